Context: an optimization exercise on an open-source flow, tuned for small area and a short achievable clock period. The choices shown serve that exercise and are no tape-out recipe.
At most, simulation tests tie the RTL to the original design; equivalence was not proved.
Order is by start time. A run may have started before the one above it ended, and the first run may already hold edits.
The series may have gaps, and a smaller design here may also do less where the tests do not look.
Only the layout flow was run in runs 2 to 4, 7, 8, 14 and 20; the RTL was not checked for function there.
Power is estimated from default activity; no workload was simulated.

**run.sh**
```bash
#!/bin/bash
# synth_recipe.tcl (not shown) runs the flow's synth.tcl, then flattens the netlist and writes it again
# the make line also repeats each setting of config.mk as NAME=value (left out here)
make -C /OpenROAD-flow-scripts/flow DESIGN_CONFIG=/design/flow/config.mk WORK_HOME=/design/flow/orfs CLKGATE_MAP_FILE= SYNTH_SCRIPT=/design/flow/synth_recipe.tcl finish
```
**config.mk**
```make
export PLATFORM = sky130hd
export DESIGN_NAME = vx_conv
export DESIGN_NICKNAME = vx_conv
export VERILOG_FILES = /design/flow/design.v
export SDC_FILE = /design/flow/constraint.sdc
export NUM_CORES = 4
export LEC_CHECK = 0
export ABC_CLOCK_PERIOD_IN_PS = 10000
export CAP_MARGIN = 20
export CORE_MARGIN = 2
export CORE_UTILIZATION = 40
export SLEW_MARGIN = 20
```
**constraint.sdc**
```tcl
create_clock -name core_clock -period 28.0 [get_ports {clk}]
set_input_delay 5.6000 -clock core_clock [delete_from_list [all_inputs] [get_ports {clk}]]
set_output_delay 5.6000 -clock core_clock [all_outputs]
set_load 0.01 [all_outputs]
```
**design.v**
```verilog
module vx_conv (
    input  wire        clk,
    input  wire        rst,         
    input  wire        in_valid,
    input  wire [3:0]  in_src_fmt,
    input  wire [3:0]  in_dst_fmt,
    input  wire        in_blk,      
    input  wire [7:0]  in_s1,       
    input  wire [31:0] in_s2,       
    input  wire [31:0] in_data,     
    output reg         out_valid,
    output reg  [31:0] out_data,    
    output reg         out_sat,     
    output reg         out_nan,     
    output reg         out_rsv,     
    output reg         out_scale_inv,  
    output reg         out_err      
);
    localparam [3:0] F_FP32  = 4'h0, F_BF16 = 4'h1, F_FP16 = 4'h2,
                     F_FP8E4 = 4'h3, F_FP8E5 = 4'h4, F_INT8 = 4'h5,
                     F_FP4   = 4'h6, F_INT4  = 4'h7, F_T2   = 4'hA,
                     F_B1    = 4'hB;
    reg        r_valid;
    reg [3:0]  r_src, r_dst;
    reg        r_blk;
    reg [7:0]  r_s1;
    reg [31:0] r_s2, r_data;
    always @(posedge clk) begin
        if (rst) r_valid <= 1'b0;
        else     r_valid <= in_valid;
        r_src  <= in_src_fmt;
        r_dst  <= in_dst_fmt;
        r_blk  <= in_blk;
        r_s1   <= in_s1;
        r_s2   <= in_s2;
        r_data <= in_data;
    end
    wire src_ok = (r_src <= 4'h7) || (r_src == F_T2) || (r_src == F_B1);
    wire dst_ok = (r_dst <= 4'h7) || (r_dst == F_T2) || (r_dst == F_B1);
    wire err    = !src_ok || !dst_ok;
    reg         c_nan, c_inf, c_sign, c_rsv;
    reg  [23:0] c_sig;
    reg  signed [11:0] c_exp;
    always @* begin
        c_nan  = 1'b0;
        c_inf  = 1'b0;
        c_sign = 1'b0;
        c_rsv  = 1'b0;
        c_sig  = 24'd0;
        c_exp  = 12'sd0;
        case (r_src)
            F_FP32: begin
                c_sign = r_data[31];
                c_nan  = (r_data[30:23] == 8'hFF) && (r_data[22:0] != 0);
                c_inf  = (r_data[30:23] == 8'hFF) && (r_data[22:0] == 0);
                c_sig  = {r_data[30:23] != 0, r_data[22:0]};
                c_exp  = (r_data[30:23] == 0) ? -12'sd149
                                              : $signed({4'd0, r_data[30:23]}) - 12'sd150;
            end
            F_BF16: begin
                c_sign = r_data[15];
                c_nan  = (r_data[14:7] == 8'hFF) && (r_data[6:0] != 0);
                c_inf  = (r_data[14:7] == 8'hFF) && (r_data[6:0] == 0);
                c_sig  = {16'd0, r_data[14:7] != 0, r_data[6:0]};
                c_exp  = (r_data[14:7] == 0) ? -12'sd133
                                             : $signed({4'd0, r_data[14:7]}) - 12'sd134;
            end
            F_FP16: begin
                c_sign = r_data[15];
                c_nan  = (r_data[14:10] == 5'h1F) && (r_data[9:0] != 0);
                c_inf  = (r_data[14:10] == 5'h1F) && (r_data[9:0] == 0);
                c_sig  = {13'd0, r_data[14:10] != 0, r_data[9:0]};
                c_exp  = (r_data[14:10] == 0) ? -12'sd24
                                              : $signed({7'd0, r_data[14:10]}) - 12'sd25;
            end
            F_FP8E4: begin
                c_sign = r_data[7];
                c_nan  = (r_data[6:0] == 7'h7F);
                c_sig  = {20'd0, r_data[6:3] != 0, r_data[2:0]};
                c_exp  = (r_data[6:3] == 0) ? -12'sd9
                                            : $signed({8'd0, r_data[6:3]}) - 12'sd10;
            end
            F_FP8E5: begin
                c_sign = r_data[7];
                c_nan  = (r_data[6:2] == 5'h1F) && (r_data[1:0] != 0);
                c_inf  = (r_data[6:2] == 5'h1F) && (r_data[1:0] == 0);
                c_sig  = {21'd0, r_data[6:2] != 0, r_data[1:0]};
                c_exp  = (r_data[6:2] == 0) ? -12'sd16
                                            : $signed({7'd0, r_data[6:2]}) - 12'sd17;
            end
            F_INT8: begin
                c_sign = r_data[7];
                c_sig  = {16'd0, r_data[7] ? (~r_data[7:0] + 8'd1) : r_data[7:0]};
            end
            F_FP4: begin
                c_sign = r_data[3];
                c_sig  = {22'd0, r_data[2:1] != 0, r_data[0]};
                c_exp  = (r_data[2:1] == 0) ? -12'sd1
                                            : $signed({10'd0, r_data[2:1]}) - 12'sd2;
            end
            F_INT4: begin
                c_sign = r_data[3];
                c_sig  = {20'd0, r_data[3] ? (~r_data[3:0] + 4'd1) : r_data[3:0]};
            end
            F_T2: begin
                c_sign = (r_data[1:0] == 2'b11);
                c_rsv  = (r_data[1:0] == 2'b10);
                c_sig  = {23'd0, r_data[0]};
            end
            F_B1: begin
                c_sign = ~r_data[0];
                c_sig  = 24'd1;
            end
            default: ;
        endcase
    end
    wire scaled = (r_src == F_FP4) || (r_src == F_INT4) || (r_src == F_T2) ||
                  (r_blk && ((r_src == F_FP8E4) || (r_src == F_FP8E5)));
    wire s1_zero    = (r_s1 == 8'h00);
    wire s1_invalid = r_s1[7] || (r_s1 == 8'h7F);
    wire [3:0]  s1_sig = {r_s1[6:3] != 0, r_s1[2:0]};
    wire signed [11:0] s1_exp = (r_s1[6:3] == 0) ? -12'sd9
                                                 : $signed({8'd0, r_s1[6:3]}) - 12'sd10;
    wire s2_nan = (r_s2[30:23] == 8'hFF) && (r_s2[22:0] != 0);
    wire s2_inf = (r_s2[30:23] == 8'hFF) && (r_s2[22:0] == 0);
    wire [23:0] s2_sig = {r_s2[30:23] != 0, r_s2[22:0]};
    wire signed [11:0] s2_exp = (r_s2[30:23] == 0) ? -12'sd149
                                                   : $signed({4'd0, r_s2[30:23]}) - 12'sd150;
    wire [7:0]  p_code_s1 = c_sig[3:0] * s1_sig;
    wire [31:0] p_full    = p_code_s1 * s2_sig;
    reg         v_nan, v_inf, v_sign, v_sinv;
    reg  [31:0] v_sig;
    reg  signed [11:0] v_exp;
    always @* begin
        v_sinv = 1'b0;
        if (!scaled) begin
            v_nan  = c_nan;
            v_inf  = c_inf;
            v_sign = c_sign;
            v_sig  = {8'd0, c_sig};
            v_exp  = c_exp;
        end else if (s1_zero) begin
            v_nan  = 1'b0;
            v_inf  = 1'b0;
            v_sign = 1'b0;
            v_sig  = 32'd0;
            v_exp  = 12'sd0;
        end else if (s1_invalid) begin
            v_nan  = 1'b1;
            v_inf  = 1'b0;
            v_sign = 1'b0;
            v_sig  = 32'd0;
            v_exp  = 12'sd0;
            v_sinv = 1'b1;
        end else begin
            v_nan  = c_nan || s2_nan ||
                     (c_inf && (s2_sig == 0)) || (s2_inf && (c_sig == 0));
            v_inf  = c_inf || s2_inf;
            v_sign = c_sign ^ r_s2[31];
            v_sig  = p_full;
            v_exp  = c_exp + s1_exp + s2_exp;
        end
    end
    reg  [5:0]  lz;
    integer     i;
    always @* begin
        lz = 6'd32;
        for (i = 0; i < 32; i = i + 1)
            if (v_sig[i]) lz = 6'd31 - i[5:0];
    end
    wire        v_zero = (v_sig == 32'd0);
    wire [31:0] n_sig  = v_sig << lz[4:0];
    wire signed [11:0] n_e = v_exp + 12'sd31 - $signed({6'd0, lz});
    reg               t_float;
    reg  [4:0]        t_mb;      
    reg  signed [11:0] t_emin;   
    reg  signed [11:0] t_emax;   
    reg  [7:0]        t_bias;
    always @* begin
        t_float = 1'b1;
        t_mb    = 5'd0;
        t_emin  = 12'sd0;
        t_emax  = 12'sd0;
        t_bias  = 8'd0;
        case (r_dst)
            F_FP32:  begin t_mb = 5'd23; t_emin = -12'sd126; t_emax = 12'sd127; t_bias = 8'd127; end
            F_BF16:  begin t_mb = 5'd7;  t_emin = -12'sd126; t_emax = 12'sd127; t_bias = 8'd127; end
            F_FP16:  begin t_mb = 5'd10; t_emin = -12'sd14;  t_emax = 12'sd15;  t_bias = 8'd15;  end
            F_FP8E4: begin t_mb = 5'd3;  t_emin = -12'sd6;   t_emax = 12'sd8;   t_bias = 8'd7;   end
            F_FP8E5: begin t_mb = 5'd2;  t_emin = -12'sd14;  t_emax = 12'sd15;  t_bias = 8'd15;  end
            F_FP4:   begin t_mb = 5'd1;  t_emin = 12'sd0;    t_emax = 12'sd2;   t_bias = 8'd1;   end
            default: t_float = 1'b0;
        endcase
    end
    wire signed [11:0] e_r   = (n_e < t_emin) ? t_emin : n_e;
    wire signed [11:0] q     = t_float ? (e_r - $signed({7'd0, t_mb})) : 12'sd0;
    wire signed [11:0] sh_s  = q - n_e + 12'sd31;
    wire [5:0]  sh    = (sh_s > 12'sd63) ? 6'd63 : sh_s[5:0];
    wire [63:0] x     = {n_sig, 32'd0} >> sh;
    wire [31:0] rq    = x[63:32];
    wire        rbit  = x[31];
    wire        stick = |x[30:0];
    wire [32:0] rr    = {1'b0, rq} + {32'd0, rbit & (stick | rq[0])};
    wire        carry   = rr[t_mb + 5'd1];
    wire signed [11:0] f_e = carry ? e_r + 12'sd1 : e_r;
    wire [32:0] f_sig   = carry ? (rr >> 1) : rr;
    wire        f_norm  = f_sig[t_mb];
    wire [22:0] f_man   = f_sig[22:0] & ((23'd1 << t_mb) - 23'd1);
    wire [7:0]  f_ebits = f_norm ? (f_e[7:0] + t_bias) : 8'd0;
    wire f_ovf = !v_zero && ((n_e > t_emax) || (f_e > t_emax) ||
                 ((r_dst == F_FP8E4) && (f_e == t_emax) && (f_man[2:0] == 3'b111)));
    wire        i_big = !v_zero && (n_e >= 12'sd8);
    wire [8:0]  i_mag = rr[8:0];
    reg  [31:0] res;
    reg         sat, nanev;
    always @* begin
        res   = 32'd0;
        sat   = 1'b0;
        nanev = 1'b0;
        case (r_dst)
            F_FP32: begin
                if (v_nan)       res = 32'h7FC00000;
                else if (v_inf)  res = {v_sign, 8'hFF, 23'd0};
                else if (f_ovf)  begin res = {v_sign, 8'hFE, 23'h7FFFFF}; sat = 1'b1; end
                else if (v_zero) res = {v_sign, 31'd0};
                else             res = {v_sign, f_ebits, f_man[22:0]};
            end
            F_BF16: begin
                if (v_nan)       res = 32'h7FC0;
                else if (v_inf)  res = {16'd0, v_sign, 8'hFF, 7'd0};
                else if (f_ovf)  begin res = {16'd0, v_sign, 8'hFE, 7'h7F}; sat = 1'b1; end
                else if (v_zero) res = {16'd0, v_sign, 15'd0};
                else             res = {16'd0, v_sign, f_ebits, f_man[6:0]};
            end
            F_FP16: begin
                if (v_nan)       res = 32'h7E00;
                else if (v_inf)  res = {16'd0, v_sign, 5'h1F, 10'd0};
                else if (f_ovf)  begin res = {16'd0, v_sign, 5'h1E, 10'h3FF}; sat = 1'b1; end
                else if (v_zero) res = {16'd0, v_sign, 15'd0};
                else             res = {16'd0, v_sign, f_ebits[4:0], f_man[9:0]};
            end
            F_FP8E4: begin
                if (v_nan)       res = 32'h7F;
                else if (v_inf || f_ovf) begin res = {24'd0, v_sign, 7'h7E}; sat = 1'b1; end
                else if (v_zero) res = {24'd0, v_sign, 7'd0};
                else             res = {24'd0, v_sign, f_ebits[3:0], f_man[2:0]};
            end
            F_FP8E5: begin
                if (v_nan)       res = 32'h7E;
                else if (v_inf)  res = {24'd0, v_sign, 5'h1F, 2'd0};
                else if (f_ovf)  begin res = {24'd0, v_sign, 5'h1E, 2'h3}; sat = 1'b1; end
                else if (v_zero) res = {24'd0, v_sign, 7'd0};
                else             res = {24'd0, v_sign, f_ebits[4:0], f_man[1:0]};
            end
            F_FP4: begin
                if (v_nan)       begin res = 32'h0; nanev = 1'b1; end
                else if (v_inf || f_ovf) begin res = {28'd0, v_sign, 3'h7}; sat = 1'b1; end
                else if (v_zero) res = {28'd0, v_sign, 3'd0};
                else             res = {28'd0, v_sign, f_ebits[1:0], f_man[0]};
            end
            F_INT8: begin
                if (v_nan) begin res = 32'h0; nanev = 1'b1; end
                else if (v_inf || i_big ||
                         (!v_sign && i_mag > 9'd127) || (v_sign && i_mag > 9'd128)) begin
                    res = v_sign ? 32'h80 : 32'h7F;
                    sat = 1'b1;
                end else if (v_zero) res = 32'h0;
                else res = {24'd0, v_sign ? (~i_mag[7:0] + 8'd1) : i_mag[7:0]};
            end
            F_INT4: begin
                if (v_nan) begin res = 32'h0; nanev = 1'b1; end
                else if (v_inf || i_big ||
                         (!v_sign && i_mag > 9'd7) || (v_sign && i_mag > 9'd8)) begin
                    res = v_sign ? 32'h8 : 32'h7;
                    sat = 1'b1;
                end else if (v_zero) res = 32'h0;
                else res = {28'd0, v_sign ? (~i_mag[3:0] + 4'd1) : i_mag[3:0]};
            end
            F_T2: begin
                if (v_nan) begin res = 32'h0; nanev = 1'b1; end
                else if (v_inf || i_big || i_mag > 9'd1) begin
                    res = v_sign ? 32'h3 : 32'h1;
                    sat = 1'b1;
                end else if (v_zero || i_mag == 9'd0) res = 32'h0;
                else res = v_sign ? 32'h3 : 32'h1;
            end
            F_B1: begin
                if (v_nan) begin res = 32'h1; nanev = 1'b1; end
                else begin
                    res = (v_sign && !v_zero) ? 32'h0 : 32'h1;
                    sat = v_inf;
                end
            end
            default: ;
        endcase
    end
    always @(posedge clk) begin
        if (rst) out_valid <= 1'b0;
        else     out_valid <= r_valid;
        out_data      <= err ? 32'd0 : res;
        out_sat       <= !err && sat;
        out_nan       <= !err && nanev;
        out_rsv       <= !err && c_rsv;
        out_scale_inv <= !err && v_sinv;
        out_err       <= err;
    end
endmodule
```
==> qor.csv, run 1 <==
metric,value,unit
outcome,timing/DRC/antenna clean,
finalCritPeriodShare,94.4,%
gp_congestion,1.00,
finalHoldViolCount,0,
dp_cells,4419,
maxSlewViolCount,0,
synth_top_area_share,11.6,%
synth_mux_area_share,1.60,%
synthCells,3551,
slowest_stage,fa_1,
synth.avg_cell_area,7.30,sq um
startpoint_type,flip-flop,
grt_pass1_wl,164,mm
hold_path_class,reg2reg,
holdPathEnd,out_valid$_SDFF_PP0_,
io_pins,122,
crit_path_max_incr_delay,0.58,ns
synth_comb_area_leader,compound AO/OA/AOI/OAI gates,
setup_violations,0,
synthAdderAreaFrac,19.9,%
synth_flop_cell,dfxtp_1,
crit_type,reg2reg,
rows,93,
drt_iter0_drc,3776,
drcViolationCount,0,
root_buffer,clkbuf_16,
clkTransAtPathRegs,0.07,ns
cts_sinks,120,
grt_max_degree,54,
ant_nets,0,
core,0.0642,sq mm
grt_overflow_total,0,
ff2ff_path_depth,110,
worst_slew_pin_slew,1.13,ns
track_usage,31.2,%
firstDrtPassIters,7,
yosysWarnings,1,
cts_tree,done,
synth_compound_area_share,31.6,%
synth_edf_count,0,
numPortBuffers,121,
synth_nets,3958,
r2r_slack,1.56,ns
drive_gt1_share,7.25,%
h-tree-depth,4,
async_flop_share,0,%
numCtsBuffers,17,
postLayoutCellArea,0.0288,sq mm
die_height,259,um
worstReg2RegStart,r_data[1]$_DFF_P_,
ys_types,127,
worstPathArrival,26.82,ns
routedWlPerCell,23.8,um
via_count,29000,
synth_top_cell_by_area,fa_1,
cp_max_fo,24,
antenna_found_initial,0,
vias_per_cell,6.52,
finClkSkew,0.0333,ns
start_util,40.4,%
maxCapViolCount,0,
fp.dieW,259,um
maxSlewHeadroom,24.6,%
worst_ep_required_time,28.38,ns
fin_nets,3995,
synth_seq_cells,120,
ys_seq_area_share,9.26,%
clk_latency,0.50,ns
yosys.area_share.simple,26.9,%
layout.cells.non_filler,4456,
crit_start,r_data[1]$_DFF_P_,
hpwlAfterDp,83.0,mm
yosys-top-cells-area,"fa_1, dfxtp_1, ha_1",
routed_wirelength,106,mm
grt_pass1_vias,27500,
synth_xor_xnor_area_share,3.88,%
hold_buffers,0,
fillCellCount,6652,
min_from,r_valid$_SDFF_PP0_,
hold_path_depth,1,
area_growth,11.0,%
post-route-min-period,26.44,ns
diodes,0,
placed_area,0.0280,sq mm
clockBufferDepth,2,
r2r-end,out_data[6]$_SDFF_PN0_,
end_kind,flip-flop,
max_freq,37.8,MHz
design.die.area,0.0669,sq mm
syn_area,0.0259,sq mm
worst max-delay path by stage:
| stage | end | slack, ns | cells after the start |
|---|---|---|---|
| 6_report | out_data[6]$_SDFF_PN0_ | 1.56 | 110 |
| 4_1_cts | out_data[13]$_SDFF_PN0_ | 0.59 | 99 |
| 2_1_floorplan | out_data[6]$_SDFF_PN0_ | 3.88 | 115 |
| 5_1_grt | out_data[6]$_SDFF_PN0_ | -0.007 | 111 |
| 3_5_place_dp | out_data[1]$_SDFF_PN0_ | 0.68 | 99 |
| 3_3_place_gp | out_data[1]$_SDFF_PN0_ | 1.14 | 102 |
state kept, by name, indices dropped and copies added, names as in the netlist:
name / flops
r_dst: 4
r_src: 4
r_data: 32
out_sat: 1
out_err: 1
r_valid: 1
out_data: 32
r_s1: 8
out_rsv: 1
r_s2: 32
out_scale_inv: 1
out_nan: 1
out_valid: 1
r_blk: 1
cells in the mapped netlist, drive strengths merged, types with 32 or more instances:
| cell | instances |
|---|---|
| buf | 61 |
| ha | 173 |
| xor2 | 38 |
| nand3 | 107 |
| and3 | 40 |
| nor3 | 114 |
| a221oi | 32 |
| a31oi | 42 |
| o21ai | 219 |
| a211oi | 79 |
| nand2 | 331 |
| a21o | 43 |
| o221ai | 53 |
| a21oi | 224 |
| inv | 259 |
| a22oi | 35 |
| nor2 | 303 |
| nand4 | 66 |
| o21a | 43 |
| nor4 | 57 |
| clkbuf | 121 |
| xnor2 | 77 |
| and2 | 188 |
| o22ai | 40 |
| fa | 150 |
| o211ai | 54 |
| dfxtp | 120 |
metal layers:
metal / up-vias / GRT usage [%] / wire [um]
met4: 0 / 13.3 / 4710
met5: - / 0 / 0
met3: 297 / 6.05 / 10700
li1: 13200 / - / -
met2: 1726 / 47.9 / 45900
met1: 13800 / 42.6 / 44700
area by class of cell:
| type | count | area, sq um | area share [%] |
|---|---|---|---|
| Clock inverter | 15 | 181 | 0.630 |
| Inverter | 261 | 980 | 3.40 |
| Multi-Input combinational cell | 2988 | 21900 | 76.1 |
| Clock buffer | 17 | 425 | 1.48 |
| Tap cell | 855 | 1070 | 3.72 |
| Timing Repair Buffer | 200 | 1810 | 6.30 |
| Sequential cell | 120 | 2410 | 8.36 |
worst max-delay path: cells and delay by family, from the launching register on:
kind / cells / cell delay (ns)
compound gates: 45 / 10.82
xor+xnor: 4 / 0.85
fa+ha+maj: 17 / 6.49
buf+inv: 15 / 1.84
flops: 1 / 0.42
mux: 1 / 0.17
simple gates: 28 / 5.65
timing repair:
action | 4_1_cts | 5_1_grt
setup buffers | 0 | 5
setup endpoints to repair | 0 | 32
resized for setup | 0 | 21
through the flow:
| step | hold WS (ns) | TNS [ns] | setup slack (ns) | utilization (%) |
|---|---|---|---|---|
| floorplan | 0.414 | 0 | 3.88 | - |
| global placement | 0.415 | 0 | 1.14 | 43.6 |
| detailed placement | 0.424 | 0 | 0.678 | 43.6 |
| CTS | 0.440 | 0 | 0.593 | 44.6 |
| global route | 0.476 | -0.00685 | -0.00685 | 44.8 |
| finish | 0.442 | 0 | 1.56 | 44.8 |
placed cells by master, fill, tap and decap left out, types with 106 or more instances in the layout:
cell type,instances
ha_1,173
nor2_1,296
dfxtp_1,117
and2_1,185
nand2_1,330
fa_1,150
nor3_1,106
o21ai_0,197
inv_1,257
a21oi_1,220
clkdlybuf4s50_1,121
cells by family (layout without fill, tap and decap cells):
family / after synthesis / in the layout
adders and majority gates: 323 / 323
DFF: 120 / 120
xor gates and xnor gates: 115 / 115
and+or+nand+nor: 1370 / 1370
AOI/OAI and AO/OA: 1142 / 1142
buffers and inverters: 443 / 493
muxes: 38 / 38
Power of run 1 is left out: the tool's default activity adds up to more than one toggle a clock period on the data nets, which glitch-free logic cannot reach.
==> run 2, diff against run 1 <==
==> design.v (replaced) <==
module vx_conv (
    input  wire        clk,
    input  wire        rst,         
    input  wire        in_valid,
    input  wire [3:0]  in_src_fmt,
    input  wire [3:0]  in_dst_fmt,
    input  wire        in_blk,      
    input  wire [7:0]  in_s1,       
    input  wire [31:0] in_s2,       
    input  wire [31:0] in_data,     
    output reg         out_valid,
    output reg  [31:0] out_data,    
    output reg         out_sat,     
    output reg         out_nan,     
    output reg         out_rsv,     
    output reg         out_scale_inv,  
    output reg         out_err      
);
    localparam [3:0] F_FP32  = 4'h0, F_BF16 = 4'h1, F_FP16 = 4'h2,
                     F_FP8E4 = 4'h3, F_FP8E5 = 4'h4, F_INT8 = 4'h5,
                     F_FP4   = 4'h6, F_INT4  = 4'h7, F_T2   = 4'hA,
                     F_B1    = 4'hB;
    reg        r_valid;
    reg [3:0]  r_src, r_dst;
    reg        r_blk;
    reg [7:0]  r_s1;
    reg [31:0] r_s2, r_data;
    always @(posedge clk) begin
        if (rst) r_valid <= 1'b0;
        else     r_valid <= in_valid;
        r_src  <= in_src_fmt;
        r_dst  <= in_dst_fmt;
        r_blk  <= in_blk;
        r_s1   <= in_s1;
        r_s2   <= in_s2;
        r_data <= in_data;
    end
    wire s_fp32 = (r_src == F_FP32);
    wire s_bf16 = (r_src == F_BF16);
    wire s_fp16 = (r_src == F_FP16);
    wire s_e4   = (r_src == F_FP8E4);
    wire s_e5   = (r_src == F_FP8E5);
    wire s_i8   = (r_src == F_INT8);
    wire s_fp4  = (r_src == F_FP4);
    wire s_i4   = (r_src == F_INT4);
    wire s_t2   = (r_src == F_T2);
    wire s_b1   = (r_src == F_B1);
    wire src_ok = !r_src[3] || (r_src[3:1] == 3'b101);
    wire dst_ok = !r_dst[3] || (r_dst[3:1] == 3'b101);
    wire err    = !src_ok || !dst_ok;
    wire scaled = s_fp4 || s_i4 || s_t2 || (r_blk && (s_e4 || s_e5));
    wire [7:0] d8 = r_data[7:0];
    reg  [7:0]  a_ef;      
    reg  [23:0] a_sig;     
    reg  signed [9:0] a_bias;
    reg         a_fix;     
    reg  signed [9:0] a_fixe;
    always @* begin
        a_ef   = 8'd0;
        a_sig  = 24'd0;
        a_bias = 10'sd127;
        a_fix  = 1'b0;
        a_fixe = 10'sd0;
        if (scaled) begin
            a_ef  = r_s2[30:23];
            a_sig = {1'b0, r_s2[22:0]};
        end else if (s_fp32) begin
            a_ef  = r_data[30:23];
            a_sig = {1'b0, r_data[22:0]};
        end else if (s_bf16) begin
            a_ef  = r_data[14:7];
            a_sig = {1'b0, r_data[6:0], 16'd0};
        end else if (s_fp16) begin
            a_ef  = {3'd0, r_data[14:10]};
            a_sig = {1'b0, r_data[9:0], 13'd0};
            a_bias = 10'sd15;
        end else if (s_e4) begin
            a_ef  = {4'd0, d8[6:3]};
            a_sig = {1'b0, d8[2:0], 20'd0};
            a_bias = 10'sd7;
        end else if (s_e5) begin
            a_ef  = {3'd0, d8[6:2]};
            a_sig = {1'b0, d8[1:0], 21'd0};
            a_bias = 10'sd15;
        end else if (s_i8) begin
            a_sig = {(d8[7] ? (~d8 + 8'd1) : d8), 16'd0};
            a_fix = 1'b1;
            a_fixe = 10'sd7;
        end else begin  
            a_sig = {1'b1, 23'd0};
            a_fix = 1'b1;
        end
    end
    wire        a_h  = (a_ef != 8'd0);
    wire [23:0] a_v  = a_sig | {a_h, 23'd0};
    wire signed [9:0] a_e = a_fix ? a_fixe
                          : $signed({2'b00, a_ef[7:1], a_ef[0] | !a_h}) - a_bias;
    reg  [4:0]  lza;
    integer     i;
    always @* begin
        lza = 5'd0;
        for (i = 0; i < 24; i = i + 1)
            if (a_v[i]) lza = 5'd23 - i[4:0];
    end
    wire        a_zero = (a_v == 24'd0);
    wire [23:0] a_n    = a_v << lza;
    reg  [3:0]  c_sig;
    reg  signed [9:0] c_e;
    always @* begin
        c_sig = 4'd0;
        c_e   = 10'sd0;
        if (s_e4) begin
            c_sig = {d8[6:3] != 4'd0, d8[2:0]};
            c_e   = $signed({6'd0, d8[6:4], d8[3] | (d8[6:3] == 4'd0)}) - 10'sd10;
        end else if (s_e5) begin
            c_sig = {1'b0, d8[6:2] != 5'd0, d8[1:0]};
            c_e   = $signed({5'd0, d8[6:3], d8[2] | (d8[6:2] == 5'd0)}) - 10'sd17;
        end else if (s_fp4) begin
            c_sig = {2'b00, d8[2:1] != 2'd0, d8[0]};
            c_e   = $signed({8'd0, d8[2], d8[1] | !d8[2]}) - 10'sd2;
        end else if (s_i4) begin
            c_sig = d8[3] ? (~d8[3:0] + 4'd1) : d8[3:0];
        end else begin  
            c_sig = {3'd0, d8[0]};
        end
    end
    wire [3:0]  s1_sig = {r_s1[6:3] != 4'd0, r_s1[2:0]};
    wire signed [9:0] s1_e = $signed({6'd0, r_s1[6:4], r_s1[3] | (r_s1[6:3] == 4'd0)}) - 10'sd10;
    wire [7:0]  b_v = c_sig * s1_sig;
    reg  [2:0]  lzb;
    always @* begin
        lzb = 3'd0;
        for (i = 0; i < 8; i = i + 1)
            if (b_v[i]) lzb = 3'd7 - i[2:0];
    end
    wire [7:0]  b_n = b_v << lzb;
    wire signed [9:0] b_e = c_e + s1_e + 10'sd7 - $signed({7'd0, lzb});
    wire signed [9:0] eb = a_e - $signed({5'd0, lza}) + (scaled ? b_e : 10'sd0);
    wire d_nan32 = (r_data[30:23] == 8'hFF) && (r_data[22:0] != 23'd0);
    wire d_inf32 = (r_data[30:23] == 8'hFF) && (r_data[22:0] == 23'd0);
    wire d_nanbf = (r_data[14:7] == 8'hFF) && (r_data[6:0] != 7'd0);
    wire d_infbf = (r_data[14:7] == 8'hFF) && (r_data[6:0] == 7'd0);
    wire d_nan16 = (r_data[14:10] == 5'h1F) && (r_data[9:0] != 10'd0);
    wire d_inf16 = (r_data[14:10] == 5'h1F) && (r_data[9:0] == 10'd0);
    wire d_nane4 = (d8[6:0] == 7'h7F);
    wire d_nane5 = (d8[6:2] == 5'h1F) && (d8[1:0] != 2'd0);
    wire d_infe5 = (d8[6:2] == 5'h1F) && (d8[1:0] == 2'd0);
    reg c_nan, c_inf, c_sign;
    always @* begin
        c_nan  = 1'b0;
        c_inf  = 1'b0;
        c_sign = 1'b0;
        case (r_src)
            F_FP32:  begin c_nan = d_nan32; c_inf = d_inf32; c_sign = r_data[31]; end
            F_BF16:  begin c_nan = d_nanbf; c_inf = d_infbf; c_sign = r_data[15]; end
            F_FP16:  begin c_nan = d_nan16; c_inf = d_inf16; c_sign = r_data[15]; end
            F_FP8E4: begin c_nan = d_nane4; c_sign = d8[7]; end
            F_FP8E5: begin c_nan = d_nane5; c_inf = d_infe5; c_sign = d8[7]; end
            F_INT8:  c_sign = d8[7];
            F_FP4:   c_sign = d8[3];
            F_INT4:  c_sign = d8[3];
            F_T2:    c_sign = (d8[1:0] == 2'b11);
            F_B1:    c_sign = ~d8[0];
            default: ;
        endcase
    end
    wire c_rsv  = s_t2 && (d8[1:0] == 2'b10);
    wire s1_zero    = (r_s1 == 8'h00);
    wire s1_invalid = r_s1[7] || (r_s1 == 8'h7F);
    wire s2_nan  = (r_s2[30:23] == 8'hFF) && (r_s2[22:0] != 23'd0);
    wire s2_inf  = (r_s2[30:23] == 8'hFF) && (r_s2[22:0] == 23'd0);
    wire s2_zero = (r_s2[30:0] == 31'd0);
    wire c_zero  = (c_sig == 4'd0);
    reg v_nan, v_inf, v_sign, v_zero, v_sinv;
    always @* begin
        v_sinv = 1'b0;
        if (!scaled) begin
            v_nan  = c_nan;
            v_inf  = c_inf;
            v_sign = c_sign;
            v_zero = a_zero;
        end else if (s1_zero) begin
            v_nan  = 1'b0;
            v_inf  = 1'b0;
            v_sign = 1'b0;
            v_zero = 1'b1;
        end else if (s1_invalid) begin
            v_nan  = 1'b1;
            v_inf  = 1'b0;
            v_sign = 1'b0;
            v_zero = 1'b0;
            v_sinv = 1'b1;
        end else begin
            v_nan  = c_nan || s2_nan || (c_inf && s2_zero) || (s2_inf && c_zero);
            v_inf  = c_inf || s2_inf;
            v_sign = c_sign ^ r_s2[31];
            v_zero = c_zero || s2_zero;
        end
    end
    reg  [4:0]        t_mb;
    reg  signed [9:0] t_emin;
    reg  [7:0]        t_bias;
    always @* begin
        t_mb   = 5'd0;
        t_emin = 10'sd0;
        t_bias = 8'd0;
        case (r_dst)
            F_FP32:  begin t_mb = 5'd23; t_emin = -10'sd126; t_bias = 8'd127; end
            F_BF16:  begin t_mb = 5'd7;  t_emin = -10'sd126; t_bias = 8'd127; end
            F_FP16:  begin t_mb = 5'd10; t_emin = -10'sd14;  t_bias = 8'd15;  end
            F_FP8E4: begin t_mb = 5'd3;  t_emin = -10'sd6;   t_bias = 8'd7;   end
            F_FP8E5: begin t_mb = 5'd2;  t_emin = -10'sd14;  t_bias = 8'd15;  end
            F_FP4:   begin t_mb = 5'd1;  t_emin = 10'sd0;    t_bias = 8'd1;   end
            F_INT8:  begin t_mb = 5'd7;  t_emin = 10'sd7;    end
            F_INT4:  begin t_mb = 5'd3;  t_emin = 10'sd3;    end
            F_T2:    begin t_mb = 5'd1;  t_emin = 10'sd1;    end
            default: ;
        endcase
    end
    reg        p2_valid;
    reg [22:0] p2_a;
    reg [6:0]  p2_b;
    reg signed [9:0] p2_eb;
    reg [3:0]  p2_dst;
    reg [4:0]  p2_mb;
    reg signed [9:0] p2_emin;
    reg [7:0]  p2_bias;
    reg        p2_nan, p2_inf, p2_sign, p2_zero, p2_sinv, p2_rsv, p2_err;
    always @(posedge clk) begin
        if (rst) p2_valid <= 1'b0;
        else     p2_valid <= r_valid;
        p2_a    <= a_n[22:0];
        p2_b    <= scaled ? b_n[6:0] : 7'd0;
        p2_eb   <= eb;
        p2_dst  <= r_dst;
        p2_mb   <= t_mb;
        p2_emin <= t_emin;
        p2_bias <= t_bias;
        p2_nan  <= v_nan;
        p2_inf  <= v_inf;
        p2_sign <= v_sign;
        p2_zero <= v_zero;
        p2_sinv <= v_sinv;
        p2_rsv  <= c_rsv;
        p2_err  <= err;
    end
    wire [31:0] prod = {1'b1, p2_a} * {1'b1, p2_b};
    wire        p31  = prod[31];
    wire signed [9:0] dd  = p2_emin - p2_eb;
    wire signed [9:0] sdd = dd + 10'sd23 - $signed({5'd0, p2_mb});
    wire        sub  = (dd > 10'sd0);
    wire [4:0]  s_n  = 5'd23 - p2_mb + {4'd0, p31};
    wire [4:0]  s_sh = !sub ? s_n : ((sdd > 10'sd31) ? 5'd31 : sdd[4:0]);
    wire signed [9:0] e_true = p2_eb + {9'd0, p31};
    wire signed [9:0] e_bias = e_true + $signed({2'b00, p2_bias});
    wire        i_big  = (e_true > p2_emin);
    reg        p3_valid;
    reg [25:0] p3_x;
    reg        p3_st;
    reg [4:0]  p3_sh;
    reg        p3_norm;
    reg signed [9:0] p3_ebias;
    reg        p3_ibig;
    reg [3:0]  p3_dst;
    reg        p3_nan, p3_inf, p3_sign, p3_zero, p3_sinv, p3_rsv, p3_err;
    always @(posedge clk) begin
        if (rst) p3_valid <= 1'b0;
        else     p3_valid <= p2_valid;
        p3_x     <= prod[31:6];
        p3_st    <= |prod[5:0];
        p3_sh    <= s_sh;
        p3_norm  <= (dd <= 10'sd0) || (dd == 10'sd1 && p31);
        p3_ebias <= e_bias;
        p3_ibig  <= i_big;
        p3_dst   <= p2_dst;
        p3_nan   <= p2_nan;
        p3_inf   <= p2_inf;
        p3_sign  <= p2_sign;
        p3_zero  <= p2_zero;
        p3_sinv  <= p2_sinv;
        p3_rsv   <= p2_rsv;
        p3_err   <= p2_err;
    end
    wire [25:0] xs = p3_x >> p3_sh;
    wire [25:0] lost_mask = ~(26'h3FFFFFF << p3_sh);
    wire        stick = p3_st || |(p3_x & lost_mask);
    wire [24:0] rq    = xs[25:1];
    wire        rbit  = xs[0];
    wire [24:0] rqi   = rq + {24'd0, rbit & (stick | rq[0])};
    reg  [7:0]  fmax;
    reg         carry, hid;
    always @* begin
        fmax  = 8'd0;
        carry = 1'b0;
        hid   = 1'b0;
        case (p3_dst)
            F_FP32:  begin fmax = 8'd254; carry = rqi[24]; hid = rqi[23]; end
            F_BF16:  begin fmax = 8'd254; carry = rqi[8];  hid = rqi[7];  end
            F_FP16:  begin fmax = 8'd30;  carry = rqi[11]; hid = rqi[10]; end
            F_FP8E4: begin fmax = 8'd15;  carry = rqi[4];  hid = rqi[3];  end
            F_FP8E5: begin fmax = 8'd30;  carry = rqi[3];  hid = rqi[2];  end
            F_FP4:   begin fmax = 8'd3;   carry = rqi[2];  hid = rqi[1];  end
            default: ;
        endcase
    end
    wire signed [9:0] fe   = p3_ebias + {9'd0, carry};
    wire [7:0]  f_ebits    = p3_norm ? fe[7:0] : {7'd0, hid};
    wire        f_ovf      = !p3_zero && p3_norm &&
                             ((fe > $signed({2'b00, fmax})) ||
                              ((p3_dst == F_FP8E4) && (fe == 10'sd15) && (rqi[2:0] == 3'b111)));
    wire        i_big3 = p3_ibig;
    wire [8:0]  i_mag  = rqi[8:0];
    reg  [31:0] res;
    reg         sat, nanev;
    always @* begin
        res   = 32'd0;
        sat   = 1'b0;
        nanev = 1'b0;
        case (p3_dst)
            F_FP32: begin
                if (p3_nan)       res = 32'h7FC00000;
                else if (p3_inf)  res = {p3_sign, 8'hFF, 23'd0};
                else if (f_ovf)  begin res = {p3_sign, 8'hFE, 23'h7FFFFF}; sat = 1'b1; end
                else if (p3_zero) res = {p3_sign, 31'd0};
                else             res = {p3_sign, f_ebits, rqi[22:0]};
            end
            F_BF16: begin
                if (p3_nan)       res = 32'h7FC0;
                else if (p3_inf)  res = {16'd0, p3_sign, 8'hFF, 7'd0};
                else if (f_ovf)  begin res = {16'd0, p3_sign, 8'hFE, 7'h7F}; sat = 1'b1; end
                else if (p3_zero) res = {16'd0, p3_sign, 15'd0};
                else             res = {16'd0, p3_sign, f_ebits, rqi[6:0]};
            end
            F_FP16: begin
                if (p3_nan)       res = 32'h7E00;
                else if (p3_inf)  res = {16'd0, p3_sign, 5'h1F, 10'd0};
                else if (f_ovf)  begin res = {16'd0, p3_sign, 5'h1E, 10'h3FF}; sat = 1'b1; end
                else if (p3_zero) res = {16'd0, p3_sign, 15'd0};
                else             res = {16'd0, p3_sign, f_ebits[4:0], rqi[9:0]};
            end
            F_FP8E4: begin
                if (p3_nan)       res = 32'h7F;
                else if (p3_inf || f_ovf) begin res = {24'd0, p3_sign, 7'h7E}; sat = 1'b1; end
                else if (p3_zero) res = {24'd0, p3_sign, 7'd0};
                else             res = {24'd0, p3_sign, f_ebits[3:0], rqi[2:0]};
            end
            F_FP8E5: begin
                if (p3_nan)       res = 32'h7E;
                else if (p3_inf)  res = {24'd0, p3_sign, 5'h1F, 2'd0};
                else if (f_ovf)  begin res = {24'd0, p3_sign, 5'h1E, 2'h3}; sat = 1'b1; end
                else if (p3_zero) res = {24'd0, p3_sign, 7'd0};
                else             res = {24'd0, p3_sign, f_ebits[4:0], rqi[1:0]};
            end
            F_FP4: begin
                if (p3_nan)       begin res = 32'h0; nanev = 1'b1; end
                else if (p3_inf || f_ovf) begin res = {28'd0, p3_sign, 3'h7}; sat = 1'b1; end
                else if (p3_zero) res = {28'd0, p3_sign, 3'd0};
                else             res = {28'd0, p3_sign, f_ebits[1:0], rqi[0]};
            end
            F_INT8: begin
                if (p3_nan) begin res = 32'h0; nanev = 1'b1; end
                else if (p3_inf || (!p3_zero && (i_big3 ||
                         (!p3_sign && i_mag > 9'd127) || (p3_sign && i_mag > 9'd128)))) begin
                    res = p3_sign ? 32'h80 : 32'h7F;
                    sat = 1'b1;
                end else if (p3_zero) res = 32'h0;
                else res = {24'd0, p3_sign ? (~i_mag[7:0] + 8'd1) : i_mag[7:0]};
            end
            F_INT4: begin
                if (p3_nan) begin res = 32'h0; nanev = 1'b1; end
                else if (p3_inf || (!p3_zero && (i_big3 ||
                         (!p3_sign && i_mag > 9'd7) || (p3_sign && i_mag > 9'd8)))) begin
                    res = p3_sign ? 32'h8 : 32'h7;
                    sat = 1'b1;
                end else if (p3_zero) res = 32'h0;
                else res = {28'd0, p3_sign ? (~i_mag[3:0] + 4'd1) : i_mag[3:0]};
            end
            F_T2: begin
                if (p3_nan) begin res = 32'h0; nanev = 1'b1; end
                else if (p3_inf || (!p3_zero && (i_big3 || i_mag > 9'd1))) begin
                    res = p3_sign ? 32'h3 : 32'h1;
                    sat = 1'b1;
                end else if (p3_zero || i_mag == 9'd0) res = 32'h0;
                else res = p3_sign ? 32'h3 : 32'h1;
            end
            F_B1: begin
                if (p3_nan) begin res = 32'h1; nanev = 1'b1; end
                else begin
                    res = (p3_sign && !p3_zero) ? 32'h0 : 32'h1;
                    sat = p3_inf;
                end
            end
            default: ;
        endcase
    end
    always @(posedge clk) begin
        if (rst) out_valid <= 1'b0;
        else     out_valid <= p3_valid;
        out_data      <= p3_err ? 32'd0 : res;
        out_sat       <= !p3_err && sat;
        out_nan       <= !p3_err && nanev;
        out_rsv       <= !p3_err && p3_rsv;
        out_scale_inv <= !p3_err && p3_sinv;
        out_err       <= p3_err;
    end
endmodule
==> run 2 against run 1 <==
Effect of this change: maximum frequency rose to 2.8 times the previous value; routed wire length down 37%; register-to-register slack better by 17 ns; clock-buffer cell count up 20; via count down 32%; die area down 13%; first-iteration DRC count down 56%.
==> qor.csv, run 2 <==
metric,value,unit
outcome,timing/DRC/antenna clean,
gp_congestion,0.958,
syn_area,0.0225,sq mm
h-tree-depth,1,
maxSlewHeadroom,23.0,%
crit_top_cell,inv_1,
reg_top3,"out_data (32), r_data (32), r_s2 (32)",
worstPathArrival,9.91,ns
hold_path_class,reg2reg,
slowest_stage,dfxtp_1,
grt_overflow_total,0,
synth_edf_count,0,
ctsResizeCount,0,
placed_area,0.0243,sq mm
end_kind,flip-flop,
crit_start,r_data[0]$_DFF_P_,
startpoint_type,flip-flop,
async_flop_share,0,%
hpwlAfterDp,52.7,mm
firstDrtPassIters,6,
fin_setup_tns,0,ns
worst_ep_required_time,28.44,ns
ys_seq_area_share,21.5,%
numCtsBuffers,28,
holdWs,0.325,ns
finalHoldViolCount,0,
clkTransAtPathRegs,0.06,ns
cts_tree,done,
start_util,40.6,%
synth.avg_cell_area,8.59,sq um
max_freq,106,MHz
fin_nets,3067,
worst_slew_pin_slew,1.14,ns
sequentialPowerShare,24.0,%
core,0.0553,sq mm
fin_ws,18.53,ns
post-route-min-period,9.47,ns
track_usage,22.7,%
fp.dieW,241,um
routed_wirelength,66.4,mm
drt_iter0_drc,1659,
p_comb_share,56.5,%
ant_nets,0,
setup_violations,0,
yosys-top-cells-area,"dfxtp_1, fa_1, ha_1",
synth_seq_cells,241,
via_count,19700,
cellLeakagePower,11.1,nW
worstReg2RegStart,r_data[0]$_DFF_P_,
synth_flop_cell,dfxtp_1,
design.die.area,0.0581,sq mm
io_pins,122,
numPortBuffers,121,
power.switching,0.850,mW
diodes,0,
synth_top_cell_by_area,dfxtp_1,
synthCells,2615,
die_height,241,um
cp_max_fo,13,
rsz0062_at_grt,no,
area_growth,12.4,%
min_from,p2_dst[3]$_DFF_P_,
clk_latency,0.56,ns
yosysWarnings,1,
synth_nets,3012,
cts_sinks,241,
clockPowerShare,19.5,%
maxSlewViolCount,0,
crit_type,reg2reg,
drcViolationCount,0,
ir_drop,0.0607,mV
final_util,45.7,%
dp_cells,3388,
root_buffer,clkbuf_16,
finClkSkew,0.0172,ns
power.density,76.4,mW/mm^2
grt_pass1_wl,106,mm
vias_per_cell,5.72,
layout_commonest_cell,dfxtp_1,
hold_buffers,0,
routedWlPerCell,19.3,um
clockBufferDepth,3,
fillCellCount,5465,
maxCapViolCount,0,
finalCritPeriodShare,33.8,%
drive_gt1_share,5.95,%
synth_top_area_share,21.5,%
synth_most_common_cell,dfxtp_1,
design_power_total,1.93,mW
layout.cells.non_filler,3438,
antenna_found_initial,1,
synth_commonest_cells,"dfxtp_1, inv_1, nor2_1",
swShare,44.1,%
grt_pass1_vias,19700,
post_cts_buffers,0,
grt_max_degree,60,
internal-power,1.08,mW
postLayoutCellArea,0.0253,sq mm
crit_path_max_incr_delay,0.64,ns
ys_types,99,
most-common-layout-cells,"dfxtp_1, inv_1, nor2_1, nand2_1, ha_1",
rows,86,
place_ws,18.44,ns
## run 2: cell count changes in the layout (fill, tap and decap cells not counted), moves of 46 or more
cell	before	now
a211oi_1	69	20
a21oi_1	220	154
and2_1	185	139
buf_4	77	22
dfxtp_1	117	239
inv_1	257	211
mux2i_1	23	98
nand2_1	330	181
nand3_1	105	56
nand4_1	66	17
nor2_1	296	204
o21ai_0	197	104
## run 2: final timing paths
check                           end  slack, ns  cells past startpoint
setup reg to reg   p2_eb[9]$_DFF_P_      18.53                     37
hold reg to reg   p3_dst[3]$_DFF_P_       0.32                      0
hold / removal    p3_dst[3]$_DFF_P_       0.32                      0
setup / recovery   p2_eb[9]$_DFF_P_      18.53                     37
## run 2: kinds of logic after synthesis
logic type                 share of synthesized area [%]
DFF                                                 21.5
and+or+nand+nor                                     19.5
AOI/OAI and AO/OA                                   18.0
adders and majority gates                           22.4
muxes                                               7.39
xor gates and xnor gates                            5.11
buffers and inverters                               6.05
## run 2: layout make-up
| cell class | instances | area [sq um] | area share (%) |
|---|---|---|---|
| inverters | 218 | 818 | 3.24 |
| clock inverters | 13 | 180 | 0.714 |
| repair buffers | 143 | 1380 | 5.45 |
| well taps | 748 | 936 | 3.71 |
| multi-input cells | 2038 | 16300 | 64.7 |
| clock buffers | 37 | 786 | 3.11 |
| flip-flops and latches | 241 | 4830 | 19.1 |
## run 2: per-layer routing
layer	share of wire [%]	track usage [%]	vias to the layer above
li1	-	-	9337
met1	42	28.3	9443
met2	48	39.2	704
met3	5.1	2.55	169
met4	5.0	10.6	0
met5	0	0	-
## run 2: worst max-delay path: cells and delay by family, from the launching register on
| family | cells | cell delay (ns) |
|---|---|---|
| flip-flops | 1 | 0.64 |
| buffers and inverters | 6 | 0.73 |
| XOR/XNOR | 4 | 0.55 |
| adder cells (fa/ha/maj) | 10 | 3.99 |
| AO/OA/AOI/OAI | 11 | 2.63 |
| AND/OR/NAND/NOR | 6 | 0.82 |
## run 2: power groups by stage
stage	sequential, mW	clock (mW)	combinational [mW]
floorplan	0.442	0	0.841
global placement	0.469	0	1.06
detailed placement	0.470	0	1.08
CTS	0.463	0.386	1.09
global route	0.471	0.398	1.21
finish	0.464	0.376	1.09
==> run 3, diff against run 2 <==
--- a/design.v
+++ b/design.v
@@ -52,15 +52,9 @@
     wire [7:0] d8 = r_data[7:0];
     reg  [7:0]  a_ef;      
     reg  [23:0] a_sig;     
-    reg  signed [9:0] a_bias;
-    reg         a_fix;     
-    reg  signed [9:0] a_fixe;
     always @* begin
         a_ef   = 8'd0;
         a_sig  = 24'd0;
-        a_bias = 10'sd127;
-        a_fix  = 1'b0;
-        a_fixe = 10'sd0;
         if (scaled) begin
             a_ef  = r_s2[30:23];
             a_sig = {1'b0, r_s2[22:0]};
@@ -73,28 +67,21 @@
         end else if (s_fp16) begin
             a_ef  = {3'd0, r_data[14:10]};
             a_sig = {1'b0, r_data[9:0], 13'd0};
-            a_bias = 10'sd15;
         end else if (s_e4) begin
             a_ef  = {4'd0, d8[6:3]};
             a_sig = {1'b0, d8[2:0], 20'd0};
-            a_bias = 10'sd7;
         end else if (s_e5) begin
             a_ef  = {3'd0, d8[6:2]};
             a_sig = {1'b0, d8[1:0], 21'd0};
-            a_bias = 10'sd15;
         end else if (s_i8) begin
             a_sig = {(d8[7] ? (~d8 + 8'd1) : d8), 16'd0};
-            a_fix = 1'b1;
-            a_fixe = 10'sd7;
         end else begin  
             a_sig = {1'b1, 23'd0};
-            a_fix = 1'b1;
         end
     end
     wire        a_h  = (a_ef != 8'd0);
     wire [23:0] a_v  = a_sig | {a_h, 23'd0};
-    wire signed [9:0] a_e = a_fix ? a_fixe
-                          : $signed({2'b00, a_ef[7:1], a_ef[0] | !a_h}) - a_bias;
+    wire [7:0]  a_e1 = {a_ef[7:1], a_ef[0] | (!a_h && !s_i8 && !s_b1)};
     reg  [4:0]  lza;
     integer     i;
     always @* begin
@@ -105,19 +92,19 @@
     wire        a_zero = (a_v == 24'd0);
     wire [23:0] a_n    = a_v << lza;
     reg  [3:0]  c_sig;
-    reg  signed [9:0] c_e;
+    reg  [4:0]  c_e1;      
     always @* begin
         c_sig = 4'd0;
-        c_e   = 10'sd0;
+        c_e1  = 5'd0;
         if (s_e4) begin
             c_sig = {d8[6:3] != 4'd0, d8[2:0]};
-            c_e   = $signed({6'd0, d8[6:4], d8[3] | (d8[6:3] == 4'd0)}) - 10'sd10;
+            c_e1  = {1'b0, d8[6:4], d8[3] | (d8[6:3] == 4'd0)};
         end else if (s_e5) begin
             c_sig = {1'b0, d8[6:2] != 5'd0, d8[1:0]};
-            c_e   = $signed({5'd0, d8[6:3], d8[2] | (d8[6:2] == 5'd0)}) - 10'sd17;
+            c_e1  = {d8[6:3], d8[2] | (d8[6:2] == 5'd0)};
         end else if (s_fp4) begin
             c_sig = {2'b00, d8[2:1] != 2'd0, d8[0]};
-            c_e   = $signed({8'd0, d8[2], d8[1] | !d8[2]}) - 10'sd2;
+            c_e1  = {3'd0, d8[2], d8[1] | !d8[2]};
         end else if (s_i4) begin
             c_sig = d8[3] ? (~d8[3:0] + 4'd1) : d8[3:0];
         end else begin  
@@ -125,7 +112,7 @@
         end
     end
     wire [3:0]  s1_sig = {r_s1[6:3] != 4'd0, r_s1[2:0]};
-    wire signed [9:0] s1_e = $signed({6'd0, r_s1[6:4], r_s1[3] | (r_s1[6:3] == 4'd0)}) - 10'sd10;
+    wire [3:0]  s1_e1  = {r_s1[6:4], r_s1[3] | (r_s1[6:3] == 4'd0)};
     wire [7:0]  b_v = c_sig * s1_sig;
     reg  [2:0]  lzb;
     always @* begin
@@ -134,8 +121,32 @@
             if (b_v[i]) lzb = 3'd7 - i[2:0];
     end
     wire [7:0]  b_n = b_v << lzb;
-    wire signed [9:0] b_e = c_e + s1_e + 10'sd7 - $signed({7'd0, lzb});
-    wire signed [9:0] eb = a_e - $signed({5'd0, lza}) + (scaled ? b_e : 10'sd0);
+    wire signed [9:0] x_emin =
+        (r_dst == F_FP32 || r_dst == F_BF16)  ? -10'sd126 :
+        (r_dst == F_FP16 || r_dst == F_FP8E5) ? -10'sd14  :
+        (r_dst == F_FP8E4) ? -10'sd6 :
+        (r_dst == F_INT8)  ? 10'sd7  :
+        (r_dst == F_INT4)  ? 10'sd3  :
+        (r_dst == F_T2)    ? 10'sd1  : 10'sd0;
+    reg  signed [9:0] x_src;
+    always @* begin
+        x_src = 10'sd0;
+        if (scaled) begin
+            if (s_e4)       x_src = 10'sd127 + 10'sd13;
+            else if (s_e5)  x_src = 10'sd127 + 10'sd20;
+            else if (s_fp4) x_src = 10'sd127 + 10'sd5;
+            else            x_src = 10'sd127 + 10'sd3;
+        end else if (s_fp32 || s_bf16) x_src = 10'sd127;
+        else if (s_fp16 || s_e5)       x_src = 10'sd15;
+        else if (s_e4)                 x_src = 10'sd7;
+        else if (s_i8)                 x_src = -10'sd7;
+        else                           x_src = 10'sd0;
+    end
+    wire [4:0]  c_x  = scaled ? c_e1 : 5'd0;
+    wire [3:0]  s1_x = scaled ? s1_e1 : 4'd0;
+    wire [2:0]  lzb_x = scaled ? lzb : 3'd0;
+    wire signed [9:0] xx = x_emin + x_src - $signed({2'b00, a_e1}) - $signed({5'd0, c_x})
+                         - $signed({6'd0, s1_x}) + $signed({5'd0, lza}) + $signed({7'd0, lzb_x});
     wire d_nan32 = (r_data[30:23] == 8'hFF) && (r_data[22:0] != 23'd0);
     wire d_inf32 = (r_data[30:23] == 8'hFF) && (r_data[22:0] == 23'd0);
     wire d_nanbf = (r_data[14:7] == 8'hFF) && (r_data[6:0] != 7'd0);
@@ -197,45 +208,19 @@
             v_zero = c_zero || s2_zero;
         end
     end
-    reg  [4:0]        t_mb;
-    reg  signed [9:0] t_emin;
-    reg  [7:0]        t_bias;
-    always @* begin
-        t_mb   = 5'd0;
-        t_emin = 10'sd0;
-        t_bias = 8'd0;
-        case (r_dst)
-            F_FP32:  begin t_mb = 5'd23; t_emin = -10'sd126; t_bias = 8'd127; end
-            F_BF16:  begin t_mb = 5'd7;  t_emin = -10'sd126; t_bias = 8'd127; end
-            F_FP16:  begin t_mb = 5'd10; t_emin = -10'sd14;  t_bias = 8'd15;  end
-            F_FP8E4: begin t_mb = 5'd3;  t_emin = -10'sd6;   t_bias = 8'd7;   end
-            F_FP8E5: begin t_mb = 5'd2;  t_emin = -10'sd14;  t_bias = 8'd15;  end
-            F_FP4:   begin t_mb = 5'd1;  t_emin = 10'sd0;    t_bias = 8'd1;   end
-            F_INT8:  begin t_mb = 5'd7;  t_emin = 10'sd7;    end
-            F_INT4:  begin t_mb = 5'd3;  t_emin = 10'sd3;    end
-            F_T2:    begin t_mb = 5'd1;  t_emin = 10'sd1;    end
-            default: ;
-        endcase
-    end
     reg        p2_valid;
     reg [22:0] p2_a;
     reg [6:0]  p2_b;
-    reg signed [9:0] p2_eb;
+    reg signed [9:0] p2_x;
     reg [3:0]  p2_dst;
-    reg [4:0]  p2_mb;
-    reg signed [9:0] p2_emin;
-    reg [7:0]  p2_bias;
     reg        p2_nan, p2_inf, p2_sign, p2_zero, p2_sinv, p2_rsv, p2_err;
     always @(posedge clk) begin
         if (rst) p2_valid <= 1'b0;
         else     p2_valid <= r_valid;
         p2_a    <= a_n[22:0];
         p2_b    <= scaled ? b_n[6:0] : 7'd0;
-        p2_eb   <= eb;
+        p2_x    <= xx;
         p2_dst  <= r_dst;
-        p2_mb   <= t_mb;
-        p2_emin <= t_emin;
-        p2_bias <= t_bias;
         p2_nan  <= v_nan;
         p2_inf  <= v_inf;
         p2_sign <= v_sign;
@@ -246,20 +231,33 @@
     end
     wire [31:0] prod = {1'b1, p2_a} * {1'b1, p2_b};
     wire        p31  = prod[31];
-    wire signed [9:0] dd  = p2_emin - p2_eb;
-    wire signed [9:0] sdd = dd + 10'sd23 - $signed({5'd0, p2_mb});
-    wire        sub  = (dd > 10'sd0);
-    wire [4:0]  s_n  = 5'd23 - p2_mb + {4'd0, p31};
+    wire [4:0]  t_mb =
+        (p2_dst == F_FP32)  ? 5'd23 :
+        (p2_dst == F_BF16 || p2_dst == F_INT8) ? 5'd7 :
+        (p2_dst == F_FP16)  ? 5'd10 :
+        (p2_dst == F_FP8E4 || p2_dst == F_INT4) ? 5'd3 :
+        (p2_dst == F_FP8E5) ? 5'd2 :
+        (p2_dst == F_FP4 || p2_dst == F_T2) ? 5'd1 : 5'd0;
+    wire [7:0]  t_fmax =
+        (p2_dst == F_FP32 || p2_dst == F_BF16)  ? 8'd254 :
+        (p2_dst == F_FP16 || p2_dst == F_FP8E5) ? 8'd30  :
+        (p2_dst == F_FP8E4) ? 8'd15 :
+        (p2_dst == F_FP4)   ? 8'd3  : 8'd0;
+    wire [4:0]  t_base = 5'd23 - t_mb;
+    wire signed [9:0] sdd = p2_x + $signed({5'd0, t_base});
+    wire        sub  = (p2_x > 10'sd0);
+    wire [4:0]  s_n  = t_base + {4'd0, p31};
     wire [4:0]  s_sh = !sub ? s_n : ((sdd > 10'sd31) ? 5'd31 : sdd[4:0]);
-    wire signed [9:0] e_true = p2_eb + {9'd0, p31};
-    wire signed [9:0] e_bias = e_true + $signed({2'b00, p2_bias});
-    wire        i_big  = (e_true > p2_emin);
+    wire signed [9:0] ebn  = 10'sd1 - p2_x + $signed({9'd0, p31});
+    wire        norm = (p2_x <= 10'sd0) || (p2_x == 10'sd1 && p31);
+    wire        i_big = (p2_x < 10'sd0) || (p2_x == 10'sd0 && p31);
     reg        p3_valid;
     reg [25:0] p3_x;
     reg        p3_st;
     reg [4:0]  p3_sh;
     reg        p3_norm;
-    reg signed [9:0] p3_ebias;
+    reg [7:0]  p3_ebn;
+    reg        p3_ovf0, p3_eqm;
     reg        p3_ibig;
     reg [3:0]  p3_dst;
     reg        p3_nan, p3_inf, p3_sign, p3_zero, p3_sinv, p3_rsv, p3_err;
@@ -269,8 +267,10 @@
         p3_x     <= prod[31:6];
         p3_st    <= |prod[5:0];
         p3_sh    <= s_sh;
-        p3_norm  <= (dd <= 10'sd0) || (dd == 10'sd1 && p31);
-        p3_ebias <= e_bias;
+        p3_norm  <= norm;
+        p3_ebn   <= ebn[7:0];
+        p3_ovf0  <= ebn > $signed({2'b00, t_fmax});
+        p3_eqm   <= ebn == $signed({2'b00, t_fmax});
         p3_ibig  <= i_big;
         p3_dst   <= p2_dst;
         p3_nan   <= p2_nan;
@@ -287,27 +287,25 @@
     wire [24:0] rq    = xs[25:1];
     wire        rbit  = xs[0];
     wire [24:0] rqi   = rq + {24'd0, rbit & (stick | rq[0])};
-    reg  [7:0]  fmax;
     reg         carry, hid;
     always @* begin
-        fmax  = 8'd0;
         carry = 1'b0;
         hid   = 1'b0;
         case (p3_dst)
-            F_FP32:  begin fmax = 8'd254; carry = rqi[24]; hid = rqi[23]; end
-            F_BF16:  begin fmax = 8'd254; carry = rqi[8];  hid = rqi[7];  end
-            F_FP16:  begin fmax = 8'd30;  carry = rqi[11]; hid = rqi[10]; end
-            F_FP8E4: begin fmax = 8'd15;  carry = rqi[4];  hid = rqi[3];  end
-            F_FP8E5: begin fmax = 8'd30;  carry = rqi[3];  hid = rqi[2];  end
-            F_FP4:   begin fmax = 8'd3;   carry = rqi[2];  hid = rqi[1];  end
+            F_FP32:  begin carry = rqi[24]; hid = rqi[23]; end
+            F_BF16:  begin carry = rqi[8];  hid = rqi[7];  end
+            F_FP16:  begin carry = rqi[11]; hid = rqi[10]; end
+            F_FP8E4: begin carry = rqi[4];  hid = rqi[3];  end
+            F_FP8E5: begin carry = rqi[3];  hid = rqi[2];  end
+            F_FP4:   begin carry = rqi[2];  hid = rqi[1];  end
             default: ;
         endcase
     end
-    wire signed [9:0] fe   = p3_ebias + {9'd0, carry};
-    wire [7:0]  f_ebits    = p3_norm ? fe[7:0] : {7'd0, hid};
+    wire [7:0]  fe         = p3_ebn + {7'd0, carry};
+    wire [7:0]  f_ebits    = p3_norm ? fe : {7'd0, hid};
     wire        f_ovf      = !p3_zero && p3_norm &&
-                             ((fe > $signed({2'b00, fmax})) ||
-                              ((p3_dst == F_FP8E4) && (fe == 10'sd15) && (rqi[2:0] == 3'b111)));
+                             (p3_ovf0 || (p3_eqm && (carry ||
+                              ((p3_dst == F_FP8E4) && (rqi[2:0] == 3'b111)))));
     wire        i_big3 = p3_ibig;
     wire [8:0]  i_mag  = rqi[8:0];
     reg  [31:0] res;
==> run 3 against run 2 <==
Effect of this change: core utilization shrank 0.29 points; maximum frequency increased by 13%; flip-flop and latch count is 13 lower; clock power decreased by 9.8%; synthesized cell count fell by 5.2%; largest cell class unchanged; largest power group unchanged; highest routed layer unchanged.
==> qor.csv, run 3 <==
metric,value,unit
outcome,timing/DRC/antenna clean,
area_growth,12.3,%
rsz0062_at_grt,no,
synth_edf_count,0,
io_pins,122,
die_height,234,um
vias_per_cell,5.79,
cts_sinks,228,
crit_top_cell,a21oi_1,
power.density,68.4,mW/mm^2
track_usage,22.8,%
r2r-end,p3_ovf0$_DFF_P_,
ff_latch_area,0.00457,sq mm
clockBufferDepth,3,
power.switching,0.696,mW
fin_setup_tns,0,ns
reg_top3,"out_data (32), r_data (32), r_s2 (32)",
internal-power,0.935,mW
crit_path_max_incr_delay,0.86,ns
dp_cells,3192,
core,0.0526,sq mm
synth_most_common_cell,inv_1,
synth_top_area_share,21.5,%
crit_start,p2_b[6]$_SDFF_PN0_,
ys_seq_area_share,21.5,%
worst_ep_required_time,28.43,ns
maxSlewHeadroom,19.9,%
clk_latency,0.56,ns
synthCells,2479,
fp.dieW,234,um
async_flop_share,0,%
rows,84,
numPortBuffers,121,
worstReg2RegStart,p2_b[6]$_SDFF_PN0_,
clkTransAtPathRegs,0.06,ns
grt_max_degree,61,
synth_seq_cells,228,
ant_nets,0,
post-route-min-period,8.38,ns
crit_type,reg2reg,
finClkSkew,0.0185,ns
synth_nets,2838,
setup_violations,0,
gp_congestion,0.947,
slowest_stage,dfxtp_1,
syn_area,0.0212,sq mm
drive_gt1_share,5.88,%
ys_types,98,
max_freq,119,MHz
endpoint,p3_ovf0$_DFF_P_,
clockPowerShare,20.8,%
p_comb_share,51.1,%
ctsResizeCount,0,
firstDrtPassIters,6,
layout_commonest_cell,inv_1,
finalCritPeriodShare,29.9,%
ff2ff_path_depth,30,
start_util,40.4,%
routedWlPerCell,19.5,um
yosysWarnings,1,
hold_path_class,reg2reg,
layout.cells.non_filler,3238,
fillCellCount,5216,
finalHoldViolCount,0,
startpoint_type,flip-flop,
synth.avg_cell_area,8.57,sq um
swShare,42.7,%
worstPathArrival,8.80,ns
sequentialPowerShare,28.1,%
grt_pass1_wl,100,mm
fin_nets,2890,
r2r_slack,19.62,ns
cts_tree,done,
cp_max_fo,24,
most-common-layout-cells,"inv_1, dfxtp_1, nor2_1, nand2_1, fa_1",
grt_overflow_total,0,
multi_input_area,0.0153,sq mm
post_cts_buffers,0,
synth_commonest_cells,"inv_1, dfxtp_1, nor2_1",
end_kind,flip-flop,
design.die.area,0.0550,sq mm
drt_iter0_drc,1458,
worst_slew_pin_slew,1.19,ns
hpwlAfterDp,49.4,mm
hold_buffers,0,
via_count,18700,
routed_wirelength,63.3,mm
synth_top_cell_by_area,dfxtp_1,
grt_pass1_vias,18500,
cellLeakagePower,9.84,nW
maxSlewViolCount,0,
diodes,0,
antenna_found_initial,0,
numCtsBuffers,25,
drcViolationCount,0,
synth_flop_cell,dfxtp_1,
yosys-top-cells-area,"dfxtp_1, fa_1, ha_1",
root_buffer,clkbuf_16,
h-tree-depth,1,
maxCapViolCount,0,
ir_drop,0.0685,mV
[run 3: final cells by class]
class / instances / area share, %
repair buffers: 144 / 5.80
clock buffers: 34 / 2.93
multi-input cells: 1898 / 64.1
well taps: 688 / 3.61
inverters: 234 / 3.68
clock inverters: 12 / 0.688
flip-flops and latches: 228 / 19.2
[run 3: kinds of logic (layout without fill, tap and decap cells)]
| logic type | count (synthesis) | after routing | synth area share [%] |
|---|---|---|---|
| DFF | 228 | 228 | 21.5 |
| muxes | 114 | 114 | 7.34 |
| xor gates and xnor gates | 82 | 82 | 3.38 |
| buffers and inverters | 353 | 424 | 6.60 |
| adders and majority gates | 275 | 275 | 21.9 |
| AOI/OAI and AO/OA | 603 | 603 | 19.4 |
| and+or+nand+nor | 824 | 824 | 19.8 |
[run 3: layer usage]
layer	up-vias	part of all wire [%]	wire length (um)	global-route usage, %
li1	8833	-	-	-
met1	9081	43	27200	28.9
met2	677	48	30400	39.8
met3	149	4.9	3110	2.62
met4	0	4.2	2640	8.47
met5	-	0	0	0
[run 3: worst min path at each step]
stage,startpoint,to,depth (start not counted)
floorplan,p2_err$_DFF_P_,p3_err$_DFF_P_,0
global placement,p2_zero$_DFF_P_,p3_zero$_DFF_P_,0
detailed placement,p2_err$_DFF_P_,p3_err$_DFF_P_,0
CTS,p2_sinv$_SDFF_PP0_,p3_sinv$_DFF_P_,0
global route,p2_err$_DFF_P_,p3_err$_DFF_P_,0
finish,p2_sinv$_SDFF_PP0_,p3_sinv$_DFF_P_,0
[run 3: metrics by stage]
stage	hold slack (ns)	utilization, %	worst slack (ns)	cell area, sq um	total power [mW]
detailed placement	0.312	43.7	19.66	23000	1.28
global route	0.334	45.4	19.08	23800	1.75
CTS	0.326	45.4	19.62	23800	1.63
finish	0.322	45.4	19.62	23800	1.63
global placement	0.312	43.7	19.84	23000	1.27
floorplan	0.310	-	20.86	21200	1.07
[run 3: worst max-delay path: cells and delay by family (launching register included)]
family | cells | cell delay [ns]
XOR/XNOR | 2 | 0.54
AO/OA/AOI/OAI | 14 | 2.93
adder cells (fa/ha/maj) | 8 | 3.15
buffers and inverters | 1 | 0.06
flip-flops | 1 | 0.86
AND/OR/NAND/NOR | 5 | 0.70
[run 3: power by group through the flow]
| stage | clock network, mW | logic [mW] | registers [mW] |
|---|---|---|---|
| floorplan | 0 | 0.642 | 0.428 |
| global placement | 0 | 0.809 | 0.462 |
| detailed placement | 0 | 0.820 | 0.465 |
| CTS | 0.350 | 0.825 | 0.457 |
| global route | 0.361 | 0.922 | 0.468 |
| finish | 0.339 | 0.833 | 0.459 |
==> run 4, diff against run 3 <==
--- a/design.v
+++ b/design.v
@@ -287,105 +287,131 @@
     wire [24:0] rq    = xs[25:1];
     wire        rbit  = xs[0];
     wire [24:0] rqi   = rq + {24'd0, rbit & (stick | rq[0])};
+    reg        p4_valid;
+    reg [24:0] p4_rqi;
+    reg        p4_norm;
+    reg [7:0]  p4_ebn;
+    reg        p4_ovf0, p4_eqm;
+    reg        p4_ibig;
+    reg [3:0]  p4_dst;
+    reg        p4_nan, p4_inf, p4_sign, p4_zero, p4_sinv, p4_rsv, p4_err;
+    always @(posedge clk) begin
+        if (rst) p4_valid <= 1'b0;
+        else     p4_valid <= p3_valid;
+        p4_rqi   <= rqi;
+        p4_norm  <= p3_norm;
+        p4_ebn   <= p3_ebn;
+        p4_ovf0  <= p3_ovf0;
+        p4_eqm   <= p3_eqm;
+        p4_ibig  <= p3_ibig;
+        p4_dst   <= p3_dst;
+        p4_nan   <= p3_nan;
+        p4_inf   <= p3_inf;
+        p4_sign  <= p3_sign;
+        p4_zero  <= p3_zero;
+        p4_sinv  <= p3_sinv;
+        p4_rsv   <= p3_rsv;
+        p4_err   <= p3_err;
+    end
     reg         carry, hid;
     always @* begin
         carry = 1'b0;
         hid   = 1'b0;
-        case (p3_dst)
-            F_FP32:  begin carry = rqi[24]; hid = rqi[23]; end
-            F_BF16:  begin carry = rqi[8];  hid = rqi[7];  end
-            F_FP16:  begin carry = rqi[11]; hid = rqi[10]; end
-            F_FP8E4: begin carry = rqi[4];  hid = rqi[3];  end
-            F_FP8E5: begin carry = rqi[3];  hid = rqi[2];  end
-            F_FP4:   begin carry = rqi[2];  hid = rqi[1];  end
+        case (p4_dst)
+            F_FP32:  begin carry = p4_rqi[24]; hid = p4_rqi[23]; end
+            F_BF16:  begin carry = p4_rqi[8];  hid = p4_rqi[7];  end
+            F_FP16:  begin carry = p4_rqi[11]; hid = p4_rqi[10]; end
+            F_FP8E4: begin carry = p4_rqi[4];  hid = p4_rqi[3];  end
+            F_FP8E5: begin carry = p4_rqi[3];  hid = p4_rqi[2];  end
+            F_FP4:   begin carry = p4_rqi[2];  hid = p4_rqi[1];  end
             default: ;
         endcase
     end
-    wire [7:0]  fe         = p3_ebn + {7'd0, carry};
-    wire [7:0]  f_ebits    = p3_norm ? fe : {7'd0, hid};
-    wire        f_ovf      = !p3_zero && p3_norm &&
-                             (p3_ovf0 || (p3_eqm && (carry ||
-                              ((p3_dst == F_FP8E4) && (rqi[2:0] == 3'b111)))));
-    wire        i_big3 = p3_ibig;
-    wire [8:0]  i_mag  = rqi[8:0];
+    wire [7:0]  fe         = p4_ebn + {7'd0, carry};
+    wire [7:0]  f_ebits    = p4_norm ? fe : {7'd0, hid};
+    wire        f_ovf      = !p4_zero && p4_norm &&
+                             (p4_ovf0 || (p4_eqm && (carry ||
+                              ((p4_dst == F_FP8E4) && (p4_rqi[2:0] == 3'b111)))));
+    wire        i_big3 = p4_ibig;
+    wire [8:0]  i_mag  = p4_rqi[8:0];
     reg  [31:0] res;
     reg         sat, nanev;
     always @* begin
         res   = 32'd0;
         sat   = 1'b0;
         nanev = 1'b0;
-        case (p3_dst)
+        case (p4_dst)
             F_FP32: begin
-                if (p3_nan)       res = 32'h7FC00000;
-                else if (p3_inf)  res = {p3_sign, 8'hFF, 23'd0};
-                else if (f_ovf)  begin res = {p3_sign, 8'hFE, 23'h7FFFFF}; sat = 1'b1; end
-                else if (p3_zero) res = {p3_sign, 31'd0};
-                else             res = {p3_sign, f_ebits, rqi[22:0]};
+                if (p4_nan)       res = 32'h7FC00000;
+                else if (p4_inf)  res = {p4_sign, 8'hFF, 23'd0};
+                else if (f_ovf)  begin res = {p4_sign, 8'hFE, 23'h7FFFFF}; sat = 1'b1; end
+                else if (p4_zero) res = {p4_sign, 31'd0};
+                else             res = {p4_sign, f_ebits, p4_rqi[22:0]};
             end
             F_BF16: begin
-                if (p3_nan)       res = 32'h7FC0;
-                else if (p3_inf)  res = {16'd0, p3_sign, 8'hFF, 7'd0};
-                else if (f_ovf)  begin res = {16'd0, p3_sign, 8'hFE, 7'h7F}; sat = 1'b1; end
-                else if (p3_zero) res = {16'd0, p3_sign, 15'd0};
-                else             res = {16'd0, p3_sign, f_ebits, rqi[6:0]};
+                if (p4_nan)       res = 32'h7FC0;
+                else if (p4_inf)  res = {16'd0, p4_sign, 8'hFF, 7'd0};
+                else if (f_ovf)  begin res = {16'd0, p4_sign, 8'hFE, 7'h7F}; sat = 1'b1; end
+                else if (p4_zero) res = {16'd0, p4_sign, 15'd0};
+                else             res = {16'd0, p4_sign, f_ebits, p4_rqi[6:0]};
             end
             F_FP16: begin
-                if (p3_nan)       res = 32'h7E00;
-                else if (p3_inf)  res = {16'd0, p3_sign, 5'h1F, 10'd0};
-                else if (f_ovf)  begin res = {16'd0, p3_sign, 5'h1E, 10'h3FF}; sat = 1'b1; end
-                else if (p3_zero) res = {16'd0, p3_sign, 15'd0};
-                else             res = {16'd0, p3_sign, f_ebits[4:0], rqi[9:0]};
+                if (p4_nan)       res = 32'h7E00;
+                else if (p4_inf)  res = {16'd0, p4_sign, 5'h1F, 10'd0};
+                else if (f_ovf)  begin res = {16'd0, p4_sign, 5'h1E, 10'h3FF}; sat = 1'b1; end
+                else if (p4_zero) res = {16'd0, p4_sign, 15'd0};
+                else             res = {16'd0, p4_sign, f_ebits[4:0], p4_rqi[9:0]};
             end
             F_FP8E4: begin
-                if (p3_nan)       res = 32'h7F;
-                else if (p3_inf || f_ovf) begin res = {24'd0, p3_sign, 7'h7E}; sat = 1'b1; end
-                else if (p3_zero) res = {24'd0, p3_sign, 7'd0};
-                else             res = {24'd0, p3_sign, f_ebits[3:0], rqi[2:0]};
+                if (p4_nan)       res = 32'h7F;
+                else if (p4_inf || f_ovf) begin res = {24'd0, p4_sign, 7'h7E}; sat = 1'b1; end
+                else if (p4_zero) res = {24'd0, p4_sign, 7'd0};
+                else             res = {24'd0, p4_sign, f_ebits[3:0], p4_rqi[2:0]};
             end
             F_FP8E5: begin
-                if (p3_nan)       res = 32'h7E;
-                else if (p3_inf)  res = {24'd0, p3_sign, 5'h1F, 2'd0};
-                else if (f_ovf)  begin res = {24'd0, p3_sign, 5'h1E, 2'h3}; sat = 1'b1; end
-                else if (p3_zero) res = {24'd0, p3_sign, 7'd0};
-                else             res = {24'd0, p3_sign, f_ebits[4:0], rqi[1:0]};
+                if (p4_nan)       res = 32'h7E;
+                else if (p4_inf)  res = {24'd0, p4_sign, 5'h1F, 2'd0};
+                else if (f_ovf)  begin res = {24'd0, p4_sign, 5'h1E, 2'h3}; sat = 1'b1; end
+                else if (p4_zero) res = {24'd0, p4_sign, 7'd0};
+                else             res = {24'd0, p4_sign, f_ebits[4:0], p4_rqi[1:0]};
             end
             F_FP4: begin
-                if (p3_nan)       begin res = 32'h0; nanev = 1'b1; end
-                else if (p3_inf || f_ovf) begin res = {28'd0, p3_sign, 3'h7}; sat = 1'b1; end
-                else if (p3_zero) res = {28'd0, p3_sign, 3'd0};
-                else             res = {28'd0, p3_sign, f_ebits[1:0], rqi[0]};
+                if (p4_nan)       begin res = 32'h0; nanev = 1'b1; end
+                else if (p4_inf || f_ovf) begin res = {28'd0, p4_sign, 3'h7}; sat = 1'b1; end
+                else if (p4_zero) res = {28'd0, p4_sign, 3'd0};
+                else             res = {28'd0, p4_sign, f_ebits[1:0], p4_rqi[0]};
             end
             F_INT8: begin
-                if (p3_nan) begin res = 32'h0; nanev = 1'b1; end
-                else if (p3_inf || (!p3_zero && (i_big3 ||
-                         (!p3_sign && i_mag > 9'd127) || (p3_sign && i_mag > 9'd128)))) begin
-                    res = p3_sign ? 32'h80 : 32'h7F;
+                if (p4_nan) begin res = 32'h0; nanev = 1'b1; end
+                else if (p4_inf || (!p4_zero && (i_big3 ||
+                         (!p4_sign && i_mag > 9'd127) || (p4_sign && i_mag > 9'd128)))) begin
+                    res = p4_sign ? 32'h80 : 32'h7F;
                     sat = 1'b1;
-                end else if (p3_zero) res = 32'h0;
-                else res = {24'd0, p3_sign ? (~i_mag[7:0] + 8'd1) : i_mag[7:0]};
+                end else if (p4_zero) res = 32'h0;
+                else res = {24'd0, p4_sign ? (~i_mag[7:0] + 8'd1) : i_mag[7:0]};
             end
             F_INT4: begin
-                if (p3_nan) begin res = 32'h0; nanev = 1'b1; end
-                else if (p3_inf || (!p3_zero && (i_big3 ||
-                         (!p3_sign && i_mag > 9'd7) || (p3_sign && i_mag > 9'd8)))) begin
-                    res = p3_sign ? 32'h8 : 32'h7;
+                if (p4_nan) begin res = 32'h0; nanev = 1'b1; end
+                else if (p4_inf || (!p4_zero && (i_big3 ||
+                         (!p4_sign && i_mag > 9'd7) || (p4_sign && i_mag > 9'd8)))) begin
+                    res = p4_sign ? 32'h8 : 32'h7;
                     sat = 1'b1;
-                end else if (p3_zero) res = 32'h0;
-                else res = {28'd0, p3_sign ? (~i_mag[3:0] + 4'd1) : i_mag[3:0]};
+                end else if (p4_zero) res = 32'h0;
+                else res = {28'd0, p4_sign ? (~i_mag[3:0] + 4'd1) : i_mag[3:0]};
             end
             F_T2: begin
-                if (p3_nan) begin res = 32'h0; nanev = 1'b1; end
-                else if (p3_inf || (!p3_zero && (i_big3 || i_mag > 9'd1))) begin
-                    res = p3_sign ? 32'h3 : 32'h1;
+                if (p4_nan) begin res = 32'h0; nanev = 1'b1; end
+                else if (p4_inf || (!p4_zero && (i_big3 || i_mag > 9'd1))) begin
+                    res = p4_sign ? 32'h3 : 32'h1;
                     sat = 1'b1;
-                end else if (p3_zero || i_mag == 9'd0) res = 32'h0;
-                else res = p3_sign ? 32'h3 : 32'h1;
+                end else if (p4_zero || i_mag == 9'd0) res = 32'h0;
+                else res = p4_sign ? 32'h3 : 32'h1;
             end
             F_B1: begin
-                if (p3_nan) begin res = 32'h1; nanev = 1'b1; end
+                if (p4_nan) begin res = 32'h1; nanev = 1'b1; end
                 else begin
-                    res = (p3_sign && !p3_zero) ? 32'h0 : 32'h1;
-                    sat = p3_inf;
+                    res = (p4_sign && !p4_zero) ? 32'h0 : 32'h1;
+                    sat = p4_inf;
                 end
             end
             default: ;
@@ -393,12 +419,12 @@
     end
     always @(posedge clk) begin
         if (rst) out_valid <= 1'b0;
-        else     out_valid <= p3_valid;
-        out_data      <= p3_err ? 32'd0 : res;
-        out_sat       <= !p3_err && sat;
-        out_nan       <= !p3_err && nanev;
-        out_rsv       <= !p3_err && p3_rsv;
-        out_scale_inv <= !p3_err && p3_sinv;
-        out_err       <= p3_err;
+        else     out_valid <= p4_valid;
+        out_data      <= p4_err ? 32'd0 : res;
+        out_sat       <= !p4_err && sat;
+        out_nan       <= !p4_err && nanev;
+        out_rsv       <= !p4_err && p4_rsv;
+        out_scale_inv <= !p4_err && p4_sinv;
+        out_err       <= p4_err;
     end
 endmodule
==> run 4 against run 3 <==
Effect of this change: routed wire length is 8.4% lower; sequential share of layout area rose by 4.0 points; final area is 0.67% higher; critical path depth fell by 5; sequential power grew 21%; critical endpoint is now p2_x[9]$_DFF_P_; largest cell class unchanged.
==> qor.csv, run 4 <==
metric,value,unit
root_buffer,clkbuf_16,
outcome,timing/DRC/antenna clean,
fp.dieW,234,um
vias_per_cell,5.59,
yosys-top-cells-area,"dfxtp_1, fa_1, ha_1",
fin_nets,2796,
io_pins,122,
track_usage,21.1,%
critPathTopFamily,adder cells,
ant_nets,0,
synth_top_cell_by_area,dfxtp_1,
finalCritPeriodShare,28.5,%
crit_top_cell,fa_1,
firstDrtPassIters,6,
synthCells,2373,
path_buf_inv,6,
power.density,67.6,mW/mm^2
area_growth,13.4,%
drive_gt1_share,7.11,%
maxCapViolCount,0,
h-tree-depth,1,
grt_pass1_wl,93.5,mm
cts_tree,done,
synth_nets,2732,
numCtsBuffers,30,
design.die.area,0.0548,sq mm
diodes,0,
crit_path_max_incr_delay,0.88,ns
async_flop_share,0,%
grt_max_degree,61,
routed_wirelength,58.0,mm
startpoint_type,flip-flop,
synth_top_area_share,26.2,%
worst_slew_pin_slew,1.05,ns
place_ws,20.10,ns
most-common-layout-cells,"dfxtp_1, inv_1, nand2_1, nor2_1, fa_1",
multi_input_area,0.0144,sq mm
fin_ws,20.01,ns
ctsResizeCount,0,
clkTransAtPathRegs,0.06,ns
clk_latency,0.58,ns
yosysWarnings,1,
max_freq,125,MHz
post_cts_buffers,0,
clockBufferDepth,3,
ff_latch_area,0.00555,sq mm
synth_flop_cell,dfxtp_1,
ys_seq_area_share,26.2,%
synth_seq_cells,277,
hold_buffers,0,
synth.avg_cell_area,8.92,sq um
hpwlAfterDp,45.3,mm
end_kind,flip-flop,
layout_commonest_cell,dfxtp_1,
gp_congestion,0.950,
rows,84,
ys_types,90,
fillCellCount,5058,
post-route-min-period,7.99,ns
rsz0062_at_grt,no,
routedWlPerCell,18.4,um
drt_iter0_drc,1184,
die_height,234,um
slowest_stage,a211o_2,
finalHoldViolCount,0,
cp_max_fo,60,
core,0.0524,sq mm
worst_ep_required_time,28.45,ns
start_util,40.4,%
syn_area,0.0212,sq mm
grt_overflow_total,0,
setup_violations,0,
grt_pass1_vias,17500,
cts_sinks,277,
reg_top3,"out_data (32), r_data (32), r_s2 (32)",
cellLeakagePower,10.3,nW
synth_edf_count,0,
via_count,17600,
antenna_found_initial,0,
fin_setup_tns,0,ns
hold_path_class,reg2reg,
synth_commonest_cells,"dfxtp_1, inv_1, nand2_1",
maxSlewHeadroom,30.2,%
crit_type,reg2reg,
ir_drop,0.0497,mV
finClkSkew,0.0282,ns
drcViolationCount,0,
numPortBuffers,121,
synth_most_common_cell,dfxtp_1,
maxSlewViolCount,0,
worstPathArrival,8.44,ns
-- run 4: cell count changes after synthesis, sizes merged, moves of 13 or more --
cell and change:
dfxtp +49, inv -42, o21ai +23, nor2b +18, and2 -17, nor2 -17, clkbuf -14, o211ai -14
mux2 +13
-- run 4: area by class of cell --
type,instances,share of cell area [%]
clock buffers,41,3.55
clock inverters,14,0.819
inverters,191,3.00
multi-input cells,1791,60.1
flip-flops and latches,277,23.1
well taps,688,3.59
repair buffers,146,5.83
-- run 4: cell families (layout without fill, tap and decap cells) --
logic type | after synthesis | count (layout) | synth area share [%]
XOR/XNOR | 84 | 84 | 3.48
flip-flops | 277 | 277 | 26.2
AO/OA/AOI/OAI | 529 | 529 | 16.2
multiplexers | 127 | 127 | 7.56
buffers and inverters | 305 | 392 | 5.77
AND/OR/NAND/NOR | 774 | 774 | 18.7
adder cells (fa/ha/maj) | 277 | 277 | 22.1
-- run 4: stage by stage --
stage          power, mW  area, sq um  utilization [%]  cells  hold WS [ns]
6_report            1.62        24000             45.8   3148         0.325
2_1_floorplan       1.03        21200                -   2373         0.310
3_3_place_gp        1.21        22900             43.7   3093         0.311
4_1_cts             1.63        24000             45.7   3148         0.325
3_5_place_dp        1.22        22900             43.7   3093         0.312
5_1_grt             1.74        24000             45.8   3148         0.328
-- run 4: final timing paths --
path / start / endpoint / slack (ns) / cells past startpoint
setup / recovery: r_src[3]$_DFF_P_ / p2_x[9]$_DFF_P_ / 20.01 / 25
setup reg to reg: r_src[3]$_DFF_P_ / p2_x[9]$_DFF_P_ / 20.01 / 25
hold / removal: p3_ebn[3]$_DFF_P_ / p4_ebn[3]$_DFF_P_ / 0.33 / 0
hold reg to reg: p3_ebn[3]$_DFF_P_ / p4_ebn[3]$_DFF_P_ / 0.33 / 0
-- run 4: report_power, final --
part / switching, mW / internal (mW)
logic: 0.368 / 0.294
registers: 0.0923 / 0.462
clock network: 0.157 / 0.250
total: 0.617 / 1.01
-- run 4: metal layers --
layer / global-route usage, % / vias to the layer above / wire length, um
met3: 2.37 / 150 / 2770
met1: 26.9 / 8493 / 24700
met2: 36.3 / 574 / 27900
met5: 0 / - / 0
li1: - / 8365 / -
met4: 8.80 / 0 / 2580
==> run 5, diff against run 4 <==
--- a/design.v
+++ b/design.v
@@ -145,8 +145,8 @@
     wire [4:0]  c_x  = scaled ? c_e1 : 5'd0;
     wire [3:0]  s1_x = scaled ? s1_e1 : 4'd0;
     wire [2:0]  lzb_x = scaled ? lzb : 3'd0;
-    wire signed [9:0] xx = x_emin + x_src - $signed({2'b00, a_e1}) - $signed({5'd0, c_x})
-                         - $signed({6'd0, s1_x}) + $signed({5'd0, lza}) + $signed({7'd0, lzb_x});
+    wire signed [9:0] xk = x_emin + x_src - $signed({2'b00, a_e1}) - $signed({5'd0, c_x})
+                         - $signed({6'd0, s1_x});
     wire d_nan32 = (r_data[30:23] == 8'hFF) && (r_data[22:0] != 23'd0);
     wire d_inf32 = (r_data[30:23] == 8'hFF) && (r_data[22:0] == 23'd0);
     wire d_nanbf = (r_data[14:7] == 8'hFF) && (r_data[6:0] != 7'd0);
@@ -211,7 +211,9 @@
     reg        p2_valid;
     reg [22:0] p2_a;
     reg [6:0]  p2_b;
-    reg signed [9:0] p2_x;
+    reg signed [9:0] p2_k;
+    reg [4:0]  p2_lza;
+    reg [2:0]  p2_lzb;
     reg [3:0]  p2_dst;
     reg        p2_nan, p2_inf, p2_sign, p2_zero, p2_sinv, p2_rsv, p2_err;
     always @(posedge clk) begin
@@ -219,7 +221,9 @@
         else     p2_valid <= r_valid;
         p2_a    <= a_n[22:0];
         p2_b    <= scaled ? b_n[6:0] : 7'd0;
-        p2_x    <= xx;
+        p2_k    <= xk;
+        p2_lza  <= lza;
+        p2_lzb  <= lzb_x;
         p2_dst  <= r_dst;
         p2_nan  <= v_nan;
         p2_inf  <= v_inf;
@@ -238,27 +242,18 @@
         (p2_dst == F_FP8E4 || p2_dst == F_INT4) ? 5'd3 :
         (p2_dst == F_FP8E5) ? 5'd2 :
         (p2_dst == F_FP4 || p2_dst == F_T2) ? 5'd1 : 5'd0;
-    wire [7:0]  t_fmax =
-        (p2_dst == F_FP32 || p2_dst == F_BF16)  ? 8'd254 :
-        (p2_dst == F_FP16 || p2_dst == F_FP8E5) ? 8'd30  :
-        (p2_dst == F_FP8E4) ? 8'd15 :
-        (p2_dst == F_FP4)   ? 8'd3  : 8'd0;
+    wire signed [9:0] p2_x = p2_k + $signed({5'd0, p2_lza}) + $signed({7'd0, p2_lzb});
     wire [4:0]  t_base = 5'd23 - t_mb;
+    wire [4:0]  t_base1 = 5'd24 - t_mb;
     wire signed [9:0] sdd = p2_x + $signed({5'd0, t_base});
     wire        sub  = (p2_x > 10'sd0);
-    wire [4:0]  s_n  = t_base + {4'd0, p31};
-    wire [4:0]  s_sh = !sub ? s_n : ((sdd > 10'sd31) ? 5'd31 : sdd[4:0]);
-    wire signed [9:0] ebn  = 10'sd1 - p2_x + $signed({9'd0, p31});
-    wire        norm = (p2_x <= 10'sd0) || (p2_x == 10'sd1 && p31);
-    wire        i_big = (p2_x < 10'sd0) || (p2_x == 10'sd0 && p31);
+    wire [4:0]  s_sub = (sdd > 10'sd31) ? 5'd31 : sdd[4:0];
+    wire [4:0]  s_sh = sub ? s_sub : (p31 ? t_base1 : t_base);
     reg        p3_valid;
     reg [25:0] p3_x;
     reg        p3_st;
     reg [4:0]  p3_sh;
-    reg        p3_norm;
-    reg [7:0]  p3_ebn;
-    reg        p3_ovf0, p3_eqm;
-    reg        p3_ibig;
+    reg signed [9:0] p3_xe;
     reg [3:0]  p3_dst;
     reg        p3_nan, p3_inf, p3_sign, p3_zero, p3_sinv, p3_rsv, p3_err;
     always @(posedge clk) begin
@@ -267,11 +262,7 @@
         p3_x     <= prod[31:6];
         p3_st    <= |prod[5:0];
         p3_sh    <= s_sh;
-        p3_norm  <= norm;
-        p3_ebn   <= ebn[7:0];
-        p3_ovf0  <= ebn > $signed({2'b00, t_fmax});
-        p3_eqm   <= ebn == $signed({2'b00, t_fmax});
-        p3_ibig  <= i_big;
+        p3_xe    <= p2_x;
         p3_dst   <= p2_dst;
         p3_nan   <= p2_nan;
         p3_inf   <= p2_inf;
@@ -281,137 +272,123 @@
         p3_rsv   <= p2_rsv;
         p3_err   <= p2_err;
     end
+    wire [7:0]  t_fmax =
+        (p3_dst == F_FP32 || p3_dst == F_BF16)  ? 8'd254 :
+        (p3_dst == F_FP16 || p3_dst == F_FP8E5) ? 8'd30  :
+        (p3_dst == F_FP8E4) ? 8'd15 :
+        (p3_dst == F_FP4)   ? 8'd3  : 8'd0;
+    wire        p31_3  = p3_x[25];
+    wire signed [9:0] ebn  = 10'sd1 - p3_xe + $signed({9'd0, p31_3});
+    wire signed [9:0] ebn1 = 10'sd2 - p3_xe + $signed({9'd0, p31_3});
+    wire        p3_norm = (p3_xe <= 10'sd0) || (p3_xe == 10'sd1 && p31_3);
+    wire        p3_ibig = (p3_xe < 10'sd0) || (p3_xe == 10'sd0 && p31_3);
+    wire        p3_ovf0 = ebn > $signed({2'b00, t_fmax});
+    wire        p3_eqm  = ebn == $signed({2'b00, t_fmax});
     wire [25:0] xs = p3_x >> p3_sh;
     wire [25:0] lost_mask = ~(26'h3FFFFFF << p3_sh);
     wire        stick = p3_st || |(p3_x & lost_mask);
     wire [24:0] rq    = xs[25:1];
     wire        rbit  = xs[0];
     wire [24:0] rqi   = rq + {24'd0, rbit & (stick | rq[0])};
-    reg        p4_valid;
-    reg [24:0] p4_rqi;
-    reg        p4_norm;
-    reg [7:0]  p4_ebn;
-    reg        p4_ovf0, p4_eqm;
-    reg        p4_ibig;
-    reg [3:0]  p4_dst;
-    reg        p4_nan, p4_inf, p4_sign, p4_zero, p4_sinv, p4_rsv, p4_err;
-    always @(posedge clk) begin
-        if (rst) p4_valid <= 1'b0;
-        else     p4_valid <= p3_valid;
-        p4_rqi   <= rqi;
-        p4_norm  <= p3_norm;
-        p4_ebn   <= p3_ebn;
-        p4_ovf0  <= p3_ovf0;
-        p4_eqm   <= p3_eqm;
-        p4_ibig  <= p3_ibig;
-        p4_dst   <= p3_dst;
-        p4_nan   <= p3_nan;
-        p4_inf   <= p3_inf;
-        p4_sign  <= p3_sign;
-        p4_zero  <= p3_zero;
-        p4_sinv  <= p3_sinv;
-        p4_rsv   <= p3_rsv;
-        p4_err   <= p3_err;
-    end
     reg         carry, hid;
     always @* begin
         carry = 1'b0;
         hid   = 1'b0;
-        case (p4_dst)
-            F_FP32:  begin carry = p4_rqi[24]; hid = p4_rqi[23]; end
-            F_BF16:  begin carry = p4_rqi[8];  hid = p4_rqi[7];  end
-            F_FP16:  begin carry = p4_rqi[11]; hid = p4_rqi[10]; end
-            F_FP8E4: begin carry = p4_rqi[4];  hid = p4_rqi[3];  end
-            F_FP8E5: begin carry = p4_rqi[3];  hid = p4_rqi[2];  end
-            F_FP4:   begin carry = p4_rqi[2];  hid = p4_rqi[1];  end
+        case (p3_dst)
+            F_FP32:  begin carry = rqi[24]; hid = rqi[23]; end
+            F_BF16:  begin carry = rqi[8];  hid = rqi[7];  end
+            F_FP16:  begin carry = rqi[11]; hid = rqi[10]; end
+            F_FP8E4: begin carry = rqi[4];  hid = rqi[3];  end
+            F_FP8E5: begin carry = rqi[3];  hid = rqi[2];  end
+            F_FP4:   begin carry = rqi[2];  hid = rqi[1];  end
             default: ;
         endcase
     end
-    wire [7:0]  fe         = p4_ebn + {7'd0, carry};
-    wire [7:0]  f_ebits    = p4_norm ? fe : {7'd0, hid};
-    wire        f_ovf      = !p4_zero && p4_norm &&
-                             (p4_ovf0 || (p4_eqm && (carry ||
-                              ((p4_dst == F_FP8E4) && (p4_rqi[2:0] == 3'b111)))));
-    wire        i_big3 = p4_ibig;
-    wire [8:0]  i_mag  = p4_rqi[8:0];
+    wire [7:0]  fe         = carry ? ebn1[7:0] : ebn[7:0];
+    wire [7:0]  f_ebits    = p3_norm ? fe : {7'd0, hid};
+    wire        f_ovf      = !p3_zero && p3_norm &&
+                             (p3_ovf0 || (p3_eqm && (carry ||
+                              ((p3_dst == F_FP8E4) && (rqi[2:0] == 3'b111)))));
+    wire        i_big3 = p3_ibig;
+    wire [8:0]  i_mag  = rqi[8:0];
     reg  [31:0] res;
     reg         sat, nanev;
     always @* begin
         res   = 32'd0;
         sat   = 1'b0;
         nanev = 1'b0;
-        case (p4_dst)
+        case (p3_dst)
             F_FP32: begin
-                if (p4_nan)       res = 32'h7FC00000;
-                else if (p4_inf)  res = {p4_sign, 8'hFF, 23'd0};
-                else if (f_ovf)  begin res = {p4_sign, 8'hFE, 23'h7FFFFF}; sat = 1'b1; end
-                else if (p4_zero) res = {p4_sign, 31'd0};
-                else             res = {p4_sign, f_ebits, p4_rqi[22:0]};
+                if (p3_nan)       res = 32'h7FC00000;
+                else if (p3_inf)  res = {p3_sign, 8'hFF, 23'd0};
+                else if (f_ovf)  begin res = {p3_sign, 8'hFE, 23'h7FFFFF}; sat = 1'b1; end
+                else if (p3_zero) res = {p3_sign, 31'd0};
+                else             res = {p3_sign, f_ebits, rqi[22:0]};
             end
             F_BF16: begin
-                if (p4_nan)       res = 32'h7FC0;
-                else if (p4_inf)  res = {16'd0, p4_sign, 8'hFF, 7'd0};
-                else if (f_ovf)  begin res = {16'd0, p4_sign, 8'hFE, 7'h7F}; sat = 1'b1; end
-                else if (p4_zero) res = {16'd0, p4_sign, 15'd0};
-                else             res = {16'd0, p4_sign, f_ebits, p4_rqi[6:0]};
+                if (p3_nan)       res = 32'h7FC0;
+                else if (p3_inf)  res = {16'd0, p3_sign, 8'hFF, 7'd0};
+                else if (f_ovf)  begin res = {16'd0, p3_sign, 8'hFE, 7'h7F}; sat = 1'b1; end
+                else if (p3_zero) res = {16'd0, p3_sign, 15'd0};
+                else             res = {16'd0, p3_sign, f_ebits, rqi[6:0]};
             end
             F_FP16: begin
-                if (p4_nan)       res = 32'h7E00;
-                else if (p4_inf)  res = {16'd0, p4_sign, 5'h1F, 10'd0};
-                else if (f_ovf)  begin res = {16'd0, p4_sign, 5'h1E, 10'h3FF}; sat = 1'b1; end
-                else if (p4_zero) res = {16'd0, p4_sign, 15'd0};
-                else             res = {16'd0, p4_sign, f_ebits[4:0], p4_rqi[9:0]};
+                if (p3_nan)       res = 32'h7E00;
+                else if (p3_inf)  res = {16'd0, p3_sign, 5'h1F, 10'd0};
+                else if (f_ovf)  begin res = {16'd0, p3_sign, 5'h1E, 10'h3FF}; sat = 1'b1; end
+                else if (p3_zero) res = {16'd0, p3_sign, 15'd0};
+                else             res = {16'd0, p3_sign, f_ebits[4:0], rqi[9:0]};
             end
             F_FP8E4: begin
-                if (p4_nan)       res = 32'h7F;
-                else if (p4_inf || f_ovf) begin res = {24'd0, p4_sign, 7'h7E}; sat = 1'b1; end
-                else if (p4_zero) res = {24'd0, p4_sign, 7'd0};
-                else             res = {24'd0, p4_sign, f_ebits[3:0], p4_rqi[2:0]};
+                if (p3_nan)       res = 32'h7F;
+                else if (p3_inf || f_ovf) begin res = {24'd0, p3_sign, 7'h7E}; sat = 1'b1; end
+                else if (p3_zero) res = {24'd0, p3_sign, 7'd0};
+                else             res = {24'd0, p3_sign, f_ebits[3:0], rqi[2:0]};
             end
             F_FP8E5: begin
-                if (p4_nan)       res = 32'h7E;
-                else if (p4_inf)  res = {24'd0, p4_sign, 5'h1F, 2'd0};
-                else if (f_ovf)  begin res = {24'd0, p4_sign, 5'h1E, 2'h3}; sat = 1'b1; end
-                else if (p4_zero) res = {24'd0, p4_sign, 7'd0};
-                else             res = {24'd0, p4_sign, f_ebits[4:0], p4_rqi[1:0]};
+                if (p3_nan)       res = 32'h7E;
+                else if (p3_inf)  res = {24'd0, p3_sign, 5'h1F, 2'd0};
+                else if (f_ovf)  begin res = {24'd0, p3_sign, 5'h1E, 2'h3}; sat = 1'b1; end
+                else if (p3_zero) res = {24'd0, p3_sign, 7'd0};
+                else             res = {24'd0, p3_sign, f_ebits[4:0], rqi[1:0]};
             end
             F_FP4: begin
-                if (p4_nan)       begin res = 32'h0; nanev = 1'b1; end
-                else if (p4_inf || f_ovf) begin res = {28'd0, p4_sign, 3'h7}; sat = 1'b1; end
-                else if (p4_zero) res = {28'd0, p4_sign, 3'd0};
-                else             res = {28'd0, p4_sign, f_ebits[1:0], p4_rqi[0]};
+                if (p3_nan)       begin res = 32'h0; nanev = 1'b1; end
+                else if (p3_inf || f_ovf) begin res = {28'd0, p3_sign, 3'h7}; sat = 1'b1; end
+                else if (p3_zero) res = {28'd0, p3_sign, 3'd0};
+                else             res = {28'd0, p3_sign, f_ebits[1:0], rqi[0]};
             end
             F_INT8: begin
-                if (p4_nan) begin res = 32'h0; nanev = 1'b1; end
-                else if (p4_inf || (!p4_zero && (i_big3 ||
-                         (!p4_sign && i_mag > 9'd127) || (p4_sign && i_mag > 9'd128)))) begin
-                    res = p4_sign ? 32'h80 : 32'h7F;
+                if (p3_nan) begin res = 32'h0; nanev = 1'b1; end
+                else if (p3_inf || (!p3_zero && (i_big3 ||
+                         (!p3_sign && i_mag > 9'd127) || (p3_sign && i_mag > 9'd128)))) begin
+                    res = p3_sign ? 32'h80 : 32'h7F;
                     sat = 1'b1;
-                end else if (p4_zero) res = 32'h0;
-                else res = {24'd0, p4_sign ? (~i_mag[7:0] + 8'd1) : i_mag[7:0]};
+                end else if (p3_zero) res = 32'h0;
+                else res = {24'd0, p3_sign ? (~i_mag[7:0] + 8'd1) : i_mag[7:0]};
             end
             F_INT4: begin
-                if (p4_nan) begin res = 32'h0; nanev = 1'b1; end
-                else if (p4_inf || (!p4_zero && (i_big3 ||
-                         (!p4_sign && i_mag > 9'd7) || (p4_sign && i_mag > 9'd8)))) begin
-                    res = p4_sign ? 32'h8 : 32'h7;
+                if (p3_nan) begin res = 32'h0; nanev = 1'b1; end
+                else if (p3_inf || (!p3_zero && (i_big3 ||
+                         (!p3_sign && i_mag > 9'd7) || (p3_sign && i_mag > 9'd8)))) begin
+                    res = p3_sign ? 32'h8 : 32'h7;
                     sat = 1'b1;
-                end else if (p4_zero) res = 32'h0;
-                else res = {28'd0, p4_sign ? (~i_mag[3:0] + 4'd1) : i_mag[3:0]};
+                end else if (p3_zero) res = 32'h0;
+                else res = {28'd0, p3_sign ? (~i_mag[3:0] + 4'd1) : i_mag[3:0]};
             end
             F_T2: begin
-                if (p4_nan) begin res = 32'h0; nanev = 1'b1; end
-                else if (p4_inf || (!p4_zero && (i_big3 || i_mag > 9'd1))) begin
-                    res = p4_sign ? 32'h3 : 32'h1;
+                if (p3_nan) begin res = 32'h0; nanev = 1'b1; end
+                else if (p3_inf || (!p3_zero && (i_big3 || i_mag > 9'd1))) begin
+                    res = p3_sign ? 32'h3 : 32'h1;
                     sat = 1'b1;
-                end else if (p4_zero || i_mag == 9'd0) res = 32'h0;
-                else res = p4_sign ? 32'h3 : 32'h1;
+                end else if (p3_zero || i_mag == 9'd0) res = 32'h0;
+                else res = p3_sign ? 32'h3 : 32'h1;
             end
             F_B1: begin
-                if (p4_nan) begin res = 32'h1; nanev = 1'b1; end
+                if (p3_nan) begin res = 32'h1; nanev = 1'b1; end
                 else begin
-                    res = (p4_sign && !p4_zero) ? 32'h0 : 32'h1;
-                    sat = p4_inf;
+                    res = (p3_sign && !p3_zero) ? 32'h0 : 32'h1;
+                    sat = p3_inf;
                 end
             end
             default: ;
@@ -419,12 +396,12 @@
     end
     always @(posedge clk) begin
         if (rst) out_valid <= 1'b0;
-        else     out_valid <= p4_valid;
-        out_data      <= p4_err ? 32'd0 : res;
-        out_sat       <= !p4_err && sat;
-        out_nan       <= !p4_err && nanev;
-        out_rsv       <= !p4_err && p4_rsv;
-        out_scale_inv <= !p4_err && p4_sinv;
-        out_err       <= p4_err;
+        else     out_valid <= p3_valid;
+        out_data      <= p3_err ? 32'd0 : res;
+        out_sat       <= !p3_err && sat;
+        out_nan       <= !p3_err && nanev;
+        out_rsv       <= !p3_err && p3_rsv;
+        out_scale_inv <= !p3_err && p3_sinv;
+        out_err       <= p3_err;
     end
 endmodule
==> flow/run.sh (new file) <==
#!/bin/bash
# Layout flow: the standard flow (standard synthesis, floorplan, place,
# CTS, route), except that the port buffers that global placement inserts
# on every input and output are the small sky130_fd_sc_hd__buf_1 instead of
# the flow's default pick (a clkdlybuf4s50 delay cell).
# Each tool's full output is kept under orfs/logs/; the make output is in
# flow_make.log in this folder.
set -euo pipefail
echo 'export BUFFER_PORTS_ARGS = -buffer_cell sky130_fd_sc_hd__buf_1' >> config.mk
bash standard.sh finish > flow_make.log 2>&1
==> standard.sh (new file) <==
#!/bin/bash
# synth_recipe.tcl (not shown) runs the flow's synth.tcl, then flattens the netlist and writes it again
# the make line also repeats each setting of config.mk as NAME=value (left out here)
make -C /OpenROAD-flow-scripts/flow DESIGN_CONFIG=/design/flow/config.mk WORK_HOME=/design/flow/orfs CLKGATE_MAP_FILE= SYNTH_SCRIPT=/design/flow/synth_recipe.tcl "${@:-finish}"
--- a/config.mk
+++ b/config.mk
@@ -10,3 +10,4 @@
 export CORE_MARGIN = 2
 export CORE_UTILIZATION = 40
 export SLEW_MARGIN = 20
+export BUFFER_PORTS_ARGS = -buffer_cell sky130_fd_sc_hd__buf_1
removed: run.sh
==> run 5 against run 4 <==
Effect of this change: maximum frequency increased by 21%; routed wire length increased by 0.97%; die area down 0.68%; global-route usage increased by 0.18 points; power grew 5.2%.
==> qor.csv, run 5 <==
metric,value,unit
outcome,timing/DRC/antenna clean,
rows,84,
drt_iter0_drc,1742,
yosysWarnings,1,
design.die.area,0.0544,sq mm
track_usage,21.3,%
crit_path_max_incr_delay,0.31,ns
ys_seq_area_share,22.3,%
grt_overflow_total,0,
ant_nets,0,
power.density,74.6,mW/mm^2
worstPathArrival,1.01,ns
clkTransAtPathRegs,0.07,ns
design_power_total,1.71,mW
root_buffer,clkbuf_16,
antenna_found_initial,1,
slowest_stage,dfxtp_1,
critPathTopFamily,flip-flops,
fin_nets,2860,
ctsResizeCount,0,
ir_drop,0.0652,mV
routedWlPerCell,18.2,um
path_cells,buf_1,
firstDrtPassIters,6,
finalHoldViolCount,0,
synth_flop_cell,dfxtp_1,
numPortBuffers,121,
synth_seq_cells,234,
io_pins,122,
synth_edf_count,0,
hold_path_class,reg2reg,
die_height,233,um
h-tree-depth,1,
cts_tree,done,
crit_type,reg2out,
most-common-layout-cells,"dfxtp_1, nand2_1, inv_1, nor2_1, fa_1",
end_kind,primary output,
path_buf_inv,1,
synth_most_common_cell,dfxtp_1,
synth.avg_cell_area,8.57,sq um
area_growth,8.86,%
max_freq,151,MHz
fin_setup_tns,0,ns
reg_top3,"out_data (32), r_data (32), r_s2 (32)",
hpwlAfterDp,45.7,mm
worst_ep_required_time,22.40,ns
ys_types,93,
fillCellCount,5153,
setup_violations,0,
start_util,40.2,%
cts_sinks,234,
post-route-min-period,6.61,ns
synthCells,2453,
layout_commonest_cell,dfxtp_1,
post_cts_buffers,0,
syn_area,0.0210,sq mm
clockBufferDepth,3,
r2r-end,p2_k[9]$_DFF_P_,
maxCapViolCount,0,
drive_gt1_share,6.38,%
holdPathEnd,p3_sign$_DFF_P_,
numCtsBuffers,25,
vias_per_cell,5.67,
finClkSkew,0.0101,ns
grt_max_degree,64,
grt_pass1_wl,94.4,mm
yosys-top-cells-area,"dfxtp_1, fa_1, ha_1",
maxSlewViolCount,0,
worstReg2RegStart,r_src[2]$_DFF_P_,
synth_commonest_cells,"dfxtp_1, nand2_1, inv_1",
worst_slew_pin_slew,1.04,ns
async_flop_share,0,%
min_from,p2_sign$_DFF_P_,
cellLeakagePower,9.77,nW
fin_ws,21.39,ns
hold_buffers,0,
gp_congestion,0.989,
rsz0062_at_grt,no,
drcViolationCount,0,
maxSlewHeadroom,30.6,%
finalCritPeriodShare,23.6,%
via_count,18200,
diodes,0,
synth_top_cell_by_area,dfxtp_1,
grt_pass1_vias,17900,
synth_top_area_share,22.3,%
r2r_slack,21.48,ns
synth_nets,2807,
startpoint_type,flip-flop,
place_ws,21.64,ns
routed_wirelength,58.5,mm
core,0.0522,sq mm
cp_max_fo,1,
fp.dieW,233,um
hold_path_depth,0,
clk_latency,0.54,ns
ff2ff_path_depth,21,
-- run 5: changes by cell type after synthesis, sizes merged, moves of 14 or more --
cell,delta
and2,+15
mux2i,+23
nor2,+19
o21ai,-14
dfxtp,-43
nand2,+32
-- run 5: kinds of logic (layout without fill, tap and decap cells) --
group | after synthesis | in the layout | synth area share [%]
AND/OR/NAND/NOR | 862 | 862 | 20.7
AO/OA/AOI/OAI | 540 | 540 | 17.3
buffers and inverters | 314 | 385 | 5.83
adder cells (fa/ha/maj) | 270 | 270 | 21.7
flip-flops | 234 | 234 | 22.3
multiplexers | 149 | 149 | 8.58
XOR/XNOR | 84 | 84 | 3.50
-- run 5: through the flow --
step | cells | util, % | hold slack (ns) | instance area [sq um]
floorplan | 2453 | - | 0.310 | 21000
global placement | 3167 | 42.2 | 0.313 | 22000
detailed placement | 3167 | 42.2 | 0.312 | 22000
CTS | 3212 | 43.8 | 0.326 | 22900
global route | 3212 | 43.8 | 0.349 | 22900
finish | 3212 | 43.8 | 0.326 | 22900
-- run 5: report_power, final --
part | switching (mW) | internal, mW | leakage [nW]
combinational | 0.533 | 0.369 | 7.40
sequential | 0.0824 | 0.385 | 1.94
clock | 0.137 | 0.202 | 0.423
-- run 5: cell type report --
type / count / area, sq um / area share [%]
Multi-Input combinational cell: 1905 / 15100 / 66.1
Sequential cell: 234 / 4690 / 20.5
Tap cell: 688 / 861 / 3.76
Inverter: 199 / 747 / 3.26
Clock buffer: 34 / 729 / 3.19
Timing Repair Buffer: 141 / 604 / 2.64
Clock inverter: 11 / 130 / 0.569
-- run 5: worst max path at each step --
stage	start	cells past startpoint	endpoint
CTS	out_valid$_SDFF_PP0_	1	out_valid
finish	out_valid$_SDFF_PP0_	1	out_valid
detailed placement	p2_b[2]$_SDFF_PP0_	20	p3_x[24]$_DFF_P_
global placement	p2_b[2]$_SDFF_PP0_	20	p3_x[24]$_DFF_P_
global route	r_src[2]$_DFF_P_	22	p2_k[9]$_DFF_P_
floorplan	out_data[0]$_SDFF_PP0_	0	out_data[0]
-- run 5: layer usage --
layer / vias to the layer above / wire length [um] / GRT usage, %
li1: 8692 / - / -
met1: 8660 / 25300 / 27.9
met2: 733 / 27700 / 36.3
met3: 122 / 3750 / 2.87
met4: 0 / 1790 / 6.49
met5: - / 0 / 0
==> run 6, diff against run 5 <==
==> run.sh (new file) <==
#!/bin/bash
# synth_recipe.tcl (not shown) runs the flow's synth.tcl, then flattens the netlist and writes it again
# the make line also repeats each setting of config.mk as NAME=value (left out here)
make -C /OpenROAD-flow-scripts/flow DESIGN_CONFIG=/design/flow/config.mk WORK_HOME=/design/flow/orfs CLKGATE_MAP_FILE= SYNTH_SCRIPT=/design/flow/synth_recipe.tcl finish
--- a/config.mk
+++ b/config.mk
@@ -10,4 +10,3 @@
 export CORE_MARGIN = 2
 export CORE_UTILIZATION = 40
 export SLEW_MARGIN = 20
-export BUFFER_PORTS_ARGS = -buffer_cell sky130_fd_sc_hd__buf_1
removed: flow/run.sh
removed: standard.sh
==> run 6 against run 5 <==
Effect of this change: die area did not move; global-route usage rose by 0.42 points; clock-buffer cell count fell by 4; synthesized cell count did not move; combinational power rose by 2%; routed wire length rose by 1.7%; core utilization rose by 1.7 points; final area rose by 3.9%; cell count rose by 0.16%; sequential share of layout area fell by 0.78 points; maximum frequency fell by 5.5%.
==> qor.csv, run 6 <==
metric,value,unit
outcome,timing/DRC/antenna clean,
postLayoutCellArea,0.0238,sq mm
async_flop_share,0,%
slowest_stage,clkdlybuf4s50_1,
fillCellCount,5072,
routed_wirelength,59.5,mm
drt_iter0_drc,1642,
layout.cells.non_filler,3217,
fin_ws,21.01,ns
synth_flop_cell,dfxtp_1,
routedWlPerCell,18.5,um
dp_cells,3169,
maxSlewViolCount,0,
grt_overflow_total,0,
crit_path_max_incr_delay,0.53,ns
hold_buffers,0,
cts_sinks,234,
synth_seq_cells,234,
ir_drop,0.0459,mV
maxCapViolCount,0,
synth.avg_cell_area,8.57,sq um
clockPowerShare,21.7,%
root_buffer,clkbuf_16,
setup_violations,0,
p_comb_share,52.1,%
placed_area,0.0228,sq mm
swShare,43.1,%
yosys-top-cells-area,"dfxtp_1, fa_1, ha_1",
hpwlAfterDp,46.7,mm
io_pins,122,
ant_nets,0,
grt_pass1_wl,96.0,mm
h-tree-depth,1,
critPathTopFamily,buffers and inverters,
firstDrtPassIters,5,
cellLeakagePower,10.2,nW
end_kind,primary output,
syn_area,0.0210,sq mm
rsz0062_at_grt,no,
clkTransAtPathRegs,0.06,ns
numPortBuffers,121,
rows,84,
reg_top3,"out_data (32), r_data (32), r_s2 (32)",
internal-power,1.01,mW
clk_latency,0.55,ns
numCtsBuffers,27,
worstPathArrival,1.39,ns
synth_top_area_share,22.3,%
design_power_total,1.77,mW
post-route-min-period,6.99,ns
gp_congestion,0.928,
hold_path_class,reg2reg,
synth_edf_count,0,
grt_pass1_vias,18200,
finalHoldViolCount,0,
yosysWarnings,1,
max_freq,143,MHz
ctsResizeCount,0,
diodes,0,
vias_per_cell,5.64,
sequentialPowerShare,26.3,%
finalCritPeriodShare,25.0,%
grt_max_degree,64,
drcViolationCount,0,
most-common-layout-cells,"dfxtp_1, nand2_1, inv_1, nor2_1, fa_1",
place_ws,21.56,ns
synth_most_common_cell,dfxtp_1,
worst_slew_pin_slew,1.02,ns
power.switching,0.763,mW
design.die.area,0.0544,sq mm
synthCells,2453,
area_growth,13.1,%
final_util,45.5,%
cp_max_fo,1,
track_usage,21.7,%
via_count,18100,
power.density,74.4,mW/mm^2
synth_top_cell_by_area,dfxtp_1,
synth_commonest_cells,"dfxtp_1, nand2_1, inv_1",
die_height,233,um
antenna_found_initial,0,
synth_nets,2807,
holdWs,0.322,ns
finClkSkew,0.0106,ns
fin_nets,2864,
path_cells,clkdlybuf4s50_1,
fp.dieW,233,um
post_cts_buffers,0,
path_buf_inv,1,
start_util,40.2,%
ys_seq_area_share,22.3,%
core,0.0522,sq mm
crit_type,reg2out,
layout_commonest_cell,dfxtp_1,
drive_gt1_share,6.64,%
clockBufferDepth,3,
cts_tree,done,
maxSlewHeadroom,31.3,%
worst_ep_required_time,22.40,ns
startpoint_type,flip-flop,
fin_setup_tns,0,ns
ys_types,93,
## run 6: routing by layer
layer / global-route usage, % / vias to the layer above / wire length [um]
met5: 0 / - / 0
li1: - / 8680 / -
met2: 37.9 / 605 / 28900
met3: 1.99 / 98 / 3000
met4: 6.07 / 0 / 1620
met1: 28.6 / 8765 / 26000
## run 6: logic make-up after synthesis
family	after synthesis	synth area share, %
compound gates	540	17.3
xor+xnor	84	3.50
flops	234	22.3
buf+inv	314	5.83
mux	149	8.58
simple gates	862	20.7
fa+ha+maj	270	21.7
## run 6: layout make-up
class,count,area (sq um),area share [%]
clock buffer,30,717,3.01
clock inverter,18,275,1.16
inverter,199,747,3.14
multi-input combinational,1905,15100,63.6
sequential,234,4690,19.7
tap,688,861,3.62
timing repair buffer,143,1380,5.79
## run 6: power groups by stage
stage          sequential (mW)  clock (mW)  combinational, mW
2_1_floorplan            0.432           0              0.706
5_1_grt                  0.474       0.405               1.02
4_1_cts                  0.464       0.393              0.916
6_report                 0.465       0.383              0.921
3_3_place_gp             0.469           0              0.901
3_5_place_dp             0.472           0              0.910
## run 6: final timing paths
path	from	end	slack, ns	depth (start not counted)
hold reg to reg	p2_err$_DFF_P_	p3_err$_DFF_P_	0.32	0
hold / removal	p2_err$_DFF_P_	p3_err$_DFF_P_	0.32	0
setup reg to reg	p2_b[5]$_SDFF_PN0_	p3_x[24]$_DFF_P_	21.81	19
setup / recovery	out_err$_DFF_P_	out_err	21.01	1
==> run 7, diff against run 6 <==
--- a/design.v
+++ b/design.v
@@ -22,7 +22,7 @@
                      F_B1    = 4'hB;
     reg        r_valid;
     reg [3:0]  r_src, r_dst;
-    reg        r_blk;
+    reg        r_scaled;    
     reg [7:0]  r_s1;
     reg [31:0] r_s2, r_data;
     always @(posedge clk) begin
@@ -30,7 +30,9 @@
         else     r_valid <= in_valid;
         r_src  <= in_src_fmt;
         r_dst  <= in_dst_fmt;
-        r_blk  <= in_blk;
+        r_scaled <= (in_src_fmt == F_FP4) || (in_src_fmt == F_INT4) ||
+                    (in_src_fmt == F_T2) ||
+                    (in_blk && ((in_src_fmt == F_FP8E4) || (in_src_fmt == F_FP8E5)));
         r_s1   <= in_s1;
         r_s2   <= in_s2;
         r_data <= in_data;
@@ -48,7 +50,7 @@
     wire src_ok = !r_src[3] || (r_src[3:1] == 3'b101);
     wire dst_ok = !r_dst[3] || (r_dst[3:1] == 3'b101);
     wire err    = !src_ok || !dst_ok;
-    wire scaled = s_fp4 || s_i4 || s_t2 || (r_blk && (s_e4 || s_e5));
+    wire scaled = r_scaled;
     wire [7:0] d8 = r_data[7:0];
     reg  [7:0]  a_ef;      
     reg  [23:0] a_sig;     
@@ -121,13 +123,6 @@
             if (b_v[i]) lzb = 3'd7 - i[2:0];
     end
     wire [7:0]  b_n = b_v << lzb;
-    wire signed [9:0] x_emin =
-        (r_dst == F_FP32 || r_dst == F_BF16)  ? -10'sd126 :
-        (r_dst == F_FP16 || r_dst == F_FP8E5) ? -10'sd14  :
-        (r_dst == F_FP8E4) ? -10'sd6 :
-        (r_dst == F_INT8)  ? 10'sd7  :
-        (r_dst == F_INT4)  ? 10'sd3  :
-        (r_dst == F_T2)    ? 10'sd1  : 10'sd0;
     reg  signed [9:0] x_src;
     always @* begin
         x_src = 10'sd0;
@@ -145,7 +140,7 @@
     wire [4:0]  c_x  = scaled ? c_e1 : 5'd0;
     wire [3:0]  s1_x = scaled ? s1_e1 : 4'd0;
     wire [2:0]  lzb_x = scaled ? lzb : 3'd0;
-    wire signed [9:0] xk = x_emin + x_src - $signed({2'b00, a_e1}) - $signed({5'd0, c_x})
+    wire signed [9:0] xk = x_src - $signed({2'b00, a_e1}) - $signed({5'd0, c_x})
                          - $signed({6'd0, s1_x});
     wire d_nan32 = (r_data[30:23] == 8'hFF) && (r_data[22:0] != 23'd0);
     wire d_inf32 = (r_data[30:23] == 8'hFF) && (r_data[22:0] == 23'd0);
@@ -242,7 +237,14 @@
         (p2_dst == F_FP8E4 || p2_dst == F_INT4) ? 5'd3 :
         (p2_dst == F_FP8E5) ? 5'd2 :
         (p2_dst == F_FP4 || p2_dst == F_T2) ? 5'd1 : 5'd0;
-    wire signed [9:0] p2_x = p2_k + $signed({5'd0, p2_lza}) + $signed({7'd0, p2_lzb});
+    wire signed [9:0] x_emin =
+        (p2_dst == F_FP32 || p2_dst == F_BF16)  ? -10'sd126 :
+        (p2_dst == F_FP16 || p2_dst == F_FP8E5) ? -10'sd14  :
+        (p2_dst == F_FP8E4) ? -10'sd6 :
+        (p2_dst == F_INT8)  ? 10'sd7  :
+        (p2_dst == F_INT4)  ? 10'sd3  :
+        (p2_dst == F_T2)    ? 10'sd1  : 10'sd0;
+    wire signed [9:0] p2_x = p2_k + x_emin + $signed({5'd0, p2_lza}) + $signed({7'd0, p2_lzb});
     wire [4:0]  t_base = 5'd23 - t_mb;
     wire [4:0]  t_base1 = 5'd24 - t_mb;
     wire signed [9:0] sdd = p2_x + $signed({5'd0, t_base});
==> flow/run.sh (new file) <==
#!/bin/bash
# Layout flow: the standard flow (standard synthesis, floorplan, place,
# CTS, route), except that the port buffers that global placement inserts
# on every input and output are the small sky130_fd_sc_hd__buf_1 instead of
# the flow's default pick (a clkdlybuf4s50 delay cell).
# Each tool's full output is kept under orfs/logs/; the make output is in
# flow_make.log in this folder.
set -euo pipefail
echo 'export BUFFER_PORTS_ARGS = -buffer_cell sky130_fd_sc_hd__buf_1' >> config.mk
bash standard.sh finish > flow_make.log 2>&1
==> standard.sh (new file) <==
#!/bin/bash
# synth_recipe.tcl (not shown) runs the flow's synth.tcl, then flattens the netlist and writes it again
# the make line also repeats each setting of config.mk as NAME=value (left out here)
make -C /OpenROAD-flow-scripts/flow DESIGN_CONFIG=/design/flow/config.mk WORK_HOME=/design/flow/orfs CLKGATE_MAP_FILE= SYNTH_SCRIPT=/design/flow/synth_recipe.tcl "${@:-finish}"
--- a/config.mk
+++ b/config.mk
@@ -10,3 +10,4 @@
 export CORE_MARGIN = 2
 export CORE_UTILIZATION = 40
 export SLEW_MARGIN = 20
+export BUFFER_PORTS_ARGS = -buffer_cell sky130_fd_sc_hd__buf_1
removed: run.sh
==> run 7 against run 6 <==
Effect of this change: final area fell by 3.0%; core utilization fell by 1.4 points; register-to-register slack got worse by 0.16 ns.
==> qor.csv, run 7 <==
metric,value,unit
outcome,timing/DRC/antenna clean,
start_util,40.4,%
finClkSkew,0.0169,ns
routedWlPerCell,18.9,um
firstDrtPassIters,6,
synth_nets,2836,
via_count,18500,
routed_wirelength,61.3,mm
crit_path_max_incr_delay,0.35,ns
track_usage,22.4,%
clk_latency,0.58,ns
ant_nets,0,
fp.dieW,234,um
maxCapViolCount,0,
yosysWarnings,1,
fin_setup_tns,0,ns
synth_most_common_cell,dfxtp_1,
hold_path_class,reg2reg,
fin_nets,2894,
h-tree-depth,1,
worst_slew_pin_slew,1.14,ns
finalHoldViolCount,0,
numPortBuffers,121,
slowest_stage,dfxtp_1,
fillCellCount,5265,
cp_max_fo,1,
worst_ep_required_time,22.40,ns
drcViolationCount,0,
placed_area,0.0221,sq mm
clkTransAtPathRegs,0.06,ns
area_growth,9.23,%
drive_gt1_share,6.07,%
grt_overflow_total,0,
rsz0062_at_grt,no,
power.density,75.0,mW/mm^2
core,0.0523,sq mm
most-common-layout-cells,"dfxtp_1, inv_1, nand2_1, nor2_1, fa_1",
critPathTopFamily,flip-flops,
grt_pass1_vias,18600,
design.die.area,0.0547,sq mm
synth.avg_cell_area,8.53,sq um
synth_edf_count,0,
grt_pass1_wl,98.8,mm
worstReg2RegStart,p3_sh[0]$_DFF_P_,
yosys-top-cells-area,"dfxtp_1, fa_1, ha_1",
ff2ff_path_depth,17,
maxSlewViolCount,0,
synth_top_cell_by_area,dfxtp_1,
ctsResizeCount,0,
clockBufferDepth,3,
reg_top3,"out_data (32), r_data (32), r_s2 (32)",
path_buf_inv,1,
postLayoutCellArea,0.0231,sq mm
post-route-min-period,6.67,ns
r2r-end,out_data[2]$_SDFF_PP0_,
synthCells,2476,
numCtsBuffers,26,
rows,84,
async_flop_share,0,%
die_height,234,um
cts_tree,done,
finalCritPeriodShare,23.8,%
cellLeakagePower,9.82,nW
setup_violations,0,
r2r_slack,21.65,ns
root_buffer,clkbuf_16,
max_freq,150,MHz
worstPathArrival,1.07,ns
final_util,44.1,%
path_cells,buf_1,
ys_types,97,
hold_buffers,0,
drt_iter0_drc,1291,
hold_path_depth,0,
synth_flop_cell,dfxtp_1,
cts_sinks,234,
holdPathEnd,p3_nan$_DFF_P_,
synth_commonest_cells,"dfxtp_1, inv_1, nand2_1",
crit_type,reg2out,
maxSlewHeadroom,23.4,%
layout_commonest_cell,dfxtp_1,
post_cts_buffers,0,
ys_seq_area_share,22.2,%
grt_max_degree,82,
diodes,0,
end_kind,primary output,
syn_area,0.0211,sq mm
gp_congestion,0.966,
synth_top_area_share,22.2,%
vias_per_cell,5.71,
hpwlAfterDp,48.2,mm
synth_seq_cells,234,
min_from,p2_nan$_DFF_P_,
startpoint_type,flip-flop,
antenna_found_initial,0,
ir_drop,0.0538,mV
io_pins,122,
run 7: changes by cell type after synthesis, sizes merged, moves of 11 or more:
cell   before  now
nor2      192  181
or3        12   25
a21o       19   30
mux2i      97   71
xnor2      57   78
inv       197  218
nand2     211  186
run 7: cell families after synthesis:
group | after synthesis | synth area share (%)
multiplexers | 114 | 6.79
buffers and inverters | 337 | 6.28
XOR/XNOR | 103 | 4.31
AO/OA/AOI/OAI | 571 | 18.0
adder cells (fa/ha/maj) | 276 | 21.9
AND/OR/NAND/NOR | 841 | 20.6
flip-flops | 234 | 22.2
run 7: final cells by class:
| class | count | area [sq um] | share of cell area, % |
|---|---|---|---|
| inverter | 222 | 833 | 3.61 |
| sequential | 234 | 4690 | 20.3 |
| multi-input combinational | 1905 | 15100 | 65.6 |
| tap | 688 | 861 | 3.73 |
| clock buffer | 34 | 711 | 3.08 |
| timing repair buffer | 145 | 634 | 2.75 |
| clock inverter | 14 | 213 | 0.922 |
run 7: power by group:
part	switching [mW]	internal, mW
combinational	0.533	0.367
sequential	0.0789	0.388
clock	0.145	0.218
total	0.757	0.973
run 7: routing by layer:
layer	track usage, %	share of wire (%)	up-vias
li1	-	-	8775
met4	7.83	3.6	0
met5	0	0	-
met3	2.41	5.2	130
met2	39.2	48	649
met1	28.6	43	8943
run 7: how the worst max path moves through the flow:
stage	from	to	slack (ns)	cells after the start
floorplan	in_src_fmt[1]	r_scaled$_DFF_P_	21.97	4
global placement	in_src_fmt[1]	r_scaled$_DFF_P_	21.75	5
detailed placement	p2_b[4]$_SDFF_PN0_	p3_sh[1]$_DFF_P_	21.74	18
CTS	out_data[1]$_SDFF_PP0_	out_data[1]	21.27	1
global route	p2_b[4]$_SDFF_PN0_	p3_sh[1]$_DFF_P_	21.15	18
finish	out_data[1]$_SDFF_PP0_	out_data[1]	21.33	1
run 7: through the flow:
step,setup WS (ns),hold slack [ns],power [mW],cells
6_report,21.33,0.319,1.73,3242
5_1_grt,21.15,0.324,1.86,3242
4_1_cts,21.27,0.316,1.73,3242
3_5_place_dp,21.74,0.312,1.36,3194
3_3_place_gp,21.75,0.311,1.35,3194
2_1_floorplan,21.97,0.310,1.12,2476
==> run 8, diff against run 7 <==
--- a/config.mk
+++ b/config.mk
@@ -6,8 +6,8 @@
 export NUM_CORES = 4
 export LEC_CHECK = 0
 export ABC_CLOCK_PERIOD_IN_PS = 10000
-export CAP_MARGIN = 20
+export CAP_MARGIN = 5
 export CORE_MARGIN = 2
 export CORE_UTILIZATION = 40
-export SLEW_MARGIN = 20
+export SLEW_MARGIN = 5
 export BUFFER_PORTS_ARGS = -buffer_cell sky130_fd_sc_hd__buf_1
==> run 8 against run 7 <==
Effect of this change: largest power group unchanged; power about the same; core utilization barely moved; clock-buffer cell count unchanged; synthesized cell count stayed put; largest cell class unchanged; clock skew about the same; sequential share of layout area barely moved; still clean; flip-flop and latch count stayed put; register-to-register slack improved by 0.03 ns.
==> qor.csv, run 8 <==
metric,value,unit
cp_max_fo,1,
finClkSkew,0.0168,ns
core,0.0523,sq mm
drive_gt1_share,6.07,%
numCtsBuffers,26,
maxSlewViolCount,0,
path_cells,buf_1,
worstPathArrival,1.07,ns
ff2ff_path_depth,17,
clkTransAtPathRegs,0.06,ns
gp_congestion,0.966,
fin_nets,2894,
syn_area,0.0211,sq mm
ir_drop,0.0541,mV
internal-power,0.973,mW
grt_overflow_total,0,
hold_buffers,0,
routedWlPerCell,18.9,um
synth_top_cell_by_area,dfxtp_1,
diodes,0,
cts_tree,done,
numPortBuffers,121,
synth_edf_count,0,
hold_path_class,reg2reg,
routed_wirelength,61.2,mm
ys_seq_area_share,22.2,%
hpwlAfterDp,48.2,mm
fillCellCount,5267,
holdWs,0.319,ns
start_util,40.4,%
swShare,43.8,%
area_growth,9.19,%
vias_per_cell,5.69,
slowest_stage,dfxtp_1,
r2r_slack,21.68,ns
rows,84,
maxCapViolCount,0,
post-route-min-period,6.67,ns
hold_path_depth,0,
min_from,p2_nan$_DFF_P_,
path_buf_inv,1,
ctsResizeCount,0,
critPathTopFamily,flip-flops,
track_usage,22.4,%
grt_max_degree,82,
max_freq,150,MHz
outcome,timing/DRC/antenna clean,
die_height,234,um
ant_nets,0,
startpoint_type,flip-flop,
synth_seq_cells,234,
synthCells,2476,
finalHoldViolCount,0,
most-common-layout-cells,"dfxtp_1, inv_1, nand2_1, nor2_1, fa_1",
synth_nets,2836,
synth_most_common_cell,dfxtp_1,
ys_types,97,
holdPathEnd,p3_nan$_DFF_P_,
synth_flop_cell,dfxtp_1,
design.die.area,0.0547,sq mm
clockPowerShare,20.9,%
crit_path_max_incr_delay,0.35,ns
crit_type,reg2out,
power.density,75.0,mW/mm^2
clk_latency,0.58,ns
r2r-end,out_data[2]$_SDFF_PP0_,
drt_iter0_drc,1232,
synth_top_area_share,22.2,%
worstReg2RegStart,p3_sh[0]$_DFF_P_,
grt_pass1_wl,98.8,mm
post_cts_buffers,0,
reg_top3,"out_data (32), r_data (32), r_s2 (32)",
layout_commonest_cell,dfxtp_1,
fp.dieW,234,um
power.switching,0.757,mW
synth.avg_cell_area,8.53,sq um
cellLeakagePower,9.82,nW
rsz0062_at_grt,no,
sequentialPowerShare,27.0,%
grt_pass1_vias,18600,
setup_violations,0,
via_count,18400,
yosys-top-cells-area,"dfxtp_1, fa_1, ha_1",
yosysWarnings,1,
cts_sinks,234,
clockBufferDepth,3,
firstDrtPassIters,5,
synth_commonest_cells,"dfxtp_1, inv_1, nand2_1",
p_comb_share,52.1,%
drcViolationCount,0,
fin_setup_tns,0,ns
maxSlewHeadroom,14.8,%
async_flop_share,0,%
root_buffer,clkbuf_16,
worst_slew_pin_slew,1.27,ns
io_pins,122,
finalCritPeriodShare,23.8,%
worst_ep_required_time,22.40,ns
antenna_found_initial,0,
h-tree-depth,1,
end_kind,primary output,
[run 8: final cells by class]
class / instances / area (sq um) / area share (%)
Inverter: 222 / 833 / 3.61
Clock buffer: 34 / 711 / 3.08
Timing Repair Buffer: 145 / 634 / 2.75
Sequential cell: 234 / 4690 / 20.3
Clock inverter: 14 / 213 / 0.922
Multi-Input combinational cell: 1905 / 15100 / 65.6
Tap cell: 688 / 861 / 3.73
[run 8: cells by family after synthesis]
logic type | Yosys count | share of synthesized area (%)
AND/OR/NAND/NOR | 841 | 20.6
AO/OA/AOI/OAI | 571 | 18.0
adder cells (fa/ha/maj) | 276 | 21.9
flip-flops | 234 | 22.2
multiplexers | 114 | 6.79
XOR/XNOR | 103 | 4.31
buffers and inverters | 337 | 6.28
[run 8: power by group through the flow]
stage | clock network (mW) | logic (mW) | registers, mW
4_1_cts | 0.373 | 0.895 | 0.465
5_1_grt | 0.386 | 0.995 | 0.474
3_5_place_dp | 0 | 0.888 | 0.473
2_1_floorplan | 0 | 0.688 | 0.434
6_report | 0.362 | 0.902 | 0.466
3_3_place_gp | 0 | 0.880 | 0.471
[run 8: worst max-delay path by stage]
stage / depth (start not counted) / endpoint / start / slack [ns]
detailed placement: 20 / p2_b[5]$_SDFF_PN0_ / r_data[0]$_DFF_P_ / 21.72
floorplan: 4 / r_scaled$_DFF_P_ / in_src_fmt[1] / 21.97
global route: 18 / p3_sh[1]$_DFF_P_ / p2_b[4]$_SDFF_PN0_ / 21.15
finish: 1 / out_data[1] / out_data[1]$_SDFF_PP0_ / 21.33
CTS: 1 / out_data[1] / out_data[1]$_SDFF_PP0_ / 21.27
global placement: 5 / r_scaled$_DFF_P_ / in_src_fmt[1] / 21.75
[run 8: through the flow]
stage / cells / setup WS [ns] / power [mW] / area (sq um) / utilization [%]
after floorplan: 2476 / 21.97 / 1.12 / 21100 / -
after global placement: 3194 / 21.75 / 1.35 / 22100 / 42.3
after detailed placement: 3194 / 21.72 / 1.36 / 22100 / 42.3
after CTS: 3242 / 21.27 / 1.73 / 23100 / 44.1
after global routing: 3242 / 21.15 / 1.86 / 23100 / 44.1
final: 3242 / 21.33 / 1.73 / 23100 / 44.1
[run 8: routing by layer]
layer | wire [um] | up-vias | GRT usage [%]
met3 | 2970 | 118 | 2.41
met1 | 26500 | 8966 | 28.6
met5 | 0 | - | 0
li1 | - | 8773 | -
met2 | 29700 | 586 | 39.2
met4 | 2090 | 0 | 7.83
==> run 9, diff against run 8 <==
--- a/design.v
+++ b/design.v
@@ -24,18 +24,20 @@
     reg [3:0]  r_src, r_dst;
     reg        r_scaled;    
     reg [7:0]  r_s1;
-    reg [31:0] r_s2, r_data;
+    reg [31:0] r_w;         
+    reg [7:0]  r_c;         
+    wire in_scaled = (in_src_fmt == F_FP4) || (in_src_fmt == F_INT4) ||
+                     (in_src_fmt == F_T2) ||
+                     (in_blk && ((in_src_fmt == F_FP8E4) || (in_src_fmt == F_FP8E5)));
     always @(posedge clk) begin
         if (rst) r_valid <= 1'b0;
         else     r_valid <= in_valid;
         r_src  <= in_src_fmt;
         r_dst  <= in_dst_fmt;
-        r_scaled <= (in_src_fmt == F_FP4) || (in_src_fmt == F_INT4) ||
-                    (in_src_fmt == F_T2) ||
-                    (in_blk && ((in_src_fmt == F_FP8E4) || (in_src_fmt == F_FP8E5)));
+        r_scaled <= in_scaled;
         r_s1   <= in_s1;
-        r_s2   <= in_s2;
-        r_data <= in_data;
+        r_w    <= in_scaled ? in_s2 : in_data;
+        r_c    <= in_data[7:0];
     end
     wire s_fp32 = (r_src == F_FP32);
     wire s_bf16 = (r_src == F_BF16);
@@ -51,24 +53,21 @@
     wire dst_ok = !r_dst[3] || (r_dst[3:1] == 3'b101);
     wire err    = !src_ok || !dst_ok;
     wire scaled = r_scaled;
-    wire [7:0] d8 = r_data[7:0];
+    wire [7:0] d8 = r_c;
     reg  [7:0]  a_ef;      
     reg  [23:0] a_sig;     
     always @* begin
         a_ef   = 8'd0;
         a_sig  = 24'd0;
-        if (scaled) begin
-            a_ef  = r_s2[30:23];
-            a_sig = {1'b0, r_s2[22:0]};
-        end else if (s_fp32) begin
-            a_ef  = r_data[30:23];
-            a_sig = {1'b0, r_data[22:0]};
+        if (scaled || s_fp32) begin
+            a_ef  = r_w[30:23];
+            a_sig = {1'b0, r_w[22:0]};
         end else if (s_bf16) begin
-            a_ef  = r_data[14:7];
-            a_sig = {1'b0, r_data[6:0], 16'd0};
+            a_ef  = r_w[14:7];
+            a_sig = {1'b0, r_w[6:0], 16'd0};
         end else if (s_fp16) begin
-            a_ef  = {3'd0, r_data[14:10]};
-            a_sig = {1'b0, r_data[9:0], 13'd0};
+            a_ef  = {3'd0, r_w[14:10]};
+            a_sig = {1'b0, r_w[9:0], 13'd0};
         end else if (s_e4) begin
             a_ef  = {4'd0, d8[6:3]};
             a_sig = {1'b0, d8[2:0], 20'd0};
@@ -142,12 +141,12 @@
     wire [2:0]  lzb_x = scaled ? lzb : 3'd0;
     wire signed [9:0] xk = x_src - $signed({2'b00, a_e1}) - $signed({5'd0, c_x})
                          - $signed({6'd0, s1_x});
-    wire d_nan32 = (r_data[30:23] == 8'hFF) && (r_data[22:0] != 23'd0);
-    wire d_inf32 = (r_data[30:23] == 8'hFF) && (r_data[22:0] == 23'd0);
-    wire d_nanbf = (r_data[14:7] == 8'hFF) && (r_data[6:0] != 7'd0);
-    wire d_infbf = (r_data[14:7] == 8'hFF) && (r_data[6:0] == 7'd0);
-    wire d_nan16 = (r_data[14:10] == 5'h1F) && (r_data[9:0] != 10'd0);
-    wire d_inf16 = (r_data[14:10] == 5'h1F) && (r_data[9:0] == 10'd0);
+    wire d_nan32 = (r_w[30:23] == 8'hFF) && (r_w[22:0] != 23'd0);
+    wire d_inf32 = (r_w[30:23] == 8'hFF) && (r_w[22:0] == 23'd0);
+    wire d_nanbf = (r_w[14:7] == 8'hFF) && (r_w[6:0] != 7'd0);
+    wire d_infbf = (r_w[14:7] == 8'hFF) && (r_w[6:0] == 7'd0);
+    wire d_nan16 = (r_w[14:10] == 5'h1F) && (r_w[9:0] != 10'd0);
+    wire d_inf16 = (r_w[14:10] == 5'h1F) && (r_w[9:0] == 10'd0);
     wire d_nane4 = (d8[6:0] == 7'h7F);
     wire d_nane5 = (d8[6:2] == 5'h1F) && (d8[1:0] != 2'd0);
     wire d_infe5 = (d8[6:2] == 5'h1F) && (d8[1:0] == 2'd0);
@@ -157,9 +156,9 @@
         c_inf  = 1'b0;
         c_sign = 1'b0;
         case (r_src)
-            F_FP32:  begin c_nan = d_nan32; c_inf = d_inf32; c_sign = r_data[31]; end
-            F_BF16:  begin c_nan = d_nanbf; c_inf = d_infbf; c_sign = r_data[15]; end
-            F_FP16:  begin c_nan = d_nan16; c_inf = d_inf16; c_sign = r_data[15]; end
+            F_FP32:  begin c_nan = d_nan32; c_inf = d_inf32; c_sign = r_w[31]; end
+            F_BF16:  begin c_nan = d_nanbf; c_inf = d_infbf; c_sign = r_w[15]; end
+            F_FP16:  begin c_nan = d_nan16; c_inf = d_inf16; c_sign = r_w[15]; end
             F_FP8E4: begin c_nan = d_nane4; c_sign = d8[7]; end
             F_FP8E5: begin c_nan = d_nane5; c_inf = d_infe5; c_sign = d8[7]; end
             F_INT8:  c_sign = d8[7];
@@ -173,9 +172,9 @@
     wire c_rsv  = s_t2 && (d8[1:0] == 2'b10);
     wire s1_zero    = (r_s1 == 8'h00);
     wire s1_invalid = r_s1[7] || (r_s1 == 8'h7F);
-    wire s2_nan  = (r_s2[30:23] == 8'hFF) && (r_s2[22:0] != 23'd0);
-    wire s2_inf  = (r_s2[30:23] == 8'hFF) && (r_s2[22:0] == 23'd0);
-    wire s2_zero = (r_s2[30:0] == 31'd0);
+    wire s2_nan  = (r_w[30:23] == 8'hFF) && (r_w[22:0] != 23'd0);
+    wire s2_inf  = (r_w[30:23] == 8'hFF) && (r_w[22:0] == 23'd0);
+    wire s2_zero = (r_w[30:0] == 31'd0);
     wire c_zero  = (c_sig == 4'd0);
     reg v_nan, v_inf, v_sign, v_zero, v_sinv;
     always @* begin
@@ -199,7 +198,7 @@
         end else begin
             v_nan  = c_nan || s2_nan || (c_inf && s2_zero) || (s2_inf && c_zero);
             v_inf  = c_inf || s2_inf;
-            v_sign = c_sign ^ r_s2[31];
+            v_sign = c_sign ^ r_w[31];
             v_zero = c_zero || s2_zero;
         end
     end
--- a/config.mk
+++ b/config.mk
@@ -6,8 +6,9 @@
 export NUM_CORES = 4
 export LEC_CHECK = 0
 export ABC_CLOCK_PERIOD_IN_PS = 10000
-export CAP_MARGIN = 5
+export CAP_MARGIN = 20
 export CORE_MARGIN = 2
 export CORE_UTILIZATION = 40
-export SLEW_MARGIN = 5
+export CTS_BUF_LIST = sky130_fd_sc_hd__clkbuf_4 sky130_fd_sc_hd__clkbuf_8
+export SLEW_MARGIN = 20
 export BUFFER_PORTS_ARGS = -buffer_cell sky130_fd_sc_hd__buf_1
==> run 9 against run 8 <==
Effect of this change: core utilization up 0.34 points; first-iteration DRC count up 28%; final area down 3.0%; critical endpoint is now out_data[3]; register-to-register slack better by 0.02 ns; still clean; combinational power down 5.4%; non-clock buffer count unchanged; synthesized cell count down 4.0%; worst setup slack better by 0.024 ns; cell count down 2.7%; maximum frequency up 0.36%.
==> qor.csv, run 9 <==
metric,value,unit
clkTransAtPathRegs,0.06,ns
synth_nets,2737,
yosysWarnings,1,
path_buf_inv,1,
maxSlewViolCount,0,
cellLeakagePower,9.71,nW
crit_type,reg2out,
reg_top3,"out_data (32), r_w (32), p3_x (26)",
core,0.0504,sq mm
yosys.area_share.simple,20.1,%
synth_most_common_cell,inv_1,
worst_slew_pin_slew,1.12,ns
synth_seq_cells,210,
hold_buffers,0,
grt.met1_usage,28.3,%
rsz0062_at_grt,no,
cts_sinks,210,
syn_area,0.0205,sq mm
post-route-min-period,6.65,ns
antenna_found_initial,1,
end_kind,primary output,
grt_use_met2,37.7,%
worstPathArrival,1.05,ns
maxSlewHeadroom,24.9,%
layout_commonest_cell,inv_1,
grt_overflow_total,0,
ys_types,92,
crit_start,out_data[3]$_SDFF_PP0_,
synth_mux_area_share,9.37,%
synth_flop_cell,dfxtp_1,
synth_compound_area_share,17.3,%
synthAdderAreaFrac,22.5,%
async_flop_share,0,%
min_from,p2_nan$_DFF_P_,
slowest_stage,dfxtp_1,
hpwlAfterDp,45.9,mm
synthCells,2377,
synth_commonest_cells,"inv_1, dfxtp_1, nand2_1",
drt_iter0_drc,1575,
clockBufferDepth,3,
area_growth,9.13,%
finClkSkew,0.0282,ns
dp_cells,3088,
track_usage,22.0,%
worstReg2RegStart,r_src[0]$_DFF_P_,
startpoint_type,flip-flop,
fin_setup_tns,0,ns
synth_top_area_share,20.5,%
firstDrtPassIters,7,
maxCapViolCount,0,
numPortBuffers,121,
start_util,40.7,%
yosys-top-cells-area,"dfxtp_1, fa_1, ha_1",
ys_seq_area_share,20.5,%
io_pins,122,
most-common-layout-cells,"inv_1, dfxtp_1, nand2_1, nor2_1, fa_1",
routedWlPerCell,18.8,um
vias_per_cell,5.71,
design_power_total,1.61,mW
design.die.area,0.0531,sq mm
synth_comb_area_leader,adder cells,
post_cts_buffers,0,
hold_path_class,reg2reg,
outcome,timing/DRC/antenna clean,
drive_gt1_share,8.26,%
fp.dieW,230,um
synth_edf_count,0,
cts_tree,done,
grt_pass1_wl,95.1,mm
rows,82,
layout.cells.non_filler,3154,
max_freq,150,MHz
fin_nets,2815,
cp_max_fo,1,
grt_pass1_vias,17800,
grt_use_met3,2.53,%
root_buffer,clkbuf_8,
ant_nets,0,
crit_path_max_incr_delay,0.31,ns
path_cells,buf_1,
finalCritPeriodShare,23.7,%
ctsResizeCount,0,
synth_xor_xnor_area_share,3.89,%
gp_congestion,1.00,
grt_max_degree,56,
clk_latency,0.59,ns
h-tree-depth,2,
top_usage_layer,met2,
synth_top_cell_by_area,dfxtp_1,
die_height,230,um
power.density,72.1,mW/mm^2
finalHoldViolCount,0,
drcViolationCount,0,
ir_drop,0.0363,mV
setup_violations,0,
via_count,18000,
numCtsBuffers,37,
critPathTopFamily,flip-flops,
routed_wirelength,59.4,mm
worst_ep_required_time,22.40,ns
synth.avg_cell_area,8.62,sq um
[run 9: cell count changes in the layout (fill, tap and decap cells not counted), moves of 12 or more]
cell | before | now
dfxtp_1 | 232 | 209
clkbuf_16 | 26 | 0
nor2_1 | 181 | 160
or3_1 | 25 | 13
mux2_2 | 21 | 49
o21ai_0 | 111 | 86
clkbuf_8 | 3 | 47
[run 9: routing by layer]
layer,wire [um],vias up
met3,3120,152
met2,28400,661
met4,2230,0
li1,-,8522
met1,25600,8667
met5,0,-
[run 9: stage by stage]
step | utilization [%] | area (sq um) | setup slack [ns] | hold WS (ns)
floorplan | - | 20500 | 21.12 | 0.310
global placement | 42.7 | 21500 | 21.10 | 0.313
detailed placement | 42.7 | 21500 | 21.06 | 0.312
CTS | 44.4 | 22400 | 21.29 | 0.326
global route | 44.4 | 22400 | 21.28 | 0.346
finish | 44.4 | 22400 | 21.35 | 0.325
[run 9: cells by family after synthesis]
group	after synthesis
simple gates	801
xor+xnor	91
mux	148
buf+inv	320
fa+ha+maj	276
flops	210
compound gates	531
[run 9: worst paths after layout]
path,endpoint,slack [ns],cells after the start
min reg2reg,p3_nan$_DFF_P_,0.33,0
max reg2reg,p2_k[8]$_DFF_P_,21.70,19
min,p3_nan$_DFF_P_,0.33,0
max,out_data[3],21.35,1
[run 9: power breakdown]
group	total (mW)	switching [mW]	internal [mW]
Combinational	0.853	0.503	0.350
Sequential	0.430	0.0787	0.351
Clock	0.329	0.130	0.199
[run 9: final cells by class]
class | instances | area (sq um)
fillers | 5039 | 28000
multi-input cells | 1847 | 15000
flip-flops and latches | 210 | 4210
well taps | 672 | 841
inverters | 214 | 803
clock buffers | 55 | 707
repair buffers | 145 | 634
clock inverters | 10 | 160
diodes | 1 | 2.50
==> run 10, diff against run 9 <==
--- a/config.mk
+++ b/config.mk
@@ -9,6 +9,5 @@
 export CAP_MARGIN = 20
 export CORE_MARGIN = 2
 export CORE_UTILIZATION = 40
-export CTS_BUF_LIST = sky130_fd_sc_hd__clkbuf_4 sky130_fd_sc_hd__clkbuf_8
 export SLEW_MARGIN = 20
 export BUFFER_PORTS_ARGS = -buffer_cell sky130_fd_sc_hd__buf_1
==> run 10 against run 9 <==
Effect of this change: clock-buffer cell count decreased by 24; first-iteration DRC count decreased by 7.5%; register-to-register slack improved by 0.02 ns; worst setup slack improved by 0.033 ns; highest routed layer unchanged; sequential power about the same; area after synthesis unchanged; maximum frequency increased by 0.50%; global-route usage decreased by 0.32 points; still clean on timing, DRC and antenna.
==> qor.csv, run 10 <==
metric,value,unit
grt_max_degree,56,
synth_nets,2737,
die_height,230,um
ir_drop,0.0491,mV
wl_met2,28.4,mm
power.density,71.4,mW/mm^2
worst_slew_pin_slew,1.09,ns
root_buffer,clkbuf_16,
finalCritPeriodShare,23.6,%
async_flop_share,0,%
diodes,0,
rows,82,
routed_wirelength,58.8,mm
max_freq,151,MHz
sequentialPowerShare,26.9,%
wl_met1,25.4,mm
gp_congestion,1.00,
synth.avg_cell_area,8.62,sq um
maxSlewViolCount,0,
routedWlPerCell,18.8,um
worst-path-stages,1,
antenna_found_initial,0,
synth_flop_cell,dfxtp_1,
fin_setup_tns,0,ns
core,0.0504,sq mm
syn_area,0.0205,sq mm
end_kind,primary output,
rsz0062_at_grt,no,
cellLeakagePower,9.65,nW
numCtsBuffers,25,
ant_nets,0,
cts_sinks,210,
p_comb_share,53.5,%
numPortBuffers,121,
ys_seq_area_share,20.5,%
ys_types,92,
synthCells,2377,
clockPowerShare,19.6,%
post_cts_buffers,0,
h-tree-depth,1,
vias_per_cell,5.72,
track_usage,21.7,%
fin_nets,2803,
place_ws,21.06,ns
post-route-min-period,6.61,ns
io_pins,122,
synth_top_area_share,20.5,%
ctsResizeCount,0,
path_cells,buf_1,
most-common-layout-cells,"inv_1, dfxtp_1, nand2_1, nor2_1, fa_1",
finalHoldViolCount,0,
power.switching,0.704,mW
grt_pass1_wl,94.5,mm
r2r_slack,21.72,ns
grt_pass1_vias,17700,
clockBufferDepth,3,
top_layer,met4,
firstDrtPassIters,6,
grt_overflow_total,0,
dp_cells,3088,
fp.dieW,230,um
path_buf_inv,1,
layout_commonest_cell,inv_1,
synth_edf_count,0,
maxCapViolCount,0,
synth_most_common_cell,inv_1,
r2r-end,p2_k[8]$_DFF_P_,
fin_ws,21.39,ns
worst_ep_required_time,22.40,ns
hold_path_depth,0,
synth_commonest_cells,"inv_1, dfxtp_1, nand2_1",
worstPathArrival,1.01,ns
internal-power,0.888,mW
met3WireLength,3.03,mm
design_power_total,1.59,mW
drive_gt1_share,7.28,%
worstReg2RegStart,r_src[0]$_DFF_P_,
holdPathEnd,p3_nan$_DFF_P_,
cp_max_fo,1,
yosysWarnings,1,
drcViolationCount,0,
ff2ff_path_depth,19,
clkTransAtPathRegs,0.06,ns
design.die.area,0.0531,sq mm
setup_violations,0,
reg_top3,"out_data (32), r_w (32), p3_x (26)",
via_count,17900,
crit_path_max_incr_delay,0.32,ns
drt_iter0_drc,1457,
finClkSkew,0.0187,ns
swShare,44.2,%
crit_type,reg2out,
synth_top_cell_by_area,dfxtp_1,
placed_area,0.0215,sq mm
slowest_stage,dfxtp_1,
hpwlAfterDp,45.9,mm
hold_path_class,reg2reg,
area_growth,8.75,%
postLayoutCellArea,0.0223,sq mm
outcome,timing/DRC/antenna clean,
start_util,40.7,%
hold_buffers,0,
cts_tree,done,
layout.cells.non_filler,3131,
critPathTopFamily,flip-flops,
startpoint_type,flip-flop,
clk_latency,0.55,ns
yosys-top-cells-area,"dfxtp_1, fa_1, ha_1",
min_from,p2_nan$_DFF_P_,
maxSlewHeadroom,26.9,%
synth_seq_cells,210,
-- run 10: worst max path at each step --
stage / start / to / slack (ns)
floorplan: in_blk / r_w[10]$_DFF_P_ / 21.12
global placement: in_src_fmt[3] / r_w[10]$_DFF_P_ / 21.10
detailed placement: in_src_fmt[3] / r_w[9]$_DFF_P_ / 21.06
CTS: out_data[14]$_SDFF_PP0_ / out_data[14] / 21.34
global route: r_src[0]$_DFF_P_ / p2_k[9]$_DFF_P_ / 21.29
finish: out_data[14]$_SDFF_PP0_ / out_data[14] / 21.39
-- run 10: routing by layer --
layer | vias to the layer above | track usage, %
met4 | 0 | 7.56
met2 | 660 | 37.8
li1 | 8479 | -
met1 | 8636 | 28.2
met5 | - | 0
met3 | 124 | 1.93
-- run 10: cells by family (layout without fill, tap and decap cells) --
| family | after synthesis | in the layout | synth area share (%) |
|---|---|---|---|
| AND/OR/NAND/NOR | 801 | 801 | 20.1 |
| AO/OA/AOI/OAI | 531 | 531 | 17.3 |
| buffers and inverters | 320 | 402 | 6.32 |
| adder cells (fa/ha/maj) | 276 | 276 | 22.5 |
| flip-flops | 210 | 210 | 20.5 |
| multiplexers | 148 | 148 | 9.37 |
| XOR/XNOR | 91 | 91 | 3.89 |
-- run 10: metrics by stage --
step           hold slack [ns]  util, %
6_report                 0.326     44.3
5_1_grt                  0.337     44.3
4_1_cts                  0.326     44.3
3_5_place_dp             0.312     42.7
3_3_place_gp             0.313     42.7
2_1_floorplan            0.310        -
-- run 10: power groups by stage --
| stage | clock (mW) | sequential, mW | combinational [mW] |
|---|---|---|---|
| 2_1_floorplan | 0 | 0.395 | 0.663 |
| 3_3_place_gp | 0 | 0.433 | 0.829 |
| 3_5_place_dp | 0 | 0.434 | 0.840 |
| 4_1_cts | 0.321 | 0.428 | 0.846 |
| 5_1_grt | 0.331 | 0.436 | 0.945 |
| 6_report | 0.312 | 0.429 | 0.852 |
-- run 10: worst reg2reg max path: stages, from the launching register on --
cell and delay [ns]:
dfxtp_1 0.89, nor4_1 0.27, or2_2 0.53, a221oi_1 0.39
nor2_1 0.12, or4b_2 0.64, a2111oi_0 0.35, or2_2 0.19
ha_1 0.23, inv_1 0.08, fa_1 0.41, fa_1 0.46
fa_1 0.43, a21o_1 0.18, a21oi_1 0.24, o21bai_1 0.11
a21oi_1 0.23, o21bai_1 0.09, a21oi_1 0.17, xnor2_1 0.17
-- run 10: area by class of cell --
| cell class | instances | area [sq um] |
|---|---|---|
| timing repair buffer | 145 | 634 |
| fill | 5024 | 28100 |
| inverter | 214 | 803 |
| clock buffer | 31 | 668 |
| clock inverter | 12 | 124 |
| sequential | 210 | 4210 |
| tap | 672 | 841 |
| multi-input combinational | 1847 | 15000 |
==> run 11, diff against run 10 <==
--- a/design.v
+++ b/design.v
@@ -246,9 +246,9 @@
     wire signed [9:0] p2_x = p2_k + x_emin + $signed({5'd0, p2_lza}) + $signed({7'd0, p2_lzb});
     wire [4:0]  t_base = 5'd23 - t_mb;
     wire [4:0]  t_base1 = 5'd24 - t_mb;
-    wire signed [9:0] sdd = p2_x + $signed({5'd0, t_base});
-    wire        sub  = (p2_x > 10'sd0);
-    wire [4:0]  s_sub = (sdd > 10'sd31) ? 5'd31 : sdd[4:0];
+    wire [5:0]  sdd  = {1'b0, p2_x[4:0]} + {1'b0, t_base};
+    wire        sub  = !p2_x[9] && (p2_x[8:0] != 9'd0);
+    wire [4:0]  s_sub = ((p2_x[8:5] != 4'd0) || sdd[5]) ? 5'd31 : sdd[4:0];
     wire [4:0]  s_sh = sub ? s_sub : (p31 ? t_base1 : t_base);
     reg        p3_valid;
     reg [25:0] p3_x;
@@ -279,8 +279,8 @@
         (p3_dst == F_FP8E4) ? 8'd15 :
         (p3_dst == F_FP4)   ? 8'd3  : 8'd0;
     wire        p31_3  = p3_x[25];
-    wire signed [9:0] ebn  = 10'sd1 - p3_xe + $signed({9'd0, p31_3});
-    wire signed [9:0] ebn1 = 10'sd2 - p3_xe + $signed({9'd0, p31_3});
+    wire signed [9:0] ebn  = ~p3_xe + (p31_3 ? 10'sd3 : 10'sd2);
+    wire signed [9:0] ebn1 = ~p3_xe + (p31_3 ? 10'sd4 : 10'sd3);
     wire        p3_norm = (p3_xe <= 10'sd0) || (p3_xe == 10'sd1 && p31_3);
     wire        p3_ibig = (p3_xe < 10'sd0) || (p3_xe == 10'sd0 && p31_3);
     wire        p3_ovf0 = ebn > $signed({2'b00, t_fmax});
--- a/config.mk
+++ b/config.mk
@@ -5,6 +5,7 @@
 export SDC_FILE = /design/flow/constraint.sdc
 export NUM_CORES = 4
 export LEC_CHECK = 0
+export ABC_AREA = 1
 export ABC_CLOCK_PERIOD_IN_PS = 10000
 export CAP_MARGIN = 20
 export CORE_MARGIN = 2
==> run 11 against run 10 <==
Effect of this change: combinational power grew 4.1%; final area is 1.3% lower; routed wire length fell by 4.2%; sequential share of layout area is 0.25 points higher; clock-buffer cell count down 4; critical endpoint is now out_data[23]; synthesized cell count is 22% higher; worst setup slack improved by 0.0036 ns; largest cell class unchanged; cell count up 17%; highest routed layer unchanged; critical path depth unchanged; global-route usage is 0.17 points lower; area after synthesis down 1.7%; core utilization down 0.23 points.
==> qor.csv, run 11 <==
metric,value,unit
outcome,timing/DRC/antenna clean,
cts_tree,done,
slowest_stage,dfxtp_1,
yosys-top-cells-area,"dfxtp_1, fa_1, nand2_1",
synth_compound_area_share,12.2,%
synth_nets,3252,
max_freq,151,MHz
ctsResizeCount,0,
clk_latency,0.56,ns
yosys.area_share.simple,27.1,%
clkTransAtPathRegs,0.06,ns
power.density,73.6,mW/mm^2
yosysWarnings,1,
swShare,48.4,%
worst_ep_required_time,22.40,ns
drcViolationCount,0,
clockPowerShare,19.7,%
layout.cells.non_filler,3668,
postLayoutCellArea,0.0220,sq mm
hpwlAfterDp,45.4,mm
track_usage,21.5,%
synthCells,2890,
numCtsBuffers,25,
diodes,0,
worst_slew_pin_slew,1.01,ns
finalHoldViolCount,0,
root_buffer,clkbuf_16,
maxSlewViolCount,0,
design.die.area,0.0522,sq mm
drive_gt1_share,6.38,%
startpoint_type,flip-flop,
synth_mux_area_share,1.84,%
finClkSkew,0.0211,ns
synth_edf_count,0,
ant_nets,0,
post-route-min-period,6.61,ns
layout_commonest_cell,nand2_1,
cellLeakagePower,11.3,nW
maxSlewHeadroom,31.1,%
clockBufferDepth,3,
via_count,18800,
path_cells,buf_1,
hold_buffers,0,
ys_seq_area_share,20.9,%
syn_area,0.0202,sq mm
core,0.0500,sq mm
post_cts_buffers,0,
crit_path_max_incr_delay,0.32,ns
fin_nets,3339,
fin_ws,21.39,ns
routedWlPerCell,15.4,um
reg_top3,"out_data (32), r_w (32), p3_x (26)",
p_comb_share,54.7,%
holdWs,0.327,ns
io_pins,122,
end_kind,primary output,
synth_comb_area_leader,simple AND/OR/NAND/NOR gates,
area_growth,9.14,%
start_util,40.3,%
rsz0062_at_grt,no,
grt_pass1_wl,94.1,mm
synth_flop_cell,dfxtp_1,
finalCritPeriodShare,23.6,%
final_util,44.0,%
ys_types,69,
grt_pass1_vias,18700,
synth_top_area_share,20.9,%
synth_seq_cells,210,
synth.avg_cell_area,6.97,sq um
cts_sinks,210,
firstDrtPassIters,6,
numPortBuffers,121,
dp_cells,3622,
worstPathArrival,1.01,ns
antenna_found_initial,0,
crit_type,reg2out,
gp_congestion,1.01,
die_height,228,um
design_power_total,1.62,mW
critPathTopFamily,flip-flops,
synthAdderAreaFrac,23.1,%
async_flop_share,0,%
h-tree-depth,1,
cp_max_fo,1,
fp.dieW,228,um
placed_area,0.0212,sq mm
vias_per_cell,5.14,
synth_xor_xnor_area_share,2.78,%
setup_violations,0,
path_buf_inv,1,
fin_setup_tns,0,ns
ir_drop,0.0547,mV
internal-power,0.835,mW
synth_top_cell_by_area,dfxtp_1,
grt_overflow_total,0,
synth_commonest_cells,"nand2_1, inv_1, nor2_1",
sequentialPowerShare,25.5,%
routed_wirelength,56.3,mm
maxCapViolCount,0,
grt_max_degree,37,
hold_path_class,reg2reg,
synth_most_common_cell,nand2_1,
rows,82,
drt_iter0_drc,1224,
most-common-layout-cells,"nand2_1, inv_1, nor2_1, nand3_1, dfxtp_1",
power.switching,0.784,mW
place_ws,20.97,ns
## run 11: cell types whose count changed after synthesis, moves of 30 or more
cell and change:
nand2_1 +458, nand3_1 +166, nand2b_1 -30, mux2i_1 -69, nor2b_1 -39, nor2_1 +78
o21ai_1 +61, clkbuf_1 -40, inv_1 +301, and2_1 -144, xnor2_1 -51
## run 11: final timing paths
kind                                              start                end  slack, ns  cells past startpoint
worst max-delay path            out_data[23]$_SDFF_PP0_       out_data[23]      21.39                      1
worst min-delay path                   r_dst[0]$_DFF_P_  p2_dst[0]$_DFF_P_       0.33                      0
worst min register to register         r_dst[0]$_DFF_P_  p2_dst[0]$_DFF_P_       0.33                      0
worst max register to register         r_scaled$_DFF_P_    p2_k[8]$_DFF_P_      21.94                     23
## run 11: per-layer routing
| metal | track usage, % | vias up | wire (um) |
|---|---|---|---|
| li1 | - | 9398 | - |
| met1 | 28.4 | 8806 | 25400 |
| met2 | 37.3 | 541 | 26700 |
| met3 | 1.98 | 97 | 2590 |
| met4 | 6.64 | 0 | 1660 |
| met5 | 0 | - | 0 |
## run 11: final cells by class
class / instances / area [sq um]
fill: 5232 / 28000
multi-input combinational: 2064 / 13500
sequential: 210 / 4200
inverter: 539 / 2030
tap: 672 / 841
clock buffer: 27 / 653
timing repair buffer: 137 / 574
clock inverter: 19 / 165
## run 11: power by group through the flow
| stage | logic [mW] | registers (mW) | clock network (mW) |
|---|---|---|---|
| finish | 0.887 | 0.413 | 0.320 |
| global route | 1.00 | 0.421 | 0.343 |
| CTS | 0.880 | 0.413 | 0.330 |
| detailed placement | 0.874 | 0.420 | 0 |
| global placement | 0.864 | 0.419 | 0 |
| floorplan | 0.684 | 0.398 | 0 |
## run 11: cells by family (layout without fill, tap and decap cells)
| group | after synthesis | in the layout |
|---|---|---|
| simple gates | 1259 | 1259 |
| buf+inv | 616 | 722 |
| compound gates | 430 | 430 |
| fa+ha+maj | 278 | 278 |
| flops | 210 | 210 |
| xor+xnor | 64 | 64 |
| mux | 33 | 33 |
==> run 12, diff against run 11 <==
--- a/config.mk
+++ b/config.mk
@@ -10,5 +10,7 @@
 export CAP_MARGIN = 20
 export CORE_MARGIN = 2
 export CORE_UTILIZATION = 40
+export CTS_CLUSTER_DIAMETER = 100
+export CTS_CLUSTER_SIZE = 30
 export SLEW_MARGIN = 20
 export BUFFER_PORTS_ARGS = -buffer_cell sky130_fd_sc_hd__buf_1
==> run 12 against run 11 <==
Effect of this change: global-route usage down 0.16 points; maximum frequency increased by 0.31%; final area shrank 1.4%; via count down 0.18%; still clean; clock power down 27%; largest power group unchanged; sequential power about the same; sequential share of layout area rose by 0.26 points; die area stayed put; hold slack better by 0.0075 ns; combinational power about the same; clock-buffer cell count shrank 11; first-iteration DRC count grew 16%; critical endpoint unchanged.
==> qor.csv, run 12 <==
metric,value,unit
outcome,timing/DRC/antenna clean,
end_kind,primary output,
clkTransAtPathRegs,0.10,ns
routed_wirelength,55.9,mm
h-tree-depth,1,
die_height,228,um
power.density,70.7,mW/mm^2
core,0.0500,sq mm
drcViolationCount,0,
io_pins,122,
finalHoldViolCount,0,
synth_most_common_cell,nand2_1,
fillCellCount,5258,
post_cts_buffers,0,
grt_overflow_total,0,
layout_commonest_cell,nand2_1,
synth_top_area_share,20.9,%
synth_nets,3252,
ff_latch_area,0.00420,sq mm
numPortBuffers,121,
synth_edf_count,0,
cp_max_fo,1,
final_util,43.4,%
setup_violations,0,
synth_seq_cells,210,
crit_type,reg2out,
track_usage,21.4,%
path_cells,buf_1,
root_buffer,clkbuf_16,
ctsResizeCount,0,
synth_commonest_cells,"nand2_1, inv_1, nor2_1",
clockBufferDepth,3,
drive_gt1_share,5.65,%
antenna_found_initial,0,
reg_top3,"out_data (32), r_w (32), p3_x (26)",
via_count,18800,
worstPathArrival,0.99,ns
rsz0062_at_grt,no,
fin_setup_tns,0,ns
ant_nets,0,
ys_types,69,
path_buf_inv,1,
cts_sinks,210,
synth_flop_cell,dfxtp_1,
worst_ep_required_time,22.40,ns
cellLeakagePower,11.2,nW
post-route-min-period,6.59,ns
hold_path_class,reg2reg,
startpoint_type,flip-flop,
fp.dieW,228,um
clk_latency,0.52,ns
rows,82,
ys_seq_area_share,20.9,%
top_layer,met4,
layout.cells.non_filler,3646,
dp_cells,3622,
grt_pass1_wl,93.5,mm
hold_buffers,0,
numCtsBuffers,14,
ir_drop,0.0376,mV
finClkSkew,0.0288,ns
maxSlewViolCount,0,
grt_max_degree,37,
gp_congestion,1.01,
async_flop_share,0,%
critPathTopFamily,flip-flops,
synth.avg_cell_area,6.97,sq um
hpwlAfterDp,45.4,mm
diodes,0,
cts_tree,done,
drt_iter0_drc,1416,
max_freq,152,MHz
maxCapViolCount,0,
finalCritPeriodShare,23.5,%
synth_top_cell_by_area,dfxtp_1,
slowest_stage,dfxtp_1,
multi_input_area,0.0135,sq mm
wl_met1,25.5,mm
crit_path_max_incr_delay,0.33,ns
firstDrtPassIters,5,
fin_nets,3328,
yosysWarnings,1,
design.die.area,0.0522,sq mm
area_growth,7.65,%
maxSlewHeadroom,32.4,%
yosys-top-cells-area,"dfxtp_1, fa_1, nand2_1",
worst_slew_pin_slew,1.01,ns
synthCells,2890,
routedWlPerCell,15.3,um
vias_per_cell,5.16,
most-common-layout-cells,"nand2_1, inv_1, nor2_1, nand3_1, dfxtp_1",
grt_pass1_vias,18600,
met3WireLength,2.30,mm
wl_met2,26.6,mm
syn_area,0.0202,sq mm
start_util,40.3,%
run 12: changes by cell type in the layout (fill, tap and decap cells not counted), sizes merged:
cell,change
bufinv,-1
clkbuf,-11
clkinv,-5
clkinvlp,-5
run 12: report_power, final:
part | internal (mW) | switching (mW) | total [mW]
Clock | 0.108 | 0.125 | 0.234
Sequential | 0.355 | 0.0582 | 0.413
Combinational | 0.299 | 0.587 | 0.886
Total | 0.762 | 0.771 | 1.53
run 12: cell families after synthesis:
kind of cell | after synthesis | synth area share (%)
compound gates | 430 | 12.2
xor+xnor | 64 | 2.78
fa+ha+maj | 278 | 23.1
buf+inv | 616 | 12.1
flops | 210 | 20.9
mux | 33 | 1.84
simple gates | 1259 | 27.1
run 12: final timing paths:
| kind | start | to | slack [ns] | cells past startpoint |
|---|---|---|---|---|
| min | r_dst[0]$_DFF_P_ | p2_dst[0]$_DFF_P_ | 0.33 | 0 |
| max | out_data[23]$_SDFF_PP0_ | out_data[23] | 21.41 | 1 |
| max reg2reg | r_scaled$_DFF_P_ | p2_k[8]$_DFF_P_ | 21.95 | 23 |
| min reg2reg | r_dst[0]$_DFF_P_ | p2_dst[0]$_DFF_P_ | 0.33 | 0 |
run 12: worst register-to-register path: stages (launching register included):
cell     delay [ns]
dfxtp_1        0.77
inv_1          0.41
nand2_1        0.69
inv_2          0.39
o21ai_0        0.34
nand2_1        0.08
nor2_1         0.18
nand3_1        0.09
o21ai_0        0.26
ha_1           0.29
inv_1          0.07
fa_1           0.43
fa_1           0.45
fa_1           0.48
nand3_1        0.10
nand2_1        0.08
a21oi_1        0.13
inv_1          0.05
a21oi_1        0.19
nor2_1         0.07
nor2_1         0.09
nor2_1         0.05
nor2_1         0.11
xor2_1         0.17
run 12: routing by layer:
layer,vias to the layer above,track usage [%]
met5,-,0
met4,0,6.19
met3,86,1.82
met2,555,37.2
met1,8815,28.3
li1,9352,-
run 12: final cells by class:
cell class | instances | share of cell area [%]
Multi-Input combinational cell | 2064 | 62.4
Sequential cell | 210 | 19.4
Inverter | 539 | 9.34
Tap cell | 672 | 3.87
Timing Repair Buffer | 137 | 2.65
Clock buffer | 16 | 1.75
Clock inverter | 8 | 0.646
run 12: metrics by stage:
stage	instance area, sq um	power (mW)	hold slack, ns	setup slack, ns
after floorplan	20200	1.08	0.310	20.96
after global placement	21200	1.28	0.312	21.04
after detailed placement	21200	1.29	0.315	20.97
after CTS	21700	1.54	0.334	21.37
after global routing	21700	1.68	0.338	21.35
final	21700	1.53	0.335	21.41
==> run 13, diff against run 12 <==
--- a/config.mk
+++ b/config.mk
@@ -10,7 +10,7 @@
 export CAP_MARGIN = 20
 export CORE_MARGIN = 2
 export CORE_UTILIZATION = 40
-export CTS_CLUSTER_DIAMETER = 100
-export CTS_CLUSTER_SIZE = 30
+export CTS_CLUSTER_DIAMETER = 120
+export CTS_CLUSTER_SIZE = 40
 export SLEW_MARGIN = 20
 export BUFFER_PORTS_ARGS = -buffer_cell sky130_fd_sc_hd__buf_1
==> run 13 against run 12 <==
Effect of this change: die area is the same; hold slack gained 0.0073 ns; worst setup slack gained 0.0054 ns; power shrank 2.8%; clock skew is essentially flat.
==> qor.csv, run 13 <==
metric,value,unit
outcome,timing/DRC/antenna clean,
fp.dieW,228,um
fin_ws,21.42,ns
rsz0062_at_grt,no,
fin_setup_tns,0,ns
max_freq,152,MHz
ant_nets,0,
die_height,228,um
drt_iter0_drc,1293,
async_flop_share,0,%
power.density,69.1,mW/mm^2
finClkSkew,0.0288,ns
design.die.area,0.0522,sq mm
root_buffer,clkbuf_16,
routedWlPerCell,15.3,um
yosysWarnings,1,
ir_drop,0.0543,mV
most-common-layout-cells,"nand2_1, inv_1, nor2_1, nand3_1, dfxtp_1",
routed_wirelength,55.7,mm
worstReg2RegStart,r_scaled$_DFF_P_,
finalHoldViolCount,0,
grt_pass1_vias,18600,
clkTransAtPathRegs,0.12,ns
final_util,43.1,%
finalCritPeriodShare,23.5,%
end_kind,primary output,
crit_type,reg2out,
endpoint,out_nan,
synth_flop_cell,dfxtp_1,
via_count,18700,
setup_violations,0,
synth_nets,3252,
post-route-min-period,6.58,ns
ff2ff_path_depth,23,
postLayoutCellArea,0.0216,sq mm
fillCellCount,5266,
track_usage,21.3,%
holdWs,0.342,ns
startpoint_type,flip-flop,
cp_max_fo,1,
clockBufferDepth,3,
yosys-top-cells-area,"dfxtp_1, fa_1, nand2_1",
critPathTopFamily,flip-flops,
synth_edf_count,0,
path_buf_inv,1,
synth_commonest_cells,"nand2_1, inv_1, nor2_1",
crit_path_max_incr_delay,0.33,ns
numPortBuffers,121,
ctsResizeCount,0,
cellLeakagePower,11.1,nW
maxCapViolCount,0,
cts_tree,done,
crit_start,out_nan$_DFF_P_,
synth.avg_cell_area,6.97,sq um
post_cts_buffers,0,
numCtsBuffers,11,
synth_most_common_cell,nand2_1,
syn_area,0.0202,sq mm
reg_top3,"out_data (32), r_w (32), p3_x (26)",
synth_top_cell_by_area,dfxtp_1,
synth_top_area_share,20.9,%
worstPathArrival,0.98,ns
io_pins,122,
start_util,40.3,%
min_from,r_dst[0]$_DFF_P_,
fin_nets,3325,
layout_commonest_cell,nand2_1,
synthCells,2890,
placed_area,0.0212,sq mm
grt_pass1_wl,93.2,mm
r2r-end,p2_k[8]$_DFF_P_,
slowest_stage,dfxtp_1,
ys_types,69,
h-tree-depth,1,
grt_max_degree,38,
area_growth,6.96,%
drive_gt1_share,5.43,%
r2r_slack,21.93,ns
drcViolationCount,0,
firstDrtPassIters,6,
rows,82,
place_ws,20.97,ns
diodes,0,
ys_seq_area_share,20.9,%
vias_per_cell,5.14,
maxSlewViolCount,0,
antenna_found_initial,0,
hold_path_class,reg2reg,
clk_latency,0.51,ns
cts_sinks,210,
worst_slew_pin_slew,1.03,ns
grt_overflow_total,0,
worst-path-stages,1,
hpwlAfterDp,45.4,mm
maxSlewHeadroom,31.2,%
path_cells,buf_1,
worst_ep_required_time,22.40,ns
hold_buffers,0,
core,0.0500,sq mm
gp_congestion,1.01,
synth_seq_cells,210,
[run 13: cell counts after synthesis]
No cell type changed its count.
[run 13: worst min path at each step]
stage / slack, ns / endpoint / depth (start not counted)
final: 0.34 / p2_dst[0]$_DFF_P_ / 0
after detailed placement: 0.31 / p2_dst[0]$_DFF_P_ / 0
after CTS: 0.34 / p3_nan$_DFF_P_ / 0
after global placement: 0.31 / p3_err$_DFF_P_ / 0
after global routing: 0.34 / p3_nan$_DFF_P_ / 0
after floorplan: 0.31 / p2_dst[0]$_DFF_P_ / 0
[run 13: through the flow]
step | cells | power, mW
global route | 3638 | 1.63
detailed placement | 3622 | 1.29
CTS | 3638 | 1.49
finish | 3638 | 1.49
floorplan | 2890 | 1.08
global placement | 3622 | 1.28
[run 13: final cells by class]
class	count	area, sq um	share of cell area [%]
inverters	539	2030	9.40
clock inverters	5	104	0.482
flip-flops and latches	210	4200	19.5
repair buffers	137	574	2.66
multi-input cells	2064	13500	62.8
well taps	672	841	3.90
clock buffers	11	275	1.28
[run 13: kinds of logic after synthesis]
logic type,count (synthesis),synth area share [%]
AND/OR/NAND/NOR,1259,27.1
buffers and inverters,616,12.1
AO/OA/AOI/OAI,430,12.2
adder cells (fa/ha/maj),278,23.1
flip-flops,210,20.9
XOR/XNOR,64,2.78
multiplexers,33,1.84
[run 13: worst reg2reg max path, delay by kind of cell, from the launching register on]
kind                       cells  cell delay (ns)
DFF                            1             0.79
AOI/OAI and AO/OA              4             0.92
buffers and inverters          4             0.92
adders and majority gates      4             1.65
xor gates and xnor gates       1             0.16
and+or+nand+nor               10             1.54
[run 13: routing by layer]
layer	share of wire, %	up-vias	track usage (%)
met4	2.7	0	5.98
met1	46	8742	28.3
met2	47	533	36.9
met5	0	-	0
met3	4.1	84	1.72
li1	-	9341	-
[run 13: power breakdown]
part	switching, mW	internal (mW)	leakage, nW	total, mW
Clock	0.112	0.0797	0.175	0.191
Sequential	0.0578	0.355	1.74	0.413
Combinational	0.587	0.299	9.17	0.886
==> run 14, diff against run 13 <==
--- a/design.v
+++ b/design.v
@@ -20,6 +20,17 @@
                      F_FP8E4 = 4'h3, F_FP8E5 = 4'h4, F_INT8 = 4'h5,
                      F_FP4   = 4'h6, F_INT4  = 4'h7, F_T2   = 4'hA,
                      F_B1    = 4'hB;
+    function [7:0] cneg8(input neg, input [7:0] x);
+        integer k;
+        reg any;
+        begin
+            any = 1'b0;
+            for (k = 0; k < 8; k = k + 1) begin
+                cneg8[k] = x[k] ^ (neg & any);
+                any = any | x[k];
+            end
+        end
+    endfunction
     reg        r_valid;
     reg [3:0]  r_src, r_dst;
     reg        r_scaled;    
@@ -75,7 +86,7 @@
             a_ef  = {3'd0, d8[6:2]};
             a_sig = {1'b0, d8[1:0], 21'd0};
         end else if (s_i8) begin
-            a_sig = {(d8[7] ? (~d8 + 8'd1) : d8), 16'd0};
+            a_sig = {cneg8(d8[7], d8), 16'd0};
         end else begin  
             a_sig = {1'b1, 23'd0};
         end
@@ -107,7 +118,7 @@
             c_sig = {2'b00, d8[2:1] != 2'd0, d8[0]};
             c_e1  = {3'd0, d8[2], d8[1] | !d8[2]};
         end else if (s_i4) begin
-            c_sig = d8[3] ? (~d8[3:0] + 4'd1) : d8[3:0];
+            c_sig = cneg8(d8[3], {4'd0, d8[3:0]});
         end else begin  
             c_sig = {3'd0, d8[0]};
         end
@@ -290,7 +301,24 @@
     wire        stick = p3_st || |(p3_x & lost_mask);
     wire [24:0] rq    = xs[25:1];
     wire        rbit  = xs[0];
-    wire [24:0] rqi   = rq + {24'd0, rbit & (stick | rq[0])};
+    wire        r_up  = rbit & (stick | rq[0]);
+    reg  [24:0] rqi;
+    reg  [4:0]  blk_all;
+    reg         cblk, cin;
+    integer     bi, bj;
+    always @* begin
+        for (bi = 0; bi < 5; bi = bi + 1)
+            blk_all[bi] = &rq[5*bi +: 5];
+        cblk = r_up;
+        for (bi = 0; bi < 5; bi = bi + 1) begin
+            cin = cblk;
+            for (bj = 0; bj < 5; bj = bj + 1) begin
+                rqi[5*bi+bj] = rq[5*bi+bj] ^ cin;
+                cin = cin & rq[5*bi+bj];
+            end
+            cblk = cblk & blk_all[bi];
+        end
+    end
     reg         carry, hid;
     always @* begin
         carry = 1'b0;
@@ -312,6 +340,7 @@
                               ((p3_dst == F_FP8E4) && (rqi[2:0] == 3'b111)))));
     wire        i_big3 = p3_ibig;
     wire [8:0]  i_mag  = rqi[8:0];
+    wire [7:0]  i4_neg = cneg8(p3_sign, {4'd0, i_mag[3:0]});
     reg  [31:0] res;
     reg         sat, nanev;
     always @* begin
@@ -366,7 +395,7 @@
                     res = p3_sign ? 32'h80 : 32'h7F;
                     sat = 1'b1;
                 end else if (p3_zero) res = 32'h0;
-                else res = {24'd0, p3_sign ? (~i_mag[7:0] + 8'd1) : i_mag[7:0]};
+                else res = {24'd0, cneg8(p3_sign, i_mag[7:0])};
             end
             F_INT4: begin
                 if (p3_nan) begin res = 32'h0; nanev = 1'b1; end
@@ -375,7 +404,7 @@
                     res = p3_sign ? 32'h8 : 32'h7;
                     sat = 1'b1;
                 end else if (p3_zero) res = 32'h0;
-                else res = {28'd0, p3_sign ? (~i_mag[3:0] + 4'd1) : i_mag[3:0]};
+                else res = {28'd0, i4_neg[3:0]};
             end
             F_T2: begin
                 if (p3_nan) begin res = 32'h0; nanev = 1'b1; end
--- a/config.mk
+++ b/config.mk
@@ -10,7 +10,7 @@
 export CAP_MARGIN = 20
 export CORE_MARGIN = 2
 export CORE_UTILIZATION = 40
-export CTS_CLUSTER_DIAMETER = 120
-export CTS_CLUSTER_SIZE = 40
+export CTS_CLUSTER_DIAMETER = 100
+export CTS_CLUSTER_SIZE = 30
 export SLEW_MARGIN = 20
 export BUFFER_PORTS_ARGS = -buffer_cell sky130_fd_sc_hd__buf_1
==> run 14 against run 13 <==
Effect of this change: still clean on timing, DRC and antenna; sequential power increased by 2%; die area decreased by 2.2%; hold slack got worse by 0.0044 ns; power decreased by 2.7%; register-to-register slack about the same; final area decreased by 1.6%; flip-flop and latch count unchanged; combinational power decreased by about 10%; critical path type unchanged.
==> qor.csv, run 14 <==
metric,value,unit
synth_xor_xnor_area_share,2.75,%
fp.dieW,226,um
clk_latency,0.52,ns
path_buf_inv,1,
setup_violations,0,
cp_max_fo,1,
synth_comb_area_leader,adder cells,
grt_overflow_total,0,
numCtsBuffers,15,
numPortBuffers,121,
post-route-min-period,6.60,ns
crit_path_max_incr_delay,0.32,ns
routedWlPerCell,15.6,um
ir_drop,0.0559,mV
die_height,226,um
critPathTopFamily,flip-flops,
r2r-end,out_data[1]$_SDFF_PP0_,
synthCells,2784,
hpwlAfterDp,44.3,mm
end_kind,primary output,
finalHoldViolCount,0,
outcome,timing/DRC/antenna clean,
synth.avg_cell_area,7.08,sq um
layout_commonest_cell,nand2_1,
vias_per_cell,5.15,
dp_cells,3506,
firstDrtPassIters,5,
grt_pass1_wl,89.9,mm
fin_setup_tns,0,ns
rsz0062_at_grt,no,
synth_mux_area_share,1.93,%
h-tree-depth,1,
synthAdderAreaFrac,24.3,%
io_pins,122,
cts_sinks,210,
synth_compound_area_share,12.7,%
ff2ff_path_depth,32,
start_util,40.4,%
maxSlewHeadroom,32.0,%
ant_nets,0,
post_cts_buffers,0,
area_growth,7.68,%
startpoint_type,flip-flop,
routed_wirelength,54.9,mm
worst_ep_required_time,22.40,ns
synth_top_area_share,21.3,%
synth_seq_cells,210,
maxCapViolCount,0,
clockBufferDepth,3,
synth_nets,3157,
root_buffer,clkbuf_16,
grt_pass1_vias,18000,
hold_path_depth,0,
synth_most_common_cell,nand2_1,
r2r_slack,21.93,ns
synth_top_cell_by_area,dfxtp_1,
synth_edf_count,0,
design.die.area,0.0510,sq mm
diodes,0,
core,0.0487,sq mm
slowest_stage,dfxtp_1,
ctsResizeCount,0,
ys_seq_area_share,21.3,%
holdPathEnd,p3_sinv$_DFF_P_,
worstPathArrival,1.00,ns
cellLeakagePower,10.6,nW
drcViolationCount,0,
yosysWarnings,1,
grt_max_degree,37,
reg_top3,"out_data (32), r_w (32), p3_x (26)",
track_usage,21.6,%
most-common-layout-cells,"nand2_1, inv_1, nor2_1, dfxtp_1, nand3_1",
drive_gt1_share,4.78,%
worst-path-stages,1,
via_count,18200,
maxSlewViolCount,0,
drt_iter0_drc,1382,
cts_tree,done,
hold_buffers,0,
fin_nets,3232,
finalCritPeriodShare,23.6,%
synth_commonest_cells,"nand2_1, inv_1, nor2_1",
crit_type,reg2out,
yosys.area_share.simple,24.1,%
layout.cells.non_filler,3531,
hold_path_class,reg2reg,
rows,81,
finClkSkew,0.0244,ns
syn_area,0.0197,sq mm
clkTransAtPathRegs,0.10,ns
antenna_found_initial,0,
path_cells,buf_1,
power.density,68.4,mW/mm^2
worstReg2RegStart,p3_sh[1]$_DFF_P_,
synth_flop_cell,dfxtp_1,
yosys-top-cells-area,"dfxtp_1, fa_1, nand2_1",
worst_slew_pin_slew,1.02,ns
max_freq,152,MHz
min_from,p2_sinv$_SDFF_PP0_,
gp_congestion,0.961,
async_flop_share,0,%
ys_types,67,
run 14: cell type report:
cell class	count	area [sq um]
well taps	664	831
clock inverters	10	141
inverters	569	2140
flip-flops and latches	210	4200
clock buffers	15	375
repair buffers	132	537
fillers	5119	27500
multi-input cells	1931	13000
run 14: stage by stage:
stage	area [sq um]	hold WS, ns	util (%)	total power, mW	setup WS (ns)
after floorplan	19700	0.310	-	1.00	20.96
after global placement	20700	0.313	42.4	1.20	21.04
after detailed placement	20700	0.316	42.4	1.21	20.99
after CTS	21200	0.341	43.5	1.45	21.36
after global routing	21200	0.349	43.5	1.59	21.30
final	21200	0.337	43.5	1.45	21.40
run 14: metal layers:
metal	share of wire, %	vias to the layer above	global-route usage [%]
met5	0	-	0
met1	45	8540	27.8
li1	-	8980	-
met2	47	547	37.6
met3	4.3	114	2.21
met4	3.5	0	7.54
run 14: logic make-up (layout without fill, tap and decap cells):
family                     Yosys count  in the layout
and+or+nand+nor                   1113           1113
buffers and inverters              643            726
AOI/OAI and AO/OA                  434            434
adders and majority gates          289            289
DFF                                210            210
xor gates and xnor gates            61             61
muxes                               34             34
run 14: worst max path at each step:
stage / to / startpoint / slack, ns
after global routing: out_data[1]$_SDFF_PP0_ / p3_sh[1]$_DFF_P_ / 21.30
after floorplan: r_w[10]$_DFF_P_ / in_src_fmt[0] / 20.96
after CTS: out_data[6] / out_data[6]$_SDFF_PP0_ / 21.36
after detailed placement: r_w[20]$_DFF_P_ / in_src_fmt[0] / 20.99
after global placement: r_w[18]$_DFF_P_ / in_src_fmt[0] / 21.04
final: out_data[6] / out_data[6]$_SDFF_PP0_ / 21.40
run 14: where the power goes:
part	total, mW	switching [mW]	internal [mW]
combinational	0.796	0.524	0.272
clock	0.234	0.126	0.107
sequential	0.420	0.0666	0.354
total	1.45	0.717	0.733
==> run 15, diff against run 14 <==
--- a/design.v
+++ b/design.v
@@ -284,18 +284,44 @@
         p3_rsv   <= p2_rsv;
         p3_err   <= p2_err;
     end
-    wire [7:0]  t_fmax =
-        (p3_dst == F_FP32 || p3_dst == F_BF16)  ? 8'd254 :
-        (p3_dst == F_FP16 || p3_dst == F_FP8E5) ? 8'd30  :
-        (p3_dst == F_FP8E4) ? 8'd15 :
-        (p3_dst == F_FP4)   ? 8'd3  : 8'd0;
+    wire d_w8 = (p3_dst == F_FP32) || (p3_dst == F_BF16);     
+    wire d_w5 = (p3_dst == F_FP16) || (p3_dst == F_FP8E5);    
+    wire d_e4 = (p3_dst == F_FP8E4);
+    wire d_f4 = (p3_dst == F_FP4);
     wire        p31_3  = p3_x[25];
-    wire signed [9:0] ebn  = ~p3_xe + (p31_3 ? 10'sd3 : 10'sd2);
-    wire signed [9:0] ebn1 = ~p3_xe + (p31_3 ? 10'sd4 : 10'sd3);
-    wire        p3_norm = (p3_xe <= 10'sd0) || (p3_xe == 10'sd1 && p31_3);
-    wire        p3_ibig = (p3_xe < 10'sd0) || (p3_xe == 10'sd0 && p31_3);
-    wire        p3_ovf0 = ebn > $signed({2'b00, t_fmax});
-    wire        p3_eqm  = ebn == $signed({2'b00, t_fmax});
+    reg  [9:0]  ebn;
+    reg  [7:0]  ebn1;
+    reg         ec;
+    integer     ek;
+    always @* begin
+        ebn[0] = ~p3_xe[0] ^ p31_3;
+        ec     = ~p3_xe[0] & p31_3;
+        ebn[1] = ~(~p3_xe[1] ^ ec);
+        ec     = ~p3_xe[1] | ec;
+        for (ek = 2; ek < 10; ek = ek + 1) begin
+            ebn[ek] = ~p3_xe[ek] ^ ec;
+            ec      = ~p3_xe[ek] & ec;
+        end
+        ec = 1'b1;
+        for (ek = 0; ek < 8; ek = ek + 1) begin
+            ebn1[ek] = ebn[ek] ^ ec;
+            ec       = ebn[ek] & ec;
+        end
+    end
+    wire        x_0  = (p3_xe == 10'd0);
+    wire        x_1  = (p3_xe == 10'd1);
+    wire        p3_norm = p3_xe[9] || x_0 || (x_1 && p31_3);
+    wire        p3_ibig = p3_xe[9] || (x_0 && p31_3);
+    wire        p3_ovf0 = !ebn[9] &&
+                          ((d_w8 && (ebn[8] || (ebn[7:0] == 8'hFF))) ||
+                           (d_w5 && ((ebn[8:5] != 4'd0) || (ebn[4:0] == 5'h1F))) ||
+                           (d_e4 && (ebn[8:4] != 5'd0)) ||
+                           (d_f4 && (ebn[8:2] != 7'd0)));
+    wire        p3_eqm  = !ebn[9] &&
+                          ((d_w8 && (ebn[8:0] == 9'd254)) ||
+                           (d_w5 && (ebn[8:0] == 9'd30)) ||
+                           (d_e4 && (ebn[8:0] == 9'd15)) ||
+                           (d_f4 && (ebn[8:0] == 9'd3)));
     wire [25:0] xs = p3_x >> p3_sh;
     wire [25:0] lost_mask = ~(26'h3FFFFFF << p3_sh);
     wire        stick = p3_st || |(p3_x & lost_mask);
@@ -333,13 +359,18 @@
             default: ;
         endcase
     end
-    wire [7:0]  fe         = carry ? ebn1[7:0] : ebn[7:0];
+    wire [7:0]  fe         = carry ? ebn1 : ebn[7:0];
     wire [7:0]  f_ebits    = p3_norm ? fe : {7'd0, hid};
     wire        f_ovf      = !p3_zero && p3_norm &&
                              (p3_ovf0 || (p3_eqm && (carry ||
                               ((p3_dst == F_FP8E4) && (rqi[2:0] == 3'b111)))));
     wire        i_big3 = p3_ibig;
     wire [8:0]  i_mag  = rqi[8:0];
+    wire        i_gt127 = i_mag[8] || i_mag[7];
+    wire        i_gt128 = i_mag[8] || (i_mag[7] && (i_mag[6:0] != 7'd0));
+    wire        i_gt7   = (i_mag[8:3] != 6'd0);
+    wire        i_gt8   = (i_mag[8:4] != 5'd0) || (i_mag[3] && (i_mag[2:0] != 3'd0));
+    wire        i_gt1   = (i_mag[8:1] != 8'd0);
     wire [7:0]  i4_neg = cneg8(p3_sign, {4'd0, i_mag[3:0]});
     reg  [31:0] res;
     reg         sat, nanev;
@@ -391,7 +422,7 @@
             F_INT8: begin
                 if (p3_nan) begin res = 32'h0; nanev = 1'b1; end
                 else if (p3_inf || (!p3_zero && (i_big3 ||
-                         (!p3_sign && i_mag > 9'd127) || (p3_sign && i_mag > 9'd128)))) begin
+                         (!p3_sign && i_gt127) || (p3_sign && i_gt128)))) begin
                     res = p3_sign ? 32'h80 : 32'h7F;
                     sat = 1'b1;
                 end else if (p3_zero) res = 32'h0;
@@ -400,7 +431,7 @@
             F_INT4: begin
                 if (p3_nan) begin res = 32'h0; nanev = 1'b1; end
                 else if (p3_inf || (!p3_zero && (i_big3 ||
-                         (!p3_sign && i_mag > 9'd7) || (p3_sign && i_mag > 9'd8)))) begin
+                         (!p3_sign && i_gt7) || (p3_sign && i_gt8)))) begin
                     res = p3_sign ? 32'h8 : 32'h7;
                     sat = 1'b1;
                 end else if (p3_zero) res = 32'h0;
@@ -408,7 +439,7 @@
             end
             F_T2: begin
                 if (p3_nan) begin res = 32'h0; nanev = 1'b1; end
-                else if (p3_inf || (!p3_zero && (i_big3 || i_mag > 9'd1))) begin
+                else if (p3_inf || (!p3_zero && (i_big3 || i_gt1))) begin
                     res = p3_sign ? 32'h3 : 32'h1;
                     sat = 1'b1;
                 end else if (p3_zero || i_mag == 9'd0) res = 32'h0;
==> run 15 against run 14 <==
Effect of this change: register-to-register slack hardly changed; clock skew is 0.020 ns higher; core utilization is 0.13 points higher; critical path type unchanged; critical endpoint is now out_data[2]; largest cell class unchanged.
==> qor.csv, run 15 <==
metric,value,unit
ys_types,62,
root_buffer,clkbuf_16,
ant_nets,0,
worst_slew_pin_slew,1.04,ns
hold_buffers,0,
worst-path-stages,1,
synth_top_cell_by_area,dfxtp_1,
synth_flop_cell,dfxtp_1,
routed_wirelength,53.9,mm
design_power_total,1.40,mW
track_usage,21.5,%
critPathTopFamily,flip-flops,
routedWlPerCell,15.7,um
start_util,40.6,%
fin_setup_tns,0,ns
cts_tree,done,
grt_pass1_vias,17500,
startpoint_type,flip-flop,
synth.avg_cell_area,7.13,sq um
synthCells,2726,
fp.dieW,224,um
postLayoutCellArea,0.0209,sq mm
finalCritPeriodShare,23.6,%
synth_top_area_share,21.6,%
post_cts_buffers,0,
cp_max_fo,1,
synth_nets,3101,
vias_per_cell,5.17,
post-route-min-period,6.61,ns
finalHoldViolCount,0,
syn_area,0.0194,sq mm
crit_type,reg2out,
layout_commonest_cell,nand2_1,
gp_congestion,0.933,
die_height,224,um
path_cells,buf_1,
grt_max_degree,46,
synth_edf_count,0,
power.density,67.1,mW/mm^2
most-common-layout-cells,"nand2_1, inv_1, dfxtp_1, nor2_1, nand3_1",
final_util,43.6,%
max_freq,151,MHz
slowest_stage,dfxtp_1,
hold_path_depth,0,
yosysWarnings,1,
fin_nets,3178,
area_growth,7.39,%
via_count,17700,
hold_path_class,reg2reg,
clockBufferDepth,3,
fillCellCount,4993,
maxCapViolCount,0,
antenna_found_initial,0,
drive_gt1_share,5.02,%
rows,80,
ff_latch_area,0.00420,sq mm
setup_violations,0,
ctsResizeCount,0,
path_buf_inv,1,
design.die.area,0.0504,sq mm
clkTransAtPathRegs,0.10,ns
io_pins,122,
outcome,timing/DRC/antenna clean,
yosys-top-cells-area,"dfxtp_1, fa_1, nand2_1",
numPortBuffers,121,
cts_sinks,210,
reg_top3,"out_data (32), r_w (32), p3_x (26)",
cellLeakagePower,10.5,nW
firstDrtPassIters,5,
diodes,0,
ir_drop,0.0422,mV
maxSlewHeadroom,30.6,%
synth_commonest_cells,"nand2_1, inv_1, dfxtp_1",
multi_input_area,0.0128,sq mm
grt_overflow_total,0,
worstPathArrival,1.01,ns
placed_area,0.0204,sq mm
synth_seq_cells,210,
core,0.0478,sq mm
rsz0062_at_grt,no,
clk_latency,0.53,ns
crit_path_max_incr_delay,0.33,ns
worst_ep_required_time,22.40,ns
maxSlewViolCount,0,
synth_most_common_cell,nand2_1,
ff2ff_path_depth,27,
hpwlAfterDp,43.6,mm
drcViolationCount,0,
h-tree-depth,1,
grt_pass1_wl,88.5,mm
numCtsBuffers,14,
async_flop_share,0,%
drt_iter0_drc,1260,
finClkSkew,0.0446,ns
ys_seq_area_share,21.6,%
end_kind,primary output,
-- run 15: worst paths after layout --
path | start | endpoint | slack [ns]
hold / removal | p2_rsv$_DFF_P_ | p3_rsv$_DFF_P_ | 0.33
setup reg to reg | p3_sh[1]$_DFF_P_ | out_data[4]$_SDFF_PP0_ | 21.92
setup / recovery | out_data[2]$_SDFF_PP0_ | out_data[2] | 21.39
hold reg to reg | p2_rsv$_DFF_P_ | p3_rsv$_DFF_P_ | 0.33
-- run 15: area by class of cell --
cell class,instances,share of cell area [%]
inverters,550,9.90
clock buffers,16,1.86
multi-input cells,1894,61.3
flip-flops and latches,210,20.1
well taps,615,3.69
repair buffers,133,2.61
clock inverters,8,0.527
-- run 15: metrics by stage --
step                      worst slack [ns]  std cells  hold WS (ns)
after floorplan                      20.96       2726         0.310
after global placement               21.04       3402         0.310
after detailed placement             21.01       3402         0.312
after CTS                            21.34       3426         0.335
after global routing                 21.20       3426         0.340
final                                21.39       3426         0.334
-- run 15: cell families (layout without fill, tap and decap cells) --
group,after synthesis,in the layout,share of synthesized area [%]
and+or+nand+nor,1082,1082,23.7
adders and majority gates,291,291,24.7
buffers and inverters,622,707,12.6
xor gates and xnor gates,56,56,2.56
AOI/OAI and AO/OA,427,427,12.6
muxes,38,38,2.16
DFF,210,210,21.6
-- run 15: power by group --
part / internal [mW] / total, mW / switching, mW
sequential: 0.354 / 0.417 / 0.0631
clock: 0.108 / 0.229 / 0.121
combinational: 0.262 / 0.756 / 0.494
-- run 15: metal layers --
layer / vias to the layer above / track usage [%] / routed length (um)
met2: 482 / 37.2 / 25600
li1: 8804 / - / -
met4: 0 / 6.69 / 1560
met5: - / 0 / 0
met1: 8315 / 28.4 / 24400
met3: 96 / 1.91 / 2320
==> run 16, diff against run 15 <==
--- a/config.mk
+++ b/config.mk
@@ -9,7 +9,7 @@
 export ABC_CLOCK_PERIOD_IN_PS = 10000
 export CAP_MARGIN = 20
 export CORE_MARGIN = 2
-export CORE_UTILIZATION = 40
+export CORE_UTILIZATION = 55
 export CTS_CLUSTER_DIAMETER = 100
 export CTS_CLUSTER_SIZE = 30
 export SLEW_MARGIN = 20
==> run 16 against run 15 <==
Effect of this change: sequential share of layout area is 0.17 points higher; non-clock buffer count is 2 higher; clock-buffer cell count is 2 higher; synthesized cell count stayed put; power is 1.7% higher; highest routed layer is now met5; hold slack worse by 0.0030 ns; final area is 0.85% lower; routed wire length is 2.4% higher; area after synthesis stayed put; worst setup slack better by 0.015 ns; sequential power hardly changed.
==> qor.csv, run 16 <==
metric,value,unit
p_comb_share,54.5,%
path_cells,buf_1,
layout_commonest_cell,nand2_1,
place_ws,20.99,ns
area_growth,6.47,%
synth_commonest_cells,"nand2_1, inv_1, dfxtp_1",
maxCapViolCount,0,
path_buf_inv,1,
hold_path_class,reg2reg,
fp.dieW,192,um
ant_nets,0,
startpoint_type,flip-flop,
drive_gt1_share,5.08,%
root_buffer,clkbuf_16,
reg_top3,"out_data (32), r_w (32), p3_x (26)",
firstDrtPassIters,8,
grt_pass1_wl,89.7,mm
setup_violations,0,
synth_seq_cells,210,
via_count,18100,
sequentialPowerShare,29.1,%
hpwlAfterDp,44.1,mm
fin_nets,3180,
finClkSkew,0.0457,ns
numCtsBuffers,14,
cellLeakagePower,10.5,nW
antenna_found_initial,1,
clockPowerShare,16.4,%
synthCells,2726,
finalHoldViolCount,0,
design_power_total,1.42,mW
rsz0062_at_grt,no,
cts_tree,done,
power.switching,0.687,mW
power.density,68.8,mW/mm^2
postLayoutCellArea,0.0207,sq mm
synth_top_area_share,21.6,%
rows,68,
ir_drop,0.0454,mV
most-common-layout-cells,"nand2_1, inv_1, dfxtp_1, nor2_1, nand3_1",
grt_max_degree,46,
synth_flop_cell,dfxtp_1,
synth.avg_cell_area,7.13,sq um
synth_top_cell_by_area,dfxtp_1,
track_usage,30.3,%
hold_buffers,0,
synth_edf_count,0,
cp_max_fo,1,
io_pins,122,
h-tree-depth,1,
drt_iter0_drc,1654,
internal-power,0.738,mW
worstPathArrival,1.00,ns
clk_latency,0.51,ns
final_util,59.6,%
numPortBuffers,121,
core,0.0347,sq mm
fin_ws,21.40,ns
yosysWarnings,1,
vias_per_cell,5.54,
slowest_stage,dfxtp_1,
gp_congestion,0.959,
ys_seq_area_share,21.6,%
cts_sinks,210,
grt_pass1_vias,17800,
maxSlewViolCount,0,
ys_types,62,
worst_ep_required_time,22.40,ns
diodes,0,
finalCritPeriodShare,23.6,%
crit_path_max_incr_delay,0.33,ns
clkTransAtPathRegs,0.11,ns
async_flop_share,0,%
grt_overflow_total,0,
yosys-top-cells-area,"dfxtp_1, fa_1, nand2_1",
ctsResizeCount,0,
crit_type,reg2out,
swShare,48.2,%
drcViolationCount,0,
clockBufferDepth,3,
critPathTopFamily,flip-flops,
maxSlewHeadroom,24.9,%
max_freq,152,MHz
post-route-min-period,6.60,ns
routedWlPerCell,16.9,um
design.die.area,0.0369,sq mm
outcome,timing/DRC/antenna clean,
worst_slew_pin_slew,1.12,ns
post_cts_buffers,0,
placed_area,0.0202,sq mm
synth_nets,3101,
synth_most_common_cell,nand2_1,
syn_area,0.0194,sq mm
routed_wirelength,55.2,mm
fillCellCount,3313,
fin_setup_tns,0,ns
start_util,56.0,%
die_height,192,um
end_kind,primary output,
[run 16: cells by family (layout without fill, tap and decap cells)]
| kind of cell | after synthesis | after routing | synth area share (%) |
|---|---|---|---|
| compound gates | 427 | 427 | 12.6 |
| xor+xnor | 56 | 56 | 2.56 |
| fa+ha+maj | 291 | 291 | 24.7 |
| buf+inv | 622 | 709 | 12.6 |
| flops | 210 | 210 | 21.6 |
| mux | 38 | 38 | 2.16 |
| simple gates | 1082 | 1082 | 23.7 |
[run 16: power by group through the flow]
stage	clock network [mW]	registers, mW	logic [mW]
2_1_floorplan	0	0.394	0.585
3_3_place_gp	0	0.419	0.748
3_5_place_dp	0	0.421	0.757
4_1_cts	0.240	0.413	0.762
5_1_grt	0.249	0.421	0.873
6_report	0.234	0.415	0.776
[run 16: cell type report]
| class | instances | area [sq um] | share of cell area (%) |
|---|---|---|---|
| multi-input cells | 1894 | 12800 | 61.8 |
| flip-flops and latches | 210 | 4200 | 20.3 |
| inverters | 550 | 2070 | 9.98 |
| well taps | 455 | 569 | 2.75 |
| repair buffers | 135 | 559 | 2.70 |
| clock buffers | 18 | 417 | 2.01 |
| clock inverters | 6 | 90.1 | 0.435 |
[run 16: metal layers]
| layer | GRT usage, % | vias up | part of all wire, % |
|---|---|---|---|
| li1 | - | 8801 | - |
| met1 | 40.1 | 8400 | 43 |
| met2 | 52.1 | 775 | 47 |
| met3 | 3.80 | 116 | 7.7 |
| met4 | 8.75 | 2 | 2.9 |
| met5 | 0 | - | 0.024 |
[run 16: stage by stage]
stage / hold WS, ns / cells
after detailed placement: 0.312 / 3244
after floorplan: 0.310 / 2726
after global placement: 0.311 / 3244
final: 0.331 / 3268
after CTS: 0.329 / 3268
after global routing: 0.336 / 3268
[run 16: final timing paths]
check	startpoint	end	slack (ns)	cells past startpoint
min	r_dst[0]$_DFF_P_	p2_dst[0]$_DFF_P_	0.33	0
max	out_scale_inv$_DFF_P_	out_scale_inv	21.40	1
min reg2reg	r_dst[0]$_DFF_P_	p2_dst[0]$_DFF_P_	0.33	0
max reg2reg	p3_sh[0]$_DFF_P_	out_data[3]$_SDFF_PP0_	22.20	30
==> run 17, diff against run 16 <==
--- a/config.mk
+++ b/config.mk
@@ -9,8 +9,9 @@
 export ABC_CLOCK_PERIOD_IN_PS = 10000
 export CAP_MARGIN = 20
 export CORE_MARGIN = 2
-export CORE_UTILIZATION = 55
+export CORE_UTILIZATION = 40
 export CTS_CLUSTER_DIAMETER = 100
 export CTS_CLUSTER_SIZE = 30
+export PLACE_DENSITY = 0.9
 export SLEW_MARGIN = 20
 export BUFFER_PORTS_ARGS = -buffer_cell sky130_fd_sc_hd__buf_1
==> run 17 against run 16 <==
Effect of this change: routed wire length decreased by 9.5%; global-route usage decreased by 11 points; still clean on timing, DRC and antenna; highest routed layer is now met4; via count decreased by 0.33%; power decreased by 5.3%; synthesized cell count unchanged; critical path depth unchanged; clock skew decreased by 0.024 ns; critical endpoint is now out_data[27]; area after synthesis unchanged; register-to-register slack got worse by 0.50 ns; largest cell class unchanged.
==> qor.csv, run 17 <==
metric,value,unit
post_cts_buffers,0,
grt_max_degree,46,
clockBufferDepth,3,
worst_slew_pin_slew,0.905,ns
layout_commonest_cell,nand2_1,
fin_setup_tns,0,ns
numPortBuffers,121,
cts_sinks,210,
maxSlewViolCount,0,
most-common-layout-cells,"nand2_1, inv_1, dfxtp_1, nor2_1, nand3_1",
critPathTopFamily,flip-flops,
gp_congestion,1.00,
start_util,40.6,%
crit_type,reg2out,
internal-power,0.699,mW
startpoint_type,flip-flop,
crit_path_max_incr_delay,0.35,ns
rsz0062_at_grt,no,
ir_drop,0.0569,mV
path_cells,buf_1,
layout.cells.non_filler,3418,
hpwlAfterDp,40.5,mm
die_height,224,um
ys_types,62,
vias_per_cell,5.28,
async_flop_share,0,%
synth_seq_cells,210,
h-tree-depth,1,
via_count,18000,
dp_cells,3402,
fin_ws,21.42,ns
synth_flop_cell,dfxtp_1,
hold_buffers,0,
ant_nets,0,
ys_seq_area_share,21.6,%
swShare,48.2,%
p_comb_share,55.6,%
design.die.area,0.0504,sq mm
synth.avg_cell_area,7.13,sq um
io_pins,122,
end_kind,primary output,
yosysWarnings,1,
post-route-min-period,6.58,ns
finalCritPeriodShare,23.5,%
drt_iter0_drc,1560,
reg_top3,"out_data (32), r_w (32), p3_x (26)",
grt_overflow_total,0,
synth_commonest_cells,"nand2_1, inv_1, dfxtp_1",
routedWlPerCell,14.6,um
numCtsBuffers,11,
routed_wirelength,49.9,mm
synth_top_area_share,21.6,%
grt_pass1_wl,82.4,mm
maxCapViolCount,0,
yosys-top-cells-area,"dfxtp_1, fa_1, nand2_1",
max_freq,152,MHz
rows,80,
power.switching,0.650,mW
firstDrtPassIters,7,
worstPathArrival,0.98,ns
finalHoldViolCount,0,
clk_latency,0.49,ns
core,0.0478,sq mm
cp_max_fo,1,
area_growth,6.56,%
grt_pass1_vias,17300,
outcome,timing/DRC/antenna clean,
sequentialPowerShare,30.9,%
synth_nets,3101,
clkTransAtPathRegs,0.10,ns
drive_gt1_share,4.71,%
path_buf_inv,1,
clockPowerShare,13.5,%
place_ws,20.97,ns
worst_ep_required_time,22.40,ns
track_usage,19.7,%
synth_top_cell_by_area,dfxtp_1,
synthCells,2726,
drcViolationCount,0,
finClkSkew,0.0219,ns
antenna_found_initial,0,
synth_most_common_cell,nand2_1,
fp.dieW,224,um
cts_tree,done,
slowest_stage,dfxtp_1,
fin_nets,3175,
setup_violations,0,
synth_edf_count,0,
root_buffer,clkbuf_16,
cellLeakagePower,10.4,nW
hold_path_class,reg2reg,
syn_area,0.0194,sq mm
maxSlewHeadroom,39.6,%
ctsResizeCount,0,
power.density,65.1,mW/mm^2
run 17: cell families after synthesis:
group                      after synthesis  share of synthesized area, %
xor gates and xnor gates                56                          2.56
adders and majority gates              291                          24.7
and+or+nand+nor                       1082                          23.7
AOI/OAI and AO/OA                      427                          12.6
buffers and inverters                  622                          12.6
DFF                                    210                          21.6
muxes                                   38                          2.16
run 17: cell type report:
| cell class | instances | area (sq um) |
|---|---|---|
| Fill cell | 4707 | 27100 |
| Inverter | 550 | 2070 |
| Tap cell | 615 | 769 |
| Clock buffer | 11 | 275 |
| Antenna cell | 1 | 2.50 |
| Timing Repair Buffer | 133 | 544 |
| Clock inverter | 4 | 61.3 |
| Sequential cell | 210 | 4200 |
| Multi-Input combinational cell | 1894 | 12800 |
run 17: final timing paths:
kind | start | end | slack [ns] | depth (start not counted)
worst min register to register | p2_err$_DFF_P_ | p3_err$_DFF_P_ | 0.34 | 0
worst max-delay path | out_data[27]$_SDFF_PP0_ | out_data[27] | 21.42 | 1
worst max register to register | p3_sh[1]$_DFF_P_ | out_data[4]$_SDFF_PP0_ | 21.70 | 27
worst min-delay path | p2_err$_DFF_P_ | p3_err$_DFF_P_ | 0.34 | 0
run 17: per-layer routing:
| layer | vias to the layer above | part of all wire [%] | GRT usage (%) |
|---|---|---|---|
| met3 | 118 | 7.4 | 2.63 |
| met4 | 0 | 3.1 | 6.77 |
| met2 | 813 | 47 | 33.9 |
| met1 | 8291 | 42 | 25.3 |
| li1 | 8813 | - | - |
| met5 | - | 0 | 0 |
run 17: power groups by stage:
stage | Clock, mW | Combinational (mW) | Sequential [mW]
after global placement | 0 | 0.715 | 0.421
final | 0.182 | 0.750 | 0.417
after floorplan | 0 | 0.585 | 0.394
after CTS | 0.187 | 0.736 | 0.416
after detailed placement | 0 | 0.731 | 0.423
after global routing | 0.197 | 0.847 | 0.425
run 17: per-stage QoR:
| stage | power [mW] | hold slack, ns | instance area, sq um | utilization, % |
|---|---|---|---|---|
| final | 1.35 | 0.336 | 20700 | 43.3 |
| after global routing | 1.47 | 0.342 | 20700 | 43.3 |
| after CTS | 1.34 | 0.338 | 20700 | 43.3 |
| after detailed placement | 1.15 | 0.313 | 20400 | 42.6 |
| after global placement | 1.14 | 0.310 | 20400 | 42.6 |
| after floorplan | 0.978 | 0.310 | 19400 | - |
==> run 18, diff against run 17 <==
--- a/config.mk
+++ b/config.mk
@@ -10,7 +10,7 @@
 export CAP_MARGIN = 20
 export CORE_MARGIN = 2
 export CORE_UTILIZATION = 40
-export CTS_CLUSTER_DIAMETER = 100
+export CTS_CLUSTER_DIAMETER = 60
 export CTS_CLUSTER_SIZE = 30
 export PLACE_DENSITY = 0.9
 export SLEW_MARGIN = 20
==> run 18 against run 17 <==
Effect of this change: still clean on timing, DRC and antenna; clock skew is 0.0052 ns higher; non-clock buffer count stayed put; critical path depth stayed put; sequential share of layout area is 0.23 points lower; die area stayed put; routed wire length is 0.64% higher; first-iteration DRC count is 4.9% lower; area after synthesis stayed put; maximum frequency is 0.28% lower; combinational power hardly changed; largest cell class unchanged; largest power group unchanged.
==> qor.csv, run 18 <==
metric,value,unit
outcome,timing/DRC/antenna clean,
path_cells,buf_1,
slowest_stage,dfxtp_1,
synth_commonest_cells,"nand2_1, inv_1, dfxtp_1",
finClkSkew,0.0272,ns
core,0.0478,sq mm
firstDrtPassIters,8,
ctsResizeCount,0,
yosysWarnings,1,
cts_sinks,210,
post_cts_buffers,0,
crit_type,reg2out,
grt_pass1_vias,17300,
crit_path_max_incr_delay,0.34,ns
area_growth,7.78,%
setup_violations,0,
die_height,224,um
gp_congestion,1.00,
p_comb_share,53.0,%
top_usage_layer,met2,
cp_max_fo,1,
place_ws,20.97,ns
ant_nets,0,
crit_start,out_data[27]$_SDFF_PP0_,
max_freq,151,MHz
clockBufferDepth,3,
maxCapViolCount,0,
root_buffer,clkbuf_16,
finalHoldViolCount,0,
synth_nets,3101,
routed_wirelength,50.2,mm
cts_tree,done,
synth_edf_count,0,
synth_flop_cell,dfxtp_1,
h-tree-depth,1,
hold_buffers,0,
maxSlewHeadroom,40.0,%
ys_types,62,
reg_top3,"out_data (32), r_w (32), p3_x (26)",
fin_setup_tns,0,ns
hpwlAfterDp,40.5,mm
worst_ep_required_time,22.40,ns
numCtsBuffers,16,
worstPathArrival,1.00,ns
io_pins,122,
synth_most_common_cell,nand2_1,
routedWlPerCell,14.6,um
grt_max_degree,46,
antenna_found_initial,0,
clk_latency,0.53,ns
drive_gt1_share,5.15,%
worstReg2RegStart,p3_sh[1]$_DFF_P_,
post-route-min-period,6.60,ns
fin_ws,21.40,ns
numPortBuffers,121,
final_util,43.8,%
layout_commonest_cell,nand2_1,
synth_top_area_share,21.6,%
grt_use_met2,33.9,%
via_count,18200,
grt.met1_usage,24.9,%
end_kind,primary output,
clockPowerShare,17.4,%
drt_iter0_drc,1484,
grt_overflow_total,0,
power.switching,0.678,mW
ir_drop,0.0541,mV
fin_nets,3180,
synth_seq_cells,210,
finalCritPeriodShare,23.6,%
fp.dieW,224,um
clkTransAtPathRegs,0.08,ns
min_from,r_dst[0]$_DFF_P_,
placed_area,0.0204,sq mm
startpoint_type,flip-flop,
postLayoutCellArea,0.0210,sq mm
hold_path_class,reg2reg,
drcViolationCount,0,
grt_pass1_wl,82.6,mm
ys_seq_area_share,21.6,%
swShare,47.9,%
path_buf_inv,1,
yosys-top-cells-area,"dfxtp_1, fa_1, nand2_1",
design.die.area,0.0504,sq mm
start_util,40.6,%
rsz0062_at_grt,no,
sequentialPowerShare,29.5,%
maxSlewViolCount,0,
most-common-layout-cells,"nand2_1, inv_1, dfxtp_1, nor2_1, nand3_1",
cellLeakagePower,10.5,nW
internal-power,0.738,mW
async_flop_share,0,%
grt_use_met3,3.59,%
synth.avg_cell_area,7.13,sq um
critPathTopFamily,flip-flops,
synthCells,2726,
syn_area,0.0194,sq mm
track_usage,19.8,%
synth_top_cell_by_area,dfxtp_1,
rows,80,
power.density,67.6,mW/mm^2
vias_per_cell,5.29,
diodes,0,
worst_slew_pin_slew,0.898,ns
run 18: cell counts after synthesis:
No cell type changed its count.
run 18: kinds of logic (layout without fill, tap and decap cells):
logic type	count (synthesis)	after routing	synth area share, %
simple gates	1082	1082	23.7
xor+xnor	56	56	2.56
fa+ha+maj	291	291	24.7
compound gates	427	427	12.6
buf+inv	622	711	12.6
mux	38	38	2.16
flops	210	210	21.6
run 18: stage by stage:
step	power [mW]	cells	hold slack, ns
floorplan	0.978	2726	0.310
global placement	1.14	3402	0.310
CTS	1.40	3430	0.333
detailed placement	1.15	3402	0.313
finish	1.42	3430	0.332
global route	1.53	3430	0.339
run 18: worst paths after layout:
kind,to,cells past startpoint,slack (ns)
worst min-delay path,p2_dst[0]$_DFF_P_,0,0.33
worst max-delay path,out_data[27],1,21.40
worst min register to register,p2_dst[0]$_DFF_P_,0,0.33
worst max register to register,out_data[4]$_SDFF_PP0_,27,21.75
run 18: per-layer routing:
metal  share of wire, %  wire length (um)
met3                8.3              4190
met5                  0                 0
met2                 46             23300
met4                3.8              1910
met1                 41             20800
run 18: area by class of cell:
| type | count | area (sq um) |
|---|---|---|
| well taps | 615 | 769 |
| fillers | 4665 | 26900 |
| multi-input cells | 1894 | 12800 |
| repair buffers | 133 | 544 |
| inverters | 550 | 2070 |
| clock buffers | 17 | 425 |
| flip-flops and latches | 210 | 4200 |
| clock inverters | 11 | 150 |
run 18: power groups by stage:
stage          sequential, mW  combinational [mW]  clock (mW)
2_1_floorplan           0.394               0.585           0
3_3_place_gp            0.421               0.715           0
3_5_place_dp            0.423               0.731           0
4_1_cts                 0.416               0.736       0.252
5_1_grt                 0.426               0.847       0.262
6_report                0.418               0.751       0.247
==> run 19, diff against run 18 <==
--- a/config.mk
+++ b/config.mk
@@ -10,8 +10,8 @@
 export CAP_MARGIN = 20
 export CORE_MARGIN = 2
 export CORE_UTILIZATION = 40
-export CTS_CLUSTER_DIAMETER = 60
+export CTS_CLUSTER_DIAMETER = 100
 export CTS_CLUSTER_SIZE = 30
-export PLACE_DENSITY = 0.9
+export PLACE_DENSITY = 0.75
 export SLEW_MARGIN = 20
 export BUFFER_PORTS_ARGS = -buffer_cell sky130_fd_sc_hd__buf_1
==> run 19 against run 18 <==
Effect of this change: still clean on timing, DRC and antenna; sequential share of layout area rose by 0.24 points; worst setup slack improved by 0.027 ns; critical path depth stayed put; combinational power is 0.8% lower; via count decreased by 2.4%; flip-flop and latch count unchanged; first-iteration DRC count fell by 0.27%; clock-buffer cell count down 5; critical path type unchanged.
==> qor.csv, run 19 <==
metric,value,unit
max_freq,152,MHz
diodes,0,
firstDrtPassIters,6,
synth_top_area_share,21.6,%
synth_seq_cells,210,
ctsResizeCount,0,
core,0.0478,sq mm
clockBufferDepth,3,
end_kind,primary output,
yosys-top-cells-area,"dfxtp_1, fa_1, nand2_1",
numCtsBuffers,11,
drive_gt1_share,4.71,%
rows,80,
power.density,64.5,mW/mm^2
post-route-min-period,6.57,ns
drt_iter0_drc,1480,
critPathTopFamily,flip-flops,
most-common-layout-cells,"nand2_1, inv_1, dfxtp_1, nor2_1, nand3_1",
maxSlewViolCount,0,
synth.avg_cell_area,7.13,sq um
crit_path_max_incr_delay,0.33,ns
synth_top_cell_by_area,dfxtp_1,
rsz0062_at_grt,no,
design_power_total,1.34,mW
design.die.area,0.0504,sq mm
gp_congestion,0.977,
finalCritPeriodShare,23.5,%
start_util,40.6,%
h-tree-depth,1,
routed_wirelength,49.4,mm
path_buf_inv,1,
synth_compound_area_share,12.6,%
clkTransAtPathRegs,0.11,ns
synth_most_common_cell,nand2_1,
numPortBuffers,121,
worst-path-stages,1,
die_height,224,um
ir_drop,0.0443,mV
holdWs,0.338,ns
syn_area,0.0194,sq mm
grt_max_degree,46,
routedWlPerCell,14.5,um
postLayoutCellArea,0.0207,sq mm
hold_path_class,reg2reg,
drcViolationCount,0,
slowest_stage,dfxtp_1,
cellLeakagePower,10.4,nW
ys_seq_area_share,21.6,%
cts_tree,done,
antenna_found_initial,0,
fin_nets,3176,
fin_setup_tns,0,ns
track_usage,19.6,%
yosys.area_share.simple,23.7,%
grt_pass1_vias,16900,
post_cts_buffers,0,
yosysWarnings,1,
synth_flop_cell,dfxtp_1,
grt_overflow_total,0,
maxSlewHeadroom,40.2,%
finalHoldViolCount,0,
synthCells,2726,
via_count,17700,
ant_nets,0,
worst_ep_required_time,22.40,ns
synth_nets,3101,
fp.dieW,224,um
synth_edf_count,0,
reg_top3,"out_data (32), r_w (32), p3_x (26)",
cts_sinks,210,
ff2ff_path_depth,27,
synth_mux_area_share,2.16,%
outcome,timing/DRC/antenna clean,
hold_path_depth,0,
crit_type,reg2out,
path_cells,buf_1,
setup_violations,0,
cp_max_fo,1,
area_growth,6.48,%
worst_slew_pin_slew,0.896,ns
placed_area,0.0204,sq mm
hold_buffers,0,
synth_comb_area_leader,adder cells,
hpwlAfterDp,39.8,mm
maxCapViolCount,0,
clk_latency,0.49,ns
layout_commonest_cell,nand2_1,
synthAdderAreaFrac,24.7,%
synth_xor_xnor_area_share,2.56,%
grt_pass1_wl,82.2,mm
worstPathArrival,0.97,ns
finClkSkew,0.0132,ns
async_flop_share,0,%
final_util,43.3,%
vias_per_cell,5.18,
io_pins,122,
synth_commonest_cells,"nand2_1, inv_1, dfxtp_1",
ys_types,62,
root_buffer,clkbuf_16,
startpoint_type,flip-flop,
run 19: cell counts after synthesis:
Identical to the previous run, type by type.
run 19: power by group:
group	switching (mW)	leakage [nW]	internal [mW]
sequential	0.0617	1.74	0.354
combinational	0.483	8.52	0.262
clock	0.101	0.154	0.0749
run 19: path summary, 6_finish.rpt:
kind / from / endpoint / slack, ns
setup reg to reg: p3_sh[1]$_DFF_P_ / out_data[5]$_SDFF_PP0_ / 21.69
hold reg to reg: p2_err$_DFF_P_ / p3_err$_DFF_P_ / 0.34
setup / recovery: out_data[23]$_SDFF_PP0_ / out_data[23] / 21.43
hold / removal: p2_err$_DFF_P_ / p3_err$_DFF_P_ / 0.34
run 19: final cells by class:
type / count / area (sq um)
Timing Repair Buffer: 134 / 552
Tap cell: 615 / 769
Clock buffer: 12 / 279
Inverter: 550 / 2070
Clock inverter: 3 / 36.3
Fill cell: 4888 / 27100
Multi-Input combinational cell: 1894 / 12800
Sequential cell: 210 / 4200
run 19: cell families after synthesis:
group,Yosys count
adders and majority gates,291
AOI/OAI and AO/OA,427
buffers and inverters,622
and+or+nand+nor,1082
muxes,38
DFF,210
xor gates and xnor gates,56
run 19: metal layers:
layer / global-route usage, % / wire length, um / part of all wire [%]
met1: 26.3 / 22400 / 45
met2: 33.5 / 22900 / 46
met3: 2.08 / 2780 / 5.6
met4: 5.32 / 1330 / 2.7
met5: 0 / 0 / 0
run 19: per-stage QoR:
stage                     instances  setup slack [ns]
after floorplan                2726             20.96
after global placement         3403             21.02
after detailed placement       3403             20.98
after CTS                      3418             21.41
after global routing           3418             21.21
final                          3418             21.43
==> run 20, diff against run 19 <==
--- a/design.v
+++ b/design.v
@@ -213,9 +213,22 @@
             v_zero = c_zero || s2_zero;
         end
     end
+    wire [6:0]  b_y = scaled ? b_n[6:0] : 7'd0;
+    wire [8:0]  by  = {1'b1, b_y, 1'b0};            
+    reg  [3:0]  bd_one, bd_two, bd_neg;
+    integer     bk;
+    always @* begin
+        for (bk = 0; bk < 4; bk = bk + 1) begin
+            bd_one[bk] = by[2*bk+1] ^ by[2*bk];
+            bd_two[bk] = (by[2*bk+2] & ~by[2*bk+1] & ~by[2*bk]) |
+                         (~by[2*bk+2] & by[2*bk+1] & by[2*bk]);
+            bd_neg[bk] = by[2*bk+2];
+        end
+    end
     reg        p2_valid;
     reg [22:0] p2_a;
-    reg [6:0]  p2_b;
+    reg [3:0]  p2_one, p2_two;    
+    reg [2:0]  p2_neg;
     reg signed [9:0] p2_k;
     reg [4:0]  p2_lza;
     reg [2:0]  p2_lzb;
@@ -225,7 +238,9 @@
         if (rst) p2_valid <= 1'b0;
         else     p2_valid <= r_valid;
         p2_a    <= a_n[22:0];
-        p2_b    <= scaled ? b_n[6:0] : 7'd0;
+        p2_one  <= bd_one;
+        p2_two  <= bd_two;
+        p2_neg  <= bd_neg[2:0];
         p2_k    <= xk;
         p2_lza  <= lza;
         p2_lzb  <= lzb_x;
@@ -238,7 +253,30 @@
         p2_rsv  <= c_rsv;
         p2_err  <= err;
     end
-    wire [31:0] prod = {1'b1, p2_a} * {1'b1, p2_b};
+    function [63:0] csa(input [31:0] u, input [31:0] v, input [31:0] w);
+        csa = {((u & v) | (u & w) | (v & w)) << 1, u ^ v ^ w};
+    endfunction
+    wire [23:0] bx = {1'b1, p2_a};
+    wire [3:0]  bneg = {1'b1, p2_neg};             
+    reg  [31:0] brow [0:3];
+    integer     bm;
+    always @* begin
+        for (bm = 0; bm < 4; bm = bm + 1) begin : booth
+            reg [24:0] sel;
+            sel = ({25{p2_one[bm]}} & {1'b0, bx}) | ({25{p2_two[bm]}} & {bx, 1'b0});
+            brow[bm] = {6'd0, ~bneg[bm], sel ^ {25{bneg[bm]}}} << (2*bm);
+        end
+    end
+    wire [31:0] pr0 = brow[0];
+    wire [31:0] pr1 = brow[1] | {31'd0, bneg[0]};
+    wire [31:0] pr2 = brow[2] | {29'd0, bneg[1], 2'd0};
+    wire [31:0] pr3 = brow[3] | {27'd0, bneg[2], 4'd0};
+    wire [31:0] pr4 = {bx, 8'd0} | {25'd0, bneg[3], 6'd0};
+    wire [63:0] pl1a = csa(pr0, pr1, pr2);
+    wire [63:0] pl1b = csa(pr3, pr4, 32'h56000000);
+    wire [63:0] pl2  = csa(pl1a[31:0], pl1a[63:32], pl1b[31:0]);
+    wire [63:0] pl3  = csa(pl2[31:0], pl2[63:32], pl1b[63:32]);
+    wire [31:0] prod = pl3[31:0] + pl3[63:32];
     wire        p31  = prod[31];
     wire [4:0]  t_mb =
         (p2_dst == F_FP32)  ? 5'd23 :
==> run 20 against run 19 <==
Effect of this change: sequential power grew 4%; global-route usage grew 0.60 points; first-iteration DRC count grew 17%; final area shrank 2.6%; combinational power grew 99%; hold slack lost 0.0036 ns; clock skew grew 0.0069 ns; synthesized cell count shrank 2.7%; cell count shrank 2.8%; critical path type unchanged.
==> qor.csv, run 20 <==
metric,value,unit
outcome,timing/DRC/antenna clean,
worst_ep_required_time,22.40,ns
gp_congestion,1.03,
finClkSkew,0.0202,ns
cts_tree,done,
reg_top3,"out_data (32), r_w (32), p3_x (26)",
path_buf_inv,1,
syn_area,0.0188,sq mm
critPathTopFamily,flip-flops,
fp.dieW,221,um
synth_seq_cells,214,
rows,79,
synth_flop_cell,dfxtp_1,
numPortBuffers,121,
maxCapViolCount,0,
synth_most_common_cell,nand2_1,
async_flop_share,0,%
vias_per_cell,5.35,
grt_max_degree,41,
drcViolationCount,0,
routed_wirelength,50.2,mm
grt_overflow_total,0,
finalCritPeriodShare,23.6,%
design_power_total,2.12,mW
synth_top_cell_by_area,dfxtp_1,
layout_commonest_cell,nand2_1,
fillCellCount,4801,
cellLeakagePower,9.84,nW
clk_latency,0.50,ns
worst_slew_pin_slew,0.849,ns
post_cts_buffers,0,
synthCells,2652,
worstPathArrival,1.01,ns
hold_path_class,reg2reg,
cp_max_fo,1,
fin_setup_tns,0,ns
io_pins,122,
via_count,17800,
ff_latch_area,0.00428,sq mm
track_usage,20.2,%
synth_nets,2979,
power.density,105,mW/mm^2
hpwlAfterDp,39.9,mm
postLayoutCellArea,0.0202,sq mm
crit_type,reg2out,
grt_pass1_vias,16700,
ys_seq_area_share,22.8,%
die_height,221,um
clockBufferDepth,3,
yosys-top-cells-area,"dfxtp_1, ha_1, fa_1",
h-tree-depth,1,
slowest_stage,dfxtp_1,
cts_sinks,214,
final_util,43.4,%
placed_area,0.0197,sq mm
fin_nets,3038,
startpoint_type,flip-flop,
post-route-min-period,6.61,ns
synth.avg_cell_area,7.10,sq um
area_growth,7.15,%
grt_pass1_wl,83.9,mm
antenna_found_initial,1,
ant_nets,0,
diodes,0,
most-common-layout-cells,"nand2_1, inv_1, nand3_1, dfxtp_1, nor2_1",
maxSlewHeadroom,43.3,%
crit_path_max_incr_delay,0.35,ns
multi_input_area,0.0124,sq mm
routedWlPerCell,15.1,um
setup_violations,0,
drive_gt1_share,4.20,%
yosysWarnings,2,
ys_types,59,
finalHoldViolCount,0,
hold_buffers,0,
synth_top_area_share,22.8,%
max_freq,151,MHz
synth_commonest_cells,"nand2_1, inv_1, nand3_1",
ir_drop,0.0575,mV
root_buffer,clkbuf_16,
path_cells,buf_1,
clkTransAtPathRegs,0.11,ns
maxSlewViolCount,0,
firstDrtPassIters,6,
start_util,40.5,%
rsz0062_at_grt,no,
end_kind,primary output,
design.die.area,0.0488,sq mm
numCtsBuffers,13,
core,0.0465,sq mm
drt_iter0_drc,1731,
ctsResizeCount,0,
synth_edf_count,0,
## run 20: layout make-up
cell class              count  area share, %
inverters                 464           8.64
clock buffers              14           1.68
well taps                 607           3.76
repair buffers            133           2.74
clock inverters             7          0.478
multi-input cells        1885           61.5
flip-flops and latches    214           21.2
## run 20: stage by stage
step | instances | setup slack, ns | hold slack (ns)
global route | 3324 | 20.90 | 0.344
global placement | 3302 | 21.01 | 0.310
finish | 3324 | 21.39 | 0.334
floorplan | 2652 | 20.96 | 0.310
detailed placement | 3302 | 21.00 | 0.312
CTS | 3323 | 21.37 | 0.337
## run 20: cell families (layout without fill, tap and decap cells)
kind of cell               count (synthesis)  after routing  synth area share, %
buffers and inverters                    553            618                 11.5
adders and majority gates                243            243                 19.8
muxes                                     37             37                 2.18
DFF                                      214            214                 22.8
and+or+nand+nor                          976            976                 22.3
AOI/OAI and AO/OA                        496            496                 15.3
xor gates and xnor gates                 133            133                 6.23
## run 20: per-layer routing
| metal | global-route usage [%] | vias up | wire [um] |
|---|---|---|---|
| met1 | 27.6 | 8098 | 22300 |
| li1 | - | 8818 | - |
| met2 | 33.7 | 763 | 23100 |
| met5 | 0 | - | 0 |
| met3 | 1.74 | 111 | 3170 |
| met4 | 6.06 | 0 | 1570 |
## run 20: path summary, 6_finish.rpt
path                          start                       to  slack (ns)  depth (start not counted)
max reg2reg        p3_sh[1]$_DFF_P_  out_data[13]$_SDFF_PP0_       21.68                         31
min reg2reg          p2_inf$_DFF_P_           p3_inf$_DFF_P_        0.33                          0
max          out_data[2]$_SDFF_PP0_              out_data[2]       21.39                          1
min                  p2_inf$_DFF_P_           p3_inf$_DFF_P_        0.33                          0
## run 20: power breakdown
part / internal (mW) / switching, mW / leakage (nW)
clock: 0.0951 / 0.117 / 0.209
sequential: 0.382 / 0.0507 / 1.78
combinational: 0.551 / 0.924 / 7.86
total: 1.03 / 1.09 / 9.84
==> run 21, diff against run 20 <==
--- a/design.v
+++ b/design.v
@@ -213,22 +213,9 @@
             v_zero = c_zero || s2_zero;
         end
     end
-    wire [6:0]  b_y = scaled ? b_n[6:0] : 7'd0;
-    wire [8:0]  by  = {1'b1, b_y, 1'b0};            
-    reg  [3:0]  bd_one, bd_two, bd_neg;
-    integer     bk;
-    always @* begin
-        for (bk = 0; bk < 4; bk = bk + 1) begin
-            bd_one[bk] = by[2*bk+1] ^ by[2*bk];
-            bd_two[bk] = (by[2*bk+2] & ~by[2*bk+1] & ~by[2*bk]) |
-                         (~by[2*bk+2] & by[2*bk+1] & by[2*bk]);
-            bd_neg[bk] = by[2*bk+2];
-        end
-    end
     reg        p2_valid;
     reg [22:0] p2_a;
-    reg [3:0]  p2_one, p2_two;    
-    reg [2:0]  p2_neg;
+    reg [6:0]  p2_b;
     reg signed [9:0] p2_k;
     reg [4:0]  p2_lza;
     reg [2:0]  p2_lzb;
@@ -238,9 +225,7 @@
         if (rst) p2_valid <= 1'b0;
         else     p2_valid <= r_valid;
         p2_a    <= a_n[22:0];
-        p2_one  <= bd_one;
-        p2_two  <= bd_two;
-        p2_neg  <= bd_neg[2:0];
+        p2_b    <= scaled ? b_n[6:0] : 7'd0;
         p2_k    <= xk;
         p2_lza  <= lza;
         p2_lzb  <= lzb_x;
@@ -257,14 +242,20 @@
         csa = {((u & v) | (u & w) | (v & w)) << 1, u ^ v ^ w};
     endfunction
     wire [23:0] bx = {1'b1, p2_a};
-    wire [3:0]  bneg = {1'b1, p2_neg};             
+    wire [8:0]  by = {1'b1, p2_b, 1'b0};            
     reg  [31:0] brow [0:3];
-    integer     bm;
+    reg  [3:0]  bneg;
+    integer     bk;
     always @* begin
-        for (bm = 0; bm < 4; bm = bm + 1) begin : booth
+        for (bk = 0; bk < 4; bk = bk + 1) begin : booth
+            reg one, two;
             reg [24:0] sel;
-            sel = ({25{p2_one[bm]}} & {1'b0, bx}) | ({25{p2_two[bm]}} & {bx, 1'b0});
-            brow[bm] = {6'd0, ~bneg[bm], sel ^ {25{bneg[bm]}}} << (2*bm);
+            one = by[2*bk+1] ^ by[2*bk];
+            two = (by[2*bk+2] & ~by[2*bk+1] & ~by[2*bk]) |
+                  (~by[2*bk+2] & by[2*bk+1] & by[2*bk]);
+            bneg[bk] = by[2*bk+2];
+            sel = ({25{one}} & {1'b0, bx}) | ({25{two}} & {bx, 1'b0});
+            brow[bk] = {6'd0, ~bneg[bk], sel ^ {25{bneg[bk]}}} << (2*bk);
         end
     end
     wire [31:0] pr0 = brow[0];
==> run 21 against run 20 <==
Effect of this change: still clean; global-route usage up 0.35 points; cell count down 0.81%; register-to-register slack worse by 0.14 ns; power down 1.7%; routed wire length up 0.16%; die area down 0.24%; worst setup slack better by 0.028 ns; final area down 0.56%; critical path depth unchanged; critical path type unchanged; largest cell class unchanged; largest power group unchanged.
==> qor.csv, run 21 <==
metric,value,unit
setup_violations,0,
worst_ep_required_time,22.40,ns
power.density,104,mW/mm^2
synth_edf_count,0,
yosysWarnings,2,
clk_latency,0.51,ns
fin_ws,21.42,ns
numCtsBuffers,13,
track_usage,20.5,%
async_flop_share,0,%
worst_slew_pin_slew,0.909,ns
post-route-min-period,6.58,ns
rows,79,
grt_pass1_wl,82.4,mm
h-tree-depth,1,
post_cts_buffers,0,
worstReg2RegStart,p2_b[0]$_SDFF_PP0_,
clkTransAtPathRegs,0.09,ns
worstPathArrival,0.98,ns
cts_sinks,210,
end_kind,primary output,
fillCellCount,4749,
placed_area,0.0196,sq mm
ys_types,65,
power.switching,1.06,mW
postLayoutCellArea,0.0201,sq mm
critPathTopFamily,flip-flops,
maxSlewViolCount,0,
cellLeakagePower,9.72,nW
routedWlPerCell,15.2,um
via_count,17800,
die_height,221,um
most-common-layout-cells,"inv_1, nand2_1, dfxtp_1, nor2_1, nand3_1",
hpwlAfterDp,39.8,mm
clockBufferDepth,3,
finClkSkew,0.0221,ns
synth_seq_cells,210,
synth_top_cell_by_area,dfxtp_1,
min_from,p2_rsv$_DFF_P_,
synth_top_area_share,22.4,%
synth_commonest_cells,"inv_1, nand2_1, dfxtp_1",
area_growth,6.80,%
startpoint_type,flip-flop,
ys_seq_area_share,22.4,%
design.die.area,0.0487,sq mm
ant_nets,0,
gp_congestion,0.985,
rsz0062_at_grt,no,
io_pins,122,
ctsResizeCount,0,
antenna_found_initial,0,
reg_top3,"out_data (32), r_w (32), p3_x (26)",
cp_max_fo,1,
multi_input_area,0.0124,sq mm
layout_commonest_cell,inv_1,
grt_pass1_vias,16900,
syn_area,0.0188,sq mm
vias_per_cell,5.40,
synth_flop_cell,dfxtp_1,
ff_latch_area,0.00420,sq mm
finalHoldViolCount,0,
clockPowerShare,10.1,%
routed_wirelength,50.2,mm
place_ws,20.99,ns
hold_buffers,0,
yosys-top-cells-area,"dfxtp_1, ha_1, fa_1",
maxSlewHeadroom,39.2,%
root_buffer,clkbuf_16,
maxCapViolCount,0,
synth_nets,2955,
fp.dieW,221,um
outcome,timing/DRC/antenna clean,
ir_drop,0.0536,mV
drt_iter0_drc,1606,
path_cells,buf_1,
numPortBuffers,121,
holdWs,0.336,ns
fin_nets,3011,
crit_path_max_incr_delay,0.34,ns
core,0.0465,sq mm
finalCritPeriodShare,23.5,%
internal-power,1.02,mW
drive_gt1_share,5.24,%
firstDrtPassIters,7,
fin_setup_tns,0,ns
cts_tree,done,
p_comb_share,69.5,%
synthCells,2628,
swShare,51.0,%
crit_type,reg2out,
max_freq,152,MHz
synth_most_common_cell,inv_1,
crit_start,out_data[0]$_SDFF_PP0_,
drcViolationCount,0,
path_buf_inv,1,
hold_path_class,reg2reg,
sequentialPowerShare,20.4,%
slowest_stage,dfxtp_1,
synth.avg_cell_area,7.15,sq um
diodes,0,
start_util,40.4,%
grt_max_degree,44,
grt_overflow_total,0,
run 21: worst paths after layout:
path | end | slack (ns) | cells after the start
setup reg to reg | p3_x[24]$_DFF_P_ | 21.54 | 23
hold / removal | p3_rsv$_DFF_P_ | 0.34 | 0
setup / recovery | out_data[0] | 21.42 | 1
hold reg to reg | p3_rsv$_DFF_P_ | 0.34 | 0
run 21: cells by family (layout without fill, tap and decap cells):
logic type / count (synthesis) / after routing / share of synthesized area (%)
AO/OA/AOI/OAI: 506 / 506 / 15.7
XOR/XNOR: 126 / 126 / 5.92
AND/OR/NAND/NOR: 957 / 957 / 22.3
flip-flops: 210 / 210 / 22.4
buffers and inverters: 549 / 611 / 11.6
multiplexers: 37 / 37 / 2.19
adder cells (fa/ha/maj): 243 / 243 / 19.9
run 21: power groups by stage:
stage          registers (mW)  clock network [mW]  logic (mW)
2_1_floorplan           0.407                   0        1.14
3_5_place_dp            0.432                   0        1.43
6_report                0.426               0.210        1.45
5_1_grt                 0.433               0.225        1.66
3_3_place_gp            0.431                   0        1.41
4_1_cts                 0.425               0.215        1.44
run 21: through the flow:
stage / std cells / power [mW] / utilization [%]
floorplan: 2628 / 1.55 / -
global placement: 3276 / 1.84 / 42.3
detailed placement: 3276 / 1.86 / 42.3
CTS: 3297 / 2.08 / 43.2
global route: 3297 / 2.32 / 43.2
finish: 3297 / 2.08 / 43.2
run 21: cell type report:
cell class | count | share of cell area, %
sequential | 210 | 21.0
tap | 607 | 3.79
clock inverter | 7 | 0.505
timing repair buffer | 131 | 2.64
multi-input combinational | 1869 | 61.8
clock buffer | 14 | 1.64
inverter | 459 | 8.63
run 21: layer usage:
metal  global-route usage (%)  up-vias  wire length, um
li1                         -     8759                -
met3                     2.24      169             3490
met2                     35.1      834            23200
met4                     7.84        0             1990
met5                        0        -                0
met1                     26.5     8032            21500

port drivers added, routing unchanged:
In the flow no input, the clock included, has a driving cell. The finished layouts below were timed again as built, in two steps.
Step 1: set_driving_cell puts a clkbuf_16 on clk and a buf_2 on each other input, an assumption about the parent block.
Step 2 also shifts input and output timing later by t, the mid clock arrival at the registers, as if the neighbouring blocks saw the same clock.
Slacks: ideal ports / drivers / drivers and shift; pairs: ideal ports / drivers.
run | t, ns | setup WS [ns] | hold slack, ns | clock arrival spread, ns | worst data-port slew with drivers (ns)
run 1 | 0.556 | 1.562 / 1.562 / 1.562 | 0.442 / 0.442 / 0.442 | 0.033 / 0.033 | 0.06
run 2 | 0.605 | 18.531 / 18.531 / 18.531 | 0.325 / 0.325 / 0.325 | 0.022 / 0.023 | 0.05
run 3 | 0.603 | 19.621 / 19.621 / 19.621 | 0.322 / 0.322 / 0.322 | 0.018 / 0.019 | 0.05
run 4 | 0.627 | 20.012 / 20.012 / 20.012 | 0.325 / 0.325 / 0.325 | 0.029 / 0.028 | 0.04
run 5 | 0.593 | 21.391 / 21.336 / 21.478 | 0.326 / 0.326 / 0.326 | 0.013 / 0.013 | 0.04
run 6 | 0.599 | 21.007 / 20.951 / 21.550 | 0.322 / 0.322 / 0.322 | 0.012 / 0.012 | 0.04
run 7 | 0.625 | 21.329 / 21.270 / 21.648 | 0.319 / 0.319 / 0.319 | 0.021 / 0.020 | 0.04
run 8 | 0.624 | 21.330 / 21.271 / 21.678 | 0.319 / 0.319 / 0.319 | 0.020 / 0.020 | 0.04
run 9 | 0.627 | 21.353 / 21.298 / 21.071 | 0.325 / 0.325 / 0.325 | 0.029 / 0.028 | 0.04
run 10 | 0.603 | 21.387 / 21.327 / 21.070 | 0.326 / 0.326 / 0.326 | 0.019 / 0.019 | 0.03
run 11 | 0.608 | 21.390 / 21.333 / 20.962 | 0.327 / 0.327 / 0.327 | 0.022 / 0.022 | 0.03
run 12 | 0.567 | 21.411 / 21.354 / 20.984 | 0.335 / 0.335 / 0.335 | 0.029 / 0.029 | 0.03
run 13 | 0.553 | 21.416 / 21.359 / 20.983 | 0.342 / 0.342 / 0.342 | 0.029 / 0.028 | 0.03
run 14 | 0.566 | 21.400 / 21.342 / 21.009 | 0.337 / 0.337 / 0.337 | 0.024 / 0.025 | 0.04
run 15 | 0.564 | 21.389 / 21.333 / 20.974 | 0.334 / 0.334 / 0.334 | 0.045 / 0.045 | 0.04
run 16 | 0.543 | 21.404 / 21.352 / 21.022 | 0.331 / 0.331 / 0.331 | 0.047 / 0.046 | 0.04
run 17 | 0.534 | 21.417 / 21.361 / 20.970 | 0.336 / 0.336 / 0.336 | 0.021 / 0.022 | 0.03
run 18 | 0.571 | 21.398 / 21.343 / 21.000 | 0.332 / 0.332 / 0.332 | 0.029 / 0.028 | 0.04
run 19 | 0.545 | 21.425 / 21.367 / 20.984 | 0.338 / 0.338 / 0.338 | 0.014 / 0.014 | 0.04
run 20 | 0.545 | 21.389 / 21.334 / 21.001 | 0.334 / 0.334 / 0.334 | 0.020 / 0.020 | 0.04
run 21 | 0.551 | 21.417 / 21.361 / 21.004 | 0.336 / 0.336 / 0.336 | 0.024 / 0.024 | 0.04
After both steps setup and hold are still met in every run listed. The setup slack of run 17, which loses most, moves by -0.056 ns with the drivers and by -0.447 ns with both steps.
